Context: an optimization exercise on an open-source flow, tuned for small area and few clock cycles per item. The choices shown serve that exercise and are no tape-out recipe. Where RTL was checked, it was by simulation tests only, not by an equivalence proof against the original. Runs are listed by start time; runs that overlapped did not see each other's results, and the first one shown may already differ from the original design. The series may have gaps, and a smaller design here may also do less where the tests do not look. For runs 11, 15 and 17, only the layout was checked, not whether the RTL still works.

==> design/flow/design.v <==
`timescale 1ns/1ps
module pix_corr (
    input  wire        clk,
    input  wire        rst,
    input  wire        in_valid,
    output wire        in_ready,
    input  wire [17:0] in_pix,      
    input  wire [2:0]  in_bcode,    
    input  wire [17:0] in_offset,   
    input  wire [17:0] in_gain,     
    input  wire [17:0] in_ratio,    
    input  wire [17:0] in_drift,    
    input  wire [2:0]  in_wcode,    
    output wire        out_valid,
    input  wire        out_ready,
    output wire [17:0] out_data,    
    output wire        out_sat_lo,  
    output wire        out_sat_hi   
);
    wire adv = !out_valid || out_ready;
    assign in_ready = adv;
    reg [17:0] u;
    always @(*) begin
        case (in_bcode)
            3'd0:    u = in_pix << 10;
            3'd1:    u = in_pix << 8;
            3'd2:    u = in_pix << 6;
            3'd3:    u = in_pix << 4;
            3'd4:    u = in_pix << 2;
            default: u = in_pix;
        endcase
    end
    wire signed [19:0] d_next = $signed({2'b00, u}) - $signed({{2{in_offset[17]}}, in_offset});
    reg               v1;
    reg signed [19:0] d1;
    reg        [17:0] gain1, ratio1, drift1;
    reg        [2:0]  wcode1;
    always @(posedge clk) begin
        if (rst)
            v1 <= 1'b0;
        else if (adv)
            v1 <= in_valid;
        if (adv) begin
            d1     <= d_next;
            gain1  <= in_gain;
            ratio1 <= in_ratio;
            drift1 <= in_drift;
            wcode1 <= in_wcode;
        end
    end
    wire signed [38:0] g_next = d1 * $signed({1'b0, gain1});
    reg               v2;
    reg signed [38:0] g2;
    reg        [17:0] ratio2, drift2;
    reg        [2:0]  wcode2;
    always @(posedge clk) begin
        if (rst)
            v2 <= 1'b0;
        else if (adv)
            v2 <= v1;
        if (adv) begin
            g2     <= g_next;
            ratio2 <= ratio1;
            drift2 <= drift1;
            wcode2 <= wcode1;
        end
    end
    wire signed [57:0] e_next = g2 * $signed({1'b0, ratio2});
    wire signed [57:0] e_rnd  = e_next + 58'sd2147483648;
    wire signed [25:0] y_next = e_rnd[57:32];
    reg        [17:0] y_clamped;
    reg               lo_next, hi_next;
    always @(*) begin
        lo_next = 1'b0;
        hi_next = 1'b0;
        if (y_next < 0) begin
            y_clamped = 18'd0;
            lo_next   = 1'b1;
        end else if (y_next > 26'sd262143) begin
            y_clamped = 18'd262143;
            hi_next   = 1'b1;
        end else begin
            y_clamped = y_next[17:0];
        end
    end
    reg        v3;
    reg [17:0] y3;
    reg        lo3, hi3;
    reg [17:0] drift3;
    reg [2:0]  wcode3;
    always @(posedge clk) begin
        if (rst)
            v3 <= 1'b0;
        else if (adv)
            v3 <= v2;
        if (adv) begin
            y3     <= y_clamped;
            lo3    <= lo_next;
            hi3    <= hi_next;
            drift3 <= drift2;
            wcode3 <= wcode2;
        end
    end
    wire [36:0] p_next = y3 * drift3 + 37'd32768;
    wire [20:0] z_full = p_next[36:16];
    wire [17:0] z_next = (z_full > 21'd262143) ? 18'd262143 : z_full[17:0];
    reg        v4;
    reg [17:0] z4;
    reg        lo4, hi4;
    reg [2:0]  wcode4;
    always @(posedge clk) begin
        if (rst)
            v4 <= 1'b0;
        else if (adv)
            v4 <= v3;
        if (adv) begin
            z4     <= z_next;
            lo4    <= lo3;
            hi4    <= hi3;
            wcode4 <= wcode3;
        end
    end
    wire [18:0] z_wide = {1'b0, z4};
    reg  [18:0] t;
    reg  [17:0] o_next;
    always @(*) begin
        t = 19'd0;
        case (wcode4)
            3'd0: begin t = (z_wide + 19'd512) >> 10; o_next = (t > 19'd255)    ? 18'd255    : t[17:0]; end
            3'd1: begin t = (z_wide + 19'd128) >> 8;  o_next = (t > 19'd1023)   ? 18'd1023   : t[17:0]; end
            3'd2: begin t = (z_wide + 19'd32)  >> 6;  o_next = (t > 19'd4095)   ? 18'd4095   : t[17:0]; end
            3'd3: begin t = (z_wide + 19'd8)   >> 4;  o_next = (t > 19'd16383)  ? 18'd16383  : t[17:0]; end
            3'd4: begin t = (z_wide + 19'd2)   >> 2;  o_next = (t > 19'd65535)  ? 18'd65535  : t[17:0]; end
            default: o_next = z4;
        endcase
    end
    reg        v5;
    reg [17:0] o5;
    reg        lo5, hi5;
    always @(posedge clk) begin
        if (rst)
            v5 <= 1'b0;
        else if (adv)
            v5 <= v4;
        if (adv) begin
            o5  <= o_next;
            lo5 <= lo4;
            hi5 <= hi4;
        end
    end
    assign out_valid  = v5;
    assign out_data   = o5;
    assign out_sat_lo = lo5;
    assign out_sat_hi = hi5;
endmodule
==> design/flow/run.sh <==
#!/bin/bash
# synth_recipe.tcl (not shown) runs the flow's synth.tcl, then flattens the netlist and writes it again
# the make line also repeats each setting of config.mk as NAME=value (left out here)
make -C /OpenROAD-flow-scripts/flow DESIGN_CONFIG=/design/flow/config.mk WORK_HOME=/design/flow/orfs CLKGATE_MAP_FILE= SYNTH_SCRIPT=/design/flow/synth_recipe.tcl finish
==> design/flow/config.mk <==
export PLATFORM = sky130hd
export DESIGN_NAME = pix_corr
export DESIGN_NICKNAME = pix_corr
export VERILOG_FILES = /design/flow/design.v
export SDC_FILE = /design/flow/constraint.sdc
export NUM_CORES = 4
export LEC_CHECK = 0
export CAP_MARGIN = 20
export CORE_MARGIN = 2
export CORE_UTILIZATION = 40
export SLEW_MARGIN = 20
==> design/flow/constraint.sdc <==
create_clock -name core_clock -period 10.0 [get_ports {clk}]
set_input_delay 2.0000 -clock core_clock [delete_from_list [all_inputs] [get_ports {clk}]]
set_output_delay 2.0000 -clock core_clock [all_outputs]
set_load 0.01 [all_outputs]
==> results.toml, run 1 <==
[status]
status = "timing/DRC/antenna clean"

[die]
die_y_um = 383
rows = 139
initial_core_util_pct = 40.2
pin_count = 122
die_w_um = 383
core_um2 = 143000
die-area_um2 = 147000

[placement]
placed_area_um2 = 60400
port_buffers = 121
gp_congestion = 0.893
hpwl_um = 112000

[logic_synthesis]
ys_warn_count = 1
synth_area_per_cell_um2 = 9.66
yosysMostFrequentCell = "inv_1"
async_reset_ff_share_pct = 0
synth.yosys.seq_area_share_pct = 12.7
yosysTopAreaCell = "fa_1"
yosys-top-cells-area = "fa_1, edfxtp_1, ha_1"
ys_types = 79
synth_edf_count = 239
synth_flop_cell = "edfxtp_1"
synthesis.area_um2 = 57500
syn_inst = 5948
synth.top_cell.area_share_pct = 45.0
synth_common_cells = "inv_1, fa_1, nand2_1"
ys_ff_latch = 244

[global_routing]
grt_antenna_before_repair = 3
gr-usage-all-layers_pct = 20.3
grt_pass1_wl_um = 235000
grt_start_max_net_pins = 73
grt_pass1_vias = 43530
overflow = 0

[sta]
finalCriticalPeriod_ps = 8610
slew_headroom_pct = 19.2
finalCritPeriodShare_pct = 86.1
tightestPinTransition_ps = 1210
grt_setup_unrepaired = "false"
finClkSkew_ps = 18.6
finalSetupTns_ps = 0
finalHoldViolCount = 0
slew_violations = 0
max_freq_ghz = 0.116
finalSetupViolCount = 0

[critical_path]
crit_start = "ratio2[4]"
rr_endpoint = "y3[16]"
cp-endpoint = "y3[16]"
cp_max_fo = 26
reg2reg_depth = 22
timing.rr.start = "ratio2[4]"
crit_arrival_ps = 8890
required_ps = 10280
r2r_slack_ps = 1390
critPathLaunchType = "flip-flop"
worst_setup_path_end_kind = "flip-flop"
crit_type = "flip-flop to flip-flop"

[routing]
drc = 0
vias = 39134
viasPerCell = 5.01
dr.pass1.iters = 5
antenna_left = 0
wl_per_cell_um = 18.3
drt_iter0_markers = 2109
wirelength_um = 143000

[clock_tree]
cts.clk_slew.worst_paths_ps = 70
holdBufCountCts = 0
numCtsBuffers = 36
cts_buffer_depth = 3
cts_resized = 0
cts_sinks = 244
cts_tree = "built"
clk_latency_ps = 580
root_buffer = "clkbuf_16"
cts_setup_buffers = 0
htree_num_levels = 2

[layout]
final_area_um2 = 61700
nets = 7710
drive_gt1_share_pct = 2.45
synthToLayoutAreaGrowth_pct = 7.34

[run]
drv_cap = 0

[hold_path]
hold_path_class = "flip-flop to flip-flop"
-- logic make-up after synthesis --
family	after synthesis	share of synthesized area [%]
adder cells (fa/ha/maj)	1729	54.5
XOR/XNOR	136	2.07
AO/OA/AOI/OAI	396	4.63
buffers and inverters	1650	10.8
flip-flops	244	12.7
multiplexers	20	0.418
AND/OR/NAND/NOR	1773	14.9
-- area by class of cell --
cell class                      instances  area, um^2
Multi-Input combinational cell       4054       44000
Inverter                             1372        5150
Antenna cell                            1        2.50
Timing Repair Buffer                  173        1620
Sequential cell                       244        7280
Fill cell                           13873       81400
Tap cell                             1903        2380
Clock buffer                           43         970
Clock inverter                         22         307
-- flip-flops by register name, indices dropped and copies added, names as in the netlist, 3 cells and up --
signal,flops
d1,20
drift1,18
drift2,18
drift3,18
g2,39
gain1,18
o5,18
ratio1,18
ratio2,18
wcode1,3
wcode2,3
wcode3,3
wcode4,3
y3,18
z4,18
-- cells in the final DEF, fill, tap and decap left out, types with 8 or more instances in the layout --
cell             synthesis  final
buf_4                    0     50
ha_1                   437    437
nor3_1                  30     30
o211ai_1                10     10
nand2b_1                12     11
nand3_1                 44     44
mux2i_1                 15     15
a31oi_1                 29     29
nor2b_1                 17     17
clkdlybuf4s50_1          0    121
xnor2_1                 90     89
or3_1                   12     12
clkbuf_16                0     38
nor2_1                 103    103
fa_1                  1292   1292
and2_1                 598    598
o21a_1                  20     20
o21ai_0                 64     64
xor2_1                  46     46
a21o_1                  46     46
and3_1                  20     20
a21oi_1                110    110
nor4_1                   8      8
a22o_1                  11     11
nand2_1                891    891
edfxtp_1               239    239
nand4_1                 14     14
inv_1                 1372   1372
-- worst min-delay path by stage --
| stage | from | to | slack (ps) | cells after the start |
|---|---|---|---|---|
| after floorplan | drift1[0] | drift2[0] | 400 | 0 |
| after global placement | ratio1[15] | ratio2[15] | 400 | 0 |
| after detailed placement | drift1[12] | drift2[12] | 400 | 0 |
| after CTS | ratio1[12] | ratio2[12] | 410 | 0 |
| after global routing | ratio1[12] | ratio2[12] | 410 | 0 |
| final | ratio1[12] | ratio2[12] | 410 | 0 |
-- per-layer routing --
| metal | routed length (um) | global-route usage [%] | share of wire, % |
|---|---|---|---|
| met5 | 0 | 0 | 0 |
| met4 | 3450 | 5.18 | 2.4 |
| met2 | 71600 | 35.8 | 50 |
| met1 | 60400 | 26.3 | 42 |
| met3 | 7150 | 2.32 | 5.0 |
-- through the flow --
stage | setup slack, ps | utilization (%) | hold WS [ps] | cells
after floorplan | 2800 | - | 400 | 5948
after global placement | 1490 | 42.2 | 401 | 7744
after detailed placement | 1450 | 42.2 | 405 | 7744
after CTS | 1410 | 43.1 | 406 | 7809
after global routing | 1120 | 43.1 | 409 | 7811
final | 1390 | 43.1 | 406 | 7812
-- worst max-delay path, stage by stage, from the launching register on --
cell and delay (ps):
edfxtp_1 1130, buf_4 370, nand2_1 90, fa_1 560, fa_1 450, fa_1 490
fa_1 490, inv_1 50, fa_1 500, fa_1 490, ha_1 310, ha_1 330
a21oi_1 180, o21ai_0 190, a21oi_1 220, o2111ai_1 310, o2111a_2 410, nor3_2 250
o21ai_1 130, a21oi_1 200, xnor2_1 140, o2111a_1 820, a31oi_1 190
Testbench counts, summed over its fixed seeds: cycles 16,040, items 16,000.
Power of run 1 is not shown: default switching activity piles up to over one toggle a cycle in this logic, so the estimate is an artifact.
==> run 2: too many edits to list; what changed since run 1 <==
design/flow/design.v: 155 -> 5110 lines; modules unchanged: 0
  pix_corr: edited, 154 -> 5105 lines, shown in part
  pc_fa: new, 4 lines
==> module pix_corr, changes in run 2, first 83 of 5230 lines <==
@@ -3,152 +3,5103 @@
     input  wire        rst,
     input  wire        in_valid,
     output wire        in_ready,
-    input  wire [17:0] in_pix,      
-    input  wire [2:0]  in_bcode,    
-    input  wire [17:0] in_offset,   
-    input  wire [17:0] in_gain,     
-    input  wire [17:0] in_ratio,    
-    input  wire [17:0] in_drift,    
-    input  wire [2:0]  in_wcode,    
+    input  wire [17:0] in_pix,
+    input  wire [2:0]  in_bcode,
+    input  wire [17:0] in_offset,
+    input  wire [17:0] in_gain,
+    input  wire [17:0] in_ratio,
+    input  wire [17:0] in_drift,
+    input  wire [2:0]  in_wcode,
     output wire        out_valid,
     input  wire        out_ready,
-    output wire [17:0] out_data,    
-    output wire        out_sat_lo,  
-    output wire        out_sat_hi   
+    output wire [17:0] out_data,
+    output wire        out_sat_lo,
+    output wire        out_sat_hi
 );
+    wire lo_n, hi_n;
+    wire [17:0] y_n;
+    wire bn1;
+    wire bo2;
+    wire bt3;
+    wire bn4;
+    wire bo5;
+    wire bt6;
+    wire bn7;
+    wire bo8;
+    wire bt9;
+    wire bn10;
+    wire bo11;
+    wire bt12;
+    wire bn13;
+    wire bo14;
+    wire bt15;
+    wire bn16;
+    wire bo17;
+    wire bt18;
+    wire bn19;
+    wire bo20;
+    wire bt21;
+    wire bn22;
+    wire bo23;
+    wire bt24;
+    wire bn25;
+    wire bo26;
+    wire bt27;
+    wire p28;
+    wire p29;
+    wire p30;
+    wire p31;
+    wire p32;
+    wire p33;
+    wire p34;
+    wire p35;
+    wire p36;
+    wire p37;
+    wire p38;
+    wire p39;
+    wire p40;
+    wire p41;
+    wire p42;
+    wire p43;
+    wire p44;
+    wire p45;
+    wire p46;
+    wire q47;
+    wire p48;
+    wire p49;
+    wire p50;
+    wire p51;
+    wire p52;
+    wire p53;
+    wire p54;
==> module pc_fa as of run 2 <==
module pc_fa (input wire a, input wire b, input wire c, output wire s, output wire co);
    assign s  = a ^ b ^ c;
    assign co = (a & b) | (a & c) | (b & c);
endmodule
--- a/design/flow/config.mk
+++ b/design/flow/config.mk
@@ -5,7 +5,10 @@
 export SDC_FILE = /design/flow/constraint.sdc
 export NUM_CORES = 4
 export LEC_CHECK = 0
+export ABC_AREA = 1
 export CAP_MARGIN = 20
 export CORE_MARGIN = 2
 export CORE_UTILIZATION = 40
 export SLEW_MARGIN = 20
+export SYNTH_HIERARCHICAL = 1
+export SYNTH_MINIMUM_KEEP_SIZE = 0
==> results.toml, run 2 <==
[global_routing]
overflow = 0
grt.met3_usage_pct = 3.78
gr-usage-all-layers_pct = 24.1
grt_start_max_net_pins = 55
grt_use_met1_pct = 32.2
grt_pass1_wl_um = 170000
use_met2_pct = 39.9
grt_antenna_before_repair = 0
grt_pass1_vias = 29443
grt.busiest_layer = "met2"

[logic_synthesis]
synth_edf_count = 118
synth_flop_cell = "edfxtp_1"
synth_common_cells = "xor2_1, o22ai_1, fa_1"
synthesis.area_um2 = 35000
yosysMostFrequentCell = "xor2_1"
synth.yosys.seq_area_share_pct = 10.2
synth_comb_area_leader = "adder cells"
synth_area_per_cell_um2 = 9.25
yosys-top-cells-area = "fa_1, xor2_1, o22ai_1"
synth.top_cell.area_share_pct = 34.4
syn_inst = 3782
synthXorXnorAreaFrac_pct = 18.1
ys_types = 45
yosysTopAreaCell = "fa_1"
synthMuxAreaShare_pct = 0
async_reset_ff_share_pct = 0
synth_simple_gate_area_share_pct = 5.84
synth_compound_gate_area_share_pct = 16.3
ys_ff_latch = 120
ys_warn_count = 7
synthAdderAreaFrac_pct = 42.1

[clock_tree]
cts_tree = "built"
root_buffer = "clkbuf_16"
cts_sinks = 120
cts_buffer_depth = 2
htree_num_levels = 4
cts.clk_slew.worst_paths_ps = 60
numCtsBuffers = 17
clk_latency_ps = 480

[layout]
drive_gt1_share_pct = 5.97
multi_input_area_um2 = 28900
final_cells = 4942
largest_register_ffs = 36
regArea_um2 = 3580
largest_register = "g1"
n_fill_cell = 8399
layout_common_cells = "xor2_1, o22ai_1, fa_1"
layout_commonest_cell = "xor2_1"
insertedDiodeCount = 0
top_regs = "g1 (36), d1 (20)"
nets = 4690
synthToLayoutAreaGrowth_pct = 9.73

[critical_path]
rr_endpoint = "hi2"
required_ps = 8000
reg2reg_depth = 39
cp_max_fo = 15
r2r_slack_ps = 1930
crit_type = "flip-flop to output port"
worst_setup_path_end_kind = "output port"
critPathLaunchType = "flip-flop"
crit_arrival_ps = 7610
timing.rr.start = "d1[3]"

[sta]
finClkSkew_ps = 7.05
slew_headroom_pct = 29.8
finalHoldViolCount = 0
finalCriticalPeriod_ps = 9610
slew_violations = 0
tightestPinTransition_ps = 1050
max_freq_ghz = 0.104
finalSetupViolCount = 0
finalCritPeriodShare_pct = 96.1

[die]
die_w_um = 300
rows = 108
core_um2 = 86800
initial_core_util_pct = 40.3
die_y_um = 300
die-area_um2 = 89800
pin_count = 122

[routing]
vias = 28881
drc = 0
dr.pass1.iters = 7
viasPerCell = 5.84
wl_per_cell_um = 21.9
antenna_left = 0
drt_iter0_markers = 2486
wirelength_um = 108000

[placement]
port_buffers = 121
hpwl_um = 81500
post-place-cells = 4905
gp_congestion = 0.911

[hold_path]
hold_path_class = "flip-flop to flip-flop"
min_to = "q2[4]"
min-delay-start = "q1[4]"
hold_path_depth = 0

[status]
status = "timing/DRC/antenna clean"

[run]
drv_cap = 0
## run 2: logic make-up (layout without fill, tap and decap cells)
logic type / after synthesis / in the layout
and+or+nand+nor: 501 / 502
buffers and inverters: 687 / 691
adders and majority gates: 816 / 816
AOI/OAI and AO/OA: 934 / 934
xor gates and xnor gates: 724 / 724
DFF: 120 / 120
## run 2: per-layer routing
metal | routed length (um) | vias to the layer above
li1 | - | 12841
met1 | 45300 | 14578
met2 | 52300 | 1285
met3 | 7370 | 177
met4 | 3140 | 0
met5 | 0 | -
## run 2: worst max-delay path by stage
stage,from,end,cells past startpoint
after global placement,in_ratio[1],g1[35],39
after floorplan,in_ratio[1],g1[35],36
final,q2[9],out_data[1],27
after CTS,lo2,out_data[10],29
after detailed placement,in_ratio[1],g1[35],39
after global routing,q2[9],out_data[3],29
## run 2: stage by stage
step	utilization, %	hold slack (ps)	TNS, ps	instance area, um^2	setup WS [ps]
2_1_floorplan	-	400	0	35000	801
5_1_grt	44.2	427	-123	38400	-22.4
6_report	44.2	417	0	38400	391
3_5_place_dp	43.4	405	0	37700	74.5
4_1_cts	44.1	419	0	38300	107
3_3_place_gp	43.4	403	0	37700	132
## run 2: per-module statistics from Yosys, one instance, submodules excluded
module	cell area, um^2	cells	flip-flops and latches	times used
pix_corr	23700	3219	120	1
pc_fa	20.0	1	0	563
## run 2: final cells by class
cell class | instances | share of cell area (%)
Multi-Input combinational cell | 2976 | 75.2
Sequential cell | 120 | 9.34
Timing Repair Buffer | 282 | 6.40
Tap cell | 1155 | 3.77
Inverter | 377 | 3.71
Clock buffer | 17 | 1.11
Clock inverter | 15 | 0.430
## run 2: worst max-delay path, cell delays in order (launching register included)
cell             delay, ps
edfxtp_1               420
nand2_1                120
inv_1                   50
nor2_1                 130
clkinv_1               440
o22ai_1                360
xor2_1                 230
fa_1                   480
fa_1                   580
fa_1                   440
fa_1                   530
ha_1                   330
nand4_1                130
nor3_1                 190
nand2_2                 90
nand2_4                 80
nand3_1                110
o21ai_2                190
a31oi_1                140
fa_1                   510
nand2_1                 80
nor2_4                 130
buf_12                 140
nand4_1                280
buf_4                  250
nand2_1                 90
nand3_1                 90
clkdlybuf4s50_1        510
## run 2: timing repair
action,in CTS,in global routing
resized for setup,3,12
endpoints found under the setup margin,14,18
setup buffers,0,4
hold buffers,0,0
pin swaps,0,3
cloned,0,1
Testbench counts for the RTL of run 2, summed over its fixed seeds: cycles 16,016, items 16,000.
Power of run 2 is left out for the same reason.
==> run 3: changes to the inputs <==
--- a/design/flow/config.mk
+++ b/design/flow/config.mk
@@ -8,7 +8,7 @@
 export ABC_AREA = 1
 export CAP_MARGIN = 20
 export CORE_MARGIN = 2
-export CORE_UTILIZATION = 40
+export CORE_UTILIZATION = 60
 export SLEW_MARGIN = 20
 export SYNTH_HIERARCHICAL = 1
 export SYNTH_MINIMUM_KEEP_SIZE = 0
==> results.toml, run 3 <==
[die]
die-area_um2 = 60200
core_um2 = 57700
die_w_um = 245
initial_core_util_pct = 60.6
die_y_um = 245
rows = 88
pin_count = 122

[placement]
port_buffers = 121
gp_congestion = 0.971
placed_area_um2 = 37100
hpwl_um = 84100
dp_slack_ps = -0.636

[sta]
hold-worst-slack_ps = 416
finalHoldViolCount = 0
finalSetupViolCount = 0
tightestPinTransition_ps = 1180
setup_slack_ps = 362
max_freq_ghz = 0.104
slew_headroom_pct = 21.5
finalCritPeriodShare_pct = 96.4
finClkSkew_ps = 17.5
grt_setup_unrepaired = "false"
slew_violations = 0
finalCriticalPeriod_ps = 9640

[global_routing]
overflow = 0
grt_pass1_vias = 31454
gr-usage-all-layers_pct = 37.7
grt_pass1_wl_um = 176000
grt_antenna_before_repair = 1
grt_start_max_net_pins = 69

[routing]
dr.pass1.iters = 11
wirelength_um = 112000
vias = 29900
wl_met3_um = 11700
antenna_left = 0
drt_iter0_markers = 3035
drc = 0
top_layer_used = "met4"
dr_wl_met2_um = 52500
wl_per_cell_um = 24.6
met1_length_um = 42600
viasPerCell = 6.59

[critical_path]
max_stage_delay_ps = 530
crit_arrival_ps = 7640
required_ps = 8000
cp_max_fo = 18
crit_type = "flip-flop to output port"
worst_setup_path_end_kind = "output port"
crit_path_top_delay_cell = "fa_1"
critPathLaunchType = "flip-flop"
crit_top_cell = "fa_1"

[logic_synthesis]
ys_ff_latch = 120
async_reset_ff_share_pct = 0
ys_types = 45
synth_edf_count = 118
ys_warn_count = 7
synth.yosys.seq_area_share_pct = 10.2
synth_area_per_cell_um2 = 9.25
synthesis.area_um2 = 35000
yosysTopAreaCell = "fa_1"
yosysMostFrequentCell = "xor2_1"
yosys-top-cells-area = "fa_1, xor2_1, o22ai_1"
synth_flop_cell = "edfxtp_1"
synth.top_cell.area_share_pct = 34.4
syn_inst = 3782
synth_common_cells = "xor2_1, o22ai_1, fa_1"

[layout]
layout_commonest_cell = "xor2_1"
final_area_um2 = 37800
layout_common_cells = "xor2_1, o22ai_1, fa_1"
final_core_util_pct = 65.5
largest_register = "g1"
top_regs = "g1 (36), d1 (20)"
drive_gt1_share_pct = 5.70
largest_register_ffs = 36
synthToLayoutAreaGrowth_pct = 8.11
nets = 4676

[clock_tree]
clk_latency_ps = 450
cts_sinks = 120
htree_num_levels = 4
root_buffer = "clkbuf_16"
numCtsBuffers = 17
cts.clk_slew.worst_paths_ps = 60
cts_buffer_depth = 2
cts_tree = "built"

[run]
drv_cap = 0

[status]
status = "timing/DRC/antenna clean"

[hold_path]
hold_path_class = "flip-flop to flip-flop"
run 3: routing by layer:
layer  track usage (%)  vias up
met4              16.0        0
met2              61.4     1957
met1              48.1    14783
met5                 0        -
li1                  -    12838
met3              9.10      322
run 3: worst max-delay path: cells and delay by family (launching register included):
family | cells | cell delay [ps]
adder cells (fa/ha/maj) | 7 | 3110
AND/OR/NAND/NOR | 13 | 1570
buffers and inverters | 5 | 1130
AO/OA/AOI/OAI | 4 | 780
flip-flops | 1 | 390
XOR/XNOR | 1 | 180
run 3: path summary, 6_finish.rpt:
path | from | endpoint | slack, ps | cells past startpoint
max | lo2 | out_data[3] | 360 | 30
min | q1[2] | q2[2] | 420 | 0
max reg2reg | d1[13] | hi2 | 1540 | 38
min reg2reg | q1[2] | q2[2] | 420 | 0
run 3: per-module statistics from Yosys (local to each module, per instance):
module / area [um^2] / cells / flops+latches / times used
pix_corr: 23700 / 3219 / 120 / 1
pc_fa: 20.0 / 1 / 0 / 563
run 3: cell families after synthesis:
kind of cell / count (synthesis) / share of synthesized area [%]
AOI/OAI and AO/OA: 934 / 16.3
xor gates and xnor gates: 724 / 18.1
and+or+nand+nor: 501 / 5.84
buffers and inverters: 687 / 7.41
adders and majority gates: 816 / 42.1
DFF: 120 / 10.2
run 3: final cells by class:
cell class	count	area [um^2]
Multi-Input combinational cell	2976	28900
Fill cell	4772	19900
Sequential cell	120	3580
Timing Repair Buffer	268	2340
Inverter	377	1430
Tap cell	765	957
Clock buffer	18	429
Clock inverter	14	188
Antenna cell	1	2.50
run 3: what timing repair did:
action	in CTS	in global routing
resized for setup	3	15
gates cloned	0	1
endpoints found under the setup margin	14	20
setup buffers	2	5
hold buffers	0	0
pin swaps	0	2
run 3: stage by stage:
step,cells,TNS (ps)
3_3_place_gp,4498,0
4_1_cts,4532,0
3_5_place_dp,4498,-0.636
5_1_grt,4539,0
6_report,4539,0
2_1_floorplan,3782,0
Power of run 3 is left out for the same reason.
--- run 4: outline of the changes from run 3 ---
design/flow/design.v: 5110 -> 4990 lines; modules unchanged: 1
  pix_corr: edited, 5105 -> 4985 lines, shown in part
==> module pix_corr, changes in run 4, first 111 of 6654 lines <==
@@ -585,199 +585,199 @@
     wire k565;
     wire k566;
     wire k567;
-    wire s568;
-    wire c569;
-    wire s570;
-    wire c571;
-    wire s572;
-    wire c573;
-    wire s574;
-    wire c575;
-    wire s576;
-    wire c577;
-    wire g578;
-    wire h579;
-    wire g580;
-    wire h581;
-    wire g582;
-    wire h583;
-    wire g584;
-    wire h585;
-    wire g586;
-    wire h587;
-    wire g588;
-    wire h589;
-    wire g590;
-    wire h591;
-    wire g592;
-    wire h593;
-    wire g594;
-    wire h595;
-    wire g596;
-    wire h597;
-    wire g598;
-    wire h599;
-    wire g600;
-    wire h601;
-    wire g602;
-    wire h603;
-    wire g604;
-    wire h605;
-    wire g606;
-    wire h607;
-    wire g608;
-    wire h609;
-    wire g610;
-    wire h611;
-    wire g612;
-    wire h613;
-    wire g614;
-    wire h615;
-    wire g616;
-    wire h617;
-    wire g618;
-    wire h619;
-    wire g620;
-    wire h621;
-    wire g622;
-    wire h623;
-    wire g624;
-    wire h625;
-    wire g626;
-    wire h627;
-    wire g628;
-    wire h629;
+    wire k568;
+    wire k569;
+    wire k570;
+    wire k571;
+    wire k572;
+    wire g573;
+    wire h574;
+    wire g575;
+    wire h576;
+    wire g577;
+    wire h578;
+    wire g579;
+    wire h580;
+    wire g581;
+    wire h582;
+    wire g583;
+    wire h584;
+    wire g585;
+    wire h586;
+    wire g587;
+    wire h588;
+    wire g589;
+    wire h590;
+    wire g591;
+    wire h592;
+    wire g593;
+    wire h594;
+    wire g595;
+    wire h596;
+    wire g597;
+    wire h598;
+    wire g599;
+    wire h600;
+    wire g601;
+    wire h602;
+    wire g603;
+    wire h604;
+    wire g605;
+    wire h606;
+    wire g607;
+    wire h608;
+    wire g609;
+    wire h610;
+    wire g611;
+    wire h612;
--- a/design/flow/config.mk
+++ b/design/flow/config.mk
@@ -8,7 +8,7 @@
 export ABC_AREA = 1
 export CAP_MARGIN = 20
 export CORE_MARGIN = 2
-export CORE_UTILIZATION = 60
+export CORE_UTILIZATION = 40
 export SLEW_MARGIN = 20
 export SYNTH_HIERARCHICAL = 1
 export SYNTH_MINIMUM_KEEP_SIZE = 0
==> results.toml, run 4 <==
[status]
status = "timing/DRC/antenna clean"

[sta]
finalSetupViolCount = 0
max_freq_ghz = 0.103
grt_setup_unrepaired = "true"
slew_violations = 0
slew_headroom_pct = 26.6
tightestPinTransition_ps = 1100
finClkSkew_ps = 14.6
finalCritPeriodShare_pct = 96.7
finalCriticalPeriod_ps = 9670
finalHoldViolCount = 0

[critical_path]
required_ps = 8000
critPathLaunchType = "flip-flop"
max_stage_delay_ps = 490
crit_top_cell = "fa_1"
worst_setup_path_end_kind = "output port"
cp_max_fo = 8
rr_endpoint = "hi2"
reg2reg_depth = 46
r2r_slack_ps = 1720
crit_type = "flip-flop to output port"
timing.rr.start = "d1[1]"
crit_arrival_ps = 7670
crit_path_top_delay_cell = "clkdlybuf4s50_1"

[clock_tree]
cts_buffer_depth = 2
htree_num_levels = 4
cts_sinks = 120
cts.clk_slew.worst_paths_ps = 60
cts_tree = "built"
root_buffer = "clkbuf_16"
numCtsBuffers = 17
holdBufCountCts = 0
clk_latency_ps = 490

[logic_synthesis]
ys_warn_count = 7
synth_common_cells = "o22ai_1, xor2_1, fa_1"
synth.yosys.seq_area_share_pct = 10.6
yosysMostFrequentCell = "o22ai_1"
synthesis.area_um2 = 33700
yosysTopAreaCell = "fa_1"
ys_types = 44
yosys-top-cells-area = "fa_1, xor2_1, o22ai_1"
synth_area_per_cell_um2 = 9.42
ys_ff_latch = 120
async_reset_ff_share_pct = 0
synth_flop_cell = "edfxtp_1"
synth.top_cell.area_share_pct = 37.2
syn_inst = 3581
synth_edf_count = 118

[hold_path]
hold_path_class = "flip-flop to flip-flop"
min-delay-start = "q1[17]"
hold_path_depth = 0
min_to = "q2[17]"

[routing]
antenna_left = 0
wirelength_um = 109000
vias = 28084
viasPerCell = 5.98
drt_iter0_markers = 2670
dr.pass1.iters = 6
wl_per_cell_um = 23.2
drc = 0

[die]
pin_count = 122
die-area_um2 = 86700
core_um2 = 83600
die_y_um = 294
initial_core_util_pct = 40.4
rows = 106
die_w_um = 294

[layout]
multi_input_area_um2 = 27900
final_core_util_pct = 44.8
drive_gt1_share_pct = 7.64
regArea_um2 = 3580
top_regs = "g1 (36), d1 (20)"
largest_register_ffs = 36
insertedDiodeCount = 0
largest_register = "g1"
layout_common_cells = "o22ai_1, xor2_1, fa_1"
layout_commonest_cell = "o22ai_1"
final_area_um2 = 37400
nets = 4470
final_cells = 4694
synthToLayoutAreaGrowth_pct = 11.0
n_fill_cell = 8073

[run]
drv_cap = 0

[global_routing]
gr-usage-all-layers_pct = 25.4
grt_start_max_net_pins = 66
grt_pass1_vias = 28877
grt_antenna_before_repair = 0
grt_pass1_wl_um = 170000
overflow = 0

[placement]
port_buffers = 121
post-place-cells = 4641
gp_congestion = 0.924
hpwl_um = 79300
placed_area_um2 = 36400
-- run 4: final cells by class --
| cell class | instances | share of cell area (%) |
|---|---|---|
| Clock buffer | 19 | 1.16 |
| Clock inverter | 13 | 0.515 |
| Inverter | 317 | 3.22 |
| Multi-Input combinational cell | 2831 | 74.5 |
| Sequential cell | 120 | 9.57 |
| Tap cell | 1080 | 3.61 |
| Timing Repair Buffer | 313 | 7.38 |
| Timing Repair inverter | 1 | 0.0201 |
-- run 4: per-stage QoR --
stage | TNS [ps] | worst slack, ps | hold slack, ps
finish | 0 | 331 | 419
global route | -113 | -86.1 | 426
CTS | 0 | 4.21 | 421
detailed placement | 0 | 79.9 | 405
global placement | 0 | 177 | 401
floorplan | 0 | 992 | 400
-- run 4: worst max-delay path, delay by kind of cell (launching register included) --
kind	cells	cell delay [ps]
xor+xnor	2	350
buf+inv	3	1010
flops	1	440
fa+ha+maj	8	3130
simple gates	12	1310
compound gates	5	950
-- run 4: per-module statistics from Yosys, one instance, submodules excluded --
module / times used / cells inside
pix_corr: 1 / 2962
pc_fa: 619 / 1
-- run 4: worst max path at each step --
stage,startpoint,cells after the start,endpoint,slack (ps)
floorplan,hi2,32,out_data[7],990
global placement,q2[11],34,out_data[3],180
detailed placement,q2[11],34,out_data[3],80
CTS,lo2,39,out_data[3],4
global route,lo2,37,out_data[8],-90
finish,q2[15],30,out_data[8],330
-- run 4: kinds of logic (layout without fill, tap and decap cells) --
kind of cell	after synthesis	count (layout)	share of synthesized area (%)
AO/OA/AOI/OAI	887	887	16.2
buffers and inverters	630	663	7.06
XOR/XNOR	691	691	17.9
adder cells (fa/ha/maj)	769	769	42.5
AND/OR/NAND/NOR	484	484	5.73
flip-flops	120	120	10.6
-- run 4: routing by layer --
metal  vias up  wire (um)  GRT usage [%]
met5         -          0              0
met4         0       3870           10.1
met3       254       8670           4.34
met2      1495      51400           40.9
met1     14121      45100           34.1
li1      12214          -              -
-- run 4: repair_timing --
action,in CTS,in global routing
gates cloned,1,0
setup endpoints to repair,18,18
pin swaps,1,3
setup buffers,10,10
resized for setup,18,40
Testbench counts for the RTL of run 4, summed over its fixed seeds: cycles 16,016, items 16,000.
Power of run 4 is left out for the same reason.
==> run 5: changes to the inputs <==
--- a/design/flow/config.mk
+++ b/design/flow/config.mk
@@ -6,9 +6,10 @@
 export NUM_CORES = 4
 export LEC_CHECK = 0
 export ABC_AREA = 1
-export CAP_MARGIN = 20
+export CAP_MARGIN = 5
 export CORE_MARGIN = 2
 export CORE_UTILIZATION = 40
-export SLEW_MARGIN = 20
+export CTS_BUF_LIST = sky130_fd_sc_hd__clkbuf_4 sky130_fd_sc_hd__clkbuf_8
+export SLEW_MARGIN = 5
 export SYNTH_HIERARCHICAL = 1
 export SYNTH_MINIMUM_KEEP_SIZE = 0
==> results.toml, run 5 <==
[clock_tree]
cts_sinks = 120
clk_latency_ps = 560
holdBufCountCts = 0
htree_num_levels = 4
numCtsBuffers = 17
cts_tree = "built"
cts_buffer_depth = 2
root_buffer = "clkbuf_8"
cts.clk_slew.worst_paths_ps = 80

[sta]
tightestPinTransition_ps = 1130
slew_violations = 0
max_freq_ghz = 0.103
finalHoldViolCount = 0
finClkSkew_ps = 22.1
setup_slack_ps = 307
finalSetupViolCount = 0
slew_headroom_pct = 25.0
finalCritPeriodShare_pct = 96.9
finalCriticalPeriod_ps = 9690

[die]
die_y_um = 294
initial_core_util_pct = 40.4
pin_count = 122
die_w_um = 294
core_um2 = 83600
rows = 106
die-area_um2 = 86700

[hold_path]
min-delay-start = "q1[16]"
hold_path_class = "flip-flop to flip-flop"

[global_routing]
grt_pass1_vias = 28810
overflow = 0
grt_antenna_before_repair = 1
gr-usage-all-layers_pct = 25.4
grt_pass1_wl_um = 169000
grt_start_max_net_pins = 66

[routing]
antenna_left = 0
wl_per_cell_um = 23.3
wirelength_um = 111000
drt_iter0_markers = 2739
vias = 28498
viasPerCell = 5.99
drc = 0
dr.pass1.iters = 9

[logic_synthesis]
synth_comb_area_leader = "adder cells"
synth_simple_gate_area_share_pct = 5.73
synthAdderAreaFrac_pct = 42.5
ys_warn_count = 7
synthXorXnorAreaFrac_pct = 17.9
synth_common_cells = "o22ai_1, xor2_1, fa_1"
synth.yosys.seq_area_share_pct = 10.6
synthesis.area_um2 = 33700
async_reset_ff_share_pct = 0
yosysMostFrequentCell = "o22ai_1"
synth_edf_count = 118
synth_compound_gate_area_share_pct = 16.2
ys_ff_latch = 120
yosysTopAreaCell = "fa_1"
syn_inst = 3581
ys_types = 44
synth.top_cell.area_share_pct = 37.2
synth_flop_cell = "edfxtp_1"
yosys-top-cells-area = "fa_1, xor2_1, o22ai_1"
synthMuxAreaShare_pct = 0
synth_area_per_cell_um2 = 9.42

[layout]
layout_commonest_cell = "xor2_1"
largest_register = "g1"
largest_register_ffs = 36
drive_gt1_share_pct = 10.9
top_regs = "g1 (36), d1 (20)"
synthToLayoutAreaGrowth_pct = 13.2
multi_input_area_um2 = 28200
nets = 4535
regArea_um2 = 3580
n_fill_cell = 8002
layout_common_cells = "xor2_1, o22ai_1, fa_1"
final_cells = 4760

[critical_path]
critPathBufInv = 9
crit_start = "lo2"
cp_max_fo = 12
crit_top_cell = "fa_1"
max_stage_delay_ps = 470
path_depth = 36
crit_arrival_ps = 7690
required_ps = 8000
critPathLaunchType = "flip-flop"
crit_path_top_delay_cell = "fa_1"
crit_type = "flip-flop to output port"
reg2reg_depth = 45
path_delay_family = "adder cells"
worst_setup_path_end_kind = "output port"
r2r_slack_ps = 1660
cp-endpoint = "out_data[6]"
rr_endpoint = "hi2"
timing.rr.start = "d1[1]"

[run]
drv_cap = 0

[placement]
port_buffers = 121
dp_slack_ps = 79.9
post-place-cells = 4641
hpwl_um = 79300
gp_congestion = 0.924

[status]
status = "timing/DRC/antenna clean"
[run 5: stage by stage]
step                      instance area, um^2  setup TNS (ps)  util, %  hold WS, ps
after floorplan                         33700               0        -          400
after global placement                  36400               0     43.6          401
after detailed placement                36400               0     43.6          405
after CTS                               37000            -192     44.3          426
after global routing                    38200            -168     45.7          431
final                                   38200               0     45.7          422
[run 5: routing by layer]
metal	up-vias	routed length (um)	GRT usage, %	part of all wire [%]
li1	12333	-	-	-
met1	14284	45000	34.1	41
met2	1615	52200	40.7	47
met3	266	9570	4.41	8.6
met4	0	4040	9.99	3.6
met5	-	0	0	0
[run 5: timing repair]
| item | CTS | global route |
|---|---|---|
| setup buffers | 7 | 73 |
| cloned | 0 | 6 |
| setup endpoints to repair | 18 | 18 |
| pin swaps | 1 | 24 |
| gates resized for setup | 22 | 135 |
[run 5: how the worst min path moves through the flow]
stage	endpoint	slack [ps]	cells after the start
after global placement	q2[17]	400	0
after CTS	q2[16]	430	0
after floorplan	q2[0]	400	0
final	q2[16]	420	0
after detailed placement	q2[0]	400	0
after global routing	q2[14]	430	0
[run 5: Yosys stat by module, one instance, submodules excluded]
| module | flip-flops and latches | times used |
|---|---|---|
| pc_fa | 0 | 619 |
| pix_corr | 120 | 1 |
[run 5: cells by family after synthesis]
logic type,Yosys count
compound gates,887
xor+xnor,691
fa+ha+maj,769
buf+inv,630
flops,120
simple gates,484
[run 5: worst reg2reg max path, delay by kind of cell, from the launching register on]
| family | cells | cell delay, ps |
|---|---|---|
| AO/OA/AOI/OAI | 2 | 560 |
| XOR/XNOR | 1 | 120 |
| adder cells (fa/ha/maj) | 8 | 3110 |
| buffers and inverters | 3 | 700 |
| flip-flops | 1 | 500 |
| AND/OR/NAND/NOR | 31 | 3130 |
[run 5: layout make-up]
| cell class | instances | area share, % |
|---|---|---|
| timing repair inverter | 2 | 0.0328 |
| multi-input combinational | 2831 | 73.9 |
| tap | 1080 | 3.54 |
| timing repair buffer | 377 | 8.79 |
| inverter | 317 | 3.19 |
| antenna | 1 | 0.00656 |
| clock buffer | 19 | 0.652 |
| clock inverter | 13 | 0.505 |
| sequential | 120 | 9.39 |
Power of run 5 is left out for the same reason.
==> run 6: changes to the inputs <==
==> design/flow/flow/run.sh (new file) <==
#!/bin/bash
# The standard layout (standard.sh, unchanged synthesis and steps), with one
# difference: the port buffers that global placement inserts on every input and output
# are sky130_fd_sc_hd__buf_1 instead of the resizer's default pick.
set -euo pipefail
export BUFFER_PORTS_ARGS="-buffer_cell sky130_fd_sc_hd__buf_1"
bash standard.sh > standard.log 2>&1
==> design/flow/standard.sh (new file) <==
#!/bin/bash
# synth_recipe.tcl (not shown) runs the flow's synth.tcl, then flattens the netlist and writes it again
# the make line also repeats each setting of config.mk as NAME=value (left out here)
make -C /OpenROAD-flow-scripts/flow DESIGN_CONFIG=/design/flow/config.mk WORK_HOME=/design/flow/orfs CLKGATE_MAP_FILE= SYNTH_SCRIPT=/design/flow/synth_recipe.tcl "${@:-finish}"
==> design/flow/config.mk (replaced) <==
export PLATFORM = sky130hd
export DESIGN_NAME = pix_corr
export DESIGN_NICKNAME = pix_corr
export VERILOG_FILES = /design/flow/design.v
export SDC_FILE = /design/flow/constraint.sdc
export NUM_CORES = 4
export LEC_CHECK = 0
export ABC_AREA = 1
export CAP_MARGIN = 20
export CORE_MARGIN = 2
export CORE_UTILIZATION = 40
export SLEW_MARGIN = 20
export SYNTH_HIERARCHICAL = 1
export SYNTH_MINIMUM_KEEP_SIZE = 0
removed: design/flow/run.sh
==> results.toml, run 6 <==
[die]
initial_core_util_pct = 40.4
die_w_um = 294
core_um2 = 83600
pin_count = 122
rows = 106
die-area_um2 = 86700
die_y_um = 294

[logic_synthesis]
synth_edf_count = 118
ys_warn_count = 7
synth.yosys.seq_area_share_pct = 10.6
syn_inst = 3581
synthesis.area_um2 = 33700
yosysMostFrequentCell = "o22ai_1"
synth_area_per_cell_um2 = 9.42
yosysTopAreaCell = "fa_1"
yosys-top-cells-area = "fa_1, xor2_1, o22ai_1"
ys_ff_latch = 120
async_reset_ff_share_pct = 0
ys_types = 44
synth_flop_cell = "edfxtp_1"
synth.top_cell.area_share_pct = 37.2
synth_common_cells = "o22ai_1, xor2_1, fa_1"

[global_routing]
grt_pass1_vias = 28560
grt.busiest_layer = "met2"
grt_use_met1_pct = 33.1
grt_pass1_wl_um = 167000
use_met2_pct = 40.0
overflow = 0
gr-usage-all-layers_pct = 24.9
grt.met3_usage_pct = 5.01
grt_start_max_net_pins = 48
grt_antenna_before_repair = 0

[clock_tree]
htree_num_levels = 4
root_buffer = "clkbuf_16"
holdBufCountCts = 0
numCtsBuffers = 17
cts.clk_slew.worst_paths_ps = 70
cts_buffer_depth = 2
cts_sinks = 120
clk_latency_ps = 490
cts_tree = "built"

[hold_path]
hold_path_class = "flip-flop to flip-flop"

[placement]
hpwl_um = 77400
post-place-cells = 4637
port_buffers = 121
gp_congestion = 0.917

[sta]
finalHoldViolCount = 0
tightestPinTransition_ps = 1080
max_freq_ghz = 0.104
finalCriticalPeriod_ps = 9570
finalSetupViolCount = 0
finClkSkew_ps = 13.8
slew_headroom_pct = 28.2
slew_violations = 0
finalCritPeriodShare_pct = 95.7

[routing]
wirelength_um = 107000
vias = 27749
drt_iter0_markers = 2419
dr.pass1.iters = 6
drc = 0
antenna_left = 0
viasPerCell = 5.94
wl_per_cell_um = 22.8

[critical_path]
critPathLaunchType = "flip-flop"
crit_type = "flip-flop to output port"
required_ps = 8000
crit_path_top_delay_cell = "edfxtp_1"
crit_arrival_ps = 7570
worst_setup_path_end_kind = "output port"
max_stage_delay_ps = 590
cp_max_fo = 23

[layout]
regArea_um2 = 3580
largest_register_ffs = 36
layout_commonest_cell = "o22ai_1"
layout_common_cells = "o22ai_1, xor2_1, fa_1"
top_regs = "g1 (36), d1 (20)"
largest_register = "g1"
drive_gt1_share_pct = 6.84
synthToLayoutAreaGrowth_pct = 7.63
final_cells = 4674
multi_input_area_um2 = 27900
nets = 4450
insertedDiodeCount = 0
n_fill_cell = 8210

[run]
drv_cap = 0

[status]
status = "timing/DRC/antenna clean"
==> run 6: cell counts after synthesis <==
No cell type changed its count.
==> run 6: path summary, 6_finish.rpt <==
| path | from | endpoint | slack [ps] | depth (start not counted) |
|---|---|---|---|---|
| setup reg to reg | d1[3] | hi2 | 1690 | 44 |
| hold / removal | q1[17] | q2[17] | 420 | 0 |
| hold reg to reg | q1[17] | q2[17] | 420 | 0 |
| setup / recovery | q2[0] | out_data[6] | 430 | 34 |
==> run 6: critical path, delay by kind of cell (launching register included) <==
family,cells,cell delay [ps]
and+or+nand+nor,16,1520
xor gates and xnor gates,2,290
AOI/OAI and AO/OA,5,970
adders and majority gates,8,3070
buffers and inverters,3,630
DFF,1,590
==> run 6: modules after synthesis, one instance, submodules excluded <==
module / flops+latches / cell area (um^2) / cells inside / times used
pc_fa: 0 / 20.0 / 1 / 619
pix_corr: 120 / 21300 / 2962 / 1
==> run 6: through the flow <==
step / hold WS, ps / setup slack (ps) / util (%) / instance area, um^2 / setup TNS (ps)
after floorplan: 400 / 992 / - / 33700 / 0
after global placement: 402 / 677 / 42.7 / 35700 / 0
after detailed placement: 405 / 655 / 42.7 / 35700 / 0
after CTS: 420 / 71.6 / 43.3 / 36200 / 0
after global routing: 425 / -33.8 / 43.5 / 36300 / -115
final: 416 / 430 / 43.5 / 36300 / 0
==> run 6: routing by layer <==
metal | wire length [um] | vias up
met4 | 3770 | 0
met2 | 49800 | 1466
met3 | 9450 | 239
met1 | 43500 | 13882
met5 | 0 | -
li1 | - | 12162
==> run 6: cell type report <==
class | instances | area share (%)
timing repair buffer | 294 | 4.86
clock inverter | 14 | 0.338
sequential | 120 | 9.87
tap | 1080 | 3.72
inverter | 317 | 3.31
clock buffer | 18 | 1.18
multi-input combinational | 2831 | 76.7
==> run 6: cells by family (layout without fill, tap and decap cells) <==
logic type      count (synthesis)  in the layout  synth area share [%]
flops                         120            120                  10.6
simple gates                  484            484                  5.73
fa+ha+maj                     769            769                  42.5
compound gates                887            887                  16.2
xor+xnor                      691            691                  17.9
buf+inv                       630            643                  7.06
==> run 6: what timing repair did <==
action                     CTS  global route
setup endpoints to repair    0            18
setup buffers                0             5
resized for setup            0            20
Power of run 6 is left out for the same reason.
==> run 7: too many edits to list; what changed since run 6 <==
design/flow/design.v: 4990 -> 5058 lines; modules unchanged: 1
  pix_corr: edited, 4985 -> 5053 lines, shown in part
==> module pix_corr, changes in run 7, first 117 of 8946 lines <==
@@ -18,116 +18,116 @@
 );
     wire lo_n, hi_n;
     wire [17:0] y_n;
-    wire bn1;
-    wire bo2;
-    wire bt3;
-    wire bn4;
-    wire bo5;
-    wire bt6;
-    wire bn7;
-    wire bo8;
-    wire bt9;
-    wire bn10;
-    wire bo11;
-    wire bt12;
-    wire bn13;
-    wire bo14;
-    wire bt15;
-    wire bn16;
-    wire bo17;
-    wire bt18;
-    wire bn19;
-    wire bo20;
-    wire bt21;
-    wire bn22;
-    wire bo23;
-    wire bt24;
-    wire bn25;
-    wire bo26;
-    wire bt27;
-    wire p28;
-    wire p29;
-    wire p30;
-    wire p31;
-    wire p32;
-    wire p33;
-    wire p34;
-    wire p35;
-    wire p36;
-    wire p37;
-    wire p38;
-    wire p39;
-    wire p40;
-    wire p41;
-    wire p42;
-    wire p43;
-    wire p44;
-    wire p45;
-    wire p46;
-    wire q47;
-    wire p48;
-    wire p49;
-    wire p50;
-    wire p51;
-    wire p52;
-    wire p53;
-    wire p54;
-    wire p55;
-    wire p56;
-    wire p57;
-    wire p58;
-    wire p59;
-    wire p60;
-    wire p61;
-    wire p62;
-    wire p63;
-    wire p64;
-    wire p65;
-    wire p66;
-    wire q67;
-    wire p68;
-    wire p69;
-    wire p70;
-    wire p71;
-    wire p72;
-    wire p73;
-    wire p74;
-    wire p75;
-    wire p76;
-    wire p77;
-    wire p78;
-    wire p79;
-    wire p80;
-    wire p81;
-    wire p82;
-    wire p83;
-    wire p84;
-    wire p85;
-    wire p86;
-    wire q87;
-    wire p88;
-    wire p89;
-    wire p90;
-    wire p91;
-    wire p92;
-    wire p93;
-    wire p94;
-    wire p95;
-    wire p96;
-    wire p97;
-    wire p98;
-    wire p99;
-    wire p100;
-    wire p101;
-    wire p102;
-    wire p103;
-    wire p104;
-    wire p105;
-    wire p106;
-    wire q107;
-    wire p108;
-    wire p109;
-    wire p110;
+    wire [19:0] g31;
+    wire g2;
+    wire h3;
removed: design/flow/flow/run.sh
removed: design/flow/standard.sh
==> design/flow/run.sh (new file) <==
#!/bin/bash
# synth_recipe.tcl (not shown) runs the flow's synth.tcl, then flattens the netlist and writes it again
# the make line also repeats each setting of config.mk as NAME=value (left out here)
make -C /OpenROAD-flow-scripts/flow DESIGN_CONFIG=/design/flow/config.mk WORK_HOME=/design/flow/orfs CLKGATE_MAP_FILE= SYNTH_SCRIPT=/design/flow/synth_recipe.tcl finish
==> results.toml, run 7 <==
[critical_path]
critPathLaunchType = "flip-flop"
rr_endpoint = "hi2"
timing.rr.start = "d1[1]"
r2r_slack_ps = 1360
crit_top_cell = "fa_1"
cp_max_fo = 15
required_ps = 8000
reg2reg_depth = 46
crit_arrival_ps = 7540
max_stage_delay_ps = 500
crit_path_top_delay_cell = "fa_1"
crit_type = "flip-flop to output port"
worst_setup_path_end_kind = "output port"

[logic_synthesis]
ys_ff_latch = 120
synth_flop_cell = "edfxtp_1"
ys_types = 48
ys_warn_count = 7
synth_area_per_cell_um2 = 9.33
synthesis.area_um2 = 33100
synth_edf_count = 118
synth.top_cell.area_share_pct = 36.8
yosysTopAreaCell = "fa_1"
synth_common_cells = "fa_1, o22ai_1, xor2_1"
synth.yosys.seq_area_share_pct = 10.8
yosysMostFrequentCell = "fa_1"
syn_inst = 3553
async_reset_ff_share_pct = 0
yosys-top-cells-area = "fa_1, xor2_1, edfxtp_1"

[layout]
top_regs = "g1 (36), d1 (20)"
layout_common_cells = "fa_1, o22ai_1, xor2_1"
drive_gt1_share_pct = 9.69
multi_input_area_um2 = 27500
synthToLayoutAreaGrowth_pct = 13.1
final_core_util_pct = 45.7
largest_register = "g1"
n_fill_cell = 7918
insertedDiodeCount = 0
final_cells = 4744
largest_register_ffs = 36
regArea_um2 = 3580
nets = 4521
layout_commonest_cell = "fa_1"

[placement]
hpwl_um = 83600
port_buffers = 121
gp_congestion = 0.950
post-place-cells = 4675

[routing]
drc = 0
wl_met3_um = 10800
met1_length_um = 44900
antenna_left = 0
dr_wl_met2_um = 51500
top_layer_used = "met4"
vias = 28862
wirelength_um = 112000
viasPerCell = 6.08
dr.pass1.iters = 7
drt_iter0_markers = 3038
wl_per_cell_um = 23.6

[sta]
finalCriticalPeriod_ps = 9540
finalSetupTns_ps = 0
finClkSkew_ps = 17.0
max_freq_ghz = 0.105
finalSetupViolCount = 0
tightestPinTransition_ps = 1110
finalCritPeriodShare_pct = 95.4
slew_headroom_pct = 25.6
finalHoldViolCount = 0
slew_violations = 0

[hold_path]
min-delay-start = "q1[15]"
hold_path_depth = 0
hold_path_class = "flip-flop to flip-flop"
min_to = "q2[15]"

[clock_tree]
cts.clk_slew.worst_paths_ps = 60
numCtsBuffers = 17
htree_num_levels = 4
root_buffer = "clkbuf_16"
clk_latency_ps = 470
cts_buffer_depth = 2
cts_tree = "built"
cts_sinks = 120
holdBufCountCts = 0

[die]
die_w_um = 292
die-area_um2 = 85200
initial_core_util_pct = 40.4
rows = 105
pin_count = 122
die_y_um = 292
core_um2 = 82100

[global_routing]
grt_antenna_before_repair = 0
grt_pass1_vias = 29456
grt_pass1_wl_um = 173000
gr-usage-all-layers_pct = 26.1
grt_start_max_net_pins = 61
overflow = 0

[run]
drv_cap = 0

[status]
status = "timing/DRC/antenna clean"
==> run 7: cell types whose count changed in the layout (fill, tap and decap cells not counted), moves of 10 or more <==
cell / change
fa_1: -20
buf_1: -120
o22ai_1: -150
o221ai_1: +148
xor2_1: -154
buf_4: +66
o21ai_0: -35
clkdlybuf4s50_1: +107
nand2_1: +154
dlymetal6s2s_1: +14
a21oi_2: +10
nand4_1: +11
==> run 7: how the worst max path moves through the flow <==
stage / startpoint / endpoint / slack (ps) / cells past startpoint
CTS: q2[1] / out_data[6] / 4 / 35
global placement: in_gain[2] / g1[34] / -140 / 39
finish: q2[1] / out_data[4] / 460 / 36
global route: in_gain[1] / g1[35] / -50 / 39
floorplan: in_gain[2] / g1[35] / 690 / 39
detailed placement: in_gain[2] / g1[35] / -220 / 39
==> run 7: metrics by stage <==
| stage | worst slack [ps] | hold slack (ps) | cell area, um^2 |
|---|---|---|---|
| 6_report | 463 | 418 | 37500 |
| 5_1_grt | -47.7 | 430 | 37500 |
| 4_1_cts | 3.88 | 418 | 37000 |
| 3_5_place_dp | -224 | 405 | 36300 |
| 3_3_place_gp | -140 | 405 | 36300 |
| 2_1_floorplan | 695 | 400 | 33100 |
==> run 7: cell families (layout without fill, tap and decap cells) <==
family	Yosys count	count (layout)	share of synthesized area, %
xor gates and xnor gates	537	537	14.2
other	1	1	0.0113
and+or+nand+nor	658	658	8.13
adders and majority gates	760	760	42.5
buffers and inverters	606	727	6.94
DFF	120	120	10.8
AOI/OAI and AO/OA	871	871	17.4
==> run 7: what timing repair did <==
item | CTS | global route
resized for setup | 4 | 71
setup buffers | 6 | 31
gates cloned | 0 | 1
pin swaps | 0 | 24
endpoints found under the setup margin | 8 | 23
==> run 7: critical path: cells and delay by family, from the launching register on <==
kind	cells	cell delay [ps]
adders and majority gates	7	2750
AOI/OAI and AO/OA	6	1010
DFF	1	440
and+or+nand+nor	15	1420
buffers and inverters	8	1470
==> run 7: area by class of cell <==
| class | count | area share, % |
|---|---|---|
| Multi-Input combinational cell | 2827 | 73.3 |
| Timing Repair Buffer | 373 | 8.66 |
| Sequential cell | 120 | 9.56 |
| Tap cell | 1070 | 3.57 |
| Clock inverter | 13 | 0.514 |
| Timing Repair inverter | 1 | 0.0167 |
| Inverter | 321 | 3.24 |
| Clock buffer | 19 | 1.15 |
==> run 7: per-layer routing <==
metal	up-vias	GRT usage [%]
met5	-	0
met4	0	11.1
met3	333	5.23
met2	1746	41.4
met1	14261	34.9
li1	12522	-
==> run 7: modules after synthesis (local to each module, per instance) <==
module    cells  flops+latches
pc_fa         1              0
pix_corr   2969            120
Testbench counts for the RTL of run 7, summed over its fixed seeds: cycles 16,016, items 16,000.
Power of run 7 is left out for the same reason.
## Run 8: large edit since run 7, in outline
design/flow/design.v: 5058 -> 4965 lines; modules unchanged: 1
  pix_corr: edited, 5053 -> 4960 lines, shown in part
==> module pix_corr, changes in run 8, first 102 of 1843 lines <==
@@ -750,6 +750,7 @@
     wire h730;
     wire g731;
     wire h732;
+    wire [19:0] q3_n;
     wire bn733;
     wire bo734;
     wire bt735;
@@ -2002,53 +2003,53 @@
     wire h1982;
     wire g1983;
     wire h1984;
-    wire bn1985;
-    wire bo1986;
-    wire bt1987;
-    wire bn1988;
-    wire bo1989;
-    wire bt1990;
-    wire bn1991;
-    wire bo1992;
-    wire bt1993;
-    wire bn1994;
-    wire bo1995;
-    wire bt1996;
-    wire bn1997;
-    wire bo1998;
-    wire bt1999;
-    wire bn2000;
-    wire bo2001;
-    wire bt2002;
-    wire bn2003;
-    wire bo2004;
-    wire bt2005;
-    wire bn2006;
-    wire bo2007;
-    wire bt2008;
-    wire bn2009;
-    wire bo2010;
-    wire bt2011;
-    wire p2012;
-    wire p2013;
-    wire p2014;
-    wire p2015;
-    wire p2016;
-    wire p2017;
-    wire p2018;
-    wire p2019;
-    wire p2020;
-    wire p2021;
-    wire p2022;
-    wire p2023;
-    wire p2024;
-    wire p2025;
+    wire [19:0] q3s1985;
+    wire k1986;
+    wire s1987;
+    wire c1988;
+    wire s1989;
+    wire c1990;
+    wire s1991;
+    wire c1992;
+    wire s1993;
+    wire c1994;
+    wire s1995;
+    wire c1996;
+    wire s1997;
+    wire c1998;
+    wire s1999;
+    wire c2000;
+    wire s2001;
+    wire c2002;
+    wire s2003;
+    wire c2004;
+    wire s2005;
+    wire c2006;
+    wire s2007;
+    wire c2008;
+    wire s2009;
+    wire c2010;
+    wire s2011;
+    wire c2012;
+    wire s2013;
+    wire c2014;
+    wire s2015;
+    wire c2016;
+    wire s2017;
+    wire c2018;
+    wire s2019;
+    wire c2020;
+    wire k2021;
+    wire k2022;
+    wire ds2023;
+    wire dt2024;
+    wire dh2025;
     wire p2026;
     wire p2027;
     wire p2028;
     wire p2029;
     wire p2030;
-    wire q2031;
+    wire p2031;
     wire p2032;
removed: design/flow/run.sh
==> design/flow/flow/run.sh (new file) <==
#!/bin/bash
# The standard layout (standard.sh, unchanged synthesis and steps), with one
# difference: the port buffers that global placement inserts on every input and output
# are sky130_fd_sc_hd__buf_1 instead of the resizer's default pick.
set -euo pipefail
export BUFFER_PORTS_ARGS="-buffer_cell sky130_fd_sc_hd__buf_1"
bash standard.sh > standard.log 2>&1
==> design/flow/standard.sh (new file) <==
#!/bin/bash
# synth_recipe.tcl (not shown) runs the flow's synth.tcl, then flattens the netlist and writes it again
# the make line also repeats each setting of config.mk as NAME=value (left out here)
make -C /OpenROAD-flow-scripts/flow DESIGN_CONFIG=/design/flow/config.mk WORK_HOME=/design/flow/orfs CLKGATE_MAP_FILE= SYNTH_SCRIPT=/design/flow/synth_recipe.tcl "${@:-finish}"
==> results.toml, run 8 <==
[status]
status = "timing/DRC/antenna clean"

[sta]
grt_setup_unrepaired = "true"
tightestPinTransition_ps = 1080
slew_violations = 0
finalHoldViolCount = 0
finalSetupViolCount = 0
finClkSkew_ps = 9.85
finalSetupTns_ps = 0
finalCriticalPeriod_ps = 9590
finalCritPeriodShare_pct = 95.9
slew_headroom_pct = 27.7
max_freq_ghz = 0.104

[logic_synthesis]
synth_compound_gate_area_share_pct = 18.0
synth.yosys.seq_area_share_pct = 12.6
synth_comb_area_leader = "adder cells"
synth_area_per_cell_um2 = 9.35
synth.top_cell.area_share_pct = 36.7
synth_simple_gate_area_share_pct = 10.6
ys_ff_latch = 139
synthMuxAreaShare_pct = 0
ys_types = 51
yosys-top-cells-area = "fa_1, edfxtp_1, xor2_1"
yosysMostFrequentCell = "nand2_1"
synthAdderAreaFrac_pct = 41.8
async_reset_ff_share_pct = 0
yosysTopAreaCell = "fa_1"
synth_edf_count = 137
synth_common_cells = "nand2_1, fa_1, o22ai_1"
synthXorXnorAreaFrac_pct = 10.2
ys_warn_count = 7
synth_flop_cell = "edfxtp_1"
syn_inst = 3512
synthesis.area_um2 = 32900

[critical_path]
crit_top_cell = "fa_1"
max_stage_delay_ps = 510
timing.rr.start = "d1[3]"
cp-endpoint = "out_data[1]"
rr_endpoint = "hi2"
crit_type = "flip-flop to output port"
critPathLaunchType = "flip-flop"
reg2reg_depth = 44
cp_max_fo = 11
crit_arrival_ps = 7590
r2r_slack_ps = 1620
required_ps = 8000
crit_start = "lo2"
crit_path_top_delay_cell = "fa_1"
worst_setup_path_end_kind = "output port"

[routing]
drc = 0
viasPerCell = 6.25
vias = 28923
antenna_left = 0
dr.pass1.iters = 7
drt_iter0_markers = 3422
wl_per_cell_um = 23.9
wirelength_um = 111000

[global_routing]
grt_start_max_net_pins = 63
gr-usage-all-layers_pct = 26.0
overflow = 0
grt_pass1_vias = 29454
grt_antenna_before_repair = 0
grt_pass1_wl_um = 172000

[placement]
port_buffers = 121
gp_congestion = 0.973
hpwl_um = 80800

[layout]
drive_gt1_share_pct = 8.29
layout_common_cells = "nand2_1, fa_1, o22ai_1"
largest_register = "g1"
synthToLayoutAreaGrowth_pct = 8.79
final_core_util_pct = 43.7
layout_commonest_cell = "nand2_1"
largest_register_ffs = 36
n_fill_cell = 7970
top_regs = "g1 (36), d1 (20), q3r (20)"
nets = 4381
insertedDiodeCount = 0

[die]
initial_core_util_pct = 40.2
core_um2 = 81700
die_w_um = 291
die_y_um = 291
pin_count = 122
rows = 105
die-area_um2 = 84400

[clock_tree]
numCtsBuffers = 17
root_buffer = "clkbuf_16"
clk_latency_ps = 490
cts.clk_slew.worst_paths_ps = 70
cts_sinks = 139
cts_tree = "built"
htree_num_levels = 4
cts_buffer_depth = 2

[run]
drv_cap = 0

[hold_path]
hold_path_class = "flip-flop to flip-flop"
-- run 8: changes by cell type after synthesis, moves of 11 or more --
cell      change
a21oi_1      -34
clkbuf_1     -13
clkinv_1     +20
edfxtp_1     +19
ha_1         -18
inv_1        -35
nand2_1     +170
o21ai_0      -23
o21ai_1      +11
o221ai_1    +147
o22ai_1     -140
xor2_1      -152
-- run 8: through the flow --
stage / cell area [um^2] / std cells / setup slack [ps] / hold slack [ps]
global route: 35700 / 4629 / -43.8 / 439
floorplan: 32900 / 3513 / 671 / 400
detailed placement: 34700 / 4569 / 30.6 / 405
CTS: 35200 / 4601 / 30.4 / 421
finish: 35700 / 4629 / 415 / 419
global placement: 34700 / 4569 / 49.7 / 401
-- run 8: per-layer routing --
| metal | global-route usage [%] | vias to the layer above | part of all wire (%) |
|---|---|---|---|
| met5 | 0 | - | 0 |
| met4 | 10.8 | 0 | 3.9 |
| li1 | - | 12389 | - |
| met3 | 6.06 | 349 | 11 |
| met2 | 40.5 | 1957 | 45 |
| met1 | 34.8 | 14228 | 40 |
-- run 8: per-module statistics from Yosys (local to each module, per instance) --
module / times used / cells
pix_corr: 1 / 2940
pc_fa: 572 / 1
-- run 8: how the worst min path moves through the flow --
stage	from	to	slack [ps]	depth (start not counted)
after floorplan	w1[0]	w2[0]	400	0
after global placement	w1[2]	w2[2]	400	0
after detailed placement	w1[1]	w2[1]	400	0
after CTS	w1[1]	w2[1]	420	0
after global routing	w1[0]	w2[0]	440	0
final	w1[0]	w2[0]	420	0
-- run 8: cells by family (layout without fill, tap and decap cells) --
| group | Yosys count | after routing |
|---|---|---|
| AO/OA/AOI/OAI | 827 | 827 |
| XOR/XNOR | 384 | 384 |
| AND/OR/NAND/NOR | 842 | 845 |
| buffers and inverters | 584 | 627 |
| adder cells (fa/ha/maj) | 735 | 735 |
| other | 1 | 2 |
| flip-flops | 139 | 139 |
-- run 8: repair_timing --
action / 4_1_cts / 5_1_grt
setup buffers: 0 / 25
setup endpoints to repair: 16 / 20
gates cloned: 0 / 3
hold buffers: 0 / 0
pin swaps: 0 / 16
gates resized for setup: 6 / 75
-- run 8: worst max-delay path: cells and delay by family, from the launching register on --
family,cells,cell delay (ps)
DFF,1,450
and+or+nand+nor,13,1540
AOI/OAI and AO/OA,3,400
adders and majority gates,8,3440
xor gates and xnor gates,1,150
buffers and inverters,6,1100
-- run 8: area by class of cell --
class	count	area, um^2	share of cell area, %
clock inverters	14	130	0.364
well taps	1070	1340	3.75
repair buffers	284	1710	4.77
multi-input cells	2793	26800	75.0
clock buffers	18	429	1.20
inverters	311	1190	3.32
flip-flops and latches	139	4150	11.6
Testbench counts for the RTL of run 8, summed over its fixed seeds: cycles 16,016, items 16,000.
Power of run 8 is left out for the same reason.
==> run 9: changes to the inputs <==
--- a/design/flow/config.mk
+++ b/design/flow/config.mk
@@ -6,9 +6,9 @@
 export NUM_CORES = 4
 export LEC_CHECK = 0
 export ABC_AREA = 1
-export CAP_MARGIN = 20
+export CAP_MARGIN = 0
 export CORE_MARGIN = 2
 export CORE_UTILIZATION = 40
-export SLEW_MARGIN = 20
+export SLEW_MARGIN = 0
 export SYNTH_HIERARCHICAL = 1
 export SYNTH_MINIMUM_KEEP_SIZE = 0
==> results.toml, run 9 <==
[layout]
layout_common_cells = "nand2_1, fa_1, o22ai_1"
insertedDiodeCount = 0
largest_register_ffs = 36
synthToLayoutAreaGrowth_pct = 8.76
regArea_um2 = 4150
layout_commonest_cell = "nand2_1"
multi_input_area_um2 = 26800
largest_register = "g1"
drive_gt1_share_pct = 8.26
nets = 4381
top_regs = "g1 (36), d1 (20), q3r (20)"
final_area_um2 = 35700
n_fill_cell = 7972

[logic_synthesis]
synth_area_per_cell_um2 = 9.35
synth_flop_cell = "edfxtp_1"
ys_ff_latch = 139
syn_inst = 3512
yosysMostFrequentCell = "nand2_1"
async_reset_ff_share_pct = 0
synthesis.area_um2 = 32900
synth.yosys.seq_area_share_pct = 12.6
ys_warn_count = 7
synth_common_cells = "nand2_1, fa_1, o22ai_1"
synth.top_cell.area_share_pct = 36.7
synth_edf_count = 137
ys_types = 51
yosys-top-cells-area = "fa_1, edfxtp_1, xor2_1"
yosysTopAreaCell = "fa_1"

[routing]
drc = 0
dr.pass1.iters = 6
antenna_left = 0
wl_per_cell_um = 23.9
drt_iter0_markers = 3364
wirelength_um = 111000
vias = 28863
viasPerCell = 6.24

[sta]
finalCriticalPeriod_ps = 9570
finalHoldViolCount = 0
slew_headroom_pct = 20.9
hold-worst-slack_ps = 419
max_freq_ghz = 0.104
finalCritPeriodShare_pct = 95.7
tightestPinTransition_ps = 1180
finalSetupViolCount = 0
grt_setup_unrepaired = "true"
slew_violations = 0
finClkSkew_ps = 10.1

[placement]
port_buffers = 121
gp_congestion = 0.973
placed_area_um2 = 34700
hpwl_um = 80800

[global_routing]
grt_start_max_net_pins = 63
gr-usage-all-layers_pct = 26.0
overflow = 0
grt_pass1_vias = 29454
grt_antenna_before_repair = 0
grt_pass1_wl_um = 172000

[die]
die_w_um = 291
die-area_um2 = 84400
initial_core_util_pct = 40.2
core_um2 = 81700
rows = 105
die_y_um = 291
pin_count = 122

[critical_path]
crit_arrival_ps = 7570
crit_top_cell = "fa_1"
required_ps = 8000
max_stage_delay_ps = 530
worst_setup_path_end_kind = "output port"
cp_max_fo = 11
crit_path_top_delay_cell = "fa_2"
critPathLaunchType = "flip-flop"
crit_type = "flip-flop to output port"
reg2reg_depth = 44

[clock_tree]
cts_tree = "built"
holdBufCountCts = 0
root_buffer = "clkbuf_16"
numCtsBuffers = 17
cts_buffer_depth = 2
cts.clk_slew.worst_paths_ps = 70
clk_latency_ps = 490
htree_num_levels = 4
cts_sinks = 139

[hold_path]
hold_path_class = "flip-flop to flip-flop"
hold_path_depth = 0

[status]
status = "timing/DRC/antenna clean"

[run]
drv_cap = 0
[run 9: cell counts after synthesis]
Identical to the previous run, type by type.
[run 9: logic make-up after synthesis]
logic type / share of synthesized area [%]
buffers and inverters: 6.78
adder cells (fa/ha/maj): 41.8
AO/OA/AOI/OAI: 18.0
AND/OR/NAND/NOR: 10.6
XOR/XNOR: 10.2
flip-flops: 12.6
other: 0.0114
[run 9: cell type report]
cell class	count	area share [%]
multi-input combinational	2793	75.0
sequential	139	11.6
timing repair buffer	284	4.77
tap	1070	3.75
inverter	311	3.32
clock buffer	18	1.20
clock inverter	14	0.364
[run 9: path summary, 6_finish.rpt]
kind               from  slack, ps           to
setup / recovery    lo2        430  out_data[1]
hold / removal    w1[0]        420        w2[0]
setup reg to reg  d1[3]       1640          hi2
hold reg to reg   w1[0]        420        w2[0]
[run 9: critical path: cells and delay by family (launching register included)]
kind,cells,cell delay (ps)
XOR/XNOR,1,150
AO/OA/AOI/OAI,3,450
AND/OR/NAND/NOR,14,1750
adder cells (fa/ha/maj),8,3420
buffers and inverters,5,870
flip-flops,1,450
[run 9: through the flow]
stage	setup slack (ps)	utilization [%]	instances	TNS (ps)
final	429	43.7	4629	0
after global placement	49.7	42.4	4569	0
after CTS	30.4	43.1	4601	0
after global routing	-43.8	43.7	4629	-43.8
after floorplan	671	-	3513	0
after detailed placement	30.6	42.4	4569	0
[run 9: timing repair]
| item | CTS | global route |
|---|---|---|
| pin swaps | 0 | 16 |
| endpoints found under the setup margin | 16 | 20 |
| setup buffers | 0 | 25 |
| resized for setup | 6 | 75 |
| cloned | 0 | 3 |
[run 9: metal layers]
metal	GRT usage [%]	part of all wire [%]	up-vias
met5	0	0	-
met4	10.8	4.0	0
met2	40.5	45	1912
met1	34.8	40	14216
li1	-	-	12385
met3	6.06	10	350
[run 9: per-module statistics from Yosys (local to each module, per instance)]
module | flip-flops and latches | cell area (um^2) | cells inside | copies in the design
pix_corr | 139 | 21400 | 2940 | 1
pc_fa | 0 | 20.0 | 1 | 572
Power of run 9 is left out for the same reason.
==> run 10: changes to the inputs <==
--- a/design/flow/config.mk
+++ b/design/flow/config.mk
@@ -6,9 +6,10 @@
 export NUM_CORES = 4
 export LEC_CHECK = 0
 export ABC_AREA = 1
-export CAP_MARGIN = 0
+export CAP_MARGIN = 20
 export CORE_MARGIN = 2
 export CORE_UTILIZATION = 40
-export SLEW_MARGIN = 0
+export GPL_TIMING_DRIVEN = 0
+export SLEW_MARGIN = 20
 export SYNTH_HIERARCHICAL = 1
 export SYNTH_MINIMUM_KEEP_SIZE = 0
==> results.toml, run 10 <==
[die]
die_y_um = 291
initial_core_util_pct = 40.2
core_um2 = 81700
rows = 105
die_w_um = 291
pin_count = 122
die-area_um2 = 84400

[clock_tree]
cts_sinks = 139
root_buffer = "clkbuf_16"
htree_num_levels = 4
cts.clk_slew.worst_paths_ps = 70
cts_tree = "built"
cts_buffer_depth = 2
clk_latency_ps = 490
numCtsBuffers = 17

[routing]
wirelength_um = 115000
vias = 29253
viasPerCell = 6.13
drt_iter0_markers = 3428
antenna_left = 0
dr.pass1.iters = 9
drc = 0
wl_per_cell_um = 24.1

[sta]
finalCriticalPeriod_ps = 9690
slew_headroom_pct = 28.7
finClkSkew_ps = 13.1
hold-worst-slack_ps = 421
finalSetupViolCount = 0
finalCritPeriodShare_pct = 96.9
finalHoldViolCount = 0
max_freq_ghz = 0.103
tightestPinTransition_ps = 1060
slew_violations = 0

[global_routing]
grt_antenna_before_repair = 0
grt_start_max_net_pins = 82
overflow = 0
grt_pass1_wl_um = 177000
gr-usage-all-layers_pct = 27.1
grt_pass1_vias = 29079

[layout]
nets = 4521
multi_input_area_um2 = 27000
largest_register_ffs = 36
regArea_um2 = 4150
layout_commonest_cell = "nand2_1"
top_regs = "g1 (36), d1 (20), q3r (20)"
synthToLayoutAreaGrowth_pct = 10.4
n_fill_cell = 8015
largest_register = "g1"
insertedDiodeCount = 0
layout_common_cells = "nand2_1, fa_1, o22ai_1"
drive_gt1_share_pct = 6.43

[logic_synthesis]
syn_inst = 3512
synth_area_per_cell_um2 = 9.35
synth_flop_cell = "edfxtp_1"
yosysTopAreaCell = "fa_1"
synth.yosys.seq_area_share_pct = 12.6
yosysMostFrequentCell = "nand2_1"
ys_ff_latch = 139
ys_warn_count = 7
synth.top_cell.area_share_pct = 36.7
synthesis.area_um2 = 32900
async_reset_ff_share_pct = 0
synth_common_cells = "nand2_1, fa_1, o22ai_1"
ys_types = 51
yosys-top-cells-area = "fa_1, edfxtp_1, xor2_1"
synth_edf_count = 137

[critical_path]
crit_arrival_ps = 7690
path_delay_family = "adder cells"
max_stage_delay_ps = 540
worst_setup_path_end_kind = "output port"
critPathBufInv = 6
critPathLaunchType = "flip-flop"
cp_max_fo = 10
crit_top_cell = "fa_1"
required_ps = 8000
crit_path_top_delay_cell = "fa_2"
crit_type = "flip-flop to output port"

[placement]
gp_congestion = 0.984
hpwl_um = 90100
port_buffers = 120

[hold_path]
hold_path_class = "flip-flop to flip-flop"

[run]
drv_cap = 0

[status]
status = "timing/DRC/antenna clean"
-- run 10: cell counts after synthesis --
No cell type changed its count.
-- run 10: kinds of logic after synthesis --
group / count (synthesis) / share of synthesized area [%]
AO/OA/AOI/OAI: 827 / 18.0
XOR/XNOR: 384 / 10.2
buffers and inverters: 584 / 6.78
other: 1 / 0.0114
flip-flops: 139 / 12.6
AND/OR/NAND/NOR: 842 / 10.6
adder cells (fa/ha/maj): 735 / 41.8
-- run 10: routing by layer --
| metal | GRT usage [%] | share of wire, % |
|---|---|---|
| met5 | 0.397 | 0.040 |
| met4 | 10.4 | 3.8 |
| met2 | 42.3 | 45 |
| met1 | 37.0 | 40 |
| met3 | 5.61 | 11 |
-- run 10: final timing paths --
path | from | end | slack [ps] | depth (start not counted)
max reg2reg | d1[1] | hi2 | 1170 | 44
max | q2[7] | out_data[8] | 310 | 28
min | w1[0] | w2[0] | 420 | 0
min reg2reg | w1[0] | w2[0] | 420 | 0
-- run 10: timing repair --
item                       CTS  global route
hold buffers                 0             0
setup endpoints to repair   20            26
resized for setup           96           130
setup buffers               10            30
pin swaps                    5            32
gates cloned                 1             2
-- run 10: through the flow --
stage / TNS [ps] / std cells / setup slack (ps) / utilization (%) / instance area, um^2
5_1_grt: -36.3 / 4769 / -24.6 / 44.4 / 36300
3_5_place_dp: -8300 / 4704 / -623 / 42.4 / 34700
2_1_floorplan: 0 / 3513 / 671 / - / 32900
6_report: 0 / 4769 / 310 / 44.4 / 36300
3_3_place_gp: -6160 / 4703 / -576 / 42.4 / 34600
4_1_cts: 0 / 4746 / 3.39 / 43.6 / 35600
-- run 10: modules after synthesis, one instance, submodules excluded --
| module | copies in the design | flip-flops and latches | cell area, um^2 |
|---|---|---|---|
| pix_corr | 1 | 139 | 21400 |
| pc_fa | 572 | 0 | 20.0 |
-- run 10: cell type report --
cell class / count / area share, %
buffer: 263 / 3.29
clock buffer: 17 / 1.17
clock inverter: 15 / 0.366
inverter: 311 / 3.31
multi-input combinational: 2791 / 74.5
sequential: 139 / 11.5
tap: 1070 / 3.69
timing repair buffer: 162 / 2.24
timing repair inverter: 1 / 0.0207
Power of run 10 is left out for the same reason.
==> run 11: changes to the inputs <==
--- a/design/flow/design.v
+++ b/design/flow/design.v
@@ -3024,7 +3024,8 @@
     pc_fa u340 (.a(p121), .b(p142), .c(p163), .s(s339), .co(c340));
     pc_fa u342 (.a(p184), .b(p205), .c(p226), .s(s341), .co(c342));
     pc_fa u344 (.a(c334), .b(s339), .c(s341), .s(s343), .co(c344));
-    pc_fa u346 (.a(c336), .b(s343), .c(c338), .s(s345), .co(c346));
+    assign s345 = c336 ^ s343;
+    assign c346 = c336 & s343;
     pc_fa u348 (.a(p122), .b(p143), .c(p164), .s(s347), .co(c348));
     pc_fa u350 (.a(p185), .b(p206), .c(p227), .s(s349), .co(c350));
     pc_fa u352 (.a(c340), .b(c342), .c(s347), .s(s351), .co(c352));
@@ -3033,7 +3034,8 @@
     pc_fa u358 (.a(p186), .b(p207), .c(p228), .s(s357), .co(c358));
     pc_fa u360 (.a(p249), .b(c348), .c(c350), .s(s359), .co(c360));
     pc_fa u362 (.a(s355), .b(s357), .c(c352), .s(s361), .co(c362));
-    pc_fa u364 (.a(s359), .b(c354), .c(s361), .s(s363), .co(c364));
+    assign s363 = s359 ^ c354;
+    assign c364 = s359 & c354;
     pc_fa u366 (.a(p124), .b(p145), .c(p166), .s(s365), .co(c366));
     pc_fa u368 (.a(p187), .b(p208), .c(p229), .s(s367), .co(c368));
     pc_fa u370 (.a(p250), .b(c356), .c(c358), .s(s369), .co(c370));
@@ -3140,7 +3142,8 @@
     pc_fa u556 (.a(p267), .b(p288), .c(p309), .s(s555), .co(c556));
     pc_fa u558 (.a(c550), .b(s555), .c(c552), .s(s557), .co(c558));
     pc_fa u560 (.a(p268), .b(p289), .c(p310), .s(s559), .co(c560));
-    pc_fa u562 (.a(c556), .b(s559), .c(c558), .s(s561), .co(c562));
+    assign s561 = c556 ^ s559;
+    assign c562 = c556 & s559;
     pc_fa u564 (.a(p290), .b(p311), .c(c560), .s(s563), .co(c564));
     pc_fa u566 (.a(p291), .b(p312), .c(c564), .s(s565), .co(c566));
     assign gg567[0] = p111 ^ 1'b0;
@@ -3163,12 +3166,12 @@
     assign h581 = s331 ^ 1'b0;
     assign g582 = c332 & s337;
     assign h583 = c332 ^ s337;
-    assign g584 = s345 & 1'b0;
-    assign h585 = s345 ^ 1'b0;
+    assign g584 = c338 & s345;
+    assign h585 = c338 ^ s345;
     assign g586 = c346 & s353;
     assign h587 = c346 ^ s353;
-    assign g588 = s363 & 1'b0;
-    assign h589 = s363 ^ 1'b0;
+    assign g588 = s361 & s363;
+    assign h589 = s361 ^ s363;
     assign g590 = c364 & s373;
     assign h591 = c364 ^ s373;
     assign g592 = c374 & s385;
@@ -3205,8 +3208,8 @@
     assign h623 = c548 ^ s553;
     assign g624 = c554 & s557;
     assign h625 = c554 ^ s557;
-    assign g626 = s561 & 1'b0;
-    assign h627 = s561 ^ 1'b0;
+    assign g626 = c558 & s561;
+    assign h627 = c558 ^ s561;
     assign g628 = c562 & s563;
     assign h629 = c562 ^ s563;
     assign g630 = s565 & 1'b0;
@@ -4696,7 +4699,8 @@
     pc_fa u2360 (.a(s2351), .b(s2353), .c(s2355), .s(s2359), .co(c2360));
     pc_fa u2362 (.a(c2342), .b(c2344), .c(s2357), .s(s2361), .co(c2362));
     pc_fa u2364 (.a(s2359), .b(c2346), .c(s2361), .s(s2363), .co(c2364));
-    pc_fa u2366 (.a(c2348), .b(s2363), .c(c2350), .s(s2365), .co(c2366));
+    assign s2365 = c2348 ^ s2363;
+    assign c2366 = c2348 & s2363;
     pc_fa u2368 (.a(rw2233), .b(p2045), .c(p2066), .s(s2367), .co(c2368));
     pc_fa u2370 (.a(p2087), .b(p2108), .c(p2129), .s(s2369), .co(c2370));
     pc_fa u2372 (.a(p2150), .b(p2171), .c(p2192), .s(s2371), .co(c2372));
@@ -4797,8 +4801,8 @@
     assign h2517 = c2320 ^ s2333;
     assign g2518 = s2349 & 1'b0;
     assign h2519 = s2349 ^ 1'b0;
-    assign g2520 = s2365 & 1'b0;
-    assign h2521 = s2365 ^ 1'b0;
+    assign g2520 = c2350 & s2365;
+    assign h2521 = c2350 ^ s2365;
     assign g2522 = c2366 & s2381;
     assign h2523 = c2366 ^ s2381;
     assign g2524 = c2382 & s2395;
--- a/design/flow/config.mk
+++ b/design/flow/config.mk
@@ -9,7 +9,6 @@
 export CAP_MARGIN = 20
 export CORE_MARGIN = 2
 export CORE_UTILIZATION = 40
-export GPL_TIMING_DRIVEN = 0
 export SLEW_MARGIN = 20
 export SYNTH_HIERARCHICAL = 1
 export SYNTH_MINIMUM_KEEP_SIZE = 0
==> results.toml, run 11 <==
[layout]
insertedDiodeCount = 0
top_regs = "g1 (36), d1 (20), q3r (20)"
largest_register_ffs = 36
final_area_um2 = 35800
layout_commonest_cell = "nand2_1"
layout_common_cells = "nand2_1, fa_1, o22ai_1"
largest_register = "g1"
drive_gt1_share_pct = 7.38
nets = 4404
final_core_util_pct = 43.7
final_cells = 4648
synthToLayoutAreaGrowth_pct = 8.52

[routing]
dr.pass1.iters = 6
antenna_left = 0
viasPerCell = 6.23
drc = 0
wl_per_cell_um = 24.0
vias = 28968
drt_iter0_markers = 3632
wirelength_um = 111000

[logic_synthesis]
synth_common_cells = "nand2_1, fa_1, o22ai_1"
yosysTopAreaCell = "fa_1"
ys_warn_count = 7
synthAdderAreaFrac_pct = 41.7
synth_area_per_cell_um2 = 9.33
ys_types = 54
synth.top_cell.area_share_pct = 36.5
synth_compound_gate_area_share_pct = 18.1
synthXorXnorAreaFrac_pct = 10.2
synth_flop_cell = "edfxtp_1"
synth_edf_count = 137
synthesis.area_um2 = 33000
synth_simple_gate_area_share_pct = 10.5
synth.yosys.seq_area_share_pct = 12.6
synth_comb_area_leader = "adder cells"
ys_ff_latch = 139
syn_inst = 3534
async_reset_ff_share_pct = 0
synthMuxAreaShare_pct = 0
yosysMostFrequentCell = "nand2_1"
yosys-top-cells-area = "fa_1, edfxtp_1, xor2_1"

[critical_path]
crit_path_top_delay_cell = "fa_1"
critPathLaunchType = "flip-flop"
worst_setup_path_end_kind = "output port"
max_stage_delay_ps = 510
crit_type = "flip-flop to output port"
required_ps = 8000
crit_arrival_ps = 7520
crit_top_cell = "fa_1"
cp_max_fo = 17

[sta]
finalCriticalPeriod_ps = 9520
finalSetupViolCount = 0
finClkSkew_ps = 17.0
finalHoldViolCount = 0
slew_violations = 0
max_freq_ghz = 0.105
hold-worst-slack_ps = 436
tightestPinTransition_ps = 1060
finalCritPeriodShare_pct = 95.2
slew_headroom_pct = 29.2

[die]
die_y_um = 291
core_um2 = 81800
die-area_um2 = 84800
pin_count = 122
initial_core_util_pct = 40.3
die_w_um = 291
rows = 105

[placement]
gp_congestion = 0.978
post-place-cells = 4578
hpwl_um = 80700
port_buffers = 121
placed_area_um2 = 34700

[global_routing]
grt_start_max_net_pins = 78
grt_pass1_vias = 29267
overflow = 0
grt_pass1_wl_um = 174000
gr-usage-all-layers_pct = 26.2
grt_antenna_before_repair = 0

[clock_tree]
clk_latency_ps = 490
cts_sinks = 139
htree_num_levels = 4
cts.clk_slew.worst_paths_ps = 80
cts_buffer_depth = 2
numCtsBuffers = 17
root_buffer = "clkbuf_16"
cts_tree = "built"
holdBufCountCts = 0

[run]
drv_cap = 0

[status]
status = "timing/DRC/antenna clean"

[hold_path]
hold_path_class = "flip-flop to flip-flop"
run 11: cell count changes in the layout (fill, tap and decap cells not counted), moves of 7 or more:
cell,previous run,this run
buf_1,155,121
buf_4,42,157
clkbuf_1,196,0
clkbuf_4,7,0
clkinv_1,54,61
clkinvlp_4,10,1
fa_1,583,601
fa_2,19,0
ha_1,131,138
inv_1,242,255
nand2_1,593,615
nand2_4,24,13
o221ai_1,290,301
o221ai_2,13,5
run 11: final cells by class:
class                   instances  area, um^2
multi-input cells            2802       26800
inverters                     323        1230
flip-flops and latches        139        4150
repair buffers                281        1690
fillers                      7984       46100
repair inverters                1        5.00
clock buffers                  18         439
clock inverters                14         178
well taps                    1070        1340
run 11: kinds of logic after synthesis:
logic type | after synthesis
flops | 139
simple gates | 839
buf+inv | 596
other cells | 1
fa+ha+maj | 739
compound gates | 836
xor+xnor | 384
run 11: modules after synthesis, one instance, submodules excluded:
module,flip-flops and latches,copies in the design
pix_corr,139,1
pc_fa,0,568
run 11: worst max-delay path: cells and delay by family (launching register included):
| family | cells | cell delay (ps) |
|---|---|---|
| AND/OR/NAND/NOR | 11 | 1500 |
| AO/OA/AOI/OAI | 6 | 1330 |
| XOR/XNOR | 1 | 150 |
| adder cells (fa/ha/maj) | 7 | 2760 |
| buffers and inverters | 5 | 840 |
| flip-flops | 1 | 430 |
run 11: final timing paths:
| check | start | end | slack [ps] | cells past startpoint |
|---|---|---|---|---|
| max | lo2 | out_data[6] | 480 | 30 |
| min | w1[1] | w2[1] | 440 | 0 |
| max reg2reg | d1[3] | hi2 | 1820 | 43 |
| min reg2reg | w1[1] | w2[1] | 440 | 0 |
run 11: through the flow:
step	setup WS [ps]	setup TNS, ps
floorplan	949	0
detailed placement	25.3	0
global placement	101	0
CTS	3.34	0
global route	-74.8	-264
finish	479	0
run 11: what timing repair did:
action / 4_1_cts / 5_1_grt
setup buffers: 0 / 35
pin swaps: 0 / 10
setup endpoints to repair: 14 / 20
gates cloned: 0 / 3
gates resized for setup: 2 / 36
endpoints found under the hold margin: 0 / 0
run 11: layer usage:
layer	track usage, %	routed length, um	vias to the layer above
met4	8.88	3940	0
li1	-	-	12411
met3	5.82	11900	309
met1	35.3	44100	14285
met5	0	0	-
met2	41.6	51400	1963
Power of run 11 is left out for the same reason.
==> run 12: changes to the inputs <==
==> design/flow/design.v: back to that of run 8 <==
--- a/design/flow/config.mk
+++ b/design/flow/config.mk
@@ -8,7 +8,7 @@
 export ABC_AREA = 1
 export CAP_MARGIN = 20
 export CORE_MARGIN = 2
-export CORE_UTILIZATION = 40
+export CORE_UTILIZATION = 55
 export SLEW_MARGIN = 20
 export SYNTH_HIERARCHICAL = 1
 export SYNTH_MINIMUM_KEEP_SIZE = 0
==> results.toml, run 12 <==
[logic_synthesis]
yosysTopAreaCell = "fa_1"
synth_area_per_cell_um2 = 9.35
synth_edf_count = 137
syn_inst = 3512
synth.yosys.seq_area_share_pct = 12.6
ys_ff_latch = 139
yosys-top-cells-area = "fa_1, edfxtp_1, xor2_1"
synthXorXnorAreaFrac_pct = 10.2
synthAdderAreaFrac_pct = 41.8
synth_simple_gate_area_share_pct = 10.6
ys_types = 51
synth_comb_area_leader = "adder cells"
synth.top_cell.area_share_pct = 36.7
async_reset_ff_share_pct = 0
synthMuxAreaShare_pct = 0
ys_warn_count = 7
synth_flop_cell = "edfxtp_1"
synth_compound_gate_area_share_pct = 18.0
synthesis.area_um2 = 32900
synth_common_cells = "nand2_1, fa_1, o22ai_1"
yosysMostFrequentCell = "nand2_1"

[layout]
layout_common_cells = "nand2_1, fa_1, o22ai_1"
largest_register = "g1"
nets = 4378
layout_commonest_cell = "nand2_1"
final_core_util_pct = 59.9
n_fill_cell = 5144
top_regs = "g1 (36), d1 (20), q3r (20)"
largest_register_ffs = 36
insertedDiodeCount = 0
synthToLayoutAreaGrowth_pct = 7.67
drive_gt1_share_pct = 8.32

[clock_tree]
clk_latency_ps = 500
cts_tree = "built"
htree_num_levels = 4
cts_buffer_depth = 2
root_buffer = "clkbuf_16"
cts_sinks = 139
cts.clk_slew.worst_paths_ps = 70
numCtsBuffers = 17
holdBufCountCts = 0

[global_routing]
grt.met3_usage_pct = 7.30
grt_pass1_vias = 31312
use_met2_pct = 64.1
grt.busiest_layer = "met2"
gr-usage-all-layers_pct = 38.3
grt_pass1_wl_um = 179000
grt_antenna_before_repair = 0
grt_start_max_net_pins = 76
overflow = 0
grt_use_met1_pct = 44.7

[hold_path]
hold_path_class = "flip-flop to flip-flop"
hold_path_depth = 0
min_to = "w2[2]"
min-delay-start = "w1[2]"

[status]
status = "timing/DRC/antenna clean"

[critical_path]
crit_start = "q2[3]"
crit_top_cell = "fa_1"
path_delay_family = "adder cells"
critPathBufInv = 6
worst_setup_path_end_kind = "output port"
crit_arrival_ps = 7820
crit_path_top_delay_cell = "edfxtp_1"
timing.rr.start = "d1[3]"
required_ps = 8000
max_stage_delay_ps = 730
crit_type = "flip-flop to output port"
reg2reg_depth = 42
critPathLaunchType = "flip-flop"
r2r_slack_ps = 1630
rr_endpoint = "hi2"
cp_max_fo = 10

[die]
die-area_um2 = 61700
die_w_um = 248
pin_count = 122
die_y_um = 248
initial_core_util_pct = 55.7
rows = 89
core_um2 = 59000

[sta]
tightestPinTransition_ps = 1110
finalCritPeriodShare_pct = 98.2
finalHoldViolCount = 0
finClkSkew_ps = 25.1
finalCriticalPeriod_ps = 9820
slew_violations = 0
slew_headroom_pct = 26.0
hold-worst-slack_ps = 423
finalSetupViolCount = 0
max_freq_ghz = 0.102
setup_slack_ps = 177

[placement]
gp_congestion = 1.02
port_buffers = 121
hpwl_um = 85600
dp_slack_ps = 106

[routing]
antenna_left = 0
wl_per_cell_um = 27.1
viasPerCell = 6.86
wirelength_um = 117000
drt_iter0_markers = 3446
drc = 0
dr.pass1.iters = 8
vias = 29682

[run]
drv_cap = 0
[run 12: cell types whose count changed after synthesis, moves of 4 or more]
cell	delta
inv_1	-11
o21ai_0	-6
a221oi_1	+5
ha_1	-5
o21ai_1	+4
[run 12: repair_timing]
action,4_1_cts,5_1_grt
pin swaps,0,14
setup buffers,1,23
resized for setup,8,74
cloned,0,3
setup endpoints to repair,17,22
endpoints found under the hold margin,0,0
[run 12: worst max path at each step]
| stage | end | slack (ps) | cells past startpoint |
|---|---|---|---|
| 6_report | out_data[8] | 180 | 29 |
| 4_1_cts | out_data[4] | 10 | 32 |
| 3_3_place_gp | g1[34] | 80 | 41 |
| 2_1_floorplan | g1[35] | 670 | 41 |
| 3_5_place_dp | g1[35] | 110 | 41 |
| 5_1_grt | out_data[8] | -20 | 33 |
[run 12: kinds of logic after synthesis]
family	count (synthesis)
fa+ha+maj	735
buf+inv	584
simple gates	842
other cells	1
compound gates	827
flops	139
xor+xnor	384
[run 12: per-layer routing]
metal,part of all wire [%],routed length (um)
met3,9.6,11200
met4,6.8,8000
met2,49,57400
met5,0,0
met1,35,40600
[run 12: Yosys stat by module (local to each module, per instance)]
module    copies in the design  cells  flip-flops and latches
pix_corr                     1   2940                     139
pc_fa                      572      1                       0
[run 12: layout make-up]
cell class	count	area, um^2	share of cell area (%)
Clock buffer	17	425	1.20
Clock inverter	15	159	0.449
Sequential cell	139	4150	11.7
Inverter	311	1190	3.35
Timing Repair inverter	2	11.3	0.0318
Timing Repair Buffer	281	1680	4.75
Multi-Input combinational cell	2791	26800	75.7
Tap cell	773	967	2.73
[run 12: per-stage QoR]
stage	TNS (ps)	cell area, um^2	instances
3_3_place_gp	0	34300	4270
3_5_place_dp	0	34300	4270
6_report	0	35400	4329
4_1_cts	0	34900	4303
5_1_grt	-28.2	35400	4329
2_1_floorplan	0	32900	3513
Testbench counts for the RTL of run 12, summed over its fixed seeds: cycles 16,016, items 16,000.
Power of run 12 is left out for the same reason.
==> run 13: changes to the inputs <==
--- a/design/flow/config.mk
+++ b/design/flow/config.mk
@@ -8,7 +8,8 @@
 export ABC_AREA = 1
 export CAP_MARGIN = 20
 export CORE_MARGIN = 2
-export CORE_UTILIZATION = 55
+export CORE_UTILIZATION = 40
+export CTS_BUF_LIST = sky130_fd_sc_hd__clkbuf_8
 export SLEW_MARGIN = 20
 export SYNTH_HIERARCHICAL = 1
 export SYNTH_MINIMUM_KEEP_SIZE = 0
==> results.toml, run 13 <==
[layout]
top_regs = "g1 (36), d1 (20), q3r (20)"
nets = 4385
synthToLayoutAreaGrowth_pct = 8.49
drive_gt1_share_pct = 8.56
final_cells = 4634
layout_commonest_cell = "nand2_1"
largest_register_ffs = 36
multi_input_area_um2 = 26800
layout_common_cells = "nand2_1, fa_1, o22ai_1"
regArea_um2 = 4150
n_fill_cell = 7982
largest_register = "g1"

[logic_synthesis]
yosysTopAreaCell = "fa_1"
ys_types = 51
async_reset_ff_share_pct = 0
yosys-top-cells-area = "fa_1, edfxtp_1, xor2_1"
synth_compound_gate_area_share_pct = 18.0
synth_common_cells = "nand2_1, fa_1, o22ai_1"
synth_edf_count = 137
synthXorXnorAreaFrac_pct = 10.2
synth_simple_gate_area_share_pct = 10.6
synthesis.area_um2 = 32900
yosysMostFrequentCell = "nand2_1"
synth.yosys.seq_area_share_pct = 12.6
synthMuxAreaShare_pct = 0
synth.top_cell.area_share_pct = 36.7
ys_warn_count = 7
syn_inst = 3512
ys_ff_latch = 139
synth_flop_cell = "edfxtp_1"
synth_comb_area_leader = "adder cells"
synth_area_per_cell_um2 = 9.35
synthAdderAreaFrac_pct = 41.8

[critical_path]
path_delay_family = "adder cells"
required_ps = 8000
critPathBufInv = 6
cp_max_fo = 8
crit_arrival_ps = 7600
crit_type = "flip-flop to output port"
crit_path_top_delay_cell = "fa_1"
worst_setup_path_end_kind = "output port"
critPathLaunchType = "flip-flop"
crit_top_cell = "fa_1"
max_stage_delay_ps = 580

[sta]
slew_violations = 0
hold-worst-slack_ps = 426
finalSetupViolCount = 0
max_freq_ghz = 0.104
finalHoldViolCount = 0
finalCriticalPeriod_ps = 9600
tightestPinTransition_ps = 1090
slew_headroom_pct = 26.7
finalCritPeriodShare_pct = 96.0
finClkSkew_ps = 15.4
setup_slack_ps = 397

[placement]
hpwl_um = 80800
post-place-cells = 4569
port_buffers = 121
gp_congestion = 0.973
dp_slack_ps = 30.6

[clock_tree]
root_buffer = "clkbuf_8"
cts_sinks = 139
numCtsBuffers = 17
cts_buffer_depth = 2
cts_tree = "built"
clk_latency_ps = 560
cts.clk_slew.worst_paths_ps = 90
htree_num_levels = 4

[hold_path]
hold_path_class = "flip-flop to flip-flop"

[status]
status = "timing/DRC/antenna clean"

[routing]
antenna_left = 0
wirelength_um = 111000
wl_per_cell_um = 23.9
drc = 0
vias = 28944
drt_iter0_markers = 3392
dr.pass1.iters = 6
viasPerCell = 6.25

[global_routing]
grt_pass1_vias = 29381
grt_start_max_net_pins = 63
grt_pass1_wl_um = 172000
grt_antenna_before_repair = 1
gr-usage-all-layers_pct = 26.0
overflow = 0

[run]
drv_cap = 0

[die]
die_y_um = 291
die-area_um2 = 84400
pin_count = 122
core_um2 = 81700
rows = 105
initial_core_util_pct = 40.2
die_w_um = 291
==> run 13: cell counts after synthesis <==
No cell type changed its count.
==> run 13: per-module statistics from Yosys (local to each module, per instance) <==
module | cells | copies in the design
pix_corr | 2940 | 1
pc_fa | 1 | 572
==> run 13: layout make-up <==
class | count | share of cell area (%)
Antenna cell | 1 | 0.00702
Clock buffer | 17 | 0.656
Clock inverter | 15 | 0.376
Inverter | 311 | 3.33
Multi-Input combinational cell | 2792 | 75.3
Sequential cell | 139 | 11.7
Tap cell | 1070 | 3.76
Timing Repair Buffer | 288 | 4.91
Timing Repair inverter | 1 | 0.0140
==> run 13: worst paths after layout <==
| kind | to | start | cells past startpoint | slack, ps |
|---|---|---|---|---|
| min | w2[0] | w1[0] | 0 | 430 |
| max | out_data[13] | lo2 | 31 | 400 |
| max reg2reg | hi2 | d1[3] | 44 | 1650 |
| min reg2reg | w2[0] | w1[0] | 0 | 430 |
==> run 13: cells by family (layout without fill, tap and decap cells) <==
kind of cell,after synthesis,count (layout)
AND/OR/NAND/NOR,842,844
AO/OA/AOI/OAI,827,827
adder cells (fa/ha/maj),735,735
buffers and inverters,584,632
XOR/XNOR,384,384
flip-flops,139,139
other,1,3
==> run 13: what timing repair did <==
item	in CTS	in global routing
cloned	0	4
setup endpoints to repair	18	20
gates resized for setup	11	78
setup buffers	4	24
pin swaps	3	15
hold buffers	0	0
==> run 13: layer usage <==
metal | vias up | wire [um] | GRT usage, %
met5 | - | 0 | 0
met2 | 1984 | 50100 | 40.4
met4 | 0 | 4420 | 11.0
met3 | 328 | 11600 | 5.82
li1 | 12379 | - | -
met1 | 14253 | 44600 | 34.9
==> run 13: through the flow <==
step	setup TNS (ps)	instance area [um^2]	utilization [%]
2_1_floorplan	0	32900	-
3_3_place_gp	0	34700	42.4
3_5_place_dp	0	34700	42.4
4_1_cts	0	35100	43.0
5_1_grt	-13.5	35600	43.6
6_report	0	35600	43.6
Power of run 13 is left out for the same reason.
==> run 14: changes to the inputs <==
--- a/design/flow/design.v
+++ b/design/flow/design.v
@@ -3395,7 +3395,7 @@
     assign bo758 = d1[16] ^ d1[15];
     assign bt759 = (d1[17] & ~d1[16] & ~d1[15]) | (~d1[17] & d1[16] & d1[15]);
     assign bo760 = d1[18] ^ d1[17];
-    assign bt761 = ~d1[19] & d1[18] & d1[17];
+    assign bt761 = 1'b0;
     assign p762 = ((bo734 & (~g1[0]))) ^ bn733;
     assign p763 = ((bo734 & (~g1[1])) | (bt735 & (~g1[0]))) ^ bn733;
     assign p764 = ((bo734 & (~g1[2])) | (bt735 & (~g1[1]))) ^ bn733;
==> results.toml, run 14 <==
[status]
status = "timing/DRC/antenna clean"

[logic_synthesis]
yosysTopAreaCell = "fa_1"
synth.yosys.seq_area_share_pct = 12.6
yosysMostFrequentCell = "nand2_1"
synth_edf_count = 136
async_reset_ff_share_pct = 0
synth_common_cells = "nand2_1, fa_1, xor2_1"
synth_flop_cell = "edfxtp_1"
ys_types = 52
ys_warn_count = 7
syn_inst = 3504
yosys-top-cells-area = "fa_1, edfxtp_1, xor2_1"
ys_ff_latch = 138
synth.top_cell.area_share_pct = 36.9
synth_area_per_cell_um2 = 9.33
synthesis.area_um2 = 32700

[clock_tree]
htree_num_levels = 4
root_buffer = "clkbuf_8"
numCtsBuffers = 17
cts_buffer_depth = 2
cts_sinks = 138
holdBufCountCts = 0
clk_latency_ps = 530
cts.clk_slew.worst_paths_ps = 90
cts_tree = "built"

[routing]
drc = 0
antenna_left = 0
drt_iter0_markers = 3054
viasPerCell = 6.24
dr.pass1.iters = 6
vias = 28759
wl_per_cell_um = 24.9
wirelength_um = 115000

[layout]
largest_register = "g1"
largest_register_ffs = 36
nets = 4369
final_area_um2 = 35300
layout_commonest_cell = "fa_1"
top_regs = "g1 (36), q3r (20), d1 (19)"
synthToLayoutAreaGrowth_pct = 8.03
n_fill_cell = 7901
layout_common_cells = "fa_1, nand2_1, xor2_1"
drive_gt1_share_pct = 7.97
multi_input_area_um2 = 26600
regArea_um2 = 4120

[sta]
finalCriticalPeriod_ps = 9590
max_freq_ghz = 0.104
finClkSkew_ps = 14.4
finalHoldViolCount = 0
finalSetupViolCount = 0
finalCritPeriodShare_pct = 95.9
tightestPinTransition_ps = 1120
slew_headroom_pct = 25.5
slew_violations = 0

[critical_path]
crit_arrival_ps = 7590
critPathLaunchType = "flip-flop"
critPathBufInv = 8
reg2reg_depth = 18
path_delay_family = "adder cells"
required_ps = 8000
r2r_slack_ps = 1930
max_stage_delay_ps = 550
rr_endpoint = "q3r[18]"
cp_max_fo = 11
crit_top_cell = "fa_1"
worst_setup_path_end_kind = "output port"
timing.rr.start = "q1[1]"
crit_type = "flip-flop to output port"
crit_path_top_delay_cell = "edfxtp_1"

[hold_path]
min-delay-start = "w1[2]"
hold_path_depth = 0
min_to = "w2[2]"
hold_path_class = "flip-flop to flip-flop"

[die]
rows = 104
die_y_um = 290
die_w_um = 290
initial_core_util_pct = 40.5
pin_count = 122
core_um2 = 80700
die-area_um2 = 84000

[global_routing]
grt_start_max_net_pins = 90
grt_pass1_wl_um = 179000
grt_pass1_vias = 29493
overflow = 0
grt_antenna_before_repair = 1
gr-usage-all-layers_pct = 27.4

[run]
drv_cap = 0

[placement]
gp_congestion = 1.00
hpwl_um = 84700
placed_area_um2 = 34600
port_buffers = 121
==> run 14: what timing repair did <==
item	CTS	global route
gates resized for setup	3	60
setup endpoints to repair	11	21
setup buffers	0	13
gates cloned	0	2
pin swaps	0	5
==> run 14: per-module statistics from Yosys, one instance, submodules excluded <==
module / area (um^2) / flops+latches / copies in the design / cells
pc_fa: 20.0 / 0 / 572 / 1
pix_corr: 21200 / 138 / 1 / 2932
==> run 14: per-layer routing <==
layer / up-vias / track usage, % / share of wire [%]
li1: 12242 / - / -
met2: 1839 / 44.4 / 47
met4: 0 / 9.64 / 3.7
met1: 14342 / 35.2 / 38
met5: - / 0 / 0
met3: 336 / 7.51 / 11
==> run 14: area by class of cell <==
class | instances | share of cell area (%)
repair inverters | 2 | 0.0354
clock inverters | 15 | 0.404
flip-flops and latches | 138 | 11.7
multi-input cells | 2782 | 75.4
clock buffers | 17 | 0.663
inverters | 316 | 3.39
diodes | 1 | 0.00709
repair buffers | 279 | 4.71
well taps | 1060 | 3.76
==> run 14: cells by family after synthesis <==
| group | count (synthesis) | synth area share (%) |
|---|---|---|
| compound gates | 794 | 17.4 |
| xor+xnor | 381 | 10.2 |
| fa+ha+maj | 733 | 41.9 |
| flops | 138 | 12.6 |
| other cells | 1 | 0.0115 |
| buf+inv | 585 | 6.83 |
| simple gates | 872 | 11.1 |
==> run 14: worst register-to-register path, stage by stage (launching register included) <==
cell and delay (ps):
edfxtp_1 470, fa_1 440, fa_1 400, fa_1 420, fa_1 460, fa_1 400
fa_1 380, fa_1 400, fa_1 390, fa_1 410, fa_1 390, fa_1 410
fa_1 390, fa_1 410, fa_1 520, fa_1 440, fa_1 400, fa_1 380
ha_1 300
==> run 14: through the flow <==
| step | TNS (ps) | hold slack (ps) | worst slack, ps | instances | util, % |
|---|---|---|---|---|---|
| floorplan | 0 | 400 | 695 | 3505 | - |
| CTS | 0 | 428 | 2.66 | 4594 | 43.3 |
| detailed placement | -95.4 | 407 | -63.5 | 4562 | 42.9 |
| global route | -23.1 | 446 | -23.1 | 4609 | 43.8 |
| global placement | -44.6 | 403 | -24.5 | 4562 | 42.9 |
| finish | 0 | 426 | 408 | 4610 | 43.8 |
==> run 14: worst max path at each step <==
stage	from	to	slack [ps]	cells past startpoint
final	lo2	out_data[0]	410	32
after global routing	lo2	out_data[5]	-20	34
after CTS	hi2	out_data[3]	3	31
after detailed placement	in_gain[2]	g1[35]	-60	39
after global placement	in_gain[2]	g1[34]	-20	39
after floorplan	in_gain[2]	g1[35]	690	39
Testbench counts for the RTL of run 14, summed over its fixed seeds: cycles 16,016, items 16,000.
Power of run 14 is left out for the same reason.
--- run 15: outline of the changes from run 14 ---
design/flow/design.v: 4965 -> 4897 lines; modules unchanged: 1
  pix_corr: edited, 4960 -> 4892 lines, shown in part
==> module pix_corr, changes in run 15, first 118 of 8774 lines <==
@@ -18,116 +18,116 @@
 );
     wire lo_n, hi_n;
     wire [17:0] y_n;
-    wire [19:0] g31;
-    wire g2;
-    wire h3;
-    wire g4;
-    wire h5;
-    wire g6;
-    wire h7;
-    wire g8;
-    wire h9;
-    wire g10;
-    wire h11;
-    wire g12;
-    wire h13;
-    wire g14;
-    wire h15;
-    wire g16;
-    wire h17;
-    wire g18;
-    wire h19;
-    wire g20;
-    wire h21;
-    wire g22;
-    wire h23;
-    wire g24;
-    wire h25;
-    wire g26;
-    wire h27;
-    wire g28;
-    wire h29;
-    wire g30;
-    wire h31;
-    wire g32;
-    wire h33;
-    wire g34;
-    wire h35;
-    wire g36;
-    wire h37;
-    wire g38;
-    wire h39;
-    wire g40;
-    wire h41;
-    wire g42;
-    wire h43;
-    wire g44;
-    wire h45;
-    wire g46;
-    wire h47;
-    wire g48;
-    wire h49;
-    wire g50;
-    wire h51;
-    wire g52;
-    wire h53;
-    wire g54;
-    wire h55;
-    wire g56;
-    wire h57;
-    wire g58;
-    wire h59;
-    wire g60;
-    wire h61;
-    wire g62;
-    wire h63;
-    wire g64;
-    wire h65;
-    wire g66;
-    wire h67;
-    wire g68;
-    wire h69;
-    wire g70;
-    wire h71;
-    wire g72;
-    wire h73;
-    wire g74;
-    wire h75;
-    wire g76;
-    wire h77;
-    wire g78;
-    wire h79;
-    wire g80;
-    wire h81;
-    wire g82;
-    wire h83;
-    wire g84;
-    wire h85;
-    wire g86;
-    wire h87;
-    wire g88;
-    wire h89;
-    wire g90;
-    wire h91;
-    wire g92;
-    wire h93;
-    wire g94;
-    wire h95;
-    wire g96;
-    wire h97;
-    wire g98;
-    wire h99;
-    wire g100;
-    wire h101;
-    wire g102;
-    wire h103;
-    wire g104;
-    wire h105;
-    wire g106;
-    wire h107;
-    wire ds108;
-    wire dt109;
-    wire dh110;
+    wire bn1;
+    wire bo2;
+    wire bt3;
+    wire bn4;
==> results.toml, run 15 <==
[global_routing]
grt.met3_usage_pct = 6.00
grt.busiest_layer = "met2"
use_met2_pct = 41.0
grt_pass1_wl_um = 173000
grt_use_met1_pct = 36.2
grt_start_max_net_pins = 60
grt_pass1_vias = 28731
gr-usage-all-layers_pct = 26.2
overflow = 0
grt_antenna_before_repair = 1

[logic_synthesis]
syn_inst = 3544
async_reset_ff_share_pct = 0
synth_area_per_cell_um2 = 9.43
ys_types = 56
yosys-top-cells-area = "fa_1, xor2_1, edfxtp_1"
synthesis.area_um2 = 33400
ys_ff_latch = 138
yosysMostFrequentCell = "fa_1"
synth_common_cells = "fa_1, xor2_1, o22ai_1"
synth_edf_count = 136
ys_warn_count = 7
synth.yosys.seq_area_share_pct = 12.3
synth_flop_cell = "edfxtp_1"
yosysTopAreaCell = "fa_1"
synth.top_cell.area_share_pct = 37.1

[die]
pin_count = 122
die_w_um = 293
rows = 105
core_um2 = 82400
initial_core_util_pct = 40.6
die_y_um = 293
die-area_um2 = 85900

[critical_path]
crit_top_cell = "fa_1"
worst_setup_path_end_kind = "output port"
crit_type = "flip-flop to output port"
crit_path_top_delay_cell = "edfxtp_1"
max_stage_delay_ps = 730
required_ps = 8000
path_delay_family = "adder cells"
critPathBufInv = 6
critPathLaunchType = "flip-flop"
crit_arrival_ps = 7580
cp_max_fo = 16

[routing]
drt_iter0_markers = 3066
viasPerCell = 6.04
wl_per_cell_um = 23.8
wirelength_um = 111000
vias = 28218
drc = 0
dr.pass1.iters = 8
antenna_left = 0

[sta]
finClkSkew_ps = 31.2
finalHoldViolCount = 0
finalCritPeriodShare_pct = 95.8
finalCriticalPeriod_ps = 9580
finalSetupViolCount = 0
slew_headroom_pct = 31.1
setup_slack_ps = 416
slew_violations = 0
finalSetupTns_ps = 0
tightestPinTransition_ps = 1030
max_freq_ghz = 0.104

[layout]
layout_commonest_cell = "fa_1"
largest_register = "g1"
drive_gt1_share_pct = 9.11
final_core_util_pct = 44.0
nets = 4429
multi_input_area_um2 = 27300
final_cells = 4671
n_fill_cell = 8000
top_regs = "g1 (36), q3r (20), d1 (19)"
regArea_um2 = 4120
synthToLayoutAreaGrowth_pct = 8.56
largest_register_ffs = 36
layout_common_cells = "fa_1, xor2_1, o22ai_1"

[clock_tree]
cts_sinks = 138
root_buffer = "clkbuf_8"
cts.clk_slew.worst_paths_ps = 120
clk_latency_ps = 590
htree_num_levels = 4
cts_buffer_depth = 2
cts_tree = "built"
numCtsBuffers = 17

[placement]
gp_congestion = 0.992
dp_slack_ps = 498
hpwl_um = 80900
post-place-cells = 4599
port_buffers = 121

[hold_path]
hold_path_class = "flip-flop to flip-flop"

[status]
status = "timing/DRC/antenna clean"

[run]
drv_cap = 0
run 15: worst paths after layout:
path	start	slack [ps]	cells after the start	to
max reg2reg	q1[0]	1800	18	q3r[18]
min	w1[0]	430	0	w2[0]
min reg2reg	w1[0]	430	0	w2[0]
max	q2[7]	420	30	out_data[1]
run 15: modules after synthesis, one instance, submodules excluded:
module	area (um^2)	copies in the design	flops+latches	cells
pix_corr	21300	1	138	2937
pc_fa	20.0	607	0	1
run 15: layer usage:
layer / up-vias / part of all wire, %
met1: 14041 / 41
met2: 1707 / 46
met5: - / 0
met4: 0 / 3.1
li1: 12212 / -
met3: 258 / 10
run 15: cell families (layout without fill, tap and decap cells):
| group | Yosys count | count (layout) | share of synthesized area [%] |
|---|---|---|---|
| AO/OA/AOI/OAI | 782 | 782 | 15.6 |
| adder cells (fa/ha/maj) | 742 | 742 | 41.7 |
| AND/OR/NAND/NOR | 737 | 737 | 9.29 |
| buffers and inverters | 607 | 663 | 6.93 |
| XOR/XNOR | 537 | 537 | 14.1 |
| flip-flops | 138 | 138 | 12.3 |
| other | 1 | 2 | 0.0112 |
run 15: timing repair:
action / 4_1_cts / 5_1_grt
gates resized for setup: 5 / 72
hold buffers: 0 / 0
pin swaps: 0 / 10
setup buffers: 0 / 34
cloned: 0 / 5
setup endpoints to repair: 15 / 18
run 15: per-stage QoR:
stage                     area [um^2]  hold slack, ps
after floorplan                 33400             400
after global placement          35300             407
after detailed placement        35300             408
after CTS                       35700             431
after global routing            36300             430
final                           36300             429
run 15: worst reg2reg max path, cell delays in order (launching register included):
cell and delay, ps:
edfxtp_1 530, fa_1 480, fa_1 400, fa_1 410, fa_1 440, fa_1 400
fa_1 390, fa_1 390, fa_1 420, fa_1 410, fa_1 420, fa_1 400
fa_1 400, fa_1 410, fa_1 410, fa_1 540, fa_1 440, fa_1 380
ha_1 300
run 15: area by class of cell:
| class | count | share of cell area (%) |
|---|---|---|
| tap | 1070 | 3.69 |
| timing repair buffer | 310 | 5.31 |
| clock inverter | 15 | 0.414 |
| timing repair inverter | 5 | 0.0828 |
| antenna | 1 | 0.00690 |
| multi-input combinational | 2799 | 75.2 |
| sequential | 138 | 11.4 |
| clock buffer | 17 | 0.645 |
| inverter | 316 | 3.33 |
Power of run 15 is left out for the same reason.
## Run 16: large edit since run 15, in outline
design/flow/design.v: 4897 -> 4969 lines; modules unchanged: 1
  pix_corr: edited, 4892 -> 4964 lines, shown in part
==> module pix_corr as of run 16, first 106 of 4964 lines <==
module pix_corr (
    input  wire        clk,
    input  wire        rst,
    input  wire        in_valid,
    output wire        in_ready,
    input  wire [17:0] in_pix,
    input  wire [2:0]  in_bcode,
    input  wire [17:0] in_offset,
    input  wire [17:0] in_gain,
    input  wire [17:0] in_ratio,
    input  wire [17:0] in_drift,
    input  wire [2:0]  in_wcode,
    output wire        out_valid,
    input  wire        out_ready,
    output wire [17:0] out_data,
    output wire        out_sat_lo,
    output wire        out_sat_hi
);
    wire lo_n, hi_n;
    wire [17:0] y_n;
    wire [19:0] tgn1;
    wire g2;
    wire h3;
    wire g4;
    wire h5;
    wire g6;
    wire h7;
    wire g8;
    wire h9;
    wire g10;
    wire h11;
    wire g12;
    wire h13;
    wire g14;
    wire h15;
    wire g16;
    wire h17;
    wire g18;
    wire h19;
    wire g20;
    wire h21;
    wire g22;
    wire h23;
    wire g24;
    wire h25;
    wire g26;
    wire h27;
    wire g28;
    wire h29;
    wire g30;
    wire h31;
    wire g32;
    wire h33;
    wire g34;
    wire h35;
    wire g36;
    wire h37;
    wire g38;
    wire h39;
    wire g40;
    wire h41;
    wire g42;
    wire h43;
    wire g44;
    wire h45;
    wire g46;
    wire h47;
    wire g48;
    wire h49;
    wire g50;
    wire h51;
    wire g52;
    wire h53;
    wire g54;
    wire h55;
    wire g56;
    wire h57;
    wire g58;
    wire h59;
    wire g60;
    wire h61;
    wire g62;
    wire h63;
    wire g64;
    wire h65;
    wire g66;
    wire h67;
    wire g68;
    wire h69;
    wire g70;
    wire h71;
    wire g72;
    wire h73;
    wire g74;
    wire h75;
    wire g76;
    wire h77;
    wire g78;
    wire h79;
    wire g80;
    wire h81;
    wire g82;
    wire h83;
    wire g84;
    wire h85;
    wire g86;
==> results.toml, run 16 <==
[clock_tree]
cts.clk_slew.worst_paths_ps = 90
htree_num_levels = 4
cts_buffer_depth = 2
holdBufCountCts = 0
numCtsBuffers = 17
cts_sinks = 138
cts_tree = "built"
clk_latency_ps = 590
root_buffer = "clkbuf_8"

[logic_synthesis]
synth_common_cells = "nand2_1, fa_1, xor2_1"
synth.yosys.seq_area_share_pct = 12.6
yosysTopAreaCell = "fa_1"
synth_edf_count = 136
synthesis.area_um2 = 32700
syn_inst = 3511
yosys-top-cells-area = "fa_1, edfxtp_1, xor2_1"
ys_warn_count = 7
synth_flop_cell = "edfxtp_1"
synth_area_per_cell_um2 = 9.32
ys_types = 54
async_reset_ff_share_pct = 0
ys_ff_latch = 138
yosysMostFrequentCell = "nand2_1"
synth.top_cell.area_share_pct = 36.8

[hold_path]
hold_path_depth = 0
min-delay-start = "w1[0]"
min_to = "w2[0]"
hold_path_class = "flip-flop to flip-flop"

[die]
die_y_um = 290
die-area_um2 = 84100
initial_core_util_pct = 40.5
core_um2 = 80800
die_w_um = 290
pin_count = 122
rows = 104

[layout]
regArea_um2 = 4120
drive_gt1_share_pct = 6.41
largest_register = "g1"
layout_common_cells = "nand2_1, fa_1, xor2_1"
nets = 4350
n_fill_cell = 7863
top_regs = "g1 (36), q3r (20), d1 (19)"
multi_input_area_um2 = 26500
layout_commonest_cell = "nand2_1"
largest_register_ffs = 36
synthToLayoutAreaGrowth_pct = 6.92

[routing]
viasPerCell = 6.15
dr.pass1.iters = 6
wirelength_um = 111000
antenna_left = 0
wl_per_cell_um = 24.1
drc = 0
vias = 28198
drt_iter0_markers = 2645

[sta]
finalCritPeriodShare_pct = 96.1
slew_headroom_pct = 32.0
tightestPinTransition_ps = 1020
finClkSkew_ps = 13.4
finalHoldViolCount = 0
finalSetupViolCount = 0
finalCriticalPeriod_ps = 9610
grt_setup_unrepaired = "false"
max_freq_ghz = 0.104
finalSetupTns_ps = 0
slew_violations = 0

[global_routing]
grt_pass1_vias = 28879
grt_antenna_before_repair = 2
overflow = 0
grt_start_max_net_pins = 75
gr-usage-all-layers_pct = 26.3
grt_pass1_wl_um = 172000

[critical_path]
rr_endpoint = "hi2"
worst_setup_path_end_kind = "output port"
timing.rr.start = "d1[3]"
crit_type = "flip-flop to output port"
r2r_slack_ps = 1680
crit_arrival_ps = 7610
cp_max_fo = 16
crit_path_top_delay_cell = "fa_1"
reg2reg_depth = 43
crit_top_cell = "fa_1"
critPathLaunchType = "flip-flop"
required_ps = 8000
max_stage_delay_ps = 510

[placement]
hpwl_um = 81600
gp_congestion = 0.972
port_buffers = 121

[run]
drv_cap = 0

[status]
status = "timing/DRC/antenna clean"
## run 16: worst max-delay path, delay by kind of cell (launching register included)
kind,cells,cell delay (ps)
adder cells (fa/ha/maj),8,3320
AND/OR/NAND/NOR,13,1630
flip-flops,1,490
AO/OA/AOI/OAI,3,400
buffers and inverters,7,1140
## run 16: repair_timing
| action | 4_1_cts | 5_1_grt |
|---|---|---|
| hold endpoints to repair | 0 | 0 |
| pin swaps | 0 | 6 |
| setup buffers | 0 | 14 |
| setup endpoints to repair | 1 | 18 |
| resized for setup | 2 | 25 |
## run 16: worst max path at each step
stage / startpoint / end
CTS: hi2 / out_data[7]
finish: hi2 / out_data[11]
detailed placement: in_gain[3] / g1[35]
global route: hi2 / out_data[6]
global placement: in_gain[3] / g1[35]
floorplan: hi2 / out_data[6]
## run 16: cells by family after synthesis
group	count (synthesis)	share of synthesized area [%]
xor gates and xnor gates	382	10.2
other	1	0.0115
DFF	138	12.6
adders and majority gates	737	42.0
buffers and inverters	580	6.75
AOI/OAI and AO/OA	792	17.3
and+or+nand+nor	881	11.1
## run 16: cell type report
class	count	area share [%]
multi-input cells	2794	75.8
flip-flops and latches	138	11.8
repair buffers	251	4.16
well taps	1060	3.79
inverters	311	3.39
clock buffers	17	0.669
clock inverters	15	0.433
diodes	2	0.0143
## run 16: metrics by stage
| stage | area, um^2 | setup WS, ps | utilization (%) | hold WS, ps | instances |
|---|---|---|---|---|---|
| floorplan | 32700 | 1020 | - | 400 | 3512 |
| global placement | 34400 | 277 | 42.6 | 400 | 4540 |
| detailed placement | 34400 | 234 | 42.6 | 405 | 4540 |
| CTS | 34800 | 2.93 | 43.0 | 428 | 4572 |
| global route | 35000 | 6.57 | 43.3 | 432 | 4587 |
| finish | 35000 | 395 | 43.3 | 426 | 4588 |
## run 16: routing by layer
metal / share of wire [%] / up-vias / wire length [um] / GRT usage (%)
met4: 4.1 / 0 / 4490 / 11.6
met2: 48 / 1624 / 53500 / 44.3
li1: - / 12226 / - / -
met1: 39 / 14027 / 43200 / 33.1
met5: 0 / - / 0 / 0
met3: 8.5 / 321 / 9360 / 4.56
## run 16: modules after synthesis (local to each module, per instance)
module / flip-flops and latches / cell area [um^2] / copies in the design
pix_corr: 138 / 21400 / 1
pc_fa: 0 / 20.0 / 568
Testbench counts for the RTL of run 16, summed over its fixed seeds: cycles 16,016, items 16,000.
Power of run 16 is left out for the same reason.
==> run 17: changes to the inputs <==
--- a/design/flow/design.v
+++ b/design/flow/design.v
@@ -3017,7 +3017,8 @@
     pc_fa u326 (.a(p181), .b(c320), .c(s323), .s(s325), .co(c326));
     pc_fa u328 (.a(p119), .b(p140), .c(p161), .s(s327), .co(c328));
     pc_fa u330 (.a(p182), .b(p203), .c(c324), .s(s329), .co(c330));
-    pc_fa u332 (.a(s327), .b(c326), .c(s329), .s(s331), .co(c332));
+    assign s331 = s327 ^ c326;
+    assign c332 = s327 & c326;
     pc_fa u334 (.a(p120), .b(p141), .c(p162), .s(s333), .co(c334));
     pc_fa u336 (.a(p183), .b(p204), .c(c328), .s(s335), .co(c336));
     pc_fa u338 (.a(s333), .b(c330), .c(s335), .s(s337), .co(c338));
@@ -3145,7 +3146,8 @@
     assign s561 = c556 ^ s559;
     assign c562 = c556 & s559;
     pc_fa u564 (.a(p290), .b(p311), .c(c560), .s(s563), .co(c564));
-    pc_fa u566 (.a(p291), .b(p312), .c(c564), .s(s565), .co(c566));
+    assign s565 = p291 ^ p312;
+    assign c566 = p291 & p312;
     assign gg567[0] = p111 ^ 1'b0;
     assign k568 = p111 & 1'b0;
     assign gg567[1] = p112 ^ k568;
@@ -3162,8 +3164,8 @@
     assign k577 = s321 & c576;
     pc_fa u579 (.a(c322), .b(s325), .c(k577), .s(s578), .co(c579));
     assign gg567[7] = s578;
-    assign g580 = s331 & 1'b0;
-    assign h581 = s331 ^ 1'b0;
+    assign g580 = s329 & s331;
+    assign h581 = s329 ^ s331;
     assign g582 = c332 & s337;
     assign h583 = c332 ^ s337;
     assign g584 = c338 & s345;
@@ -3212,8 +3214,8 @@
     assign h627 = c558 ^ s561;
     assign g628 = c562 & s563;
     assign h629 = c562 ^ s563;
-    assign g630 = s565 & 1'b0;
-    assign h631 = s565 ^ 1'b0;
+    assign g630 = c564 & s565;
+    assign h631 = c564 ^ s565;
     assign g632 = p313 & c566;
     assign h633 = p313 ^ c566;
     assign g634 = p314 & 1'b0;
@@ -3793,12 +3795,12 @@
     pc_fa u1166 (.a(bn745), .b(p770), .c(p806), .s(s1165), .co(c1166));
     pc_fa u1168 (.a(p842), .b(p878), .c(p914), .s(s1167), .co(c1168));
     pc_fa u1170 (.a(c1160), .b(s1165), .c(s1167), .s(s1169), .co(c1170));
-    pc_fa u1172 (.a(c1162), .b(s1169), .c(c1164), .s(s1171), .co(c1172));
+    assign s1171 = c1162 ^ s1169;
+    assign c1172 = c1162 & s1169;
     pc_fa u1174 (.a(p771), .b(p807), .c(p843), .s(s1173), .co(c1174));
     pc_fa u1176 (.a(p879), .b(p915), .c(c1166), .s(s1175), .co(c1176));
     pc_fa u1178 (.a(c1168), .b(s1173), .c(c1170), .s(s1177), .co(c1178));
-    assign s1179 = s1175 ^ s1177;
-    assign c1180 = s1175 & s1177;
+    pc_fa u1180 (.a(s1175), .b(c1172), .c(s1177), .s(s1179), .co(c1180));
     pc_fa u1182 (.a(bn748), .b(p772), .c(p808), .s(s1181), .co(c1182));
     pc_fa u1184 (.a(p844), .b(p880), .c(p916), .s(s1183), .co(c1184));
     pc_fa u1186 (.a(p952), .b(c1174), .c(s1181), .s(s1185), .co(c1186));
@@ -3814,14 +3816,14 @@
     pc_fa u1206 (.a(p954), .b(p990), .c(c1192), .s(s1205), .co(c1206));
     pc_fa u1208 (.a(c1194), .b(s1201), .c(s1203), .s(s1207), .co(c1208));
     pc_fa u1210 (.a(c1196), .b(s1205), .c(s1207), .s(s1209), .co(c1210));
-    pc_fa u1212 (.a(c1198), .b(s1209), .c(c1200), .s(s1211), .co(c1212));
+    assign s1211 = c1198 ^ s1209;
+    assign c1212 = c1198 & s1209;
     pc_fa u1214 (.a(p775), .b(p811), .c(p847), .s(s1213), .co(c1214));
     pc_fa u1216 (.a(p883), .b(p919), .c(p955), .s(s1215), .co(c1216));
     pc_fa u1218 (.a(p991), .b(c1202), .c(c1204), .s(s1217), .co(c1218));
     pc_fa u1220 (.a(s1213), .b(s1215), .c(c1206), .s(s1219), .co(c1220));
     pc_fa u1222 (.a(c1208), .b(s1217), .c(s1219), .s(s1221), .co(c1222));
-    assign s1223 = c1210 ^ s1221;
-    assign c1224 = c1210 & s1221;
+    pc_fa u1224 (.a(c1210), .b(c1212), .c(s1221), .s(s1223), .co(c1224));
     pc_fa u1226 (.a(bn754), .b(p776), .c(p812), .s(s1225), .co(c1226));
     pc_fa u1228 (.a(p848), .b(p884), .c(p920), .s(s1227), .co(c1228));
     pc_fa u1230 (.a(p956), .b(p992), .c(p1028), .s(s1229), .co(c1230));
@@ -3835,7 +3837,8 @@
     pc_fa u1246 (.a(c1228), .b(c1230), .c(s1239), .s(s1245), .co(c1246));
     pc_fa u1248 (.a(s1241), .b(c1232), .c(s1243), .s(s1247), .co(c1248));
     pc_fa u1250 (.a(s1245), .b(c1234), .c(s1247), .s(s1249), .co(c1250));
-    pc_fa u1252 (.a(c1236), .b(s1249), .c(c1238), .s(s1251), .co(c1252));
+    assign s1251 = c1236 ^ s1249;
+    assign c1252 = c1236 & s1249;
     pc_fa u1254 (.a(bn757), .b(p778), .c(p814), .s(s1253), .co(c1254));
     pc_fa u1256 (.a(p850), .b(p886), .c(p922), .s(s1255), .co(c1256));
     pc_fa u1258 (.a(p958), .b(p994), .c(p1030), .s(s1257), .co(c1258));
@@ -3843,8 +3846,7 @@
     pc_fa u1262 (.a(s1253), .b(s1255), .c(s1257), .s(s1261), .co(c1262));
     pc_fa u1264 (.a(c1244), .b(c1246), .c(s1259), .s(s1263), .co(c1264));
     pc_fa u1266 (.a(s1261), .b(c1248), .c(s1263), .s(s1265), .co(c1266));
-    assign s1267 = c1250 ^ s1265;
-    assign c1268 = c1250 & s1265;
+    pc_fa u1268 (.a(c1250), .b(s1265), .c(c1252), .s(s1267), .co(c1268));
     pc_fa u1270 (.a(p779), .b(p815), .c(p851), .s(s1269), .co(c1270));
     pc_fa u1272 (.a(p887), .b(p923), .c(p959), .s(s1271), .co(c1272));
     pc_fa u1274 (.a(p995), .b(p1031), .c(p1067), .s(s1273), .co(c1274));
@@ -3852,7 +3854,8 @@
     pc_fa u1278 (.a(s1269), .b(s1271), .c(s1273), .s(s1277), .co(c1278));
     pc_fa u1280 (.a(c1260), .b(c1262), .c(s1275), .s(s1279), .co(c1280));
     pc_fa u1282 (.a(s1277), .b(c1264), .c(s1279), .s(s1281), .co(c1282));
-    pc_fa u1284 (.a(c1266), .b(s1281), .c(c1268), .s(s1283), .co(c1284));
+    assign s1283 = c1266 ^ s1281;
+    assign c1284 = c1266 & s1281;
     pc_fa u1286 (.a(p780), .b(p816), .c(p852), .s(s1285), .co(c1286));
     pc_fa u1288 (.a(p888), .b(p924), .c(p960), .s(s1287), .co(c1288));
     pc_fa u1290 (.a(p996), .b(p1032), .c(p1068), .s(s1289), .co(c1290));
@@ -3975,7 +3978,8 @@
     pc_fa u1522 (.a(s1515), .b(c1500), .c(c1502), .s(s1521), .co(c1522));
     pc_fa u1524 (.a(s1517), .b(s1519), .c(c1504), .s(s1523), .co(c1524));
     pc_fa u1526 (.a(c1506), .b(s1521), .c(s1523), .s(s1525), .co(c1526));
-    pc_fa u1528 (.a(c1508), .b(s1525), .c(c1510), .s(s1527), .co(c1528));
+    assign s1527 = c1508 ^ s1525;
+    assign c1528 = c1508 & s1525;
     pc_fa u1530 (.a(p795), .b(p831), .c(p867), .s(s1529), .co(c1530));
     pc_fa u1532 (.a(p903), .b(p939), .c(p975), .s(s1531), .co(c1532));
     pc_fa u1534 (.a(p1011), .b(p1047), .c(p1083), .s(s1533), .co(c1534));
@@ -3994,7 +3998,8 @@
     pc_fa u1558 (.a(s1551), .b(c1536), .c(c1538), .s(s1557), .co(c1558));
     pc_fa u1560 (.a(s1553), .b(s1555), .c(c1540), .s(s1559), .co(c1560));
     pc_fa u1562 (.a(s1557), .b(c1542), .c(s1559), .s(s1561), .co(c1562));
-    pc_fa u1564 (.a(c1544), .b(s1561), .c(c1546), .s(s1563), .co(c1564));
+    assign s1563 = c1544 ^ s1561;
+    assign c1564 = c1544 & s1561;
     pc_fa u1566 (.a(p797), .b(p833), .c(p869), .s(s1565), .co(c1566));
     pc_fa u1568 (.a(p905), .b(p941), .c(p977), .s(s1567), .co(c1568));
     pc_fa u1570 (.a(p1013), .b(p1049), .c(p1085), .s(s1569), .co(c1570));
@@ -4013,7 +4018,8 @@
     pc_fa u1594 (.a(s1587), .b(c1572), .c(c1574), .s(s1593), .co(c1594));
     pc_fa u1596 (.a(s1589), .b(s1591), .c(c1576), .s(s1595), .co(c1596));
     pc_fa u1598 (.a(s1593), .b(c1578), .c(s1595), .s(s1597), .co(c1598));
-    pc_fa u1600 (.a(c1580), .b(s1597), .c(c1582), .s(s1599), .co(c1600));
+    assign s1599 = c1580 ^ s1597;
+    assign c1600 = c1580 & s1597;
     assign s1601 = ~(q799 ^ p835);
     assign c1602 = q799 | p835;
     pc_fa u1604 (.a(p871), .b(p907), .c(p943), .s(s1603), .co(c1604));
@@ -4033,7 +4039,8 @@
     pc_fa u1630 (.a(s1623), .b(c1608), .c(c1610), .s(s1629), .co(c1630));
     pc_fa u1632 (.a(s1625), .b(s1627), .c(c1612), .s(s1631), .co(c1632));
     pc_fa u1634 (.a(c1614), .b(s1629), .c(s1631), .s(s1633), .co(c1634));
-    pc_fa u1636 (.a(c1616), .b(s1633), .c(c1618), .s(s1635), .co(c1636));
+    assign s1635 = c1616 ^ s1633;
+    assign c1636 = c1616 & s1633;
     pc_fa u1638 (.a(q837), .b(p873), .c(p909), .s(s1637), .co(c1638));
     pc_fa u1640 (.a(p945), .b(p981), .c(p1017), .s(s1639), .co(c1640));
     pc_fa u1642 (.a(p1053), .b(p1089), .c(p1125), .s(s1641), .co(c1642));
@@ -4050,7 +4057,8 @@
     pc_fa u1662 (.a(s1653), .b(s1655), .c(s1657), .s(s1661), .co(c1662));
     pc_fa u1664 (.a(c1644), .b(c1646), .c(s1659), .s(s1663), .co(c1664));
     pc_fa u1666 (.a(s1661), .b(c1648), .c(s1663), .s(s1665), .co(c1666));
-    pc_fa u1668 (.a(c1650), .b(s1665), .c(c1652), .s(s1667), .co(c1668));
+    assign s1667 = c1650 ^ s1665;
+    assign c1668 = c1650 & s1665;
     pc_fa u1670 (.a(q875), .b(p911), .c(p947), .s(s1669), .co(c1670));
     pc_fa u1672 (.a(p983), .b(p1019), .c(p1055), .s(s1671), .co(c1672));
     pc_fa u1674 (.a(p1091), .b(p1127), .c(c1654), .s(s1673), .co(c1674));
@@ -4130,25 +4138,25 @@
     assign ee1781[6] = 1'b0;
     assign k1789 = (s1163 & 1'b0) | (s1163 & k1788) | (1'b0 & k1788);
     assign ee1781[7] = 1'b0;
-    assign k1790 = (s1171 & 1'b0) | (s1171 & k1789) | (1'b0 & k1789);
+    assign k1790 = (c1164 & s1171) | (c1164 & k1789) | (s1171 & k1789);
     assign ee1781[8] = 1'b0;
-    assign k1791 = (c1172 & s1179) | (c1172 & k1790) | (s1179 & k1790);
+    assign k1791 = (s1179 & 1'b0) | (s1179 & k1790) | (1'b0 & k1790);
     assign ee1781[9] = 1'b0;
     assign k1792 = (s1189 & 1'b0) | (s1189 & k1791) | (1'b0 & k1791);
     assign ee1781[10] = 1'b0;
     assign k1793 = (s1199 & 1'b0) | (s1199 & k1792) | (1'b0 & k1792);
     assign ee1781[11] = 1'b0;
-    assign k1794 = (s1211 & 1'b0) | (s1211 & k1793) | (1'b0 & k1793);
+    assign k1794 = (c1200 & s1211) | (c1200 & k1793) | (s1211 & k1793);
     assign ee1781[12] = 1'b0;
-    assign k1795 = (c1212 & s1223) | (c1212 & k1794) | (s1223 & k1794);
+    assign k1795 = (s1223 & 1'b0) | (s1223 & k1794) | (1'b0 & k1794);
     assign ee1781[13] = 1'b0;
     assign k1796 = (s1237 & 1'b0) | (s1237 & k1795) | (1'b0 & k1795);
     assign ee1781[14] = 1'b0;
-    assign k1797 = (s1251 & 1'b0) | (s1251 & k1796) | (1'b0 & k1796);
+    assign k1797 = (c1238 & s1251) | (c1238 & k1796) | (s1251 & k1796);
     assign ee1781[15] = 1'b0;
-    assign k1798 = (c1252 & s1267) | (c1252 & k1797) | (s1267 & k1797);
+    assign k1798 = (s1267 & 1'b0) | (s1267 & k1797) | (1'b0 & k1797);
     assign ee1781[16] = 1'b0;
-    assign k1799 = (s1283 & 1'b0) | (s1283 & k1798) | (1'b0 & k1798);
+    assign k1799 = (c1268 & s1283) | (c1268 & k1798) | (s1283 & k1798);
     assign ee1781[17] = 1'b0;
     assign k1800 = (c1284 & s1299) | (c1284 & k1799) | (s1299 & k1799);
     assign ee1781[18] = 1'b0;
@@ -4178,24 +4186,24 @@
     assign h1819 = c1476 ^ s1491;
     assign g1820 = s1509 & 1'b0;
     assign h1821 = s1509 ^ 1'b0;
-    assign g1822 = s1527 & 1'b0;
-    assign h1823 = s1527 ^ 1'b0;
+    assign g1822 = c1510 & s1527;
+    assign h1823 = c1510 ^ s1527;
     assign g1824 = c1528 & s1545;
     assign h1825 = c1528 ^ s1545;
-    assign g1826 = s1563 & 1'b0;
-    assign h1827 = s1563 ^ 1'b0;
+    assign g1826 = c1546 & s1563;
+    assign h1827 = c1546 ^ s1563;
     assign g1828 = c1564 & s1581;
     assign h1829 = c1564 ^ s1581;
-    assign g1830 = s1599 & 1'b0;
-    assign h1831 = s1599 ^ 1'b0;
+    assign g1830 = c1582 & s1599;
+    assign h1831 = c1582 ^ s1599;
     assign g1832 = c1600 & s1617;
     assign h1833 = c1600 ^ s1617;
-    assign g1834 = s1635 & 1'b0;
-    assign h1835 = s1635 ^ 1'b0;
+    assign g1834 = c1618 & s1635;
+    assign h1835 = c1618 ^ s1635;
     assign g1836 = c1636 & s1651;
     assign h1837 = c1636 ^ s1651;
-    assign g1838 = s1667 & 1'b0;
-    assign h1839 = s1667 ^ 1'b0;
+    assign g1838 = c1652 & s1667;
+    assign h1839 = c1652 ^ s1667;
     assign g1840 = c1668 & s1681;
     assign h1841 = c1668 ^ s1681;
     assign g1842 = s1695 & 1'b0;
@@ -4676,7 +4684,8 @@
     pc_fa u2314 (.a(c2296), .b(c2298), .c(s2307), .s(s2313), .co(c2314));
     pc_fa u2316 (.a(s2309), .b(s2311), .c(c2300), .s(s2315), .co(c2316));
     pc_fa u2318 (.a(c2302), .b(s2313), .c(s2315), .s(s2317), .co(c2318));
-    pc_fa u2320 (.a(c2304), .b(s2317), .c(c2306), .s(s2319), .co(c2320));
+    assign s2319 = c2304 ^ s2317;
+    assign c2320 = c2304 & s2317;
     pc_fa u2322 (.a(p2042), .b(p2063), .c(p2084), .s(s2321), .co(c2322));
     pc_fa u2324 (.a(p2105), .b(p2126), .c(p2147), .s(s2323), .co(c2324));
     pc_fa u2326 (.a(p2168), .b(p2189), .c(p2210), .s(s2325), .co(c2326));
@@ -4691,7 +4700,8 @@
     pc_fa u2344 (.a(c2326), .b(s2335), .c(s2337), .s(s2343), .co(c2344));
     pc_fa u2346 (.a(s2339), .b(c2328), .c(c2330), .s(s2345), .co(c2346));
     pc_fa u2348 (.a(s2341), .b(s2343), .c(c2332), .s(s2347), .co(c2348));
-    pc_fa u2350 (.a(s2345), .b(s2347), .c(c2334), .s(s2349), .co(c2350));
+    assign s2349 = s2345 ^ s2347;
+    assign c2350 = s2345 & s2347;
     pc_fa u2352 (.a(p2044), .b(p2065), .c(p2086), .s(s2351), .co(c2352));
     pc_fa u2354 (.a(p2107), .b(p2128), .c(p2149), .s(s2353), .co(c2354));
     pc_fa u2356 (.a(p2170), .b(p2191), .c(p2212), .s(s2355), .co(c2356));
@@ -4795,12 +4805,12 @@
     assign h2511 = c2284 ^ s2293;
     assign g2512 = s2305 & 1'b0;
     assign h2513 = s2305 ^ 1'b0;
-    assign g2514 = s2319 & 1'b0;
-    assign h2515 = s2319 ^ 1'b0;
+    assign g2514 = c2306 & s2319;
+    assign h2515 = c2306 ^ s2319;
     assign g2516 = c2320 & s2333;
     assign h2517 = c2320 ^ s2333;
-    assign g2518 = s2349 & 1'b0;
-    assign h2519 = s2349 ^ 1'b0;
+    assign g2518 = c2334 & s2349;
+    assign h2519 = c2334 ^ s2349;
     assign g2520 = c2350 & s2365;
     assign h2521 = c2350 ^ s2365;
     assign g2522 = c2366 & s2381;
==> results.toml, run 17 <==
[status]
status = "timing/DRC/antenna clean"

[sta]
finalCritPeriodShare_pct = 94.8
slew_violations = 0
slew_headroom_pct = 20.3
tightestPinTransition_ps = 1190
finalSetupViolCount = 0
finalSetupTns_ps = 0
max_freq_ghz = 0.105
finClkSkew_ps = 24.3
finalCriticalPeriod_ps = 9480
grt_setup_unrepaired = "false"
finalHoldViolCount = 0

[logic_synthesis]
ys_types = 51
synth_simple_gate_area_share_pct = 11.0
synthesis.area_um2 = 32900
synthAdderAreaFrac_pct = 41.9
synth.top_cell.area_share_pct = 36.3
synth_compound_gate_area_share_pct = 17.3
synth_common_cells = "nand2_1, fa_1, xor2_1"
yosysTopAreaCell = "fa_1"
syn_inst = 3548
yosys-top-cells-area = "fa_1, edfxtp_1, xor2_1"
synthMuxAreaShare_pct = 0
ys_ff_latch = 138
synth_area_per_cell_um2 = 9.28
synth_flop_cell = "edfxtp_1"
async_reset_ff_share_pct = 0
synth_comb_area_leader = "adder cells"
synth_edf_count = 136
synth.yosys.seq_area_share_pct = 12.5
ys_warn_count = 7
synthXorXnorAreaFrac_pct = 10.2
yosysMostFrequentCell = "nand2_1"

[layout]
layout_commonest_cell = "nand2_1"
largest_register_ffs = 36
synthToLayoutAreaGrowth_pct = 6.94
layout_common_cells = "nand2_1, fa_1, xor2_1"
final_core_util_pct = 43.0
top_regs = "g1 (36), q3r (20), d1 (19)"
final_cells = 4637
largest_register = "g1"
drive_gt1_share_pct = 6.26
n_fill_cell = 8139
nets = 4397

[critical_path]
worst_setup_path_end_kind = "output port"
crit_arrival_ps = 7480
crit_type = "flip-flop to output port"
max_stage_delay_ps = 510
required_ps = 8000
critPathLaunchType = "flip-flop"
crit_top_cell = "fa_1"
crit_path_top_delay_cell = "fa_1"
cp_max_fo = 19

[run]
drv_cap = 0

[clock_tree]
cts_tree = "built"
clk_latency_ps = 580
cts_buffer_depth = 2
cts_sinks = 138
htree_num_levels = 4
numCtsBuffers = 17
root_buffer = "clkbuf_8"
cts.clk_slew.worst_paths_ps = 90

[routing]
drt_iter0_markers = 3115
dr.pass1.iters = 8
antenna_left = 0
wirelength_um = 111000
wl_per_cell_um = 23.8
drc = 0
vias = 28566
viasPerCell = 6.16

[hold_path]
hold_path_class = "flip-flop to flip-flop"

[die]
core_um2 = 81800
die_w_um = 291
initial_core_util_pct = 40.2
rows = 105
die_y_um = 291
pin_count = 122
die-area_um2 = 84600

[global_routing]
grt_pass1_wl_um = 174000
overflow = 0
gr-usage-all-layers_pct = 26.4
grt_antenna_before_repair = 1
grt_start_max_net_pins = 57
grt_pass1_vias = 29693

[placement]
post-place-cells = 4600
hpwl_um = 80900
port_buffers = 121
gp_congestion = 0.966
[run 17: worst max-delay path: cells and delay by family (launching register included)]
family / cells / cell delay [ps]
buffers and inverters: 3 / 630
AOI/OAI and AO/OA: 6 / 1440
DFF: 1 / 440
and+or+nand+nor: 11 / 1520
xor gates and xnor gates: 1 / 110
adders and majority gates: 7 / 2780
[run 17: final timing paths]
path	from	end	slack, ps	cells past startpoint
max	lo2	out_data[2]	520	28
max reg2reg	q1[1]	q3r[18]	2030	18
min	w1[2]	w2[2]	430	0
min reg2reg	w1[2]	w2[2]	430	0
[run 17: per-stage QoR]
stage,hold slack [ps],setup slack (ps),area (um^2)
6_report,429,517,35200
2_1_floorplan,400,773,32900
3_5_place_dp,410,75.5,34700
5_1_grt,453,28.3,35200
4_1_cts,435,4.73,35100
3_3_place_gp,406,166,34700
[run 17: timing repair]
action	4_1_cts	5_1_grt
pin swaps	0	1
setup endpoints to repair	4	20
gates resized for setup	5	17
setup buffers	0	3
hold buffers	0	0
[run 17: cell families after synthesis]
logic type                 Yosys count
and+or+nand+nor                    880
AOI/OAI and AO/OA                  798
adders and majority gates          745
buffers and inverters              604
xor gates and xnor gates           382
DFF                                138
other                                1
[run 17: modules after synthesis, one instance, submodules excluded]
module    flops+latches  copies in the design  cell area (um^2)  cells inside
pc_fa                 0                   558              20.0             1
pix_corr            138                     1             21700          2990
[run 17: layout make-up]
class | count | area (um^2) | area share [%]
clock buffers | 17 | 234 | 0.665
inverters | 336 | 1270 | 3.62
diodes | 2 | 5.00 | 0.0142
repair buffers | 252 | 1440 | 4.08
well taps | 1070 | 1340 | 3.80
clock inverters | 15 | 163 | 0.462
flip-flops and latches | 138 | 4120 | 11.7
multi-input cells | 2807 | 26600 | 75.6
[run 17: routing by layer]
metal	track usage [%]	part of all wire, %
met1	34.0	39
met4	13.3	5.0
met3	5.14	8.9
met5	0	0
met2	42.5	47
Power of run 17 is left out for the same reason.
==> run 18: changes to the inputs <==
--- a/design/flow/design.v
+++ b/design/flow/design.v
@@ -3017,8 +3017,7 @@
     pc_fa u326 (.a(p181), .b(c320), .c(s323), .s(s325), .co(c326));
     pc_fa u328 (.a(p119), .b(p140), .c(p161), .s(s327), .co(c328));
     pc_fa u330 (.a(p182), .b(p203), .c(c324), .s(s329), .co(c330));
-    assign s331 = s327 ^ c326;
-    assign c332 = s327 & c326;
+    pc_fa u332 (.a(s327), .b(c326), .c(s329), .s(s331), .co(c332));
     pc_fa u334 (.a(p120), .b(p141), .c(p162), .s(s333), .co(c334));
     pc_fa u336 (.a(p183), .b(p204), .c(c328), .s(s335), .co(c336));
     pc_fa u338 (.a(s333), .b(c330), .c(s335), .s(s337), .co(c338));
@@ -3146,8 +3145,7 @@
     assign s561 = c556 ^ s559;
     assign c562 = c556 & s559;
     pc_fa u564 (.a(p290), .b(p311), .c(c560), .s(s563), .co(c564));
-    assign s565 = p291 ^ p312;
-    assign c566 = p291 & p312;
+    pc_fa u566 (.a(p291), .b(p312), .c(c564), .s(s565), .co(c566));
     assign gg567[0] = p111 ^ 1'b0;
     assign k568 = p111 & 1'b0;
     assign gg567[1] = p112 ^ k568;
@@ -3164,8 +3162,8 @@
     assign k577 = s321 & c576;
     pc_fa u579 (.a(c322), .b(s325), .c(k577), .s(s578), .co(c579));
     assign gg567[7] = s578;
-    assign g580 = s329 & s331;
-    assign h581 = s329 ^ s331;
+    assign g580 = s331 & 1'b0;
+    assign h581 = s331 ^ 1'b0;
     assign g582 = c332 & s337;
     assign h583 = c332 ^ s337;
     assign g584 = c338 & s345;
@@ -3214,8 +3212,8 @@
     assign h627 = c558 ^ s561;
     assign g628 = c562 & s563;
     assign h629 = c562 ^ s563;
-    assign g630 = c564 & s565;
-    assign h631 = c564 ^ s565;
+    assign g630 = s565 & 1'b0;
+    assign h631 = s565 ^ 1'b0;
     assign g632 = p313 & c566;
     assign h633 = p313 ^ c566;
     assign g634 = p314 & 1'b0;
@@ -3795,12 +3793,12 @@
     pc_fa u1166 (.a(bn745), .b(p770), .c(p806), .s(s1165), .co(c1166));
     pc_fa u1168 (.a(p842), .b(p878), .c(p914), .s(s1167), .co(c1168));
     pc_fa u1170 (.a(c1160), .b(s1165), .c(s1167), .s(s1169), .co(c1170));
-    assign s1171 = c1162 ^ s1169;
-    assign c1172 = c1162 & s1169;
+    pc_fa u1172 (.a(c1162), .b(s1169), .c(c1164), .s(s1171), .co(c1172));
     pc_fa u1174 (.a(p771), .b(p807), .c(p843), .s(s1173), .co(c1174));
     pc_fa u1176 (.a(p879), .b(p915), .c(c1166), .s(s1175), .co(c1176));
     pc_fa u1178 (.a(c1168), .b(s1173), .c(c1170), .s(s1177), .co(c1178));
-    pc_fa u1180 (.a(s1175), .b(c1172), .c(s1177), .s(s1179), .co(c1180));
+    assign s1179 = s1175 ^ s1177;
+    assign c1180 = s1175 & s1177;
     pc_fa u1182 (.a(bn748), .b(p772), .c(p808), .s(s1181), .co(c1182));
     pc_fa u1184 (.a(p844), .b(p880), .c(p916), .s(s1183), .co(c1184));
     pc_fa u1186 (.a(p952), .b(c1174), .c(s1181), .s(s1185), .co(c1186));
@@ -3816,14 +3814,14 @@
     pc_fa u1206 (.a(p954), .b(p990), .c(c1192), .s(s1205), .co(c1206));
     pc_fa u1208 (.a(c1194), .b(s1201), .c(s1203), .s(s1207), .co(c1208));
     pc_fa u1210 (.a(c1196), .b(s1205), .c(s1207), .s(s1209), .co(c1210));
-    assign s1211 = c1198 ^ s1209;
-    assign c1212 = c1198 & s1209;
+    pc_fa u1212 (.a(c1198), .b(s1209), .c(c1200), .s(s1211), .co(c1212));
     pc_fa u1214 (.a(p775), .b(p811), .c(p847), .s(s1213), .co(c1214));
     pc_fa u1216 (.a(p883), .b(p919), .c(p955), .s(s1215), .co(c1216));
     pc_fa u1218 (.a(p991), .b(c1202), .c(c1204), .s(s1217), .co(c1218));
     pc_fa u1220 (.a(s1213), .b(s1215), .c(c1206), .s(s1219), .co(c1220));
     pc_fa u1222 (.a(c1208), .b(s1217), .c(s1219), .s(s1221), .co(c1222));
-    pc_fa u1224 (.a(c1210), .b(c1212), .c(s1221), .s(s1223), .co(c1224));
+    assign s1223 = c1210 ^ s1221;
+    assign c1224 = c1210 & s1221;
     pc_fa u1226 (.a(bn754), .b(p776), .c(p812), .s(s1225), .co(c1226));
     pc_fa u1228 (.a(p848), .b(p884), .c(p920), .s(s1227), .co(c1228));
     pc_fa u1230 (.a(p956), .b(p992), .c(p1028), .s(s1229), .co(c1230));
@@ -3837,8 +3835,7 @@
     pc_fa u1246 (.a(c1228), .b(c1230), .c(s1239), .s(s1245), .co(c1246));
     pc_fa u1248 (.a(s1241), .b(c1232), .c(s1243), .s(s1247), .co(c1248));
     pc_fa u1250 (.a(s1245), .b(c1234), .c(s1247), .s(s1249), .co(c1250));
-    assign s1251 = c1236 ^ s1249;
-    assign c1252 = c1236 & s1249;
+    pc_fa u1252 (.a(c1236), .b(s1249), .c(c1238), .s(s1251), .co(c1252));
     pc_fa u1254 (.a(bn757), .b(p778), .c(p814), .s(s1253), .co(c1254));
     pc_fa u1256 (.a(p850), .b(p886), .c(p922), .s(s1255), .co(c1256));
     pc_fa u1258 (.a(p958), .b(p994), .c(p1030), .s(s1257), .co(c1258));
@@ -3846,7 +3843,8 @@
     pc_fa u1262 (.a(s1253), .b(s1255), .c(s1257), .s(s1261), .co(c1262));
     pc_fa u1264 (.a(c1244), .b(c1246), .c(s1259), .s(s1263), .co(c1264));
     pc_fa u1266 (.a(s1261), .b(c1248), .c(s1263), .s(s1265), .co(c1266));
-    pc_fa u1268 (.a(c1250), .b(s1265), .c(c1252), .s(s1267), .co(c1268));
+    assign s1267 = c1250 ^ s1265;
+    assign c1268 = c1250 & s1265;
     pc_fa u1270 (.a(p779), .b(p815), .c(p851), .s(s1269), .co(c1270));
     pc_fa u1272 (.a(p887), .b(p923), .c(p959), .s(s1271), .co(c1272));
     pc_fa u1274 (.a(p995), .b(p1031), .c(p1067), .s(s1273), .co(c1274));
@@ -3854,8 +3852,7 @@
     pc_fa u1278 (.a(s1269), .b(s1271), .c(s1273), .s(s1277), .co(c1278));
     pc_fa u1280 (.a(c1260), .b(c1262), .c(s1275), .s(s1279), .co(c1280));
     pc_fa u1282 (.a(s1277), .b(c1264), .c(s1279), .s(s1281), .co(c1282));
-    assign s1283 = c1266 ^ s1281;
-    assign c1284 = c1266 & s1281;
+    pc_fa u1284 (.a(c1266), .b(s1281), .c(c1268), .s(s1283), .co(c1284));
     pc_fa u1286 (.a(p780), .b(p816), .c(p852), .s(s1285), .co(c1286));
     pc_fa u1288 (.a(p888), .b(p924), .c(p960), .s(s1287), .co(c1288));
     pc_fa u1290 (.a(p996), .b(p1032), .c(p1068), .s(s1289), .co(c1290));
@@ -3978,8 +3975,7 @@
     pc_fa u1522 (.a(s1515), .b(c1500), .c(c1502), .s(s1521), .co(c1522));
     pc_fa u1524 (.a(s1517), .b(s1519), .c(c1504), .s(s1523), .co(c1524));
     pc_fa u1526 (.a(c1506), .b(s1521), .c(s1523), .s(s1525), .co(c1526));
-    assign s1527 = c1508 ^ s1525;
-    assign c1528 = c1508 & s1525;
+    pc_fa u1528 (.a(c1508), .b(s1525), .c(c1510), .s(s1527), .co(c1528));
     pc_fa u1530 (.a(p795), .b(p831), .c(p867), .s(s1529), .co(c1530));
     pc_fa u1532 (.a(p903), .b(p939), .c(p975), .s(s1531), .co(c1532));
     pc_fa u1534 (.a(p1011), .b(p1047), .c(p1083), .s(s1533), .co(c1534));
@@ -3998,8 +3994,7 @@
     pc_fa u1558 (.a(s1551), .b(c1536), .c(c1538), .s(s1557), .co(c1558));
     pc_fa u1560 (.a(s1553), .b(s1555), .c(c1540), .s(s1559), .co(c1560));
     pc_fa u1562 (.a(s1557), .b(c1542), .c(s1559), .s(s1561), .co(c1562));
-    assign s1563 = c1544 ^ s1561;
-    assign c1564 = c1544 & s1561;
+    pc_fa u1564 (.a(c1544), .b(s1561), .c(c1546), .s(s1563), .co(c1564));
     pc_fa u1566 (.a(p797), .b(p833), .c(p869), .s(s1565), .co(c1566));
     pc_fa u1568 (.a(p905), .b(p941), .c(p977), .s(s1567), .co(c1568));
     pc_fa u1570 (.a(p1013), .b(p1049), .c(p1085), .s(s1569), .co(c1570));
@@ -4018,8 +4013,7 @@
     pc_fa u1594 (.a(s1587), .b(c1572), .c(c1574), .s(s1593), .co(c1594));
     pc_fa u1596 (.a(s1589), .b(s1591), .c(c1576), .s(s1595), .co(c1596));
     pc_fa u1598 (.a(s1593), .b(c1578), .c(s1595), .s(s1597), .co(c1598));
-    assign s1599 = c1580 ^ s1597;
-    assign c1600 = c1580 & s1597;
+    pc_fa u1600 (.a(c1580), .b(s1597), .c(c1582), .s(s1599), .co(c1600));
     assign s1601 = ~(q799 ^ p835);
     assign c1602 = q799 | p835;
     pc_fa u1604 (.a(p871), .b(p907), .c(p943), .s(s1603), .co(c1604));
@@ -4039,8 +4033,7 @@
     pc_fa u1630 (.a(s1623), .b(c1608), .c(c1610), .s(s1629), .co(c1630));
     pc_fa u1632 (.a(s1625), .b(s1627), .c(c1612), .s(s1631), .co(c1632));
     pc_fa u1634 (.a(c1614), .b(s1629), .c(s1631), .s(s1633), .co(c1634));
-    assign s1635 = c1616 ^ s1633;
-    assign c1636 = c1616 & s1633;
+    pc_fa u1636 (.a(c1616), .b(s1633), .c(c1618), .s(s1635), .co(c1636));
     pc_fa u1638 (.a(q837), .b(p873), .c(p909), .s(s1637), .co(c1638));
     pc_fa u1640 (.a(p945), .b(p981), .c(p1017), .s(s1639), .co(c1640));
     pc_fa u1642 (.a(p1053), .b(p1089), .c(p1125), .s(s1641), .co(c1642));
@@ -4057,8 +4050,7 @@
     pc_fa u1662 (.a(s1653), .b(s1655), .c(s1657), .s(s1661), .co(c1662));
     pc_fa u1664 (.a(c1644), .b(c1646), .c(s1659), .s(s1663), .co(c1664));
     pc_fa u1666 (.a(s1661), .b(c1648), .c(s1663), .s(s1665), .co(c1666));
-    assign s1667 = c1650 ^ s1665;
-    assign c1668 = c1650 & s1665;
+    pc_fa u1668 (.a(c1650), .b(s1665), .c(c1652), .s(s1667), .co(c1668));
     pc_fa u1670 (.a(q875), .b(p911), .c(p947), .s(s1669), .co(c1670));
     pc_fa u1672 (.a(p983), .b(p1019), .c(p1055), .s(s1671), .co(c1672));
     pc_fa u1674 (.a(p1091), .b(p1127), .c(c1654), .s(s1673), .co(c1674));
@@ -4138,25 +4130,25 @@
     assign ee1781[6] = 1'b0;
     assign k1789 = (s1163 & 1'b0) | (s1163 & k1788) | (1'b0 & k1788);
     assign ee1781[7] = 1'b0;
-    assign k1790 = (c1164 & s1171) | (c1164 & k1789) | (s1171 & k1789);
+    assign k1790 = (s1171 & 1'b0) | (s1171 & k1789) | (1'b0 & k1789);
     assign ee1781[8] = 1'b0;
-    assign k1791 = (s1179 & 1'b0) | (s1179 & k1790) | (1'b0 & k1790);
+    assign k1791 = (c1172 & s1179) | (c1172 & k1790) | (s1179 & k1790);
     assign ee1781[9] = 1'b0;
     assign k1792 = (s1189 & 1'b0) | (s1189 & k1791) | (1'b0 & k1791);
     assign ee1781[10] = 1'b0;
     assign k1793 = (s1199 & 1'b0) | (s1199 & k1792) | (1'b0 & k1792);
     assign ee1781[11] = 1'b0;
-    assign k1794 = (c1200 & s1211) | (c1200 & k1793) | (s1211 & k1793);
+    assign k1794 = (s1211 & 1'b0) | (s1211 & k1793) | (1'b0 & k1793);
     assign ee1781[12] = 1'b0;
-    assign k1795 = (s1223 & 1'b0) | (s1223 & k1794) | (1'b0 & k1794);
+    assign k1795 = (c1212 & s1223) | (c1212 & k1794) | (s1223 & k1794);
     assign ee1781[13] = 1'b0;
     assign k1796 = (s1237 & 1'b0) | (s1237 & k1795) | (1'b0 & k1795);
     assign ee1781[14] = 1'b0;
-    assign k1797 = (c1238 & s1251) | (c1238 & k1796) | (s1251 & k1796);
+    assign k1797 = (s1251 & 1'b0) | (s1251 & k1796) | (1'b0 & k1796);
     assign ee1781[15] = 1'b0;
-    assign k1798 = (s1267 & 1'b0) | (s1267 & k1797) | (1'b0 & k1797);
+    assign k1798 = (c1252 & s1267) | (c1252 & k1797) | (s1267 & k1797);
     assign ee1781[16] = 1'b0;
-    assign k1799 = (c1268 & s1283) | (c1268 & k1798) | (s1283 & k1798);
+    assign k1799 = (s1283 & 1'b0) | (s1283 & k1798) | (1'b0 & k1798);
     assign ee1781[17] = 1'b0;
     assign k1800 = (c1284 & s1299) | (c1284 & k1799) | (s1299 & k1799);
     assign ee1781[18] = 1'b0;
@@ -4186,24 +4178,24 @@
     assign h1819 = c1476 ^ s1491;
     assign g1820 = s1509 & 1'b0;
     assign h1821 = s1509 ^ 1'b0;
-    assign g1822 = c1510 & s1527;
-    assign h1823 = c1510 ^ s1527;
+    assign g1822 = s1527 & 1'b0;
+    assign h1823 = s1527 ^ 1'b0;
     assign g1824 = c1528 & s1545;
     assign h1825 = c1528 ^ s1545;
-    assign g1826 = c1546 & s1563;
-    assign h1827 = c1546 ^ s1563;
+    assign g1826 = s1563 & 1'b0;
+    assign h1827 = s1563 ^ 1'b0;
     assign g1828 = c1564 & s1581;
     assign h1829 = c1564 ^ s1581;
-    assign g1830 = c1582 & s1599;
-    assign h1831 = c1582 ^ s1599;
+    assign g1830 = s1599 & 1'b0;
+    assign h1831 = s1599 ^ 1'b0;
     assign g1832 = c1600 & s1617;
     assign h1833 = c1600 ^ s1617;
-    assign g1834 = c1618 & s1635;
-    assign h1835 = c1618 ^ s1635;
+    assign g1834 = s1635 & 1'b0;
+    assign h1835 = s1635 ^ 1'b0;
     assign g1836 = c1636 & s1651;
     assign h1837 = c1636 ^ s1651;
-    assign g1838 = c1652 & s1667;
-    assign h1839 = c1652 ^ s1667;
+    assign g1838 = s1667 & 1'b0;
+    assign h1839 = s1667 ^ 1'b0;
     assign g1840 = c1668 & s1681;
     assign h1841 = c1668 ^ s1681;
     assign g1842 = s1695 & 1'b0;
@@ -4383,11 +4375,11 @@
     assign ee1781[55] = h1869 ^ g1983;
     assign lo_n = ee1781[55];
     assign hi_n = ~ee1781[55] & (|ee1781[54:50]);
-    assign y_n = ee1781[49:32];
+    assign y_n = {18{hi_n}} | (ee1781[49:32] & {18{~lo_n}});
     assign out_valid = v2;
     assign out_sat_lo = lo2;
     assign out_sat_hi = hi2;
-    wire [17:0] y = {18{hi2}} | (y2 & {18{~lo2}});
+    wire [17:0] y = y2;
     assign q3s1985[0] = q1[0] ^ 1'b0;
     assign k1986 = q1[0] & 1'b0;
     pc_fa u1988 (.a(q1[0]), .b(q1[1]), .c(k1986), .s(s1987), .co(c1988));
@@ -4684,8 +4676,7 @@
     pc_fa u2314 (.a(c2296), .b(c2298), .c(s2307), .s(s2313), .co(c2314));
     pc_fa u2316 (.a(s2309), .b(s2311), .c(c2300), .s(s2315), .co(c2316));
     pc_fa u2318 (.a(c2302), .b(s2313), .c(s2315), .s(s2317), .co(c2318));
-    assign s2319 = c2304 ^ s2317;
-    assign c2320 = c2304 & s2317;
+    pc_fa u2320 (.a(c2304), .b(s2317), .c(c2306), .s(s2319), .co(c2320));
     pc_fa u2322 (.a(p2042), .b(p2063), .c(p2084), .s(s2321), .co(c2322));
     pc_fa u2324 (.a(p2105), .b(p2126), .c(p2147), .s(s2323), .co(c2324));
     pc_fa u2326 (.a(p2168), .b(p2189), .c(p2210), .s(s2325), .co(c2326));
@@ -4700,8 +4691,7 @@
     pc_fa u2344 (.a(c2326), .b(s2335), .c(s2337), .s(s2343), .co(c2344));
     pc_fa u2346 (.a(s2339), .b(c2328), .c(c2330), .s(s2345), .co(c2346));
     pc_fa u2348 (.a(s2341), .b(s2343), .c(c2332), .s(s2347), .co(c2348));
-    assign s2349 = s2345 ^ s2347;
-    assign c2350 = s2345 & s2347;
+    pc_fa u2350 (.a(s2345), .b(s2347), .c(c2334), .s(s2349), .co(c2350));
     pc_fa u2352 (.a(p2044), .b(p2065), .c(p2086), .s(s2351), .co(c2352));
     pc_fa u2354 (.a(p2107), .b(p2128), .c(p2149), .s(s2353), .co(c2354));
     pc_fa u2356 (.a(p2170), .b(p2191), .c(p2212), .s(s2355), .co(c2356));
@@ -4805,12 +4795,12 @@
     assign h2511 = c2284 ^ s2293;
     assign g2512 = s2305 & 1'b0;
     assign h2513 = s2305 ^ 1'b0;
-    assign g2514 = c2306 & s2319;
-    assign h2515 = c2306 ^ s2319;
+    assign g2514 = s2319 & 1'b0;
+    assign h2515 = s2319 ^ 1'b0;
     assign g2516 = c2320 & s2333;
     assign h2517 = c2320 ^ s2333;
-    assign g2518 = c2334 & s2349;
-    assign h2519 = c2334 ^ s2349;
+    assign g2518 = s2349 & 1'b0;
+    assign h2519 = s2349 ^ 1'b0;
     assign g2520 = c2350 & s2365;
     assign h2521 = c2350 ^ s2365;
     assign g2522 = c2366 & s2381;
==> results.toml, run 18 <==
[sta]
slew_violations = 0
finalHoldViolCount = 0
finalCriticalPeriod_ps = 9480
finClkSkew_ps = 25.1
grt_setup_unrepaired = "false"
tightestPinTransition_ps = 1120
hold-worst-slack_ps = 431
slew_headroom_pct = 24.7
max_freq_ghz = 0.105
finalSetupViolCount = 0
finalCritPeriodShare_pct = 94.8
finalSetupTns_ps = 0
setup_slack_ps = 520

[layout]
largest_register_ffs = 36
top_regs = "g1 (36), q3r (20), d1 (19)"
layout_common_cells = "nand2_1, fa_1, o22ai_1"
regArea_um2 = 4120
n_fill_cell = 7957
insertedDiodeCount = 0
layout_commonest_cell = "nand2_1"
multi_input_area_um2 = 26500
nets = 4354
drive_gt1_share_pct = 5.84
largest_register = "g1"
final_core_util_pct = 43.2
synthToLayoutAreaGrowth_pct = 6.68

[logic_synthesis]
synth.top_cell.area_share_pct = 36.7
async_reset_ff_share_pct = 0
yosys-top-cells-area = "fa_1, edfxtp_1, xor2_1"
synth_common_cells = "nand2_1, fa_1, o22ai_1"
ys_warn_count = 7
yosysTopAreaCell = "fa_1"
synth_flop_cell = "edfxtp_1"
synthesis.area_um2 = 32800
synth_edf_count = 136
ys_ff_latch = 138
synth.yosys.seq_area_share_pct = 12.6
syn_inst = 3521
synth_area_per_cell_um2 = 9.30
ys_types = 50
yosysMostFrequentCell = "nand2_1"

[status]
status = "timing/DRC/antenna clean"

[clock_tree]
cts.clk_slew.worst_paths_ps = 100
cts_buffer_depth = 2
cts_sinks = 138
numCtsBuffers = 17
root_buffer = "clkbuf_8"
clk_latency_ps = 530
cts_tree = "built"
holdBufCountCts = 0
htree_num_levels = 4

[die]
rows = 104
initial_core_util_pct = 40.5
pin_count = 122
die-area_um2 = 84200
core_um2 = 80800
die_w_um = 290
die_y_um = 290

[critical_path]
worst_setup_path_end_kind = "output port"
crit_arrival_ps = 7480
reg2reg_depth = 47
cp_max_fo = 10
critPathLaunchType = "flip-flop"
crit_path_top_delay_cell = "fa_1"
crit_top_cell = "fa_1"
required_ps = 8000
r2r_slack_ps = 1310
crit_type = "flip-flop to output port"
rr_endpoint = "y2[15]"
max_stage_delay_ps = 500
timing.rr.start = "d1[3]"

[hold_path]
hold_path_class = "flip-flop to flip-flop"
min-delay-start = "w1[1]"
hold_path_depth = 0
min_to = "w2[1]"

[run]
drv_cap = 0

[global_routing]
grt_pass1_wl_um = 172000
grt_pass1_vias = 28611
grt_antenna_before_repair = 1
gr-usage-all-layers_pct = 26.1
overflow = 0
grt_start_max_net_pins = 78

[routing]
antenna_left = 0
vias = 28177
drc = 0
drt_iter0_markers = 3397
viasPerCell = 6.14
wirelength_um = 110000
dr.pass1.iters = 6
wl_per_cell_um = 23.9

[placement]
gp_congestion = 0.973
dp_slack_ps = 155
hpwl_um = 81000
port_buffers = 121
run 18: metrics by stage:
step / instances / cell area (um^2)
2_1_floorplan: 3522 / 32800
3_3_place_gp: 4554 / 34500
3_5_place_dp: 4554 / 34500
4_1_cts: 4586 / 34900
5_1_grt: 4590 / 34900
6_report: 4590 / 34900
run 18: logic make-up after synthesis:
logic type | after synthesis | share of synthesized area [%]
simple gates | 862 | 10.9
compound gates | 804 | 17.5
fa+ha+maj | 737 | 41.9
buf+inv | 598 | 6.92
xor+xnor | 381 | 10.2
flops | 138 | 12.6
other cells | 1 | 0.0114
run 18: repair_timing:
item	4_1_cts	5_1_grt
resized for setup	0	6
setup buffers	0	3
setup endpoints to repair	0	20
run 18: area by class of cell:
type	count	share of cell area (%)
clock buffer	17	0.670
sequential	138	11.8
multi-input combinational	2786	75.8
clock inverter	15	0.458
inverter	331	3.59
timing repair buffer	242	3.90
timing repair inverter	1	0.0143
tap	1060	3.80
run 18: routing by layer:
layer | track usage [%] | share of wire (%) | vias up
met4 | 9.86 | 4.0 | 2
met5 | 0 | 0.010 | -
met3 | 4.99 | 9.5 | 250
met1 | 36.0 | 41 | 13959
li1 | - | - | 12215
met2 | 40.6 | 45 | 1751
run 18: worst max path at each step:
stage | start | to | cells past startpoint
2_1_floorplan | in_gain[2] | g1[35] | 37
3_3_place_gp | in_gain[2] | g1[35] | 36
3_5_place_dp | in_gain[2] | g1[34] | 36
4_1_cts | y2[0] | out_data[6] | 28
5_1_grt | in_gain[2] | g1[35] | 36
6_report | y2[2] | out_data[6] | 28
run 18: per-module statistics from Yosys, one instance, submodules excluded:
module    cell area (um^2)  times used
pc_fa                 20.0         568
pix_corr             21400           1
run 18: worst max-delay path: cells and delay by family, from the launching register on:
kind                       cells  cell delay (ps)
AOI/OAI and AO/OA              3              520
adders and majority gates      8             3370
buffers and inverters          2              470
xor gates and xnor gates       1              170
DFF                            1              460
and+or+nand+nor               14             1960
Testbench counts for the RTL of run 18, summed over its fixed seeds: cycles 16,016, items 16,000.
Power of run 18 is left out for the same reason.

[re-timing with driven ports]
Ports are ideal in the flow. The routed layouts listed here were re-timed in OpenROAD. Step 1 assumes that a clkbuf_16 drives the clock port and a buf_2 every other input. Step 2 moves the port delays by t, midway between the first and last clock arrival at a register: inputs arrive t later, outputs are due t later. That takes back most of the time a late clock gives input paths. Three values: ideal ports, drivers, drivers and shift; two values: the first two.
run	shift t [ns]	setup slack, ns	worst setup path at the end	worst register clock-pin slew, ns
run 1	0.637	1.394 / 1.394 / 1.394	register to register	0.07 / 0.07
run 2	0.536	0.391 / 0.336 / 0.098	input to register	0.06 / 0.06
run 3	0.505	0.362 / 0.304 / 0.088	input to register	0.07 / 0.07
run 4	0.548	0.331 / 0.267 / 0.473	input to register	0.07 / 0.07
run 5	0.609	0.307 / 0.252 / 0.497	input to register	0.09 / 0.09
run 6	0.549	0.430 / 0.363 / 0.753	input to register	0.07 / 0.07
run 7	0.518	0.463 / 0.403 / 0.052	input to register	0.07 / 0.07
run 8	0.554	0.415 / 0.348 / 0.180	input to register	0.07 / 0.07
run 9	0.552	0.429 / 0.364 / 0.189	input to register	0.07 / 0.07
run 10	0.550	0.310 / 0.247 / 0.144	input to register	0.07 / 0.07
run 11	0.554	0.479 / 0.408 / 0.062	input to register	0.08 / 0.08
run 12	0.552	0.177 / 0.115 / 0.273	input to register	0.09 / 0.09
run 13	0.618	0.397 / 0.336 / 0.180	input to register	0.10 / 0.10
run 14	0.582	0.408 / 0.355 / 0.160	input to register	0.10 / 0.10
run 15	0.643	0.416 / 0.352 / 0.994	register to output	0.12 / 0.12
run 16	0.649	0.395 / 0.334 / 0.213	input to register	0.10 / 0.10
run 17	0.619	0.517 / 0.461 / 0.113	input to register	0.11 / 0.11
run 18	0.562	0.520 / 0.473 / 0.247	input to register	0.11 / 0.11
After both steps setup and hold are still met in every run listed. For run 11, which loses most, drivers alone change the setup slack by -0.071 ns; drivers and shift together by -0.417 ns.
